Source: an optimization exercise on an open RTL-to-GDS flow (aim: small area, a short achievable clock period and few clock cycles per item). Production flows keep margins and buffers that such runs may drop.
RTL that was checked went through simulation tests only; none was proved equivalent to the original.
Runs are listed by start time; runs that overlapped did not see each other's results, and the first one shown may already differ from the original design.
The series may have gaps, and a smaller design here may also do less where the tests do not look.
Only the layout flow was run in run 16; the RTL was not checked for function there.
No activity file was given, so power comes from the tool's default toggle rates.

===== flow/run.sh =====
#!/bin/bash
# synth_recipe.tcl (not shown) runs the flow's synth.tcl, then flattens the netlist and writes it again
# the make line also repeats each setting of config.mk as NAME=value (left out here)
make -C /OpenROAD-flow-scripts/flow DESIGN_CONFIG=/design/flow/config.mk WORK_HOME=/design/flow/orfs CLKGATE_MAP_FILE= SYNTH_SCRIPT=/design/flow/synth_recipe.tcl finish

===== flow/config.mk =====
export PLATFORM = sky130hd
export DESIGN_NAME = sha256_core
export DESIGN_NICKNAME = sha256_core
export VERILOG_FILES = /design/flow/design.v
export SDC_FILE = /design/flow/constraint.sdc
export NUM_CORES = 4
export LEC_CHECK = 0
export CAP_MARGIN = 20
export CORE_MARGIN = 2
export CORE_UTILIZATION = 40
export PLACE_DENSITY = 0.6
export SLEW_MARGIN = 20

===== flow/constraint.sdc =====
create_clock -name core_clock -period 10.0 [get_ports {clk}]
set_input_delay 2.0000 -clock core_clock [delete_from_list [all_inputs] [get_ports {clk}]]
set_output_delay 2.0000 -clock core_clock [all_outputs]
set_load 0.01 [all_outputs]

===== flow/design.v =====
module sha256_core (
    input  wire         clk,
    input  wire         rst,         
    input  wire         in_valid,
    output wire         in_ready,
    input  wire [31:0]  in_data,     
    input  wire         in_first,    
    input  wire         in_last,     
    output wire         out_valid,
    input  wire         out_ready,
    output wire [255:0] out_digest   
);
    localparam [1:0] S_LOAD  = 2'd0,
                     S_ROUND = 2'd1,
                     S_ADD   = 2'd2,
                     S_OUT   = 2'd3;
    reg [1:0]  state;
    reg [3:0]  widx;             
    reg [5:0]  rnd;              
    reg        blk_first, blk_last;
    reg [31:0] w [0:15];         
    reg [31:0] a, b, c, d, e, f, g, h;
    reg [31:0] H0, H1, H2, H3, H4, H5, H6, H7;
    reg [31:0] kt;
    always @(*) begin
        case (rnd)
            6'd0:  kt = 32'h428a2f98; 6'd1:  kt = 32'h71374491;
            6'd2:  kt = 32'hb5c0fbcf; 6'd3:  kt = 32'he9b5dba5;
            6'd4:  kt = 32'h3956c25b; 6'd5:  kt = 32'h59f111f1;
            6'd6:  kt = 32'h923f82a4; 6'd7:  kt = 32'hab1c5ed5;
            6'd8:  kt = 32'hd807aa98; 6'd9:  kt = 32'h12835b01;
            6'd10: kt = 32'h243185be; 6'd11: kt = 32'h550c7dc3;
            6'd12: kt = 32'h72be5d74; 6'd13: kt = 32'h80deb1fe;
            6'd14: kt = 32'h9bdc06a7; 6'd15: kt = 32'hc19bf174;
            6'd16: kt = 32'he49b69c1; 6'd17: kt = 32'hefbe4786;
            6'd18: kt = 32'h0fc19dc6; 6'd19: kt = 32'h240ca1cc;
            6'd20: kt = 32'h2de92c6f; 6'd21: kt = 32'h4a7484aa;
            6'd22: kt = 32'h5cb0a9dc; 6'd23: kt = 32'h76f988da;
            6'd24: kt = 32'h983e5152; 6'd25: kt = 32'ha831c66d;
            6'd26: kt = 32'hb00327c8; 6'd27: kt = 32'hbf597fc7;
            6'd28: kt = 32'hc6e00bf3; 6'd29: kt = 32'hd5a79147;
            6'd30: kt = 32'h06ca6351; 6'd31: kt = 32'h14292967;
            6'd32: kt = 32'h27b70a85; 6'd33: kt = 32'h2e1b2138;
            6'd34: kt = 32'h4d2c6dfc; 6'd35: kt = 32'h53380d13;
            6'd36: kt = 32'h650a7354; 6'd37: kt = 32'h766a0abb;
            6'd38: kt = 32'h81c2c92e; 6'd39: kt = 32'h92722c85;
            6'd40: kt = 32'ha2bfe8a1; 6'd41: kt = 32'ha81a664b;
            6'd42: kt = 32'hc24b8b70; 6'd43: kt = 32'hc76c51a3;
            6'd44: kt = 32'hd192e819; 6'd45: kt = 32'hd6990624;
            6'd46: kt = 32'hf40e3585; 6'd47: kt = 32'h106aa070;
            6'd48: kt = 32'h19a4c116; 6'd49: kt = 32'h1e376c08;
            6'd50: kt = 32'h2748774c; 6'd51: kt = 32'h34b0bcb5;
            6'd52: kt = 32'h391c0cb3; 6'd53: kt = 32'h4ed8aa4a;
            6'd54: kt = 32'h5b9cca4f; 6'd55: kt = 32'h682e6ff3;
            6'd56: kt = 32'h748f82ee; 6'd57: kt = 32'h78a5636f;
            6'd58: kt = 32'h84c87814; 6'd59: kt = 32'h8cc70208;
            6'd60: kt = 32'h90befffa; 6'd61: kt = 32'ha4506ceb;
            6'd62: kt = 32'hbef9a3f7; default: kt = 32'hc67178f2;
        endcase
    end
    wire        use_iv = blk_first;
    wire [31:0] iv0 = use_iv ? 32'h6a09e667 : H0;
    wire [31:0] iv1 = use_iv ? 32'hbb67ae85 : H1;
    wire [31:0] iv2 = use_iv ? 32'h3c6ef372 : H2;
    wire [31:0] iv3 = use_iv ? 32'ha54ff53a : H3;
    wire [31:0] iv4 = use_iv ? 32'h510e527f : H4;
    wire [31:0] iv5 = use_iv ? 32'h9b05688c : H5;
    wire [31:0] iv6 = use_iv ? 32'h1f83d9ab : H6;
    wire [31:0] iv7 = use_iv ? 32'h5be0cd19 : H7;
    wire [31:0] S1  = {e[5:0], e[31:6]} ^ {e[10:0], e[31:11]} ^ {e[24:0], e[31:25]};
    wire [31:0] ch  = (e & f) ^ (~e & g);
    wire [31:0] t1  = h + S1 + ch + kt + w[0];
    wire [31:0] S0  = {a[1:0], a[31:2]} ^ {a[12:0], a[31:13]} ^ {a[21:0], a[31:22]};
    wire [31:0] maj = (a & b) ^ (a & c) ^ (b & c);
    wire [31:0] t2  = S0 + maj;
    wire [31:0] s0  = {w[1][6:0], w[1][31:7]} ^ {w[1][17:0], w[1][31:18]} ^ (w[1] >> 3);
    wire [31:0] s1  = {w[14][16:0], w[14][31:17]} ^ {w[14][18:0], w[14][31:19]} ^ (w[14] >> 10);
    wire [31:0] w_new = s1 + w[9] + s0 + w[0];
    assign in_ready   = (state == S_LOAD);
    assign out_valid  = (state == S_OUT);
    assign out_digest = {H0, H1, H2, H3, H4, H5, H6, H7};
    integer i;
    always @(posedge clk) begin
        if (rst) begin
            state <= S_LOAD;
            widx  <= 4'd0;
        end else begin
            case (state)
                S_LOAD: begin
                    if (in_valid) begin
                        for (i = 0; i < 15; i = i + 1)
                            w[i] <= w[i + 1];
                        w[15] <= in_data;
                        if (widx == 4'd0) begin
                            blk_first <= in_first;
                            blk_last  <= in_last;
                        end
                        widx <= widx + 4'd1;
                        if (widx == 4'd15) begin
                            state <= S_ROUND;
                            rnd   <= 6'd0;
                            a <= iv0; b <= iv1; c <= iv2; d <= iv3;
                            e <= iv4; f <= iv5; g <= iv6; h <= iv7;
                        end
                    end
                end
                S_ROUND: begin
                    h <= g;
                    g <= f;
                    f <= e;
                    e <= d + t1;
                    d <= c;
                    c <= b;
                    b <= a;
                    a <= t1 + t2;
                    for (i = 0; i < 15; i = i + 1)
                        w[i] <= w[i + 1];
                    w[15] <= w_new;
                    rnd <= rnd + 6'd1;
                    if (rnd == 6'd63)
                        state <= S_ADD;
                end
                S_ADD: begin
                    H0 <= iv0 + a;
                    H1 <= iv1 + b;
                    H2 <= iv2 + c;
                    H3 <= iv3 + d;
                    H4 <= iv4 + e;
                    H5 <= iv5 + f;
                    H6 <= iv6 + g;
                    H7 <= iv7 + h;
                    state <= blk_last ? S_OUT : S_LOAD;
                end
                S_OUT: begin
                    if (out_ready)
                        state <= S_LOAD;
                end
            endcase
        end
    end
endmodule

==> impl_results.md, run 1 <==
- Average wire per standard cell: roughly 26 µm
- Global-route usage over all layers: roughly a quarter
- CP max FO: 6
- Cell total after placement: 7795
- CORE AREA: around 160000 µm²
- Count of endpoints failing hold in the final timing report: 0
- Min-delay worst type: reg -> reg
- Number of remaining DRC errors: 0
- Via count of the first global-routing pass: between 40000 and 50000
- First-pass GRT wire length: between 300000 and 400000 µm
- Leak: 27.9 nW
- Cell with the biggest individual delay on the critical path: sky130_fd_sc_hd__edfxtp_1
- Area of the die: about 170000 µm²
- Gate count after technology mapping: ~5500
- Setup skew after layout: around 0.052 ns
- FF+latch count, synth: between 1000 and 1500
- IO buf count: just under 300
- Synthesized area divided by synthesized cell count: approximately 12 µm²
- Final clock period utilization by the worst path: ~85%
- Net Count, Synth: 6110
- Boundary Pins: around 300
- CTS tree: done
- Number of H-tree branching levels: 3
- Effective utilization at floorplan: 40.3%
- Final weighted congestion in routability-driven placement: 0.985
- Number of library cell types mapped by synthesis: approximately 90
- Element type at the critical path start: register
- Clock latency reported for the late side of the worst-skew pair: just under 0.8 ns
- Portion of synthesized cell area occupied by the leading cell type: a little under half
- Number of nets at the end of the flow: 6384
- Setup slack of the most critical reg-to-reg path: about 1.5 ns
- Number of violations of the max-capacitance limit: 0
- Worst IR drop on VDD: 142 µV
- Number of slew-limit violations in the final report: 0
- Inserted Clock Buffers: 119
- Cells taking the most area after synthesis: sky130_fd_sc_hd__edfxtp_1 48%, sky130_fd_sc_hd__ha_1 7.6%, sky130_fd_sc_hd__fa_1 6.0%
- Maximum cell stage delay along the critical path: approximately 0.52 ns
- Worst setup path startpoint: e[27]
- Destination of the critical timing path: a[28]
- Asr flop ratio synth: 0%
- EDFF count, synth: 1032
- Final Non-Filler Cells: ~8000
- Worst Hold Launch: w[3][20]
- Number of nets still failing antenna checks after routing: 0
- Iteration-0 DRC Markers: approximately 4400
- Vias after detailed routing: approximately 45000
- Fraction of the yosys area taken by sequential cells: about 50%
- Die Y: 407 µm
- Min setup slack post-route: approximately 1.5 ns
- Ratio of cells with drive above 1 in the final layout: a little under an eighth
- Post-synth top area cell: sky130_fd_sc_hd__edfxtp_1
- R2r worst-path depth: 30
- Buffer cell driving the clock tree root: sky130_fd_sc_hd__clkbuf_16
- Arr. time, crit path: ~9.0 ns
- Antenna violations before repair: 10
- Required arrival time at the worst endpoint: ~11 ns
- Router iterations before antenna repair: 5
- Number of warnings issued by yosys: 2
- Element type at the critical path end: register
- Unrepaired setup endpoints after global routing: false
- Upper clock frequency limit: 118 MHz
- Reg clk slew, reported paths: about 0.060 ns
- Post-DP HPWL: approximately 160000 µm
- Largest net degree at the start of global routing: between 100 and 150
- Most frequently used flop master after synthesis: sky130_fd_sc_hd__edfxtp_1
- Slew @ Worst Pin: 1.13 ns
- Horizontal die dimension: 407 µm
- Clock sink total: 1070
- RR Startpoint: e[27]
- Number of vias per cell after detailed routing: ~5.6
- Number of failing setup endpoints in the final timing report: 0
- Buffers from clock root to sink, at most: 3
- Global route overflow: 0
- Synth-to-layout area growth: 14.9%
- Hold buffers post-CTS: 0
- Worst rel slew slack: around a quarter
- Final critical-path required period: about 8.5 ns
- Status: complete, no violations
- WS Path Type: reg -> reg
- Floorplan row count: 147
- Worst R2R End: a[28]
- Total detailed-routing wirelength: 210000 µm
- Pwr per Cell Area: approximately 150 nW/µm²
- Post-place setup slack: ~1.7 ns
- Number of buffers added for setup after CTS: 0
- Post-CTS sizing: 0
- Post-Synthesis Cell Area: ~65000 µm²
- Worst hold slack after final layout: about 0.40 ns
per-layer routing:
layer | GRT usage, % | vias to the layer above | wire [µm]
met5 | 0 | - | 24
met4 | 8.92 | 4 | 7550
met3 | 3.04 | 309 | 13300
met2 | 38.3 | 1640 | 93400
met1 | 36.4 | 22600 | 95300
li1 | - | 20500 | -
sequential cells by signal (all words and copies together) (netlist names), 2 cells and up:
register	flops
H1	32
e	32
H2	32
H4	32
b	32
H3	32
kt	32
H0	32
w	512
widx	4
rnd	6
c	32
h	32
state	2
H7	32
H6	32
g	32
d	32
H5	32
f	32
a	32
report_power, final:
| part | leakage, nW | switching (mW) | internal (mW) |
|---|---|---|---|
| Combinational | 16.2 | 0.841 | 0.595 |
| Clock | 1.92 | 1.97 | 2.49 |
| Sequential | 9.79 | 0.0595 | 4.99 |
synth_stat cells, drive strengths merged (15+ instances only):
library cell	n
a21oi	390
o21ai	249
clkbuf	151
dfxtp	38
mux2	241
inv	344
nand2b	50
a21o	188
o21a	56
nand2	209
mux2i	32
nand4	18
nor2	282
or3	27
xnor2	433
a211o	15
a2111oi	16
ha	395
a31oi	37
nand3	84
nor2b	152
a211oi	39
o211ai	35
or2	147
and2	16
xor2	154
and3	52
fa	195
buf	32
o31ai	33
nor3	75
edfxtp	1032
o21bai	53
critical path: cells and delay by family (launching register included):
| family | cells | cell delay, ns |
|---|---|---|
| xor gates and xnor gates | 4 | 0.91 |
| DFF | 1 | 0.52 |
| buffers and inverters | 4 | 0.29 |
| muxes | 1 | 0.26 |
| and+or+nand+nor | 3 | 0.65 |
| adders and majority gates | 6 | 2.63 |
| AOI/OAI and AO/OA | 12 | 2.95 |
worst min path at each step:
stage	endpoint	slack [ns]	cells after the start
after floorplan	w[10][0]	0.40	0
after global placement	w[7][1]	0.40	0
after detailed placement	w[10][18]	0.40	0
after CTS	w[14][13]	0.39	0
after global routing	w[3][9]	0.40	0
final	w[2][20]	0.40	0
layout make-up:
type / count / area (µm²)
Antenna cell: 5 / 12.5
Clock buffer: 138 / 3050
Clock inverter: 88 / 908
Fill cell: 14800 / 86400
Inverter: 346 / 1320
Multi-Input combinational cell: 3883 / 31500
Sequential cell: 1070 / 31800
Tap cell: 2160 / 2700
Timing Repair Buffer: 336 / 3310
metrics by stage:
stage	instance area [µm²]	TNS, ns	power (mW)	utilization, %
after floorplan	65500	-1179.43	6.19	-
after global placement	70600	0	6.54	43.9
after detailed placement	70600	0	6.56	43.9
after CTS	74600	0	11.0	46.3
after global routing	74600	0	11.4	46.3
final	74600	0	11.0	46.3
cell usage in the layout, fill, tap and decap left out, types with 15 or more instances in the layout:
| master | n |
|---|---|
| sky130_fd_sc_hd__a211o_1 | 15 |
| sky130_fd_sc_hd__a211oi_1 | 35 |
| sky130_fd_sc_hd__a21o_1 | 188 |
| sky130_fd_sc_hd__a21oi_1 | 381 |
| sky130_fd_sc_hd__a31oi_1 | 37 |
| sky130_fd_sc_hd__and2_1 | 15 |
| sky130_fd_sc_hd__and3_1 | 52 |
| sky130_fd_sc_hd__buf_4 | 36 |
| sky130_fd_sc_hd__clkbuf_1 | 19 |
| sky130_fd_sc_hd__clkbuf_16 | 119 |
| sky130_fd_sc_hd__clkdlybuf4s50_1 | 295 |
| sky130_fd_sc_hd__clkinv_1 | 29 |
| sky130_fd_sc_hd__clkinv_2 | 25 |
| sky130_fd_sc_hd__dfxtp_1 | 38 |
| sky130_fd_sc_hd__edfxtp_1 | 1032 |
| sky130_fd_sc_hd__fa_1 | 195 |
| sky130_fd_sc_hd__ha_1 | 385 |
| sky130_fd_sc_hd__inv_1 | 341 |
| sky130_fd_sc_hd__mux2_2 | 240 |
| sky130_fd_sc_hd__mux2i_1 | 26 |
| sky130_fd_sc_hd__nand2_1 | 200 |
| sky130_fd_sc_hd__nand2b_1 | 49 |
| sky130_fd_sc_hd__nand3_1 | 84 |
| sky130_fd_sc_hd__nand4_1 | 18 |
| sky130_fd_sc_hd__nor2_1 | 273 |
| sky130_fd_sc_hd__nor2b_1 | 151 |
| sky130_fd_sc_hd__nor3_1 | 71 |
| sky130_fd_sc_hd__o211ai_1 | 35 |
| sky130_fd_sc_hd__o21a_1 | 56 |
| sky130_fd_sc_hd__o21ai_0 | 224 |
| sky130_fd_sc_hd__o21ai_1 | 25 |
| sky130_fd_sc_hd__o21bai_1 | 53 |
| sky130_fd_sc_hd__o31ai_1 | 31 |
| sky130_fd_sc_hd__or2_2 | 147 |
| sky130_fd_sc_hd__or3_1 | 27 |
| sky130_fd_sc_hd__xnor2_1 | 433 |
| sky130_fd_sc_hd__xor2_1 | 154 |
cell families (layout without fill, tap and decap cells):
| logic type | Yosys count | in the layout | synth area share [%] |
|---|---|---|---|
| AO/OA/AOI/OAI | 1274 | 1274 | 12.6 |
| AND/OR/NAND/NOR | 1157 | 1157 | 9.06 |
| flip-flops | 1070 | 1070 | 48.9 |
| adder cells (fa/ha/maj) | 592 | 592 | 13.7 |
| XOR/XNOR | 587 | 587 | 7.92 |
| buffers and inverters | 529 | 908 | 3.10 |
| multiplexers | 273 | 273 | 4.70 |
| other | 0 | 5 | 0 |
Testbench counts, summed over its fixed seeds: cycles 64,958, blocks 798.
==> run 2: changes to the inputs <==
==> flow/design.v (replaced) <==
module sha256_core (
    input  wire         clk,
    input  wire         rst,         
    input  wire         in_valid,
    output wire         in_ready,
    input  wire [31:0]  in_data,     
    input  wire         in_first,    
    input  wire         in_last,     
    output wire         out_valid,
    input  wire         out_ready,
    output wire [255:0] out_digest   
);
    localparam [255:0] IV = 256'h6a09e667bb67ae853c6ef372a54ff53a510e527f9b05688c1f83d9ab5be0cd19;
    reg        run;              
    reg        fin;              
    reg  [5:0] rnd;              
    reg        have0;            
    reg        n_first, n_last;  
    reg        b_first, b_last;  
    reg        ovalid;
    reg [31:0] w [0:15];         
    reg [31:0] a, b, c, d, e, f, g;
    reg [31:0] p;                
    reg [31:0] H0, H1, H2, H3, H4, H5, H6, H7;
    reg [31:0] kt;
    always @(*) begin
        case (rnd)
            6'd0:  kt = 32'h428a2f98; 6'd1:  kt = 32'h71374491;
            6'd2:  kt = 32'hb5c0fbcf; 6'd3:  kt = 32'he9b5dba5;
            6'd4:  kt = 32'h3956c25b; 6'd5:  kt = 32'h59f111f1;
            6'd6:  kt = 32'h923f82a4; 6'd7:  kt = 32'hab1c5ed5;
            6'd8:  kt = 32'hd807aa98; 6'd9:  kt = 32'h12835b01;
            6'd10: kt = 32'h243185be; 6'd11: kt = 32'h550c7dc3;
            6'd12: kt = 32'h72be5d74; 6'd13: kt = 32'h80deb1fe;
            6'd14: kt = 32'h9bdc06a7; 6'd15: kt = 32'hc19bf174;
            6'd16: kt = 32'he49b69c1; 6'd17: kt = 32'hefbe4786;
            6'd18: kt = 32'h0fc19dc6; 6'd19: kt = 32'h240ca1cc;
            6'd20: kt = 32'h2de92c6f; 6'd21: kt = 32'h4a7484aa;
            6'd22: kt = 32'h5cb0a9dc; 6'd23: kt = 32'h76f988da;
            6'd24: kt = 32'h983e5152; 6'd25: kt = 32'ha831c66d;
            6'd26: kt = 32'hb00327c8; 6'd27: kt = 32'hbf597fc7;
            6'd28: kt = 32'hc6e00bf3; 6'd29: kt = 32'hd5a79147;
            6'd30: kt = 32'h06ca6351; 6'd31: kt = 32'h14292967;
            6'd32: kt = 32'h27b70a85; 6'd33: kt = 32'h2e1b2138;
            6'd34: kt = 32'h4d2c6dfc; 6'd35: kt = 32'h53380d13;
            6'd36: kt = 32'h650a7354; 6'd37: kt = 32'h766a0abb;
            6'd38: kt = 32'h81c2c92e; 6'd39: kt = 32'h92722c85;
            6'd40: kt = 32'ha2bfe8a1; 6'd41: kt = 32'ha81a664b;
            6'd42: kt = 32'hc24b8b70; 6'd43: kt = 32'hc76c51a3;
            6'd44: kt = 32'hd192e819; 6'd45: kt = 32'hd6990624;
            6'd46: kt = 32'hf40e3585; 6'd47: kt = 32'h106aa070;
            6'd48: kt = 32'h19a4c116; 6'd49: kt = 32'h1e376c08;
            6'd50: kt = 32'h2748774c; 6'd51: kt = 32'h34b0bcb5;
            6'd52: kt = 32'h391c0cb3; 6'd53: kt = 32'h4ed8aa4a;
            6'd54: kt = 32'h5b9cca4f; 6'd55: kt = 32'h682e6ff3;
            6'd56: kt = 32'h748f82ee; 6'd57: kt = 32'h78a5636f;
            6'd58: kt = 32'h84c87814; 6'd59: kt = 32'h8cc70208;
            6'd60: kt = 32'h90befffa; 6'd61: kt = 32'ha4506ceb;
            6'd62: kt = 32'hbef9a3f7; default: kt = 32'hc67178f2;
        endcase
    end
    wire ld_rnd   = run && (rnd != 6'd0) && (rnd <= 6'd14);    
    wire sch_rnd  = run && (rnd >= 6'd15) && (rnd <= 6'd62);   
    wire r61      = run && (rnd == 6'd62);
    wire r62      = run && (rnd == 6'd63);
    wire r63      = run && (rnd == 6'd0);
    wire win_free = !run || r62 || r63;
    wire take0    = !have0 && win_free;                    
    wire start    = have0 && !run && !fin;                 
    assign in_ready = take0 || start || ld_rnd;
    wire acc      = in_valid && in_ready;
    wire hold61   = ovalid && !out_ready;                  
    wire adv      = run && (ld_rnd ? in_valid : !(r61 && hold61));
    wire go       = (start && in_valid) || adv;            
    wire rot      = (r61 && adv) || r62 || r63 || fin;     
    wire [31:0] S1  = {e[5:0], e[31:6]} ^ {e[10:0], e[31:11]} ^ {e[24:0], e[31:25]};
    wire [31:0] ch  = (e & f) ^ (~e & g);
    wire [31:0] S0  = {a[1:0], a[31:2]} ^ {a[12:0], a[31:13]} ^ {a[21:0], a[31:22]};
    wire [31:0] mj  = (a & b) ^ (a & c) ^ (b & c);
    wire [31:0] x1  = p ^ S1 ^ ch;
    wire [31:0] y1  = {((p & S1) | (p & ch) | (S1 & ch)), 1'b0};
    wire [31:0] x2  = x1 ^ y1 ^ d;
    wire [31:0] y2  = {((x1 & y1) | (x1 & d) | (y1 & d)), 1'b0};
    wire [31:0] x3  = x1 ^ y1 ^ S0;
    wire [31:0] y3  = {((x1 & y1) | (x1 & S0) | (y1 & S0)), 1'b0};
    wire [31:0] x4  = x3 ^ y3 ^ mj;
    wire [31:0] y4  = {((x3 & y3) | (x3 & mj) | (y3 & mj)), 1'b0};
    wire [31:0] e_new = x2 + y2;
    wire [31:0] a_new = x4 + y4;
    wire [31:0] s0  = {w[1][6:0], w[1][31:7]} ^ {w[1][17:0], w[1][31:18]} ^ (w[1] >> 3);
    wire [31:0] s1  = {w[14][16:0], w[14][31:17]} ^ {w[14][18:0], w[14][31:19]} ^ (w[14] >> 10);
    wire [31:0] u1  = s1 ^ w[9] ^ s0;
    wire [31:0] v1  = {((s1 & w[9]) | (s1 & s0) | (w[9] & s0)), 1'b0};
    wire [31:0] u2  = u1 ^ v1 ^ w[0];
    wire [31:0] v2  = {((u1 & v1) | (u1 & w[0]) | (v1 & w[0])), 1'b0};
    wire [31:0] w_new = u2 + v2;
    wire [31:0] w_in  = acc ? in_data : w_new;
    wire        w_sh  = acc || (sch_rnd && adv);
    wire [31:0] hsel = start ? (n_first ? IV[31:0] : H7) : g;
    wire [31:0] pw   = w[15];
    wire [31:0] px   = hsel ^ kt ^ pw;
    wire [31:0] py   = {((hsel & kt) | (hsel & pw) | (kt & pw)), 1'b0};
    wire [31:0] p_new = px + py;
    reg [31:0] iva, ive;
    always @(*) begin
        case ({fin, rnd})
            7'd62:   begin iva = IV[159:128]; ive = IV[31:0];  end    
            7'd63:   begin iva = IV[191:160]; ive = IV[63:32]; end    
            7'd0:    begin iva = IV[223:192]; ive = IV[95:64]; end    
            default: begin iva = IV[255:224]; ive = IV[127:96]; end   
        endcase
    end
    wire [31:0] sum_a = (b_first ? iva : H3) + a;
    wire [31:0] sum_e = (b_first ? ive : H7) + e;
    assign out_valid  = ovalid;
    assign out_digest = {H0, H1, H2, H3, H4, H5, H6, H7};
    integer i;
    always @(posedge clk) begin
        if (rst) begin
            run    <= 1'b0;
            fin    <= 1'b0;
            rnd    <= 6'd0;
            have0  <= 1'b0;
            ovalid <= 1'b0;
        end else begin
            if (acc && take0) begin
                have0   <= 1'b1;
                n_first <= in_first;
                n_last  <= in_last;
            end
            fin <= r63;
            if (start && in_valid) begin
                have0   <= 1'b0;
                run     <= 1'b1;
                rnd     <= 6'd1;
                b_first <= n_first;
                b_last  <= n_last;
            end else if (adv) begin
                if (r63)
                    run <= 1'b0;
                else
                    rnd <= rnd + 6'd1;
            end
            if (fin && b_last)
                ovalid <= 1'b1;
            else if (ovalid && out_ready)
                ovalid <= 1'b0;
        end
        if (w_sh) begin
            for (i = 0; i < 15; i = i + 1)
                w[i] <= w[i + 1];
            w[15] <= w_in;
        end
        if (go) begin
            if (start) begin
                a <= n_first ? IV[255:224] : H0;
                b <= n_first ? IV[223:192] : H1;
                c <= n_first ? IV[191:160] : H2;
                d <= n_first ? IV[159:128] : H3;
                e <= n_first ? IV[127:96]  : H4;
                f <= n_first ? IV[95:64]   : H5;
                g <= n_first ? IV[63:32]   : H6;
            end else begin
                a <= a_new; b <= a; c <= b; d <= c;
                e <= e_new; f <= e; g <= f;
            end
            p <= p_new;
        end
        if (rot) begin
            H0 <= sum_a; H1 <= H0; H2 <= H1; H3 <= H2;
            H4 <= sum_e; H5 <= H4; H6 <= H5; H7 <= H6;
        end
    end
endmodule
==> impl_results.md, run 2 <==
- Status: complete, no violations
- Gate count after technology mapping: ~4700
- Floorplan row count: approximately 140
- Required arrival time at the worst endpoint: about 10 ns
- Largest net degree at the start of global routing: 148
- CP max FO: 35
- Compound-gate portion of the synthesized area: 11.1%
- Number of violations of the max-capacitance limit: 0
- Parity-gate share of the synthesized area counting xor and xnor cells: between 6 and 7%
- Most frequent cell after synthesis: sky130_fd_sc_hd__edfxtp_1
- Area of the die: roughly 140000 µm²
- Number of flip-flops in the largest register: 512
- Number of failing setup endpoints in the final timing report: 0
- Number of nets at the end of the flow: roughly 5300
- Asr flop ratio synth: 0%
- Synthesized area divided by synthesized cell count: around 12 µm²
- Global route overflow: 0
- Average wire per standard cell: between 20 and 30 µm
- Most common cell after layout, fill and taps aside: sky130_fd_sc_hd__edfxtp_1
- WS Path Type: reg -> reg
- Final Non-Filler Cells: between 6000 and 7000
- Post-CTS sizing: 0
- Hold buffers post-CTS: 0
- Most used routing layer in global routing: met2
- Number of buffers added for setup after CTS: 0
- Reg clk slew, reported paths: 0.06 ns
- Upper clock frequency limit: around 140 MHz
- CTS tree: done
- Number of remaining DRC errors: 0
- Die Y: 378 µm
- Iteration-0 DRC Markers: 3905
- R2r worst-path depth: 23
- Horizontal die dimension: between 300 and 400 µm
- Slew @ Worst Pin: ~1.2 ns
- Final clock period utilization by the worst path: a little under three quarters
- Setup slack of the most critical reg-to-reg path: ~2.9 ns
- Number of warnings issued by yosys: 2
- Number of library cell types mapped by synthesis: 92
- Buffers from clock root to sink, at most: 3
- Post-synthesis adder-cell area fraction: around 13%
- Final critical-path required period: 7.12 ns
- Clock sink total: 1038
- Post-synth top area cell: sky130_fd_sc_hd__edfxtp_1
- Element type at the critical path end: register
- Total detailed-routing wirelength: about 180000 µm
- Via count of the first global-routing pass: ~37000
- Ratio of cells with drive above 1 in the final layout: around 6.2%
- EDFF count, synth: slightly above 1000
- Commonest cells after routing, fill and taps aside: 1028 x sky130_fd_sc_hd__edfxtp_1, 550 x sky130_fd_sc_hd__nand2_1, 317 x sky130_fd_sc_hd__inv_1
- Post-DP HPWL: roughly 140000 µm
- Min-delay worst type: reg -> reg
- FF+latch count, synth: 1038
- Post-Synthesis Cell Area: 56100 µm²
- Effective utilization at floorplan: 40.2%
- Worst rel slew slack: between 15 and 20%
- Post-synth top cells: 1028 x sky130_fd_sc_hd__edfxtp_1, 553 x sky130_fd_sc_hd__nand2_1, 318 x sky130_fd_sc_hd__inv_1
- Global-route met3 utilization: around 4.3%
- Number of slew-limit violations in the final report: 0
- Proportion of synthesized area in mux cells: less than 1%
- Most frequently used flop master after synthesis: sky130_fd_sc_hd__edfxtp_1
- Number of nets still failing antenna checks after routing: 0
- Vias after detailed routing: roughly 38000
- Inserted Clock Buffers: between 100 and 150
- Number of vias per cell after detailed routing: approximately 5.5
- Worst setup path startpoint: rnd[0]
- Synth-to-layout area growth: 15.7%
- Dominant combinational cell family by area after synthesis: adder cells
- Post-synthesis simple-gate area fraction: under 10%
- IO buf count: roughly 300
- Element type at the critical path start: register
- Destination of the critical timing path: p[31]
- Portion of synthesized cell area occupied by the leading cell type: 55.1%
- Boundary Pins: between 200 and 300
- Fraction of the yosys area taken by sequential cells: 55.4%
- Net Count, Synth: between 5000 and 6000
- Global-route track usage on met2: 40.3%
- Cells taking the most area after synthesis: sky130_fd_sc_hd__edfxtp_1 55%, sky130_fd_sc_hd__fa_1 7.8%, sky130_fd_sc_hd__xnor2_1 4.8%
- Setup skew after layout: between 0.05 and 0.06 ns
- Clock latency reported for the late side of the worst-skew pair: 0.77 ns
- Antenna violations before repair: 5
- Met1 track demand over resource in global routing: 35.7%
- Unrepaired setup endpoints after global routing: false
- Arr. time, crit path: approximately 7.6 ns
- RR Startpoint: rnd[0]
- Global-route usage over all layers: 25.5%
- Router iterations before antenna repair: 5
- First-pass GRT wire length: between 200000 and 300000 µm
- Largest register by flop count: w
- Final weighted congestion in routability-driven placement: between 0.9 and 1
- Buffer cell driving the clock tree root: sky130_fd_sc_hd__clkbuf_16
- Count of endpoints failing hold in the final timing report: 0
- Worst R2R End: p[31]
- CORE AREA: about 140000 µm²
- Number of H-tree branching levels: 3
- Cell total after placement: between 6000 and 7000
run 2: cell types whose count changed in the layout (fill, tap and decap cells not counted), sizes merged, moves of 109 or more:
| cell | before | now |
|---|---|---|
| xnor2 | 433 | 310 |
| nor2b | 152 | 21 |
| mux2 | 241 | 29 |
| nand2 | 209 | 553 |
| or2 | 147 | 14 |
| ha | 395 | 204 |
| a21oi | 390 | 281 |
run 2: cell families after synthesis:
kind of cell / Yosys count
AND/OR/NAND/NOR: 1118
flip-flops: 1038
AO/OA/AOI/OAI: 1008
buffers and inverters: 559
adder cells (fa/ha/maj): 454
XOR/XNOR: 431
multiplexers: 45
run 2: metrics by stage:
| step | TNS (ns) | hold WS (ns) | util [%] | setup slack [ns] | area, µm² |
|---|---|---|---|---|---|
| floorplan | -511.22 | 0.400 | - | -0.998 | 56100 |
| global placement | 0 | 0.400 | 43.7 | 2.94 | 61000 |
| detailed placement | 0 | 0.405 | 43.7 | 2.89 | 61000 |
| CTS | 0 | 0.386 | 46.5 | 2.81 | 64800 |
| global route | 0 | 0.375 | 46.5 | 2.38 | 64800 |
| finish | 0 | 0.388 | 46.5 | 2.88 | 64800 |
run 2: worst min-delay path by stage:
stage	cells past startpoint	startpoint	slack [ns]	to
4_1_cts	0	w[8][30]	0.39	w[7][30]
2_1_floorplan	0	n_last	0.40	b_last
3_5_place_dp	0	w[11][10]	0.40	w[10][10]
5_1_grt	0	w[8][30]	0.37	w[7][30]
6_report	0	w[7][31]	0.39	w[6][31]
3_3_place_gp	0	w[10][2]	0.40	w[9][2]
run 2: worst max-delay path, cell delays in order, from the launching register on:
cell and delay, ns:
sky130_fd_sc_hd__dfxtp_1 0.31, sky130_fd_sc_hd__buf_4 0.40, sky130_fd_sc_hd__clkinv_1 0.48, sky130_fd_sc_hd__ha_1 0.82
sky130_fd_sc_hd__clkinv_1 0.47, sky130_fd_sc_hd__nand2_1 0.34, sky130_fd_sc_hd__o21ai_0 0.18, sky130_fd_sc_hd__a211oi_1 0.28
sky130_fd_sc_hd__a31oi_1 0.07, sky130_fd_sc_hd__nor2_1 0.15, sky130_fd_sc_hd__a21oi_1 0.10, sky130_fd_sc_hd__fa_1 0.55
sky130_fd_sc_hd__inv_1 0.04, sky130_fd_sc_hd__ha_1 0.23, sky130_fd_sc_hd__fa_1 0.48, sky130_fd_sc_hd__a211oi_1 0.32
sky130_fd_sc_hd__o21a_1 0.19, sky130_fd_sc_hd__o31ai_1 0.14, sky130_fd_sc_hd__o221a_4 0.29, sky130_fd_sc_hd__nor2b_1 0.17
sky130_fd_sc_hd__o41ai_2 0.38, sky130_fd_sc_hd__o2111ai_1 0.18, sky130_fd_sc_hd__a21oi_1 0.19, sky130_fd_sc_hd__xnor2_1 0.08
run 2: per-layer routing:
layer | routed length, µm | up-vias
met2 | 84100 | 1516
met3 | 12500 | 269
met5 | 0 | -
met4 | 6520 | 0
li1 | - | 17000
met1 | 80300 | 18900
run 2: cell type report:
| type | instances | area [µm²] |
|---|---|---|
| Clock buffer | 128 | 2900 |
| Multi-Input combinational cell | 3056 | 22900 |
| Timing Repair Buffer | 349 | 3400 |
| Sequential cell | 1038 | 31100 |
| Inverter | 322 | 1210 |
| Clock inverter | 86 | 961 |
| Fill cell | 12600 | 74500 |
| Tap cell | 1876 | 2350 |
| Antenna cell | 4 | 10.0 |
Testbench counts for the RTL of run 2, summed over its fixed seeds: cycles 52,684, blocks 798.
Power of run 2 is left out: the tool's default activity adds up to more than one toggle a clock period on the data nets, which glitch-free logic cannot reach.
==> run 3: changes to the inputs <==
--- a/flow/design.v
+++ b/flow/design.v
@@ -22,41 +22,42 @@
     reg [31:0] a, b, c, d, e, f, g;
     reg [31:0] p;                
     reg [31:0] H0, H1, H2, H3, H4, H5, H6, H7;
-    reg [31:0] kt;
+    reg [31:0] kt;               
+    reg [31:0] k_rom;            
     always @(*) begin
         case (rnd)
-            6'd0:  kt = 32'h428a2f98; 6'd1:  kt = 32'h71374491;
-            6'd2:  kt = 32'hb5c0fbcf; 6'd3:  kt = 32'he9b5dba5;
-            6'd4:  kt = 32'h3956c25b; 6'd5:  kt = 32'h59f111f1;
-            6'd6:  kt = 32'h923f82a4; 6'd7:  kt = 32'hab1c5ed5;
-            6'd8:  kt = 32'hd807aa98; 6'd9:  kt = 32'h12835b01;
-            6'd10: kt = 32'h243185be; 6'd11: kt = 32'h550c7dc3;
-            6'd12: kt = 32'h72be5d74; 6'd13: kt = 32'h80deb1fe;
-            6'd14: kt = 32'h9bdc06a7; 6'd15: kt = 32'hc19bf174;
-            6'd16: kt = 32'he49b69c1; 6'd17: kt = 32'hefbe4786;
-            6'd18: kt = 32'h0fc19dc6; 6'd19: kt = 32'h240ca1cc;
-            6'd20: kt = 32'h2de92c6f; 6'd21: kt = 32'h4a7484aa;
-            6'd22: kt = 32'h5cb0a9dc; 6'd23: kt = 32'h76f988da;
-            6'd24: kt = 32'h983e5152; 6'd25: kt = 32'ha831c66d;
-            6'd26: kt = 32'hb00327c8; 6'd27: kt = 32'hbf597fc7;
-            6'd28: kt = 32'hc6e00bf3; 6'd29: kt = 32'hd5a79147;
-            6'd30: kt = 32'h06ca6351; 6'd31: kt = 32'h14292967;
-            6'd32: kt = 32'h27b70a85; 6'd33: kt = 32'h2e1b2138;
-            6'd34: kt = 32'h4d2c6dfc; 6'd35: kt = 32'h53380d13;
-            6'd36: kt = 32'h650a7354; 6'd37: kt = 32'h766a0abb;
-            6'd38: kt = 32'h81c2c92e; 6'd39: kt = 32'h92722c85;
-            6'd40: kt = 32'ha2bfe8a1; 6'd41: kt = 32'ha81a664b;
-            6'd42: kt = 32'hc24b8b70; 6'd43: kt = 32'hc76c51a3;
-            6'd44: kt = 32'hd192e819; 6'd45: kt = 32'hd6990624;
-            6'd46: kt = 32'hf40e3585; 6'd47: kt = 32'h106aa070;
-            6'd48: kt = 32'h19a4c116; 6'd49: kt = 32'h1e376c08;
-            6'd50: kt = 32'h2748774c; 6'd51: kt = 32'h34b0bcb5;
-            6'd52: kt = 32'h391c0cb3; 6'd53: kt = 32'h4ed8aa4a;
-            6'd54: kt = 32'h5b9cca4f; 6'd55: kt = 32'h682e6ff3;
-            6'd56: kt = 32'h748f82ee; 6'd57: kt = 32'h78a5636f;
-            6'd58: kt = 32'h84c87814; 6'd59: kt = 32'h8cc70208;
-            6'd60: kt = 32'h90befffa; 6'd61: kt = 32'ha4506ceb;
-            6'd62: kt = 32'hbef9a3f7; default: kt = 32'hc67178f2;
+            6'd0: k_rom = 32'h71374491; 6'd1: k_rom = 32'hb5c0fbcf;
+            6'd2: k_rom = 32'he9b5dba5; 6'd3: k_rom = 32'h3956c25b;
+            6'd4: k_rom = 32'h59f111f1; 6'd5: k_rom = 32'h923f82a4;
+            6'd6: k_rom = 32'hab1c5ed5; 6'd7: k_rom = 32'hd807aa98;
+            6'd8: k_rom = 32'h12835b01; 6'd9: k_rom = 32'h243185be;
+            6'd10: k_rom = 32'h550c7dc3; 6'd11: k_rom = 32'h72be5d74;
+            6'd12: k_rom = 32'h80deb1fe; 6'd13: k_rom = 32'h9bdc06a7;
+            6'd14: k_rom = 32'hc19bf174; 6'd15: k_rom = 32'he49b69c1;
+            6'd16: k_rom = 32'hefbe4786; 6'd17: k_rom = 32'h0fc19dc6;
+            6'd18: k_rom = 32'h240ca1cc; 6'd19: k_rom = 32'h2de92c6f;
+            6'd20: k_rom = 32'h4a7484aa; 6'd21: k_rom = 32'h5cb0a9dc;
+            6'd22: k_rom = 32'h76f988da; 6'd23: k_rom = 32'h983e5152;
+            6'd24: k_rom = 32'ha831c66d; 6'd25: k_rom = 32'hb00327c8;
+            6'd26: k_rom = 32'hbf597fc7; 6'd27: k_rom = 32'hc6e00bf3;
+            6'd28: k_rom = 32'hd5a79147; 6'd29: k_rom = 32'h06ca6351;
+            6'd30: k_rom = 32'h14292967; 6'd31: k_rom = 32'h27b70a85;
+            6'd32: k_rom = 32'h2e1b2138; 6'd33: k_rom = 32'h4d2c6dfc;
+            6'd34: k_rom = 32'h53380d13; 6'd35: k_rom = 32'h650a7354;
+            6'd36: k_rom = 32'h766a0abb; 6'd37: k_rom = 32'h81c2c92e;
+            6'd38: k_rom = 32'h92722c85; 6'd39: k_rom = 32'ha2bfe8a1;
+            6'd40: k_rom = 32'ha81a664b; 6'd41: k_rom = 32'hc24b8b70;
+            6'd42: k_rom = 32'hc76c51a3; 6'd43: k_rom = 32'hd192e819;
+            6'd44: k_rom = 32'hd6990624; 6'd45: k_rom = 32'hf40e3585;
+            6'd46: k_rom = 32'h106aa070; 6'd47: k_rom = 32'h19a4c116;
+            6'd48: k_rom = 32'h1e376c08; 6'd49: k_rom = 32'h2748774c;
+            6'd50: k_rom = 32'h34b0bcb5; 6'd51: k_rom = 32'h391c0cb3;
+            6'd52: k_rom = 32'h4ed8aa4a; 6'd53: k_rom = 32'h5b9cca4f;
+            6'd54: k_rom = 32'h682e6ff3; 6'd55: k_rom = 32'h748f82ee;
+            6'd56: k_rom = 32'h78a5636f; 6'd57: k_rom = 32'h84c87814;
+            6'd58: k_rom = 32'h8cc70208; 6'd59: k_rom = 32'h90befffa;
+            6'd60: k_rom = 32'ha4506ceb; 6'd61: k_rom = 32'hbef9a3f7;
+            6'd62: k_rom = 32'hc67178f2; default: k_rom = 32'h428a2f98;
         endcase
     end
     wire ld_rnd   = run && (rnd != 6'd0) && (rnd <= 6'd14);    
@@ -73,6 +74,17 @@
     wire adv      = run && (ld_rnd ? in_valid : !(r61 && hold61));
     wire go       = (start && in_valid) || adv;            
     wire rot      = (r61 && adv) || r62 || r63 || fin;     
+    reg q61, q62, q63, qfin;
+    always @(posedge clk) begin
+        if (!run || r63)
+            kt <= (start && in_valid) ? 32'h71374491 : 32'h428a2f98;
+        else if (adv)
+            kt <= k_rom;
+        q61  <= run && ((rnd == 6'd61) || ((rnd == 6'd62) && !adv));
+        q62  <= run && (rnd == 6'd62) && adv;
+        q63  <= run && (rnd == 6'd63);
+        qfin <= r63;
+    end
     wire [31:0] S1  = {e[5:0], e[31:6]} ^ {e[10:0], e[31:11]} ^ {e[24:0], e[31:25]};
     wire [31:0] ch  = (e & f) ^ (~e & g);
     wire [31:0] S0  = {a[1:0], a[31:2]} ^ {a[12:0], a[31:13]} ^ {a[21:0], a[31:22]};
@@ -101,15 +113,10 @@
     wire [31:0] px   = hsel ^ kt ^ pw;
     wire [31:0] py   = {((hsel & kt) | (hsel & pw) | (kt & pw)), 1'b0};
     wire [31:0] p_new = px + py;
-    reg [31:0] iva, ive;
-    always @(*) begin
-        case ({fin, rnd})
-            7'd62:   begin iva = IV[159:128]; ive = IV[31:0];  end    
-            7'd63:   begin iva = IV[191:160]; ive = IV[63:32]; end    
-            7'd0:    begin iva = IV[223:192]; ive = IV[95:64]; end    
-            default: begin iva = IV[255:224]; ive = IV[127:96]; end   
-        endcase
-    end
+    wire [31:0] iva = ({32{q61}} & IV[159:128]) | ({32{q62}} & IV[191:160]) |    
+                      ({32{q63}} & IV[223:192]) | ({32{qfin}} & IV[255:224]);    
+    wire [31:0] ive = ({32{q61}} & IV[31:0])    | ({32{q62}} & IV[63:32]) |      
+                      ({32{q63}} & IV[95:64])   | ({32{qfin}} & IV[127:96]);     
     wire [31:0] sum_a = (b_first ? iva : H3) + a;
     wire [31:0] sum_e = (b_first ? ive : H7) + e;
     assign out_valid  = ovalid;
==> impl_results.md, run 3 <==
- Post-synth top area cell: sky130_fd_sc_hd__edfxtp_1
- Number of library cell types mapped by synthesis: slightly above 90
- Post-synthesis simple-gate area fraction: 9.42%
- Compound-gate portion of the synthesized area: around 10%
- Number of violations of the max-capacitance limit: 0
- Setup skew after layout: between 0.04 and 0.05 ns
- Boundary Pins: 296
- Ratio of cells with drive above 1 in the final layout: under 10%
- Global-route usage over all layers: between 20% and 30%
- IO buf count: approximately 300
- Most frequently used flop master after synthesis: sky130_fd_sc_hd__edfxtp_1
- Number of vias per cell after detailed routing: between 5 and 6
- FF+latch count, synth: about 1100
- WS Path Type: reg -> out
- Number of failing setup endpoints in the final timing report: 0
- Inserted Clock Buffers: roughly 110
- Synthesized area divided by synthesized cell count: between 10 and 15 µm²
- Cell with the biggest individual delay on the critical path: sky130_fd_sc_hd__nor2_1
- Die Y: between 300 and 400 µm
- Post-synthesis adder-cell area fraction: around 13%
- Worst hold path cell count: 0
- Horizontal die dimension: 382 µm
- Average wire per standard cell: between 20 and 30 µm
- Global route overflow: 0
- List of cells traversed by the critical path: ha_1, clkinv_1, nor2_1, a21oi_1, o211ai_1, clkdlybuf4s50_1
- Arr. time, crit path: between 4 and 5 ns
- CORE AREA: between 100000 and 150000 µm²
- R2r worst-path depth: 15
- Buffer cell driving the clock tree root: sky130_fd_sc_hd__clkbuf_16
- Cells taking the most area after synthesis: sky130_fd_sc_hd__edfxtp_1 56%, sky130_fd_sc_hd__fa_1 7.7%, sky130_fd_sc_hd__xnor2_1 4.8%
- Final weighted congestion in routability-driven placement: a little under 1
- Number of nets still failing antenna checks after routing: 0
- Clock latency reported for the late side of the worst-skew pair: roughly 0.75 ns
- Number of H-tree branching levels: 3
- Element type at the critical path start: register
- Final critical-path required period: 6.19 ns
- Count of endpoints failing hold in the final timing report: 0
- Post-DP HPWL: about 140000 µm
- Reg clk slew, reported paths: 0.06 ns
- Slew @ Worst Pin: 1.25 ns
- Number of remaining DRC errors: 0
- Number of flip-flops in the largest register: between 500 and 600
- Most frequent cell after synthesis: sky130_fd_sc_hd__edfxtp_1
- Number of buffers added for setup after CTS: 0
- Endpoint, Worst Hold: w[11][1]
- Clock sink total: 1074
- Worst Hold Launch: w[12][1]
- Router iterations before antenna repair: 6
- Post-Synthesis Cell Area: between 50000 and 60000 µm²
- Post-CTS sizing: 0
- Proportion of synthesized area in mux cells: less than 1%
- Floorplan row count: ~140
- Area of the die: 146000 µm²
- Largest net degree at the start of global routing: approximately 210
- Upper clock frequency limit: between 150 and 200 MHz
- Parity-gate share of the synthesized area counting xor and xnor cells: ~6.5%
- Commonest cells after routing, fill and taps aside: 1060 x sky130_fd_sc_hd__edfxtp_1, 511 x sky130_fd_sc_hd__nand2_1, 389 x sky130_fd_sc_hd__inv_1
- Worst rel slew slack: between 10% and 20%
- Unrepaired setup endpoints after global routing: false
- Final clock period utilization by the worst path: 61.9%
- RR Startpoint: b_first
- Post-synth top cells: 1060 x sky130_fd_sc_hd__edfxtp_1, 513 x sky130_fd_sc_hd__nand2_1, 389 x sky130_fd_sc_hd__inv_1
- Number of slew-limit violations in the final report: 0
- Required arrival time at the worst endpoint: about 8.0 ns
- Number of warnings issued by yosys: 2
- Vias after detailed routing: 37900
- Buffers from clock root to sink, at most: 3
- Synth-to-layout area growth: 15.3%
- Iteration-0 DRC Markers: 3895
- CP max FO: 8
- Element type at the critical path end: output pin
- Number of nets at the end of the flow: 5411
- Fraction of the yosys area taken by sequential cells: between 50% and 60%
- Status: complete, no violations
- Asr flop ratio synth: 0%
- FILL cells: ~13000
- Dominant combinational cell family by area after synthesis: adder cells
- Maximum cell stage delay along the critical path: around 0.66 ns
- Final Util: between 40% and 50%
- EDFF count, synth: 1060
- First-pass GRT wire length: 264000 µm
- Effective utilization at floorplan: 40.3%
- Min-delay worst type: reg -> reg
- Net Count, Synth: 5189
- Total detailed-routing wirelength: about 180000 µm
- Hold buffers post-CTS: 0
- Worst R2R End: H0[28]
- Setup slack of the most critical reg-to-reg path: ~4.1 ns
- Portion of synthesized cell area occupied by the leading cell type: between 50% and 60%
- Antenna violations before repair: 5
- Gate count after technology mapping: between 4000 and 5000
- CTS tree: done
- Most common cell after layout, fill and taps aside: sky130_fd_sc_hd__edfxtp_1
- Via count of the first global-routing pass: 37200
- Largest register by flop count: w
==> run 3: changes by cell type in the layout (fill, tap and decap cells not counted), sizes merged, moves of 14 or more <==
cell	delta
edfxtp	+32
or3	+15
o21a	-19
nand2	-40
inv	+72
nor3	+35
nand3	-19
o21ai	-14
==> run 3: cell families (layout without fill, tap and decap cells) <==
| family | after synthesis | count (layout) |
|---|---|---|
| AND/OR/NAND/NOR | 1154 | 1154 |
| flip-flops | 1074 | 1074 |
| AO/OA/AOI/OAI | 948 | 948 |
| buffers and inverters | 630 | 946 |
| adder cells (fa/ha/maj) | 456 | 456 |
| XOR/XNOR | 423 | 423 |
| multiplexers | 41 | 41 |
| other | 0 | 4 |
==> run 3: worst max-delay path by stage <==
stage,slack (ns),from,cells after the start,end
floorplan,-1.75,out_ready,5,w[0][0]
global placement,4.18,in_valid,6,f[29]
detailed placement,4.09,in_valid,6,g[28]
CTS,3.79,rnd[0],6,in_ready
global route,3.64,rnd[0],6,in_ready
finish,3.81,rnd[0],6,in_ready
==> run 3: cell type report <==
type / count / area, µm² / share of cell area (%)
Antenna cell: 4 / 10.0 / 0.0152
Clock buffer: 129 / 2870 / 4.35
Clock inverter: 78 / 898 / 1.36
Inverter: 392 / 1470 / 2.23
Multi-Input combinational cell: 3022 / 22700 / 34.5
Sequential cell: 1074 / 32100 / 48.7
Tap cell: 1890 / 2360 / 3.59
Timing Repair Buffer: 347 / 3420 / 5.19
==> run 3: critical path: cells and delay by family, from the launching register on <==
family | cells | cell delay (ns)
buffers and inverters | 2 | 1.22
AND/OR/NAND/NOR | 1 | 0.66
AO/OA/AOI/OAI | 2 | 0.64
adder cells (fa/ha/maj) | 1 | 0.57
flip-flops | 1 | 0.37
==> run 3: metal layers <==
layer | track usage (%) | wire [µm]
met2 | 38.5 | 83700
met5 | 0 | 0
met1 | 35.5 | 82000
met4 | 8.19 | 6240
met3 | 4.07 | 12100
==> run 3: metrics by stage <==
step           setup TNS [ns]  hold WS [ns]  instances  worst slack (ns)  area, µm²
2_1_floorplan         -894.60         0.400       4726             -1.75      57200
3_3_place_gp                0         0.400       6724              4.18      62100
3_5_place_dp                0         0.405       6724              4.09      62100
4_1_cts                     0         0.377       6931              3.79      65800
5_1_grt                     0         0.386       6933              3.64      65900
6_report                    0         0.383       6936              3.81      65900
Testbench counts for the RTL of run 3, summed over its fixed seeds: cycles 52,684, blocks 798.
Power of run 3 is left out for the same reason.
==> run 4: changes to the inputs <==
--- a/flow/config.mk
+++ b/flow/config.mk
@@ -9,4 +9,5 @@
 export CORE_MARGIN = 2
 export CORE_UTILIZATION = 40
 export PLACE_DENSITY = 0.6
+export SETUP_SLACK_MARGIN = 4.5
 export SLEW_MARGIN = 20
==> impl_results.md, run 4 <==
- Number of vias per cell after detailed routing: around 5.5
- Vias after detailed routing: between 30000 and 40000
- Min-delay worst type: reg -> reg
- Count of endpoints failing hold in the final timing report: 0
- Total detailed-routing wirelength: 186000 µm
- Effective utilization at floorplan: approximately two fifths
- Most frequently used flop master after synthesis: sky130_fd_sc_hd__edfxtp_1
- Element type at the critical path end: output pin
- Average wire per standard cell: 26.6 µm
- Final weighted congestion in routability-driven placement: approximately 0.95
- Number of remaining DRC errors: 0
- Final Util: approximately 47%
- Number of violations of the max-capacitance limit: 0
- Number of failing setup endpoints in the final timing report: 0
- CP max FO: 35
- Antenna violations before repair: 2
- CORE AREA: 142000 µm²
- Number of H-tree branching levels: 3
- Cell total after placement: slightly below 7000
- Number of nets at the end of the flow: between 5000 and 6000
- Synth-to-layout area growth: 16.3%
- Destination of the critical timing path: in_ready
- FF+latch count, synth: 1074
- Slew @ Worst Pin: about 1.1 ns
- Die Y: roughly 380 µm
- Inserted Clock Buffers: 114
- Setup slack of the most critical reg-to-reg path: around 4.7 ns
- Number of nets still failing antenna checks after routing: 0
- Post-synth top area cell: sky130_fd_sc_hd__edfxtp_1
- Worst setup path startpoint: rnd[4]
- Buffers from clock root to sink, at most: 3
- Cells taking the most area after synthesis: sky130_fd_sc_hd__edfxtp_1 56%, sky130_fd_sc_hd__fa_1 7.7%, sky130_fd_sc_hd__xnor2_1 4.8%
- Largest net degree at the start of global routing: 199
- Unrepaired setup endpoints after global routing: true
- Reg clk slew, reported paths: around 0.06 ns
- Ratio of cells with drive above 1 in the final layout: under 10%
- RR Startpoint: w[14][20]
- Post-DP HPWL: about 140000 µm
- Setup skew after layout: a little over 0.04 ns
- Final Non-Filler Cells: 6976
- Number of slew-limit violations in the final report: 0
- Largest register by flop count: w
- Post-synth top cells: 1060 x sky130_fd_sc_hd__edfxtp_1, 513 x sky130_fd_sc_hd__nand2_1, 389 x sky130_fd_sc_hd__inv_1
- Required arrival time at the worst endpoint: around 8 ns
- WS Path Type: reg -> out
- Cell area after layout: roughly 66000 µm²
- Most frequent cell after synthesis: sky130_fd_sc_hd__edfxtp_1
- Worst rel slew slack: between 20 and 30%
- Global-route usage over all layers: between 20% and 30%
- First-pass GRT wire length: about 260000 µm
- CTS tree: done
- Upper clock frequency limit: 187 MHz
- Final clock period utilization by the worst path: 53.6%
- Number of flip-flops in the largest register: 512
- Horizontal die dimension: around 380 µm
- Most common cell after layout, fill and taps aside: sky130_fd_sc_hd__edfxtp_1
- Via count of the first global-routing pass: roughly 37000
- Synthesized area divided by synthesized cell count: about 12 µm²
- Number of library cell types mapped by synthesis: 91
- Asr flop ratio synth: 0%
- Buffer cell driving the clock tree root: sky130_fd_sc_hd__clkbuf_16
- Final critical-path required period: roughly 5.4 ns
- Arr. time, crit path: between 3 and 4 ns
- Portion of synthesized cell area occupied by the leading cell type: 55.7%
- Clock latency reported for the late side of the worst-skew pair: 0.76 ns
- Router iterations before antenna repair: 6
- Iteration-0 DRC Markers: between 4000 and 5000
- Status: complete, no violations
- EDFF count, synth: 1060
- R2r worst-path depth: 16
- Area of the die: between 100000 and 150000 µm²
- N_diodes: 0
- Cell Area, Placed: between 60000 and 70000 µm²
- Global route overflow: 0
- Net Count, Synth: 5189
- Fraction of the yosys area taken by sequential cells: 56.2%
- Gate count after technology mapping: about 4700
- Clock sink total: 1074
- Hold buffers post-CTS: 0
- Boundary Pins: 296
- IO buf count: about 300
- Post-Synthesis Cell Area: 57200 µm²
- Floorplan row count: roughly 140
- Commonest cells after routing, fill and taps aside: 1060 x sky130_fd_sc_hd__edfxtp_1, 511 x sky130_fd_sc_hd__nand2_1, 387 x sky130_fd_sc_hd__inv_1
- Worst R2R End: w[15][31]
- Element type at the critical path start: register
- Number of warnings issued by yosys: 2
-- run 4: per-layer routing --
layer,track usage (%),up-vias,routed length [µm]
met5,0,-,23
met4,8.61,4,7390
met3,4.26,298,14700
met2,38.3,1667,83800
met1,35.5,19200,79800
li1,-,17200,-
-- run 4: cell families after synthesis --
| kind of cell | after synthesis | share of synthesized area, % |
|---|---|---|
| adders and majority gates | 456 | 12.7 |
| AOI/OAI and AO/OA | 948 | 10.2 |
| DFF | 1074 | 56.2 |
| buffers and inverters | 630 | 4.16 |
| muxes | 41 | 0.847 |
| and+or+nand+nor | 1154 | 9.42 |
| xor gates and xnor gates | 423 | 6.48 |
-- run 4: critical path, stage by stage (launching register included) --
cell and delay, ns:
sky130_fd_sc_hd__dfxtp_2 0.31, sky130_fd_sc_hd__buf_4 0.36, sky130_fd_sc_hd__buf_6 0.35, sky130_fd_sc_hd__and2_0 0.48, sky130_fd_sc_hd__a21oi_1 0.16, sky130_fd_sc_hd__o211ai_1 0.20, sky130_fd_sc_hd__buf_4 0.17, sky130_fd_sc_hd__clkdlybuf4s50_1 0.54
-- run 4: how the worst min path moves through the flow --
stage / start / endpoint / slack, ns / depth (start not counted)
3_3_place_gp: w[11][27] / w[10][27] / 0.40 / 0
6_report: w[11][28] / w[10][28] / 0.40 / 0
2_1_floorplan: n_last / b_last / 0.40 / 0
5_1_grt: w[11][4] / w[10][4] / 0.40 / 0
4_1_cts: w[11][4] / w[10][4] / 0.40 / 0
3_5_place_dp: w[11][14] / w[10][14] / 0.40 / 0
-- run 4: repair_timing --
item,in CTS,in global routing
resized for setup,19,36
setup buffers,10,23
cloned,0,2
setup endpoints to repair,593,34
pin swaps,2,4
-- run 4: final cells by class --
type                            instances  area (µm²)
Multi-Input combinational cell       3023       22900
Inverter                              392        1480
Clock inverter                         82         876
Sequential cell                      1074       32100
Timing Repair Buffer                  385        3780
Tap cell                             1890        2360
Fill cell                           12700       75300
Clock buffer                          130        2910
-- run 4: per-stage QoR --
stage               hold slack, ns  setup TNS, ns  setup slack [ns]
floorplan                    0.400        -894.60             -1.75
global placement             0.400              0              3.90
detailed placement           0.405              0              3.69
CTS                          0.405              0              4.47
global route                 0.404              0              4.37
finish                       0.401              0              4.64
Power of run 4 is left out for the same reason.
==> run 5: changes to the inputs <==
--- a/flow/design.v
+++ b/flow/design.v
@@ -12,18 +12,24 @@
 );
     localparam [255:0] IV = 256'h6a09e667bb67ae853c6ef372a54ff53a510e527f9b05688c1f83d9ab5be0cd19;
     reg        run;              
+    reg  [5:0] rnd;              
     reg        fin;              
-    reg  [5:0] rnd;              
     reg        have0;            
     reg        n_first, n_last;  
     reg        b_first, b_last;  
     reg        ovalid;
+    reg        rdy;              
+    reg        need;             
+    reg        stq;              
+    reg        free;             
+    reg        s61, s62, s63;    
+    reg        sch;              
     reg [31:0] w [0:15];         
     reg [31:0] a, b, c, d, e, f, g;
     reg [31:0] p;                
+    reg [31:0] kt;               
     reg [31:0] H0, H1, H2, H3, H4, H5, H6, H7;
-    reg [31:0] kt;               
-    reg [31:0] k_rom;            
+    reg [31:0] k_rom;
     always @(*) begin
         case (rnd)
             6'd0: k_rom = 32'h71374491; 6'd1: k_rom = 32'hb5c0fbcf;
@@ -60,30 +66,51 @@
             6'd62: k_rom = 32'hc67178f2; default: k_rom = 32'h428a2f98;
         endcase
     end
-    wire ld_rnd   = run && (rnd != 6'd0) && (rnd <= 6'd14);    
-    wire sch_rnd  = run && (rnd >= 6'd15) && (rnd <= 6'd62);   
-    wire r61      = run && (rnd == 6'd62);
-    wire r62      = run && (rnd == 6'd63);
-    wire r63      = run && (rnd == 6'd0);
-    wire win_free = !run || r62 || r63;
-    wire take0    = !have0 && win_free;                    
-    wire start    = have0 && !run && !fin;                 
-    assign in_ready = take0 || start || ld_rnd;
-    wire acc      = in_valid && in_ready;
-    wire hold61   = ovalid && !out_ready;                  
-    wire adv      = run && (ld_rnd ? in_valid : !(r61 && hold61));
-    wire go       = (start && in_valid) || adv;            
-    wire rot      = (r61 && adv) || r62 || r63 || fin;     
-    reg q61, q62, q63, qfin;
+    wire acc   = in_valid && rdy;
+    wire take0 = rdy && !need;
+    wire stgo  = stq && in_valid;
+    wire adv   = (need && run && in_valid) || free || (s61 && !(ovalid && !out_ready));
+    wire go    = stgo || adv;                            
+    wire rot   = (s61 && adv) || s62 || s63 || fin;      
+    wire [5:0] rnd_n  = rst ? 6'd0 : stgo ? 6'd1 : (adv && !s63) ? rnd + 6'd1 : rnd;
+    wire       run_n  = rst ? 1'b0 : stgo ? 1'b1 : (adv && s63) ? 1'b0 : run;
+    wire       fin_n  = !rst && s63;
+    wire       have_n = rst ? 1'b0 : (acc && take0) ? 1'b1 : stgo ? 1'b0 : have0;
+    wire       ld_n   = run_n && (rnd_n != 6'd0) && (rnd_n <= 6'd14);
+    wire       st_n   = have_n && !run_n && !fin_n;
+    wire       wf_n   = !run_n || (rnd_n == 6'd63) || (rnd_n == 6'd0);
+    wire       s61_n  = run_n && (rnd_n == 6'd62);
     always @(posedge clk) begin
-        if (!run || r63)
-            kt <= (start && in_valid) ? 32'h71374491 : 32'h428a2f98;
+        rnd   <= rnd_n;
+        run   <= run_n;
+        fin   <= fin_n;
+        have0 <= have_n;
+        rdy   <= (!have_n && wf_n) || st_n || ld_n;
+        need  <= st_n || ld_n;
+        stq   <= st_n;
+        free  <= run_n && !ld_n && !s61_n;
+        s61   <= s61_n;
+        s62   <= run_n && (rnd_n == 6'd63);
+        s63   <= run_n && (rnd_n == 6'd0);
+        sch   <= run_n && (rnd_n >= 6'd15) && (rnd_n <= 6'd62);
+        if (acc && take0) begin
+            n_first <= in_first;
+            n_last  <= in_last;
+        end
+        if (stgo) begin
+            b_first <= n_first;
+            b_last  <= n_last;
+        end
+        if (rst)
+            ovalid <= 1'b0;
+        else if (fin && b_last)
+            ovalid <= 1'b1;
+        else if (out_ready)
+            ovalid <= 1'b0;
+        if (!run || s63)
+            kt <= stgo ? 32'h71374491 : 32'h428a2f98;
         else if (adv)
             kt <= k_rom;
-        q61  <= run && ((rnd == 6'd61) || ((rnd == 6'd62) && !adv));
-        q62  <= run && (rnd == 6'd62) && adv;
-        q63  <= run && (rnd == 6'd63);
-        qfin <= r63;
     end
     wire [31:0] S1  = {e[5:0], e[31:6]} ^ {e[10:0], e[31:11]} ^ {e[24:0], e[31:25]};
     wire [31:0] ch  = (e & f) ^ (~e & g);
@@ -107,59 +134,30 @@
     wire [31:0] v2  = {((u1 & v1) | (u1 & w[0]) | (v1 & w[0])), 1'b0};
     wire [31:0] w_new = u2 + v2;
     wire [31:0] w_in  = acc ? in_data : w_new;
-    wire        w_sh  = acc || (sch_rnd && adv);
-    wire [31:0] hsel = start ? (n_first ? IV[31:0] : H7) : g;
+    wire        w_sh  = acc || (sch && adv);
+    wire [31:0] hsel = stq ? (n_first ? IV[31:0] : H7) : g;
     wire [31:0] pw   = w[15];
     wire [31:0] px   = hsel ^ kt ^ pw;
     wire [31:0] py   = {((hsel & kt) | (hsel & pw) | (kt & pw)), 1'b0};
     wire [31:0] p_new = px + py;
-    wire [31:0] iva = ({32{q61}} & IV[159:128]) | ({32{q62}} & IV[191:160]) |    
-                      ({32{q63}} & IV[223:192]) | ({32{qfin}} & IV[255:224]);    
-    wire [31:0] ive = ({32{q61}} & IV[31:0])    | ({32{q62}} & IV[63:32]) |      
-                      ({32{q63}} & IV[95:64])   | ({32{qfin}} & IV[127:96]);     
+    wire [31:0] iva = ({32{s61}} & IV[159:128]) | ({32{s62}} & IV[191:160]) |    
+                      ({32{s63}} & IV[223:192]) | ({32{fin}} & IV[255:224]);    
+    wire [31:0] ive = ({32{s61}} & IV[31:0])    | ({32{s62}} & IV[63:32]) |      
+                      ({32{s63}} & IV[95:64])   | ({32{fin}} & IV[127:96]);     
     wire [31:0] sum_a = (b_first ? iva : H3) + a;
     wire [31:0] sum_e = (b_first ? ive : H7) + e;
+    assign in_ready   = rdy;
     assign out_valid  = ovalid;
     assign out_digest = {H0, H1, H2, H3, H4, H5, H6, H7};
     integer i;
     always @(posedge clk) begin
-        if (rst) begin
-            run    <= 1'b0;
-            fin    <= 1'b0;
-            rnd    <= 6'd0;
-            have0  <= 1'b0;
-            ovalid <= 1'b0;
-        end else begin
-            if (acc && take0) begin
-                have0   <= 1'b1;
-                n_first <= in_first;
-                n_last  <= in_last;
-            end
-            fin <= r63;
-            if (start && in_valid) begin
-                have0   <= 1'b0;
-                run     <= 1'b1;
-                rnd     <= 6'd1;
-                b_first <= n_first;
-                b_last  <= n_last;
-            end else if (adv) begin
-                if (r63)
-                    run <= 1'b0;
-                else
-                    rnd <= rnd + 6'd1;
-            end
-            if (fin && b_last)
-                ovalid <= 1'b1;
-            else if (ovalid && out_ready)
-                ovalid <= 1'b0;
-        end
         if (w_sh) begin
             for (i = 0; i < 15; i = i + 1)
                 w[i] <= w[i + 1];
             w[15] <= w_in;
         end
         if (go) begin
-            if (start) begin
+            if (stq) begin
                 a <= n_first ? IV[255:224] : H0;
                 b <= n_first ? IV[223:192] : H1;
                 c <= n_first ? IV[191:160] : H2;
--- a/flow/config.mk
+++ b/flow/config.mk
@@ -9,5 +9,5 @@
 export CORE_MARGIN = 2
 export CORE_UTILIZATION = 40
 export PLACE_DENSITY = 0.6
-export SETUP_SLACK_MARGIN = 4.5
+export SETUP_SLACK_MARGIN = 5
 export SLEW_MARGIN = 20
==> impl_results.md, run 5 <==
- Setup skew after layout: 0.0590 ns
- Largest net degree at the start of global routing: 176
- Final weighted congestion in routability-driven placement: 0.939
- Cells taking the most area after synthesis: sky130_fd_sc_hd__edfxtp_1 56%, sky130_fd_sc_hd__fa_1 7.7%, sky130_fd_sc_hd__xnor2_1 5.0%
- Vias after detailed routing: 38800
- Antenna violations before repair: 5
- Worst rel slew slack: between 10% and 20%
- CP max FO: 4
- Routed length on met1: 84900 µm
- Inserted Clock Buffers: 120
- Number of flip-flops in the largest register: approximately 510
- Post-synth top area cell: sky130_fd_sc_hd__edfxtp_1
- Cell total after placement: about 6500
- Slew @ Worst Pin: around 1.2 ns
- Portion of synthesized cell area occupied by the leading cell type: 55.6%
- Synth-to-layout area growth: 19.7%
- Gate count after technology mapping: approximately 4500
- Total negative slack: 0 ns
- Min setup slack post-route: slightly below 5 ns
- CTS tree: done
- Number of slew-limit violations in the final report: 0
- FILL cells: around 12000
- Count of endpoints failing hold in the final timing report: 0
- Total detailed-routing wirelength: between 150000 and 200000 µm
- Fraction of the yosys area taken by sequential cells: roughly 57%
- Global route overflow: 0
- Status: complete, no violations
- Horizontal die dimension: about 380 µm
- Setup slack of the most critical reg-to-reg path: 4.82 ns
- Boundary Pins: 296
- Iteration-0 DRC Markers: 4482
- FF+latch count, synth: ~1100
- Cell area after layout: just under 70000 µm²
- Cell Area, Placed: 62300 µm²
- Detailed route wirelength on metal2: 88100 µm
- Element type at the critical path end: register
- Net Count, Synth: approximately 4900
- Required arrival time at the worst endpoint: 10.51 ns
- Die Y: 382 µm
- R2r worst-path depth: 20
- Hold buffers post-CTS: 0
- Buffer cell driving the clock tree root: sky130_fd_sc_hd__clkbuf_16
- Effective utilization at floorplan: 40.4%
- Reg clk slew, reported paths: 0.07 ns
- Ratio of cells with drive above 1 in the final layout: approximately an eighth
- Number of warnings issued by yosys: 2
- Number of library cell types mapped by synthesis: 89
- Arr. time, crit path: 5.69 ns
- Final critical-path required period: 5.18 ns
- Area of the die: about 150000 µm²
- IO buf count: between 200 and 300
- Post-Synthesis Cell Area: 57200 µm²
- Clock sink total: approximately 1100
- Number of H-tree branching levels: 3
- Most frequent cell after synthesis: sky130_fd_sc_hd__edfxtp_1
- Buffers from clock root to sink, at most: 3
- RR Startpoint: e[11]
- Largest register by flop count: w
- Average wire per standard cell: slightly below 30 µm
- Asr flop ratio synth: 0%
- Post-place setup slack: around 3.3 ns
- Number of violations of the max-capacitance limit: 0
- Unrepaired setup endpoints after global routing: true
- First-pass GRT wire length: 278000 µm
- Final Non-Filler Cells: 6839
- Global-route usage over all layers: a little over a quarter
- Endpoint, Worst Hold: w[5][9]
- Synthesized area divided by synthesized cell count: 12.9 µm²
- Post-synth top cells: 1060 x sky130_fd_sc_hd__edfxtp_1, 383 x sky130_fd_sc_hd__inv_1, 324 x sky130_fd_sc_hd__xnor2_1
- Routed length on met3: 17200 µm
- Commonest cells after routing, fill and taps aside: 1060 x sky130_fd_sc_hd__edfxtp_1, 367 x sky130_fd_sc_hd__inv_1, 295 x sky130_fd_sc_hd__xnor2_1, 295 x sky130_fd_sc_hd__clkdlybuf4s50_1, 271 x sky130_fd_sc_hd__nor2_1
- Floorplan row count: 138
- Worst R2R End: a[31]
- Number of failing setup endpoints in the final timing report: 0
- Number of nets still failing antenna checks after routing: 0
- CORE AREA: between 100000 and 150000 µm²
- Router iterations before antenna repair: 8
- Number of nets at the end of the flow: roughly 5300
- Highest routing layer actually used: met5
- Via count of the first global-routing pass: ~38000
- Most common cell after layout, fill and taps aside: sky130_fd_sc_hd__edfxtp_1
- Number of vias per cell after detailed routing: 5.68
- Element type at the critical path start: register
- Clock latency reported for the late side of the worst-skew pair: about 0.77 ns
- Most frequently used flop master after synthesis: sky130_fd_sc_hd__edfxtp_1
- EDFF count, synth: 1060
- WS Path Type: reg -> reg
- Number of remaining DRC errors: 0
- Min-delay worst type: reg -> reg
- Worst hold path cell count: 0
- Final clock period utilization by the worst path: between 50% and 60%
- Worst Hold Launch: w[6][9]
- Post-DP HPWL: about 140000 µm
- Upper clock frequency limit: around 190 MHz
## run 5: how the worst max path moves through the flow
| stage | depth (start not counted) | slack (ns) | endpoint | from |
|---|---|---|---|---|
| 2_1_floorplan | 3 | 4.22 | H0[0] | in_valid |
| 3_3_place_gp | 12 | 3.36 | k_rom[15] | in_valid |
| 3_5_place_dp | 12 | 3.26 | k_rom[15] | in_valid |
| 4_1_cts | 18 | 4.89 | a[31] | e[25] |
| 5_1_grt | 20 | 4.70 | a[31] | e[11] |
| 6_report | 20 | 4.82 | a[31] | e[11] |
## run 5: layout make-up
type / count / area, µm² / area share, %
Sequential cell: 1110 / 32800 / 47.9
Multi-Input combinational cell: 2745 / 23100 / 33.7
Timing Repair Buffer: 472 / 4550 / 6.65
Clock buffer: 135 / 3070 / 4.48
Tap cell: 1890 / 2360 / 3.45
Inverter: 388 / 1470 / 2.15
Clock inverter: 94 / 1110 / 1.62
Antenna cell: 5 / 12.5 / 0.0183
## run 5: critical path, cell delays in order, from the launching register on
cell and delay, ns:
sky130_fd_sc_hd__edfxtp_1 0.49, sky130_fd_sc_hd__buf_4 0.18, sky130_fd_sc_hd__xor2_1 0.26, sky130_fd_sc_hd__xnor2_2 0.17
sky130_fd_sc_hd__fa_2 0.41, sky130_fd_sc_hd__fa_1 0.50, sky130_fd_sc_hd__fa_1 0.52, sky130_fd_sc_hd__inv_1 0.04
sky130_fd_sc_hd__ha_2 0.18, sky130_fd_sc_hd__inv_2 0.06, sky130_fd_sc_hd__fa_2 0.21, sky130_fd_sc_hd__nor2b_2 0.04
sky130_fd_sc_hd__o21ai_2 0.17, sky130_fd_sc_hd__a21boi_2 0.11, sky130_fd_sc_hd__o2111ai_2 0.27, sky130_fd_sc_hd__a21boi_4 0.14
sky130_fd_sc_hd__o41ai_4 0.43, sky130_fd_sc_hd__buf_6 0.19, sky130_fd_sc_hd__nand2b_4 0.08, sky130_fd_sc_hd__a221oi_4 0.35
sky130_fd_sc_hd__o211ai_1 0.15
## run 5: cells by family after synthesis
family / share of synthesized area, %
DFF: 57.4
muxes: 0.710
buffers and inverters: 4.03
and+or+nand+nor: 5.92
xor gates and xnor gates: 6.60
AOI/OAI and AO/OA: 12.6
adders and majority gates: 12.7
## run 5: stage by stage
| step | utilization [%] | hold WS (ns) |
|---|---|---|
| global route | 48.3 | 0.392 |
| detailed placement | 44.0 | 0.405 |
| global placement | 44.0 | 0.400 |
| finish | 48.3 | 0.386 |
| floorplan | - | 0.400 |
| CTS | 47.7 | 0.381 |
## run 5: timing repair
item | 4_1_cts | 5_1_grt
setup endpoints to repair | 101 | 78
resized for setup | 119 | 105
pin swaps | 52 | 60
cloned | 3 | 2
setup buffers | 69 | 43
## run 5: per-layer routing
metal	vias to the layer above	track usage, %
li1	16900	-
met2	1783	40.2
met4	2	8.99
met5	-	0
met1	19900	38.1
met3	316	5.09
Testbench counts for the RTL of run 5, summed over its fixed seeds: cycles 52,684, blocks 798.
Power of run 5 is left out for the same reason.
==> run 6: changes to the inputs <==
--- a/flow/config.mk
+++ b/flow/config.mk
@@ -7,7 +7,7 @@
 export LEC_CHECK = 0
 export CAP_MARGIN = 20
 export CORE_MARGIN = 2
-export CORE_UTILIZATION = 40
-export PLACE_DENSITY = 0.6
+export CORE_UTILIZATION = 60
+export PLACE_DENSITY = 0.75
 export SETUP_SLACK_MARGIN = 5
 export SLEW_MARGIN = 20
==> impl_results.md, run 6 <==
- Portion of synthesized cell area occupied by the leading cell type: 55.6%
- First-pass GRT wire length: approximately 270000 µm
- Commonest cells after routing, fill and taps aside: 1060 x sky130_fd_sc_hd__edfxtp_1, 374 x sky130_fd_sc_hd__inv_1, 301 x sky130_fd_sc_hd__xnor2_1
- Iteration-0 DRC Markers: 5675
- Antenna violations before repair: 5
- Buffer cell driving the clock tree root: sky130_fd_sc_hd__clkbuf_16
- Post-DP HPWL: around 130000 µm
- Most common cell after layout, fill and taps aside: sky130_fd_sc_hd__edfxtp_1
- Net Count, Synth: 4919
- Clock latency reported for the late side of the worst-skew pair: about 0.76 ns
- Area of the die: approximately 98000 µm²
- Number of warnings issued by yosys: 2
- Asr flop ratio synth: 0%
- Element type at the critical path end: register
- Average wire per standard cell: 30.1 µm
- Largest net degree at the start of global routing: 170
- FILL cells: 6389
- Most frequent cell after synthesis: sky130_fd_sc_hd__edfxtp_1
- Number of violations of the max-capacitance limit: 0
- Floorplan row count: 113
- Number of remaining DRC errors: 0
- Slew @ Worst Pin: 1.18 ns
- CP max FO: 4
- EDFF count, synth: 1060
- Setup skew after layout: slightly below 0.06 ns
- Die Y: between 300 and 400 µm
- Total detailed-routing wirelength: between 150000 and 200000 µm
- IO buf count: between 200 and 300
- Required arrival time at the worst endpoint: roughly 10 ns
- Final critical-path required period: roughly 5.3 ns
- Final weighted congestion in routability-driven placement: just under 1
- WS Path Type: reg -> reg
- Gate count after technology mapping: between 4000 and 5000
- Clock sink total: ~1100
- Worst rel slew slack: a little over a fifth
- Number of nets still failing antenna checks after routing: 0
- Final clock period utilization by the worst path: around 53%
- Count of endpoints failing hold in the final timing report: 0
- Boundary Pins: roughly 300
- Status: complete, no violations
- Synth-to-layout area growth: 17.6%
- Ratio of cells with drive above 1 in the final layout: roughly 11%
- Router iterations before antenna repair: 6
- Number of library cell types mapped by synthesis: 89
- CORE AREA: around 95000 µm²
- Post-synth top area cell: sky130_fd_sc_hd__edfxtp_1
- Arr. time, crit path: slightly below 6 ns
- Effective utilization at floorplan: 60.4%
- Global-route usage over all layers: 37.5%
- Cells taking the most area after synthesis: sky130_fd_sc_hd__edfxtp_1 56%, sky130_fd_sc_hd__fa_1 7.7%, sky130_fd_sc_hd__xnor2_1 5.0%
- Number of nets at the end of the flow: roughly 5300
- Most frequently used flop master after synthesis: sky130_fd_sc_hd__edfxtp_1
- Global route overflow: 0
- Fraction of the yosys area taken by sequential cells: 57.4%
- Upper clock frequency limit: around 190 MHz
- Via count of the first global-routing pass: 38600
- Largest register by flop count: w
- Inserted Clock Buffers: 113
- Number of flip-flops in the largest register: about 500
- Buffers from clock root to sink, at most: 3
- Synthesized area divided by synthesized cell count: ~13 µm²
- Vias after detailed routing: roughly 40000
- Number of slew-limit violations in the final report: 0
- Post-Synthesis Cell Area: 57200 µm²
- Total negative slack: 0 ns
- Number of failing setup endpoints in the final timing report: 0
- Number of H-tree branching levels: 3
- FF+latch count, synth: between 1000 and 1500
- Reg clk slew, reported paths: approximately 0.070 ns
- Horizontal die dimension: between 300 and 400 µm
- Unrepaired setup endpoints after global routing: true
- Element type at the critical path start: register
- Post-synth top cells: 1060 x sky130_fd_sc_hd__edfxtp_1, 383 x sky130_fd_sc_hd__inv_1, 324 x sky130_fd_sc_hd__xnor2_1
- Number of vias per cell after detailed routing: ~6.4
- Min-delay worst type: reg -> reg
- CTS tree: done
-- run 6: repair_timing --
item                       CTS  global route
resized for setup          110           118
gates cloned                 2             2
setup endpoints to repair  111            77
pin swaps                   57            59
hold buffers                 0             0
setup buffers               59            44
-- run 6: cell type report --
class,count,area (µm²),area share (%)
Sequential cell,1110,32800,48.8
Multi-Input combinational cell,2746,23100,34.3
Timing Repair Buffer,453,4360,6.48
Clock buffer,134,2950,4.38
Tap cell,1265,1580,2.35
Inverter,388,1470,2.19
Clock inverter,79,1000,1.49
Antenna cell,5,12.5,0.0186
-- run 6: path summary, 6_finish.rpt --
path | slack (ns) | cells past startpoint | to | startpoint
max | 4.67 | 21 | a[29] | e[26]
min | 0.41 | 0 | w[12][25] | w[13][25]
max reg2reg | 4.67 | 21 | a[29] | e[26]
min reg2reg | 0.41 | 0 | w[12][25] | w[13][25]
-- run 6: metal layers --
metal / share of wire (%) / wire length (µm) / vias to the layer above / GRT usage (%)
met4: 4.1 / 7600 / 6 / 14.0
met3: 13 / 24800 / 459 / 11.2
met1: 39 / 72500 / 19600 / 53.7
li1: - / - / 16800 / -
met5: 0.025 / 46 / - / 0
met2: 44 / 81300 / 2698 / 54.5
-- run 6: worst max-delay path, cell delays in order, from the launching register on --
cell                        delay (ns)
sky130_fd_sc_hd__edfxtp_1         0.56
sky130_fd_sc_hd__xnor2_2          0.24
sky130_fd_sc_hd__xnor2_2          0.32
sky130_fd_sc_hd__fa_1             0.50
sky130_fd_sc_hd__inv_2            0.10
sky130_fd_sc_hd__fa_1             0.44
sky130_fd_sc_hd__fa_1             0.46
sky130_fd_sc_hd__inv_1            0.08
sky130_fd_sc_hd__ha_2             0.18
sky130_fd_sc_hd__inv_2            0.04
sky130_fd_sc_hd__fa_2             0.40
sky130_fd_sc_hd__nor2b_2          0.14
sky130_fd_sc_hd__o21ai_2          0.08
sky130_fd_sc_hd__a21boi_2         0.28
sky130_fd_sc_hd__o2111ai_4        0.18
sky130_fd_sc_hd__a21boi_4         0.33
sky130_fd_sc_hd__o41ai_4          0.15
sky130_fd_sc_hd__buf_6            0.17
sky130_fd_sc_hd__o21ai_2          0.10
sky130_fd_sc_hd__a21oi_1          0.08
sky130_fd_sc_hd__xor2_1           0.15
sky130_fd_sc_hd__o21ai_1          0.07
-- run 6: stage by stage --
step                      std cells  utilization (%)  hold slack (ns)  cell area [µm²]  worst slack (ns)
after floorplan                4454                -            0.400            57300              4.22
after global placement         5854             64.9            0.400            61500              3.47
after detailed placement       5855             64.9            0.405            61500              3.36
after CTS                      6129             70.1            0.392            66400              4.73
after global routing           6175             71.1            0.409            67300              4.61
final                          6180             71.1            0.406            67300              4.67
-- run 6: cells by family after synthesis --
group / count (synthesis) / synth area share (%)
buffers and inverters: 600 / 4.03
AOI/OAI and AO/OA: 1070 / 12.6
DFF: 1110 / 57.4
xor gates and xnor gates: 430 / 6.60
adders and majority gates: 458 / 12.7
and+or+nand+nor: 749 / 5.92
muxes: 37 / 0.710
Power of run 6 is left out for the same reason.
==> run 7: changes to the inputs <==
--- a/flow/design.v
+++ b/flow/design.v
@@ -29,43 +29,71 @@
     reg [31:0] p;                
     reg [31:0] kt;               
     reg [31:0] H0, H1, H2, H3, H4, H5, H6, H7;
-    reg [31:0] k_rom;
-    always @(*) begin
-        case (rnd)
-            6'd0: k_rom = 32'h71374491; 6'd1: k_rom = 32'hb5c0fbcf;
-            6'd2: k_rom = 32'he9b5dba5; 6'd3: k_rom = 32'h3956c25b;
-            6'd4: k_rom = 32'h59f111f1; 6'd5: k_rom = 32'h923f82a4;
-            6'd6: k_rom = 32'hab1c5ed5; 6'd7: k_rom = 32'hd807aa98;
-            6'd8: k_rom = 32'h12835b01; 6'd9: k_rom = 32'h243185be;
-            6'd10: k_rom = 32'h550c7dc3; 6'd11: k_rom = 32'h72be5d74;
-            6'd12: k_rom = 32'h80deb1fe; 6'd13: k_rom = 32'h9bdc06a7;
-            6'd14: k_rom = 32'hc19bf174; 6'd15: k_rom = 32'he49b69c1;
-            6'd16: k_rom = 32'hefbe4786; 6'd17: k_rom = 32'h0fc19dc6;
-            6'd18: k_rom = 32'h240ca1cc; 6'd19: k_rom = 32'h2de92c6f;
-            6'd20: k_rom = 32'h4a7484aa; 6'd21: k_rom = 32'h5cb0a9dc;
-            6'd22: k_rom = 32'h76f988da; 6'd23: k_rom = 32'h983e5152;
-            6'd24: k_rom = 32'ha831c66d; 6'd25: k_rom = 32'hb00327c8;
-            6'd26: k_rom = 32'hbf597fc7; 6'd27: k_rom = 32'hc6e00bf3;
-            6'd28: k_rom = 32'hd5a79147; 6'd29: k_rom = 32'h06ca6351;
-            6'd30: k_rom = 32'h14292967; 6'd31: k_rom = 32'h27b70a85;
-            6'd32: k_rom = 32'h2e1b2138; 6'd33: k_rom = 32'h4d2c6dfc;
-            6'd34: k_rom = 32'h53380d13; 6'd35: k_rom = 32'h650a7354;
-            6'd36: k_rom = 32'h766a0abb; 6'd37: k_rom = 32'h81c2c92e;
-            6'd38: k_rom = 32'h92722c85; 6'd39: k_rom = 32'ha2bfe8a1;
-            6'd40: k_rom = 32'ha81a664b; 6'd41: k_rom = 32'hc24b8b70;
-            6'd42: k_rom = 32'hc76c51a3; 6'd43: k_rom = 32'hd192e819;
-            6'd44: k_rom = 32'hd6990624; 6'd45: k_rom = 32'hf40e3585;
-            6'd46: k_rom = 32'h106aa070; 6'd47: k_rom = 32'h19a4c116;
-            6'd48: k_rom = 32'h1e376c08; 6'd49: k_rom = 32'h2748774c;
-            6'd50: k_rom = 32'h34b0bcb5; 6'd51: k_rom = 32'h391c0cb3;
-            6'd52: k_rom = 32'h4ed8aa4a; 6'd53: k_rom = 32'h5b9cca4f;
-            6'd54: k_rom = 32'h682e6ff3; 6'd55: k_rom = 32'h748f82ee;
-            6'd56: k_rom = 32'h78a5636f; 6'd57: k_rom = 32'h84c87814;
-            6'd58: k_rom = 32'h8cc70208; 6'd59: k_rom = 32'h90befffa;
-            6'd60: k_rom = 32'ha4506ceb; 6'd61: k_rom = 32'hbef9a3f7;
-            6'd62: k_rom = 32'hc67178f2; default: k_rom = 32'h428a2f98;
-        endcase
-    end
+    wire [31:0] k_rom =
+        ({32{rnd == 6'd0}} & 32'h71374491) |
+        ({32{rnd == 6'd1}} & 32'hb5c0fbcf) |
+        ({32{rnd == 6'd2}} & 32'he9b5dba5) |
+        ({32{rnd == 6'd3}} & 32'h3956c25b) |
+        ({32{rnd == 6'd4}} & 32'h59f111f1) |
+        ({32{rnd == 6'd5}} & 32'h923f82a4) |
+        ({32{rnd == 6'd6}} & 32'hab1c5ed5) |
+        ({32{rnd == 6'd7}} & 32'hd807aa98) |
+        ({32{rnd == 6'd8}} & 32'h12835b01) |
+        ({32{rnd == 6'd9}} & 32'h243185be) |
+        ({32{rnd == 6'd10}} & 32'h550c7dc3) |
+        ({32{rnd == 6'd11}} & 32'h72be5d74) |
+        ({32{rnd == 6'd12}} & 32'h80deb1fe) |
+        ({32{rnd == 6'd13}} & 32'h9bdc06a7) |
+        ({32{rnd == 6'd14}} & 32'hc19bf174) |
+        ({32{rnd == 6'd15}} & 32'he49b69c1) |
+        ({32{rnd == 6'd16}} & 32'hefbe4786) |
+        ({32{rnd == 6'd17}} & 32'h0fc19dc6) |
+        ({32{rnd == 6'd18}} & 32'h240ca1cc) |
+        ({32{rnd == 6'd19}} & 32'h2de92c6f) |
+        ({32{rnd == 6'd20}} & 32'h4a7484aa) |
+        ({32{rnd == 6'd21}} & 32'h5cb0a9dc) |
+        ({32{rnd == 6'd22}} & 32'h76f988da) |
+        ({32{rnd == 6'd23}} & 32'h983e5152) |
+        ({32{rnd == 6'd24}} & 32'ha831c66d) |
+        ({32{rnd == 6'd25}} & 32'hb00327c8) |
+        ({32{rnd == 6'd26}} & 32'hbf597fc7) |
+        ({32{rnd == 6'd27}} & 32'hc6e00bf3) |
+        ({32{rnd == 6'd28}} & 32'hd5a79147) |
+        ({32{rnd == 6'd29}} & 32'h06ca6351) |
+        ({32{rnd == 6'd30}} & 32'h14292967) |
+        ({32{rnd == 6'd31}} & 32'h27b70a85) |
+        ({32{rnd == 6'd32}} & 32'h2e1b2138) |
+        ({32{rnd == 6'd33}} & 32'h4d2c6dfc) |
+        ({32{rnd == 6'd34}} & 32'h53380d13) |
+        ({32{rnd == 6'd35}} & 32'h650a7354) |
+        ({32{rnd == 6'd36}} & 32'h766a0abb) |
+        ({32{rnd == 6'd37}} & 32'h81c2c92e) |
+        ({32{rnd == 6'd38}} & 32'h92722c85) |
+        ({32{rnd == 6'd39}} & 32'ha2bfe8a1) |
+        ({32{rnd == 6'd40}} & 32'ha81a664b) |
+        ({32{rnd == 6'd41}} & 32'hc24b8b70) |
+        ({32{rnd == 6'd42}} & 32'hc76c51a3) |
+        ({32{rnd == 6'd43}} & 32'hd192e819) |
+        ({32{rnd == 6'd44}} & 32'hd6990624) |
+        ({32{rnd == 6'd45}} & 32'hf40e3585) |
+        ({32{rnd == 6'd46}} & 32'h106aa070) |
+        ({32{rnd == 6'd47}} & 32'h19a4c116) |
+        ({32{rnd == 6'd48}} & 32'h1e376c08) |
+        ({32{rnd == 6'd49}} & 32'h2748774c) |
+        ({32{rnd == 6'd50}} & 32'h34b0bcb5) |
+        ({32{rnd == 6'd51}} & 32'h391c0cb3) |
+        ({32{rnd == 6'd52}} & 32'h4ed8aa4a) |
+        ({32{rnd == 6'd53}} & 32'h5b9cca4f) |
+        ({32{rnd == 6'd54}} & 32'h682e6ff3) |
+        ({32{rnd == 6'd55}} & 32'h748f82ee) |
+        ({32{rnd == 6'd56}} & 32'h78a5636f) |
+        ({32{rnd == 6'd57}} & 32'h84c87814) |
+        ({32{rnd == 6'd58}} & 32'h8cc70208) |
+        ({32{rnd == 6'd59}} & 32'h90befffa) |
+        ({32{rnd == 6'd60}} & 32'ha4506ceb) |
+        ({32{rnd == 6'd61}} & 32'hbef9a3f7) |
+        ({32{rnd == 6'd62}} & 32'hc67178f2) |
+        ({32{rnd == 6'd63}} & 32'h428a2f98);
     wire acc   = in_valid && rdy;
     wire take0 = rdy && !need;
     wire stgo  = stq && in_valid;
@@ -116,16 +144,18 @@
     wire [31:0] ch  = (e & f) ^ (~e & g);
     wire [31:0] S0  = {a[1:0], a[31:2]} ^ {a[12:0], a[31:13]} ^ {a[21:0], a[31:22]};
     wire [31:0] mj  = (a & b) ^ (a & c) ^ (b & c);
-    wire [31:0] x1  = p ^ S1 ^ ch;
-    wire [31:0] y1  = {((p & S1) | (p & ch) | (S1 & ch)), 1'b0};
-    wire [31:0] x2  = x1 ^ y1 ^ d;
-    wire [31:0] y2  = {((x1 & y1) | (x1 & d) | (y1 & d)), 1'b0};
-    wire [31:0] x3  = x1 ^ y1 ^ S0;
-    wire [31:0] y3  = {((x1 & y1) | (x1 & S0) | (y1 & S0)), 1'b0};
-    wire [31:0] x4  = x3 ^ y3 ^ mj;
-    wire [31:0] y4  = {((x3 & y3) | (x3 & mj) | (y3 & mj)), 1'b0};
-    wire [31:0] e_new = x2 + y2;
-    wire [31:0] a_new = x4 + y4;
+    wire [31:0] x1  = p ^ ch ^ mj;
+    wire [31:0] y1  = {((p & ch) | (p & mj) | (ch & mj)), 1'b0};
+    wire [31:0] x2  = x1 ^ y1 ^ S1;
+    wire [31:0] y2  = {((x1 & y1) | (x1 & S1) | (y1 & S1)), 1'b0};
+    wire [31:0] x3  = x2 ^ y2 ^ S0;
+    wire [31:0] y3  = {((x2 & y2) | (x2 & S0) | (y2 & S0)), 1'b0};
+    wire [31:0] x4  = p ^ ch ^ d;
+    wire [31:0] y4  = {((p & ch) | (p & d) | (ch & d)), 1'b0};
+    wire [31:0] x5  = x4 ^ y4 ^ S1;
+    wire [31:0] y5  = {((x4 & y4) | (x4 & S1) | (y4 & S1)), 1'b0};
+    wire [31:0] e_new = x5 + y5;
+    wire [31:0] a_new = x3 + y3;
     wire [31:0] s0  = {w[1][6:0], w[1][31:7]} ^ {w[1][17:0], w[1][31:18]} ^ (w[1] >> 3);
     wire [31:0] s1  = {w[14][16:0], w[14][31:17]} ^ {w[14][18:0], w[14][31:19]} ^ (w[14] >> 10);
     wire [31:0] u1  = s1 ^ w[9] ^ s0;
--- a/flow/config.mk
+++ b/flow/config.mk
@@ -7,7 +7,7 @@
 export LEC_CHECK = 0
 export CAP_MARGIN = 20
 export CORE_MARGIN = 2
-export CORE_UTILIZATION = 60
-export PLACE_DENSITY = 0.75
+export CORE_UTILIZATION = 40
+export PLACE_DENSITY = 0.6
 export SETUP_SLACK_MARGIN = 5
 export SLEW_MARGIN = 20
==> impl_results.md, run 7 <==
- Arr. time, crit path: roughly 5.4 ns
- Number of flip-flops in the largest register: 512
- Router iterations before antenna repair: 5
- Unrepaired setup endpoints after global routing: false
- Iteration-0 DRC Markers: between 5000 and 6000
- Reg clk slew, reported paths: about 0.06 ns
- Inserted Clock Buffers: approximately 110
- Element type at the critical path end: register
- Number of remaining DRC errors: 0
- Via count of the first global-routing pass: between 30000 and 40000
- Number of failing setup endpoints in the final timing report: 0
- Upper clock frequency limit: between 200 and 250 MHz
- Post-synthesis simple-gate area fraction: slightly below 7%
- Vias after detailed routing: approximately 40000
- Worst Hold Launch: w[12][5]
- Total negative slack: 0 ns
- Worst rel slew slack: around a quarter
- Kind of cell adding the most delay to the critical path: adder cells
- Highest routing layer actually used: met5
- Post-synth top area cell: sky130_fd_sc_hd__edfxtp_1
- Maximum cell stage delay along the critical path: around 0.53 ns
- Status: complete, no violations
- Die Y: around 380 µm
- Final critical-path required period: just under 5 ns
- Setup skew after layout: between 0.06 and 0.07 ns
- Ratio of cells with drive above 1 in the final layout: 8.62%
- RR Startpoint: a[5]
- Global route overflow: 0
- Number of library cell types mapped by synthesis: 95
- Endpoint, Worst Hold: w[11][5]
- CP max FO: 7
- Worst hold path cell count: 0
- Critical path's most frequent cell: sky130_fd_sc_hd__fa_1
- Number of slew-limit violations in the final report: 0
- Final weighted congestion in routability-driven placement: a little under 1
- Post-synth top cells: 1060 x sky130_fd_sc_hd__edfxtp_1, 437 x sky130_fd_sc_hd__inv_1, 317 x sky130_fd_sc_hd__xnor2_1
- Floorplan row count: roughly 140
- Hold buffers post-CTS: 0
- Number of warnings issued by yosys: 2
- List of cells traversed by the critical path: maj3_1, fa_1, inv_1, fa_1, inv_1, fa_1, ha_1, or3_1, o21a_4, a2111o_1, a221o_1, a21oi_2, xnor2_1, o21ai_1
- WS Path Type: reg -> reg
- Commonest cells after routing, fill and taps aside: 1060 x sky130_fd_sc_hd__edfxtp_1, 435 x sky130_fd_sc_hd__inv_1, 305 x sky130_fd_sc_hd__xnor2_1
- Most common cell after layout, fill and taps aside: sky130_fd_sc_hd__edfxtp_1
- Horizontal die dimension: 383 µm
- Most frequent cell after synthesis: sky130_fd_sc_hd__edfxtp_1
- Antenna violations before repair: 7
- Average wire per standard cell: around 28 µm
- Portion of synthesized cell area occupied by the leading cell type: a little under three fifths
- Post-Synthesis Cell Area: slightly below 60000 µm²
- FF+latch count, synth: about 1100
- Element type at the critical path start: register
- Worst hold slack after final layout: around 0.38 ns
- Proportion of synthesized area in mux cells: 0.693%
- Effective utilization at floorplan: approximately 40%
- Routed length on met1: 84000 µm
- Post-DP HPWL: about 150000 µm
- Gate count after technology mapping: 4618
- IO buf count: 295
- FILL cells: 12900
- Boundary Pins: ~300
- Largest net degree at the start of global routing: approximately 190
- Largest register by flop count: w
- Synthesized area divided by synthesized cell count: between 10 and 15 µm²
- Cells taking the most area after synthesis: sky130_fd_sc_hd__edfxtp_1 55%, sky130_fd_sc_hd__fa_1 8.7%, sky130_fd_sc_hd__xnor2_1 4.8%
- Final clock period utilization by the worst path: between 40 and 50%
- Net Count, Synth: just over 5000
- Number of nets at the end of the flow: between 5000 and 6000
- Count of endpoints failing hold in the final timing report: 0
- Detailed route wirelength on metal2: 87300 µm
- Clock latency reported for the late side of the worst-skew pair: just under 0.8 ns
- CORE AREA: around 140000 µm²
- Number of violations of the max-capacitance limit: 0
- First-pass GRT wire length: 277000 µm
- Buffers from clock root to sink, at most: 3
- Min-delay worst type: reg -> reg
- Number of nets still failing antenna checks after routing: 0
- Clock sink total: around 1100
- Post-synthesis adder-cell area fraction: 13.3%
- Compound-gate portion of the synthesized area: approximately 13%
- Routed length on met3: 17500 µm
- Parity-gate share of the synthesized area counting xor and xnor cells: 6.39%
- Fraction of the yosys area taken by sequential cells: 55.9%
- R2r worst-path depth: 14
- Most frequently used flop master after synthesis: sky130_fd_sc_hd__edfxtp_1
- Global-route usage over all layers: between 20% and 30%
- Asr flop ratio synth: 0%
- Cell with the biggest individual delay on the critical path: sky130_fd_sc_hd__fa_1
- Setup slack of the most critical reg-to-reg path: 5.11 ns
- Total detailed-routing wirelength: around 200000 µm
- Dominant combinational cell family by area after synthesis: adder cells
- Number of vias per cell after detailed routing: roughly 5.7
- Worst setup path startpoint: a[5]
- Synth-to-layout area growth: 16.9%
- Area of the die: between 100000 and 150000 µm²
- CTS tree: done
- Worst R2R End: a[31]
- Required arrival time at the worst endpoint: approximately 10 ns
- Slew @ Worst Pin: 1.10 ns
- Buffer cell driving the clock tree root: sky130_fd_sc_hd__clkbuf_16
- Sum of buffers and inverters on the critical path: 2
- Number of H-tree branching levels: 3
- EDFF count, synth: ~1100
[run 7: timing repair]
| item | in CTS | in global routing |
|---|---|---|
| endpoints found under the setup margin | 22 | 45 |
| setup buffers | 25 | 52 |
| pin swaps | 0 | 10 |
| resized for setup | 12 | 60 |
[run 7: cell families after synthesis]
kind of cell / after synthesis
DFF: 1078
buffers and inverters: 659
muxes: 36
xor gates and xnor gates: 420
and+or+nand+nor: 874
AOI/OAI and AO/OA: 1082
adders and majority gates: 469
[run 7: worst max-delay path by stage]
stage,depth (start not counted),end,slack (ns)
floorplan,3,H0[0],4.24
global placement,10,rdy,4.72
detailed placement,17,a[30],4.71
CTS,17,a[30],4.93
global route,16,a[31],4.98
finish,14,a[31],5.11
[run 7: per-stage QoR]
step / worst slack (ns) / instance area [µm²] / util, % / std cells
2_1_floorplan: 4.24 / 57600 / - / 4618
3_3_place_gp: 4.72 / 62700 / 43.7 / 6656
3_5_place_dp: 4.71 / 62700 / 43.7 / 6657
4_1_cts: 4.93 / 66700 / 46.5 / 6883
5_1_grt: 4.98 / 67300 / 47.0 / 6935
6_report: 5.11 / 67300 / 47.0 / 6937
[run 7: final cells by class]
cell class | instances | area, µm² | share of cell area [%]
inverter | 440 | 1660 | 2.46
clock inverter | 70 | 863 | 1.28
sequential | 1078 | 32200 | 47.8
antenna | 2 | 5.00 | 0.00743
timing repair buffer | 432 | 4050 | 6.01
multi-input combinational | 2881 | 23300 | 34.6
clock buffer | 131 | 2900 | 4.30
tap | 1903 | 2380 | 3.54
[run 7: per-layer routing]
metal | vias up | global-route usage [%]
met5 | - | 0
met4 | 8 | 8.82
met3 | 288 | 5.66
met2 | 1872 | 39.5
met1 | 20100 | 37.3
li1 | 17300 | -
Testbench counts for the RTL of run 7, summed over its fixed seeds: cycles 52,684, blocks 798.
Power of run 7 is left out for the same reason.
==> run 8: changes to the inputs <==
--- a/flow/config.mk
+++ b/flow/config.mk
@@ -8,6 +8,7 @@
 export CAP_MARGIN = 20
 export CORE_MARGIN = 2
 export CORE_UTILIZATION = 40
+export CTS_BUF_LIST = sky130_fd_sc_hd__clkbuf_4 sky130_fd_sc_hd__clkbuf_8
 export PLACE_DENSITY = 0.6
 export SETUP_SLACK_MARGIN = 5
 export SLEW_MARGIN = 20
==> impl_results.md, run 8 <==
- Setup slack of the most critical reg-to-reg path: between 5 and 6 ns
- Vias after detailed routing: roughly 40000
- Cell area after layout: between 60000 and 70000 µm²
- Number of warnings issued by yosys: 2
- Portion of synthesized cell area occupied by the leading cell type: 55.3%
- Min setup slack post-route: around 5.1 ns
- Most frequent cell after synthesis: sky130_fd_sc_hd__edfxtp_1
- EDFF count, synth: between 1000 and 1500
- Slew @ Worst Pin: approximately 1.1 ns
- Total detailed-routing wirelength: ~200000 µm
- Number of violations of the max-capacitance limit: 0
- Kind of cell adding the most delay to the critical path: compound AO/OA/AOI/OAI gates
- Inserted Clock Buffers: around 180
- Status: complete, no violations
- Clock sink total: between 1000 and 1500
- Number of slew-limit violations in the final report: 0
- Cell Area, Placed: about 63000 µm²
- Global route overflow: 0
- Most common cell after layout, fill and taps aside: sky130_fd_sc_hd__edfxtp_1
- Upper clock frequency limit: between 200 and 250 MHz
- Synth-to-layout area growth: 17.2%
- Largest net degree at the start of global routing: roughly 190
- Required arrival time at the worst endpoint: about 11 ns
- FF+latch count, synth: approximately 1100
- Boundary Pins: between 200 and 300
- Area of the die: 147000 µm²
- CTS tree: done
- First-pass GRT wire length: between 200000 and 300000 µm
- Post-synth top cells: 1060 x sky130_fd_sc_hd__edfxtp_1, 437 x sky130_fd_sc_hd__inv_1, 317 x sky130_fd_sc_hd__xnor2_1
- Number of library cell types mapped by synthesis: 95
- Via count of the first global-routing pass: around 39000
- Worst hold path cell count: 0
- Average wire per standard cell: between 20 and 30 µm
- Worst Hold Launch: w[12][5]
- Reg clk slew, reported paths: around 0.07 ns
- Post-place setup slack: between 4 and 5 ns
- Number of failing setup endpoints in the final timing report: 0
- Floorplan row count: ~140
- Maximum cell stage delay along the critical path: about 0.63 ns
- Final weighted congestion in routability-driven placement: between 0.9 and 1
- Commonest cells after routing, fill and taps aside: 1060 x sky130_fd_sc_hd__edfxtp_1, 435 x sky130_fd_sc_hd__inv_1, 304 x sky130_fd_sc_hd__xnor2_1
- Worst rel slew slack: a little over a fifth
- Antenna violations before repair: 9
- IO buf count: approximately 300
- Number of nets still failing antenna checks after routing: 0
- Router iterations before antenna repair: 6
- Sum of buffers and inverters on the critical path: 1
- Die Y: between 300 and 400 µm
- WS Path Type: reg -> reg
- Worst R2R End: a[31]
- Largest register by flop count: w
- Asr flop ratio synth: 0%
- Worst setup path startpoint: e[26]
- Post-DP HPWL: ~150000 µm
- Fraction of the yosys area taken by sequential cells: a little under three fifths
- Number of remaining DRC errors: 0
- Iteration-0 DRC Markers: 4679
- Buffer cell driving the clock tree root: sky130_fd_sc_hd__clkbuf_8
- CORE AREA: 143000 µm²
- Final clock period utilization by the worst path: 48.9%
- List of cells traversed by the critical path: xnor2_2, xnor2_2, fa_1, fa_1, ha_2, inv_1, fa_2, nor2b_1, o21a_1, o21a_1, o21a_4, a2111o_1, a221o_1, a21oi_2, xnor2_1, o21ai_1
- Total negative slack: 0 ns
- Effective utilization at floorplan: between 40% and 50%
- Final Util: between 40% and 50%
- Buffers from clock root to sink, at most: 3
- Gate count after technology mapping: between 4000 and 5000
- Arr. time, crit path: roughly 5.6 ns
- Global-route usage over all layers: 26.3%
- Unrepaired setup endpoints after global routing: false
- R2r worst-path depth: 16
- Min-delay worst type: reg -> reg
- Ratio of cells with drive above 1 in the final layout: between 10 and 15%
- Number of vias per cell after detailed routing: between 5 and 6
- FILL cells: about 13000
- Number of H-tree branching levels: 4
- CP max FO: 7
- Net Count, Synth: ~5000
- RR Startpoint: e[26]
- Hold buffers post-CTS: 0
- Setup skew after layout: around 0.056 ns
- Cells taking the most area after synthesis: sky130_fd_sc_hd__edfxtp_1 55%, sky130_fd_sc_hd__fa_1 8.7%, sky130_fd_sc_hd__xnor2_1 4.8%
- Synthesized area divided by synthesized cell count: 12.5 µm²
- Post-synth top area cell: sky130_fd_sc_hd__edfxtp_1
- Endpoint, Worst Hold: w[11][5]
- Horizontal die dimension: 383 µm
- Most frequently used flop master after synthesis: sky130_fd_sc_hd__edfxtp_1
- Element type at the critical path start: register
- Element type at the critical path end: register
- Final critical-path required period: 4.89 ns
- Cell with the biggest individual delay on the critical path: sky130_fd_sc_hd__edfxtp_1
- Number of flip-flops in the largest register: approximately 510
- Post-Synthesis Cell Area: roughly 58000 µm²
- Clock latency reported for the late side of the worst-skew pair: between 0.9 and 1 ns
- Count of endpoints failing hold in the final timing report: 0
- Number of nets at the end of the flow: about 5500
[run 8: kinds of logic after synthesis]
logic type	synth area share (%)
multiplexers	0.693
flip-flops	55.9
AND/OR/NAND/NOR	6.88
AO/OA/AOI/OAI	12.5
buffers and inverters	4.31
adder cells (fa/ha/maj)	13.3
XOR/XNOR	6.39
[run 8: final cells by class]
class | count | area (µm²) | area share, %
flip-flops and latches | 1078 | 32200 | 47.7
multi-input cells | 2881 | 23300 | 34.5
repair buffers | 430 | 4030 | 5.97
clock buffers | 219 | 2780 | 4.11
well taps | 1903 | 2380 | 3.53
inverters | 440 | 1660 | 2.46
clock inverters | 119 | 1140 | 1.69
diodes | 5 | 12.5 | 0.0185
[run 8: worst max path at each step]
stage | cells past startpoint | endpoint | slack [ns]
2_1_floorplan | 3 | H0[0] | 4.24
3_3_place_gp | 10 | rdy | 4.72
3_5_place_dp | 17 | a[30] | 4.71
4_1_cts | 17 | a[30] | 4.94
5_1_grt | 17 | H0[30] | 4.96
6_report | 16 | a[31] | 5.11
[run 8: worst reg2reg max path: stages (launching register included)]
cell,delay (ns)
sky130_fd_sc_hd__edfxtp_1,0.63
sky130_fd_sc_hd__xnor2_2,0.29
sky130_fd_sc_hd__xnor2_2,0.38
sky130_fd_sc_hd__fa_1,0.49
sky130_fd_sc_hd__fa_1,0.45
sky130_fd_sc_hd__ha_2,0.20
sky130_fd_sc_hd__inv_1,0.08
sky130_fd_sc_hd__fa_2,0.22
sky130_fd_sc_hd__nor2b_1,0.05
sky130_fd_sc_hd__o21a_1,0.19
sky130_fd_sc_hd__o21a_1,0.20
sky130_fd_sc_hd__o21a_4,0.25
sky130_fd_sc_hd__a2111o_1,0.46
sky130_fd_sc_hd__a221o_1,0.37
sky130_fd_sc_hd__a21oi_2,0.15
sky130_fd_sc_hd__xnor2_1,0.13
sky130_fd_sc_hd__o21ai_1,0.07
[run 8: what timing repair did]
| item | 4_1_cts | 5_1_grt |
|---|---|---|
| setup endpoints to repair | 23 | 42 |
| gates resized for setup | 11 | 62 |
| setup buffers | 25 | 50 |
| pin swaps | 0 | 12 |
[run 8: metal layers]
layer	up-vias	routed length (µm)	global-route usage, %
li1	17500	-	-
met1	20200	83200	37.3
met2	1983	87500	39.4
met3	288	18900	6.30
met4	8	7360	9.52
met5	-	45	0
[run 8: per-stage QoR]
step           std cells  hold slack (ns)
6_report            7075            0.390
5_1_grt             7073            0.397
4_1_cts             7020            0.376
3_5_place_dp        6657            0.405
3_3_place_gp        6656            0.400
2_1_floorplan       4618            0.400
Power of run 8 is left out for the same reason.
==> run 9: changes to the inputs <==
--- a/flow/design.v
+++ b/flow/design.v
@@ -97,15 +97,15 @@
     wire acc   = in_valid && rdy;
     wire take0 = rdy && !need;
     wire stgo  = stq && in_valid;
-    wire adv   = (need && run && in_valid) || free || (s61 && !(ovalid && !out_ready));
+    wire adv   = (need && run && in_valid) || free || (s61 && !ovalid);
     wire go    = stgo || adv;                            
-    wire rot   = (s61 && adv) || s62 || s63 || fin;      
+    wire rot   = (s61 && !ovalid) || s62 || s63 || fin;  
     wire [5:0] rnd_n  = rst ? 6'd0 : stgo ? 6'd1 : (adv && !s63) ? rnd + 6'd1 : rnd;
     wire       run_n  = rst ? 1'b0 : stgo ? 1'b1 : (adv && s63) ? 1'b0 : run;
     wire       fin_n  = !rst && s63;
     wire       have_n = rst ? 1'b0 : (acc && take0) ? 1'b1 : stgo ? 1'b0 : have0;
     wire       ld_n   = run_n && (rnd_n != 6'd0) && (rnd_n <= 6'd14);
-    wire       st_n   = have_n && !run_n && !fin_n;
+    wire       st_n   = have_n && !run_n;
     wire       wf_n   = !run_n || (rnd_n == 6'd63) || (rnd_n == 6'd0);
     wire       s61_n  = run_n && (rnd_n == 6'd62);
     always @(posedge clk) begin
@@ -165,7 +165,7 @@
     wire [31:0] w_new = u2 + v2;
     wire [31:0] w_in  = acc ? in_data : w_new;
     wire        w_sh  = acc || (sch && adv);
-    wire [31:0] hsel = stq ? (n_first ? IV[31:0] : H7) : g;
+    wire [31:0] hsel = stq ? (n_first ? IV[31:0] : Hn7) : g;
     wire [31:0] pw   = w[15];
     wire [31:0] px   = hsel ^ kt ^ pw;
     wire [31:0] py   = {((hsel & kt) | (hsel & pw) | (kt & pw)), 1'b0};
@@ -176,6 +176,15 @@
                       ({32{s63}} & IV[95:64])   | ({32{fin}} & IV[127:96]);     
     wire [31:0] sum_a = (b_first ? iva : H3) + a;
     wire [31:0] sum_e = (b_first ? ive : H7) + e;
+    wire [31:0] rm  = {32{rot}};
+    wire [31:0] Hn0 = (rm & sum_a) | (~rm & H0);
+    wire [31:0] Hn1 = (rm & H0)    | (~rm & H1);
+    wire [31:0] Hn2 = (rm & H1)    | (~rm & H2);
+    wire [31:0] Hn3 = (rm & H2)    | (~rm & H3);
+    wire [31:0] Hn4 = (rm & sum_e) | (~rm & H4);
+    wire [31:0] Hn5 = (rm & H4)    | (~rm & H5);
+    wire [31:0] Hn6 = (rm & H5)    | (~rm & H6);
+    wire [31:0] Hn7 = (rm & H6)    | (~rm & H7);
     assign in_ready   = rdy;
     assign out_valid  = ovalid;
     assign out_digest = {H0, H1, H2, H3, H4, H5, H6, H7};
@@ -188,22 +197,20 @@
         end
         if (go) begin
             if (stq) begin
-                a <= n_first ? IV[255:224] : H0;
-                b <= n_first ? IV[223:192] : H1;
-                c <= n_first ? IV[191:160] : H2;
-                d <= n_first ? IV[159:128] : H3;
-                e <= n_first ? IV[127:96]  : H4;
-                f <= n_first ? IV[95:64]   : H5;
-                g <= n_first ? IV[63:32]   : H6;
+                a <= n_first ? IV[255:224] : Hn0;
+                b <= n_first ? IV[223:192] : Hn1;
+                c <= n_first ? IV[191:160] : Hn2;
+                d <= n_first ? IV[159:128] : Hn3;
+                e <= n_first ? IV[127:96]  : Hn4;
+                f <= n_first ? IV[95:64]   : Hn5;
+                g <= n_first ? IV[63:32]   : Hn6;
             end else begin
                 a <= a_new; b <= a; c <= b; d <= c;
                 e <= e_new; f <= e; g <= f;
             end
             p <= p_new;
         end
-        if (rot) begin
-            H0 <= sum_a; H1 <= H0; H2 <= H1; H3 <= H2;
-            H4 <= sum_e; H5 <= H4; H6 <= H5; H7 <= H6;
-        end
+        H0 <= Hn0; H1 <= Hn1; H2 <= Hn2; H3 <= Hn3;
+        H4 <= Hn4; H5 <= Hn5; H6 <= Hn6; H7 <= Hn7;
     end
 endmodule
--- a/flow/config.mk
+++ b/flow/config.mk
@@ -8,7 +8,6 @@
 export CAP_MARGIN = 20
 export CORE_MARGIN = 2
 export CORE_UTILIZATION = 40
-export CTS_BUF_LIST = sky130_fd_sc_hd__clkbuf_4 sky130_fd_sc_hd__clkbuf_8
 export PLACE_DENSITY = 0.6
 export SETUP_SLACK_MARGIN = 5
 export SLEW_MARGIN = 20
==> impl_results.md, run 9 <==
- FILL cells: between 10000 and 15000
- Final weighted congestion in routability-driven placement: 0.959
- Average wire per standard cell: roughly 28 µm
- Upper clock frequency limit: between 200 and 250 MHz
- Unrepaired setup endpoints after global routing: true
- FF+latch count, synth: around 1100
- Cells taking the most area after synthesis: sky130_fd_sc_hd__edfxtp_1 42%, sky130_fd_sc_hd__dfxtp_1 9.5%, sky130_fd_sc_hd__fa_1 8.7%
- Most frequently used flop master after synthesis: sky130_fd_sc_hd__edfxtp_1
- Cell total after placement: between 7000 and 8000
- Net Count, Synth: between 5000 and 6000
- Slew @ Worst Pin: between 1 and 1.5 ns
- Element type at the critical path start: register
- Post-synth top cells: 804 x sky130_fd_sc_hd__edfxtp_1, 789 x sky130_fd_sc_hd__nand2_1, 431 x sky130_fd_sc_hd__inv_1
- Number of failing setup endpoints in the final timing report: 0
- WS Path Type: reg -> reg
- Router iterations before antenna repair: 5
- Cell with the biggest individual delay on the critical path: sky130_fd_sc_hd__fa_1
- Reg clk slew, reported paths: 0.07 ns
- Number of library cell types mapped by synthesis: 92
- Required arrival time at the worst endpoint: ~10 ns
- Vias after detailed routing: around 43000
- Number of slew-limit violations in the final report: 0
- Horizontal die dimension: 383 µm
- CTS tree: done
- Largest register by flop count: w
- Effective utilization at floorplan: between 40 and 50%
- Fraction of the yosys area taken by sequential cells: 51.4%
- Arr. time, crit path: around 5.4 ns
- Number of remaining DRC errors: 0
- Total detailed-routing wirelength: 213000 µm
- Portion of synthesized cell area occupied by the leading cell type: about two fifths
- CP max FO: 5
- Maximum cell stage delay along the critical path: roughly 0.54 ns
- Clock sink total: approximately 1100
- Number of nets at the end of the flow: 6064
- Post-synthesis adder-cell area fraction: 13.3%
- Setup slack of the most critical reg-to-reg path: ~5.1 ns
- Via count of the first global-routing pass: approximately 41000
- Commonest cells after routing, fill and taps aside: 804 x sky130_fd_sc_hd__edfxtp_1, 784 x sky130_fd_sc_hd__nand2_1, 427 x sky130_fd_sc_hd__inv_1
- IO buf count: 295
- Min-delay worst type: reg -> reg
- Footprint of the flip-flops and latches: between 20000 and 30000 µm²
- Boundary Pins: 296
- Post-synth top area cell: sky130_fd_sc_hd__edfxtp_1
- Most common cell after layout, fill and taps aside: sky130_fd_sc_hd__edfxtp_1
- Number of H-tree branching levels: 3
- Buffer cell driving the clock tree root: sky130_fd_sc_hd__clkbuf_16
- Number of vias per cell after detailed routing: between 5 and 6
- Setup skew after layout: a little over 0.07 ns
- Number of warnings issued by yosys: 2
- Worst rel slew slack: between 20% and 30%
- Global-route usage over all layers: between 20 and 30%
- EDFF count, synth: about 800
- Count of endpoints failing hold in the final timing report: 0
- Buffers from clock root to sink, at most: 3
- Post-synthesis simple-gate area fraction: a little over a tenth
- Post-Synthesis Cell Area: roughly 58000 µm²
- Element type at the critical path end: register
- Die Y: between 300 and 400 µm
- Cell Area, Placed: between 60000 and 70000 µm²
- Final Non-Filler Cells: around 7600
- Most frequent cell after synthesis: sky130_fd_sc_hd__edfxtp_1
- Critical path's most frequent cell: sky130_fd_sc_hd__buf_4
- Number of flip-flops in the largest register: roughly 510
- First-pass GRT wire length: 297000 µm
- Largest net degree at the start of global routing: about 180
- Number of nets still failing antenna checks after routing: 0
- Parity-gate share of the synthesized area counting xor and xnor cells: a little over 6%
- Synth-to-layout area growth: 19.0%
- Cell area after layout: 68500 µm²
- Hold buffers post-CTS: 0
- CORE AREA: between 100000 and 150000 µm²
- Floorplan row count: 139
- Status: complete, no violations
- Inserted Clock Buffers: around 110
- Post-DP HPWL: about 160000 µm
- Multi-input combinational cell area: approximately 26000 µm²
- Iteration-0 DRC Markers: 4410
- Proportion of synthesized area in mux cells: less than 1%
- Final clock period utilization by the worst path: about half
- Worst hold slack after final layout: 0.414 ns
- Synthesized area divided by synthesized cell count: around 11 µm²
- Area of the die: ~150000 µm²
- Global route overflow: 0
- Number of violations of the max-capacitance limit: 0
- Dominant combinational cell family by area after synthesis: adder cells
- Gate count after technology mapping: roughly 5200
- Asr flop ratio synth: 0%
- Antenna violations before repair: 7
- Ratio of cells with drive above 1 in the final layout: approximately 10%
- Final critical-path required period: slightly below 5 ns
- Clock latency reported for the late side of the worst-skew pair: roughly 0.76 ns
- Compound-gate portion of the synthesized area: 12.9%
[run 9: cell types whose count changed after synthesis, moves of 20 or more]
cell / previous run / this run
sky130_fd_sc_hd__nand2b_1: 20 / 40
sky130_fd_sc_hd__dfxtp_1: 18 / 274
sky130_fd_sc_hd__clkbuf_1: 196 / 238
sky130_fd_sc_hd__nand2_1: 268 / 789
sky130_fd_sc_hd__a21oi_1: 259 / 281
sky130_fd_sc_hd__edfxtp_1: 1060 / 804
sky130_fd_sc_hd__o21ai_0: 242 / 222
[run 9: cells by family after synthesis]
family          after synthesis
compound gates             1105
xor+xnor                    406
fa+ha+maj                   468
buf+inv                     692
flops                      1078
mux                          47
simple gates               1438
[run 9: cell type report]
class / count / share of cell area, %
Clock buffer: 135 / 4.43
Antenna cell: 1 / 0.00365
Inverter: 432 / 2.37
Timing Repair Buffer: 495 / 6.92
Sequential cell: 1078 / 43.3
Multi-Input combinational cell: 3466 / 38.2
Clock inverter: 81 / 1.36
Tap cell: 1903 / 3.48
[run 9: layer usage]
| metal | global-route usage [%] | share of wire (%) | vias up |
|---|---|---|---|
| met5 | 0 | 0.0061 | - |
| li1 | - | - | 19000 |
| met4 | 9.88 | 4.2 | 2 |
| met1 | 38.9 | 42 | 21500 |
| met2 | 44.8 | 46 | 1796 |
| met3 | 4.69 | 7.4 | 342 |
[run 9: stage by stage]
stage               setup TNS (ns)  utilization [%]  worst slack [ns]
floorplan                  -440.95                -            -0.861
global placement                 0             43.7              4.36
detailed placement               0             43.7              4.23
CTS                              0             46.9              4.88
global route                     0             47.8              4.91
finish                           0             47.8              5.06
[run 9: timing repair]
action | CTS | global route
resized for setup | 44 | 128
endpoints found under the setup margin | 53 | 41
pin swaps | 4 | 45
cloned | 3 | 4
setup buffers | 48 | 83
[run 9: path summary, 6_finish.rpt]
kind	start	depth (start not counted)	end
worst min register to register	w[7][23]	0	w[6][23]
worst max-delay path	s61	29	p[9]
worst max register to register	s61	29	p[9]
worst min-delay path	w[7][23]	0	w[6][23]
[run 9: worst max-delay path, delay by kind of cell, from the launching register on]
kind / cells / cell delay (ns)
adder cells (fa/ha/maj): 3 / 0.94
buffers and inverters: 16 / 1.93
flip-flops: 1 / 0.36
AND/OR/NAND/NOR: 5 / 0.75
AO/OA/AOI/OAI: 5 / 0.69
Testbench counts for the RTL of run 9, summed over its fixed seeds: cycles 51,894, blocks 798.
Power of run 9 is left out for the same reason.
==> run 10: changes to the inputs <==
==> flow/flow/run.sh (new file) <==
#!/bin/bash
# The standard layout, with the port buffers made of the smallest buffer
# (buf_1) instead of the delay buffer buffer_ports picks by default.
set -euo pipefail
bash standard.sh "BUFFER_PORTS_ARGS=-buffer_cell sky130_fd_sc_hd__buf_1" SETUP_SLACK_MARGIN=6.5 finish > orfs_make.log 2>&1
==> flow/standard.sh (new file) <==
#!/bin/bash
# synth_recipe.tcl (not shown) runs the flow's synth.tcl, then flattens the netlist and writes it again
# the make line also repeats each setting of config.mk as NAME=value (left out here)
make -C /OpenROAD-flow-scripts/flow DESIGN_CONFIG=/design/flow/config.mk WORK_HOME=/design/flow/orfs CLKGATE_MAP_FILE= SYNTH_SCRIPT=/design/flow/synth_recipe.tcl "${@:-finish}"
removed: flow/run.sh
==> impl_results.md, run 10 <==
- Number of violations of the max-capacitance limit: 0
- Multi-input combinational cell area: ~29000 µm²
- Arr. time, crit path: 5.38 ns
- Inserted Clock Buffers: between 100 and 150
- Buffers from clock root to sink, at most: 3
- Average wire per standard cell: roughly 29 µm
- Worst rel slew slack: around 17%
- CP max FO: 3
- Post-synth top cells: 804 x sky130_fd_sc_hd__edfxtp_1, 789 x sky130_fd_sc_hd__nand2_1, 431 x sky130_fd_sc_hd__inv_1
- Synth-to-layout area growth: 25.8%
- Most frequently used flop master after synthesis: sky130_fd_sc_hd__edfxtp_1
- Most frequent cell after synthesis: sky130_fd_sc_hd__edfxtp_1
- Setup skew after layout: 0.0297 ns
- Number of flip-flops in the largest register: around 510
- Via count of the first global-routing pass: 42800
- Final clock period utilization by the worst path: between 40% and 50%
- FF+latch count, synth: ~1100
- Number of warnings issued by yosys: 2
- Required arrival time at the worst endpoint: roughly 11 ns
- Number of failing setup endpoints in the final timing report: 0
- CORE AREA: approximately 140000 µm²
- Cell Area, Placed: between 60000 and 70000 µm²
- Post-Synthesis Cell Area: 57600 µm²
- Post-DP HPWL: between 150000 and 200000 µm
- Die Y: approximately 380 µm
- Number of nets at the end of the flow: approximately 6300
- FILL cells: 12700
- Routed length on met3: 21400 µm
- IO buf count: just under 300
- Iteration-0 DRC Markers: about 4600
- Final Util: just over 50%
- Largest net degree at the start of global routing: about 110
- Count of endpoints failing hold in the final timing report: 0
- First-pass GRT wire length: 312000 µm
- Ratio of cells with drive above 1 in the final layout: between 20 and 25%
- Vias after detailed routing: roughly 45000
- Unrepaired setup endpoints after global routing: true
- Number of remaining DRC errors: 0
- Horizontal die dimension: around 380 µm
- Gate count after technology mapping: ~5200
- Status: complete, no violations
- Largest register by flop count: w
- Footprint of the flip-flops and latches: ~30000 µm²
- Fraction of the yosys area taken by sequential cells: between 50 and 60%
- Area of the die: roughly 150000 µm²
- Antenna violations before repair: 5
- Element type at the critical path start: register
- Clock latency reported for the late side of the worst-skew pair: ~0.76 ns
- Net Count, Synth: between 5000 and 6000
- Cells taking the most area after synthesis: sky130_fd_sc_hd__edfxtp_1 42%, sky130_fd_sc_hd__dfxtp_1 9.5%, sky130_fd_sc_hd__fa_1 8.7%
- Effective utilization at floorplan: approximately two fifths
- Detailed route wirelength on metal2: 102000 µm
- Router iterations before antenna repair: 6
- Highest routing layer actually used: met5
- Upper clock frequency limit: ~210 MHz
- Floorplan row count: roughly 140
- EDFF count, synth: about 800
- Number of vias per cell after detailed routing: 5.69
- Reg clk slew, reported paths: around 0.07 ns
- Buffer cell driving the clock tree root: sky130_fd_sc_hd__clkbuf_16
- Final weighted congestion in routability-driven placement: ~1.0
- Number of H-tree branching levels: 3
- Cell area after layout: slightly above 70000 µm²
- Global route overflow: 0
- Boundary Pins: ~300
- Global-route usage over all layers: between 20 and 30%
- Post-synth top area cell: sky130_fd_sc_hd__edfxtp_1
- WS Path Type: reg -> reg
- Most common cell after layout, fill and taps aside: sky130_fd_sc_hd__edfxtp_1
- Number of slew-limit violations in the final report: 0
- CTS tree: done
- Number of nets still failing antenna checks after routing: 0
- Total detailed-routing wirelength: roughly 230000 µm
- Routed length on met1: 90200 µm
- Final critical-path required period: roughly 4.8 ns
- Min-delay worst type: reg -> reg
- Synthesized area divided by synthesized cell count: approximately 11 µm²
- Clock sink total: approximately 1100
- Asr flop ratio synth: 0%
- Slew @ Worst Pin: roughly 1.2 ns
- Portion of synthesized cell area occupied by the leading cell type: 41.9%
- Element type at the critical path end: register
- Number of library cell types mapped by synthesis: between 90 and 100
- Commonest cells after routing, fill and taps aside: 804 x sky130_fd_sc_hd__edfxtp_1, 762 x sky130_fd_sc_hd__nand2_1, 413 x sky130_fd_sc_hd__inv_1
run 10: cells by family after synthesis:
family	synth area share [%]
simple gates	10.8
compound gates	12.9
flops	51.4
buf+inv	4.51
fa+ha+maj	13.3
xor+xnor	6.17
mux	0.893
run 10: worst paths after layout:
kind	slack, ns	cells past startpoint	start	end
max	5.23	20	e[1]	e[21]
min	0.40	0	w[8][25]	w[7][25]
max reg2reg	5.23	20	e[1]	e[21]
min reg2reg	0.40	0	w[8][25]	w[7][25]
run 10: area by class of cell:
cell class | instances | area share (%)
clock inverters | 67 | 1.25
well taps | 1903 | 3.28
flip-flops and latches | 1078 | 40.9
multi-input cells | 3467 | 40.2
clock buffers | 147 | 4.30
repair buffers | 754 | 7.79
inverters | 432 | 2.25
diodes | 1 | 0.00345
run 10: worst max-delay path, stage by stage, from the launching register on:
cell	delay [ns]
sky130_fd_sc_hd__edfxtp_1	0.41
sky130_fd_sc_hd__mux2_4	0.35
sky130_fd_sc_hd__buf_6	0.12
sky130_fd_sc_hd__buf_6	0.10
sky130_fd_sc_hd__fa_1	0.47
sky130_fd_sc_hd__inv_1	0.05
sky130_fd_sc_hd__fa_1	0.44
sky130_fd_sc_hd__inv_1	0.07
sky130_fd_sc_hd__ha_2	0.20
sky130_fd_sc_hd__inv_2	0.04
sky130_fd_sc_hd__fa_2	0.34
sky130_fd_sc_hd__nor2b_1	0.15
sky130_fd_sc_hd__o21a_1	0.19
sky130_fd_sc_hd__o21ai_2	0.08
sky130_fd_sc_hd__a211o_1	0.36
sky130_fd_sc_hd__a21boi_2	0.21
sky130_fd_sc_hd__o21a_1	0.23
sky130_fd_sc_hd__o31ai_4	0.09
sky130_fd_sc_hd__a21boi_2	0.19
sky130_fd_sc_hd__xor2_2	0.35
sky130_fd_sc_hd__a22o_1	0.18
run 10: what timing repair did:
item | 4_1_cts | 5_1_grt
endpoints found under the setup margin | 890 | 431
pin swaps | 263 | 239
resized for setup | 642 | 349
setup buffers | 272 | 112
cloned | 17 | 3
hold buffers | 0 | 0
hold endpoints to repair | 0 | 0
run 10: layer usage:
layer / GRT usage (%) / vias up
li1: - / 19500
met1: 39.3 / 22500
met2: 46.1 / 2152
met3: 7.10 / 518
met4: 14.1 / 8
met5: 0 / -
run 10: metrics by stage:
stage,instances,hold WS (ns),setup slack (ns),setup TNS (ns)
finish,7849,0.396,5.23,0
global route,7849,0.410,5.09,0
CTS,7733,0.391,5.26,0
detailed placement,7230,0.405,4.33,0
global placement,7230,0.400,4.30,0
floorplan,5234,0.400,-0.861,-440.95
Power of run 10 is left out for the same reason.
==> run 11: changes to the inputs <==
==> flow/design.v: back to that of run 7 <==
==> flow/flow/run.sh (replaced) <==
#!/bin/bash
# The standard layout, with the port buffers made of the smallest buffer
# (buf_1) instead of the delay buffer buffer_ports picks by default.
set -euo pipefail
bash standard.sh "BUFFER_PORTS_ARGS=-buffer_cell sky130_fd_sc_hd__buf_1" finish > orfs_make.log 2>&1
==> impl_results.md, run 11 <==
- Footprint of the flip-flops and latches: ~32000 µm²
- Number of remaining DRC errors: 0
- Post-DP HPWL: ~140000 µm
- Most common cell after layout, fill and taps aside: sky130_fd_sc_hd__edfxtp_1
- Number of nets still failing antenna checks after routing: 0
- Fraction of the yosys area taken by sequential cells: between 50% and 60%
- Element type at the critical path start: register
- Commonest cells after routing, fill and taps aside: 1060 x sky130_fd_sc_hd__edfxtp_1, 437 x sky130_fd_sc_hd__inv_1, 308 x sky130_fd_sc_hd__xnor2_1
- Vias after detailed routing: between 30000 and 40000
- Largest net degree at the start of global routing: 200
- Number of flip-flops in the largest register: slightly above 500
- Final critical-path required period: 4.92 ns
- First-pass GRT wire length: approximately 270000 µm
- Most frequent cell after synthesis: sky130_fd_sc_hd__edfxtp_1
- CTS tree: done
- Final weighted congestion in routability-driven placement: 0.969
- Router iterations before antenna repair: 5
- Required arrival time at the worst endpoint: between 10 and 15 ns
- Total negative slack: 0 ns
- FF+latch count, synth: 1078
- Min-delay worst type: reg -> reg
- Synth-to-layout area growth: 13.7%
- WS Path Type: reg -> reg
- EDFF count, synth: approximately 1100
- Post-synth top cells: 1060 x sky130_fd_sc_hd__edfxtp_1, 437 x sky130_fd_sc_hd__inv_1, 317 x sky130_fd_sc_hd__xnor2_1
- Asr flop ratio synth: 0%
- Number of vias per cell after detailed routing: 5.68
- Cell total after placement: roughly 6600
- Parity-gate share of the synthesized area counting xor and xnor cells: ~6.4%
- Reg clk slew, reported paths: approximately 0.070 ns
- Number of nets at the end of the flow: approximately 5400
- IO buf count: around 300
- Hold buffers post-CTS: 0
- Upper clock frequency limit: 203 MHz
- Sum of buffers and inverters on the critical path: 2
- Setup skew after layout: between 0.03 and 0.04 ns
- Number of H-tree branching levels: 3
- Setup slack of the most critical reg-to-reg path: approximately 5 ns
- Total detailed-routing wirelength: 191000 µm
- Cell Area, Placed: around 60000 µm²
- Buffer cell driving the clock tree root: sky130_fd_sc_hd__clkbuf_16
- Buffers from clock root to sink, at most: 3
- Post-synthesis adder-cell area fraction: 13.3%
- Kind of cell adding the most delay to the critical path: adder cells
- Clock sink total: about 1100
- Most frequently used flop master after synthesis: sky130_fd_sc_hd__edfxtp_1
- List of cells traversed by the critical path: mux2_4, fa_1, inv_1, fa_1, inv_1, fa_1, ha_1, nor2b_1, o21a_1, o21a_1, o21a_4, a2111o_1, a221o_1, a21oi_2, xnor2_1, o21ai_1
- Floorplan row count: ~140
- Status: complete, no violations
- Net Count, Synth: ~5100
- Post-place setup slack: approximately 4.1 ns
- Gate count after technology mapping: ~4600
- Maximum cell stage delay along the critical path: 0.48 ns
- Arr. time, crit path: ~5.4 ns
- Average wire per standard cell: around 28 µm
- Post-synth top area cell: sky130_fd_sc_hd__edfxtp_1
- Ratio of cells with drive above 1 in the final layout: about 8.5%
- Final clock period utilization by the worst path: approximately half
- Post-synthesis simple-gate area fraction: around 6.9%
- Compound-gate portion of the synthesized area: about 13%
- Clock latency reported for the late side of the worst-skew pair: about 0.75 ns
- CP max FO: 7
- Multi-input combinational cell area: between 20000 and 25000 µm²
- Global-route usage over all layers: between 20% and 30%
- Iteration-0 DRC Markers: roughly 4600
- Final Non-Filler Cells: slightly below 7000
- Dominant combinational cell family by area after synthesis: adder cells
- Critical path's most frequent cell: sky130_fd_sc_hd__fa_1
- Number of slew-limit violations in the final report: 0
- Inserted Clock Buffers: roughly 110
- Post-Synthesis Cell Area: between 50000 and 60000 µm²
- Cell area after layout: between 60000 and 70000 µm²
- Number of library cell types mapped by synthesis: 95
- Element type at the critical path end: register
- Worst rel slew slack: 25.2%
- Horizontal die dimension: about 380 µm
- Slew @ Worst Pin: about 1.1 ns
- Effective utilization at floorplan: 40.2%
- Die Y: between 300 and 400 µm
- Unrepaired setup endpoints after global routing: true
- Cells taking the most area after synthesis: sky130_fd_sc_hd__edfxtp_1 55%, sky130_fd_sc_hd__fa_1 8.7%, sky130_fd_sc_hd__xnor2_1 4.8%
- Boundary Pins: about 300
- CORE AREA: around 140000 µm²
- Via count of the first global-routing pass: around 37000
- Area of the die: around 150000 µm²
- Portion of synthesized cell area occupied by the leading cell type: 55.3%
- Number of violations of the max-capacitance limit: 0
- Largest register by flop count: w
- Number of warnings issued by yosys: 2
- Proportion of synthesized area in mux cells: less than 1%
- Synthesized area divided by synthesized cell count: 12.5 µm²
- Count of endpoints failing hold in the final timing report: 0
- Min setup slack post-route: between 5 and 6 ns
- Global route overflow: 0
- Number of failing setup endpoints in the final timing report: 0
- Antenna violations before repair: 11
- Cell with the biggest individual delay on the critical path: sky130_fd_sc_hd__fa_1
- FILL cells: between 10000 and 15000
==> run 11: kinds of logic after synthesis <==
| family | after synthesis |
|---|---|
| fa+ha+maj | 469 |
| mux | 36 |
| simple gates | 874 |
| flops | 1078 |
| xor+xnor | 420 |
| compound gates | 1082 |
| buf+inv | 659 |
==> run 11: repair_timing <==
| item | in CTS | in global routing |
|---|---|---|
| setup buffers | 40 | 44 |
| resized for setup | 16 | 58 |
| endpoints found under the setup margin | 35 | 56 |
| pin swaps | 1 | 9 |
==> run 11: routing by layer <==
layer / up-vias / global-route usage [%] / share of wire [%]
met2: 1880 / 38.7 / 45
li1: 17300 / - / -
met3: 277 / 5.53 / 9.3
met4: 6 / 7.88 / 3.5
met5: - / 0 / 0.020
met1: 20000 / 36.5 / 43
==> run 11: path summary, 6_finish.rpt <==
path	startpoint	to	depth (start not counted)
worst min register to register	w[10][25]	w[9][25]	0
worst max-delay path	e[3]	a[31]	16
worst max register to register	e[3]	a[31]	16
worst min-delay path	w[10][25]	w[9][25]	0
==> run 11: final cells by class <==
type	count	share of cell area (%)
timing repair buffer	431	3.43
clock inverter	71	1.19
inverter	440	2.52
multi-input combinational	2881	35.6
tap	1903	3.63
clock buffer	134	4.47
sequential	1078	49.1
antenna	2	0.00764
==> run 11: metrics by stage <==
stage | hold slack (ns) | utilization, %
after global placement | 0.400 | 42.4
after floorplan | 0.400 | -
after CTS | 0.409 | 45.3
final | 0.399 | 45.7
after detailed placement | 0.405 | 42.4
after global routing | 0.415 | 45.7
Testbench counts for the RTL of run 11, summed over its fixed seeds: cycles 52,684, blocks 798.
Power of run 11 is left out for the same reason.
==> run 12: changes to the inputs <==
==> flow/run.sh (new file) <==
#!/bin/bash
# synth_recipe.tcl (not shown) runs the flow's synth.tcl, then flattens the netlist and writes it again
# the make line also repeats each setting of config.mk as NAME=value (left out here)
make -C /OpenROAD-flow-scripts/flow DESIGN_CONFIG=/design/flow/config.mk WORK_HOME=/design/flow/orfs CLKGATE_MAP_FILE= SYNTH_SCRIPT=/design/flow/synth_recipe.tcl finish
--- a/flow/config.mk
+++ b/flow/config.mk
@@ -8,6 +8,8 @@
 export CAP_MARGIN = 20
 export CORE_MARGIN = 2
 export CORE_UTILIZATION = 40
+export CTS_CLUSTER_DIAMETER = 60
+export CTS_CLUSTER_SIZE = 22
 export PLACE_DENSITY = 0.6
 export SETUP_SLACK_MARGIN = 5
 export SLEW_MARGIN = 20
removed: flow/flow/run.sh
removed: flow/standard.sh
==> impl_results.md, run 12 <==
- Count of endpoints failing hold in the final timing report: 0
- Worst hold path cell count: 0
- Via count of the first global-routing pass: approximately 38000
- Number of flip-flops in the largest register: 512
- Number of library cell types mapped by synthesis: between 90 and 100
- Ratio of cells with drive above 1 in the final layout: under 10%
- Number of slew-limit violations in the final report: 0
- Total detailed-routing wirelength: 195000 µm
- Number of nets still failing antenna checks after routing: 0
- Post-synth top cells: 1060 x sky130_fd_sc_hd__edfxtp_1, 437 x sky130_fd_sc_hd__inv_1, 317 x sky130_fd_sc_hd__xnor2_1
- Global-route usage over all layers: 26.1%
- Post-synth top area cell: sky130_fd_sc_hd__edfxtp_1
- Synth-to-layout area growth: 16.6%
- Most common cell after layout, fill and taps aside: sky130_fd_sc_hd__edfxtp_1
- Antenna violations before repair: 7
- Global route overflow: 0
- WS Path Type: reg -> reg
- Cells taking the most area after synthesis: sky130_fd_sc_hd__edfxtp_1 55%, sky130_fd_sc_hd__fa_1 8.7%, sky130_fd_sc_hd__xnor2_1 4.8%
- Clock latency reported for the late side of the worst-skew pair: about 0.75 ns
- Final weighted congestion in routability-driven placement: slightly below 1
- Number of nets at the end of the flow: roughly 5400
- Post-Synthesis Cell Area: just under 60000 µm²
- CTS tree: done
- Largest register by flop count: w
- Number of warnings issued by yosys: 2
- Number of vias per cell after detailed routing: 5.72
- Hold buffers post-CTS: 0
- FF+latch count, synth: about 1100
- IO buf count: 295
- Number of remaining DRC errors: 0
- Horizontal die dimension: 383 µm
- Total negative slack: 0 ns
- Router iterations before antenna repair: 6
- Iteration-0 DRC Markers: between 4000 and 5000
- Min-delay worst type: reg -> reg
- Final critical-path required period: around 5 ns
- Reg clk slew, reported paths: ~0.08 ns
- Synthesized area divided by synthesized cell count: about 12 µm²
- Inserted Clock Buffers: between 90 and 100
- Portion of synthesized cell area occupied by the leading cell type: 55.3%
- Number of failing setup endpoints in the final timing report: 0
- Setup skew after layout: between 0.05 and 0.06 ns
- Area of the die: ~150000 µm²
- Number of H-tree branching levels: 3
- Net Count, Synth: 5096
- Unrepaired setup endpoints after global routing: true
- CORE AREA: 143000 µm²
- Boundary Pins: approximately 300
- R2r worst-path depth: 16
- Number of violations of the max-capacitance limit: 0
- Largest net degree at the start of global routing: about 190
- Upper clock frequency limit: 204 MHz
- Buffers from clock root to sink, at most: 3
- Asr flop ratio synth: 0%
- Commonest cells after routing, fill and taps aside: 1060 x sky130_fd_sc_hd__edfxtp_1, 435 x sky130_fd_sc_hd__inv_1, 305 x sky130_fd_sc_hd__xnor2_1
- Most frequently used flop master after synthesis: sky130_fd_sc_hd__edfxtp_1
- Final clock period utilization by the worst path: a little under 50%
- Gate count after technology mapping: ~4600
- Floorplan row count: between 100 and 150
- Slew @ Worst Pin: 1.16 ns
- Element type at the critical path start: register
- CP max FO: 6
- Buffer cell driving the clock tree root: sky130_fd_sc_hd__clkbuf_16
- Clock sink total: about 1100
- First-pass GRT wire length: 276000 µm
- Status: complete, no violations
- Arr. time, crit path: 5.37 ns
- Element type at the critical path end: register
- Effective utilization at floorplan: between 40% and 50%
- Vias after detailed routing: approximately 40000
- Fraction of the yosys area taken by sequential cells: 55.9%
- EDFF count, synth: ~1100
- Average wire per standard cell: 28.2 µm
- Required arrival time at the worst endpoint: between 10 and 15 ns
- Die Y: around 380 µm
- Worst rel slew slack: 20.5%
- Post-DP HPWL: ~150000 µm
- Most frequent cell after synthesis: sky130_fd_sc_hd__edfxtp_1
==> run 12: cell count changes in the layout (fill, tap and decap cells not counted), sizes merged, moves of 6 or more <==
| cell | before | now |
|---|---|---|
| clkinvlp | 15 | 9 |
| buf | 431 | 133 |
| inv | 446 | 478 |
| clkinv | 39 | 26 |
| clkbuf | 134 | 102 |
| clkdlybuf4s50 | 0 | 295 |
==> run 12: layout make-up <==
type / instances / area [µm²]
Antenna cell: 2 / 5.00
Clock inverter: 81 / 1140
Clock buffer: 101 / 2460
Multi-Input combinational cell: 2881 / 23300
Tap cell: 1903 / 2380
Inverter: 440 / 1660
Fill cell: 12900 / 76100
Sequential cell: 1078 / 32200
Timing Repair Buffer: 429 / 4030
==> run 12: logic make-up after synthesis <==
| kind of cell | Yosys count | synth area share, % |
|---|---|---|
| buffers and inverters | 659 | 4.31 |
| flip-flops | 1078 | 55.9 |
| XOR/XNOR | 420 | 6.39 |
| adder cells (fa/ha/maj) | 469 | 13.3 |
| multiplexers | 36 | 0.693 |
| AND/OR/NAND/NOR | 874 | 6.88 |
| AO/OA/AOI/OAI | 1082 | 12.5 |
==> run 12: path summary, 6_finish.rpt <==
check                               from  slack [ns]  endpoint
worst max-delay path               b[14]        5.09     a[31]
worst min-delay path            w[12][3]        0.40  w[11][3]
worst max register to register     b[14]        5.09     a[31]
worst min register to register  w[12][3]        0.40  w[11][3]
==> run 12: through the flow <==
step | worst slack, ns | instance area (µm²) | std cells | util (%) | hold WS [ns]
final | 5.09 | 67200 | 6915 | 46.9 | 0.404
after global routing | 4.97 | 67200 | 6913 | 46.9 | 0.400
after CTS | 5.00 | 66600 | 6869 | 46.4 | 0.392
after detailed placement | 4.71 | 62700 | 6657 | 43.7 | 0.405
after global placement | 4.72 | 62700 | 6656 | 43.7 | 0.400
after floorplan | 4.24 | 57600 | 4618 | - | 0.400
==> run 12: what timing repair did <==
item / CTS / global route
resized for setup: 15 / 54
cloned: 0 / 0
endpoints found under the setup margin: 23 / 42
setup buffers: 30 / 44
pin swaps: 0 / 6
==> run 12: critical path: stages, from the launching register on <==
cell,delay [ns]
sky130_fd_sc_hd__edfxtp_1,0.41
sky130_fd_sc_hd__maj3_2,0.37
sky130_fd_sc_hd__fa_1,0.52
sky130_fd_sc_hd__inv_1,0.05
sky130_fd_sc_hd__fa_1,0.48
sky130_fd_sc_hd__inv_1,0.05
sky130_fd_sc_hd__fa_1,0.49
sky130_fd_sc_hd__ha_2,0.32
sky130_fd_sc_hd__and3_4,0.20
sky130_fd_sc_hd__a221oi_4,0.30
sky130_fd_sc_hd__o21ai_2,0.12
sky130_fd_sc_hd__and2_4,0.18
sky130_fd_sc_hd__a2111o_1,0.42
sky130_fd_sc_hd__a221o_1,0.35
sky130_fd_sc_hd__a21oi_2,0.17
sky130_fd_sc_hd__xnor2_1,0.13
sky130_fd_sc_hd__o21ai_1,0.07
==> run 12: per-layer routing <==
metal | share of wire, % | global-route usage, % | wire [µm] | vias up
met5 | 0.0051 | 0 | 10 | -
met4 | 4.1 | 9.32 | 7960 | 2
met3 | 9.0 | 5.50 | 17600 | 311
met2 | 44 | 39.4 | 86400 | 1911
met1 | 43 | 37.1 | 83400 | 20100
li1 | - | - | - | 17300
Power of run 12 is left out for the same reason.
==> run 13: changes to the inputs <==
==> flow/flow/run.sh (new file) <==
#!/bin/bash
# The standard layout, with the port buffers made of the smallest buffer
# (buf_1) instead of the delay buffer buffer_ports picks by default.
set -euo pipefail
bash standard.sh "BUFFER_PORTS_ARGS=-buffer_cell sky130_fd_sc_hd__buf_1" finish > orfs_make.log 2>&1
==> flow/standard.sh (new file) <==
#!/bin/bash
# synth_recipe.tcl (not shown) runs the flow's synth.tcl, then flattens the netlist and writes it again
# the make line also repeats each setting of config.mk as NAME=value (left out here)
make -C /OpenROAD-flow-scripts/flow DESIGN_CONFIG=/design/flow/config.mk WORK_HOME=/design/flow/orfs CLKGATE_MAP_FILE= SYNTH_SCRIPT=/design/flow/synth_recipe.tcl "${@:-finish}"
--- a/flow/config.mk
+++ b/flow/config.mk
@@ -8,8 +8,8 @@
 export CAP_MARGIN = 20
 export CORE_MARGIN = 2
 export CORE_UTILIZATION = 40
-export CTS_CLUSTER_DIAMETER = 60
-export CTS_CLUSTER_SIZE = 22
+export CTS_CLUSTER_DIAMETER = 150
+export CTS_CLUSTER_SIZE = 25
 export PLACE_DENSITY = 0.6
 export SETUP_SLACK_MARGIN = 5
 export SLEW_MARGIN = 20
removed: flow/run.sh
==> impl_results.md, run 13 <==
- Status: complete, no violations
- EDFF count, synth: 1060
- Asr flop ratio synth: 0%
- Number of slew-limit violations in the final report: 0
- Horizontal die dimension: roughly 380 µm
- Synth-to-layout area growth: 9.55%
- WS Path Type: reg -> reg
- Largest net degree at the start of global routing: 200
- Global route overflow: 0
- Routed length on met1: approximately 82000 µm
- Kind of cell adding the most delay to the critical path: adder cells
- Iteration-0 DRC Markers: 4365
- Routed length on met3: ~17000 µm
- Most frequently used flop master after synthesis: sky130_fd_sc_hd__edfxtp_1
- Boundary Pins: 296
- Detailed route wirelength on metal2: approximately 85000 µm
- FF+latch count, synth: around 1100
- Portion of synthesized cell area occupied by the leading cell type: about 55%
- Number of remaining DRC errors: 0
- Final clock period utilization by the worst path: between 40% and 50%
- Area of the die: around 150000 µm²
- Arr. time, crit path: 5.35 ns
- Clock latency reported for the late side of the worst-skew pair: 0.70 ns
- Parity-gate share of the synthesized area counting xor and xnor cells: roughly 6.4%
- Compound-gate portion of the synthesized area: between 10% and 20%
- Post-synthesis adder-cell area fraction: about an eighth
- Post-synthesis simple-gate area fraction: 6.88%
- Net Count, Synth: 5096
- Element type at the critical path start: register
- List of cells traversed by the critical path: mux2_2, fa_1, inv_1, fa_1, inv_1, ha_1, nand3_1, or2_2, nor4_1, o31ai_1, a21oi_1, a21oi_1, xnor2_1, o21ai_1
- Number of nets still failing antenna checks after routing: 0
- Number of flip-flops in the largest register: a little over 500
- Setup skew after layout: 0.0418 ns
- Buffers from clock root to sink, at most: 3
- Final Non-Filler Cells: slightly below 7000
- Die Y: between 300 and 400 µm
- Cell with the biggest individual delay on the critical path: sky130_fd_sc_hd__nor4_1
- Number of library cell types mapped by synthesis: 95
- Count of endpoints failing hold in the final timing report: 0
- Post-DP HPWL: around 140000 µm
- Number of H-tree branching levels: 2
- Upper clock frequency limit: 202 MHz
- First-pass GRT wire length: ~270000 µm
- Commonest cells after routing, fill and taps aside: 1060 x sky130_fd_sc_hd__edfxtp_1, 437 x sky130_fd_sc_hd__inv_1, 308 x sky130_fd_sc_hd__xnor2_1
- Cells taking the most area after synthesis: sky130_fd_sc_hd__edfxtp_1 55%, sky130_fd_sc_hd__fa_1 8.7%, sky130_fd_sc_hd__xnor2_1 4.8%
- Required arrival time at the worst endpoint: about 10 ns
- Post-synth top area cell: sky130_fd_sc_hd__edfxtp_1
- Antenna violations before repair: 9
- Global-route usage over all layers: ~25%
- Reg clk slew, reported paths: 0.10 ns
- Average wire per standard cell: 27.9 µm
- Hold buffers post-CTS: 0
- Most common cell after layout, fill and taps aside: sky130_fd_sc_hd__edfxtp_1
- Number of warnings issued by yosys: 2
- Number of vias per cell after detailed routing: about 5.7
- Footprint of the flip-flops and latches: 32200 µm²
- Dominant combinational cell family by area after synthesis: adder cells
- FILL cells: approximately 13000
- Total negative slack: 0 ns
- Number of nets at the end of the flow: 5356
- CTS tree: done
- Element type at the critical path end: register
- Slew @ Worst Pin: around 1.1 ns
- Total detailed-routing wirelength: approximately 190000 µm
- Proportion of synthesized area in mux cells: 0.693%
- Min-delay worst type: reg -> reg
- IO buf count: 295
- Sum of buffers and inverters on the critical path: 2
- Multi-input combinational cell area: about 23000 µm²
- CP max FO: 6
- Cell Area, Placed: ~61000 µm²
- Cell area after layout: roughly 63000 µm²
- Final weighted congestion in routability-driven placement: just under 1
- Maximum cell stage delay along the critical path: approximately 0.76 ns
- Number of failing setup endpoints in the final timing report: 0
- Clock sink total: 1078
- Buffer cell driving the clock tree root: sky130_fd_sc_hd__clkbuf_16
- Effective utilization at floorplan: between 40% and 50%
- Highest routing layer actually used: met5
- Via count of the first global-routing pass: 36600
- Ratio of cells with drive above 1 in the final layout: under 10%
- Inserted Clock Buffers: 49
- Cell total after placement: between 6000 and 7000
- Router iterations before antenna repair: 5
- Number of violations of the max-capacitance limit: 0
- Post-synth top cells: 1060 x sky130_fd_sc_hd__edfxtp_1, 437 x sky130_fd_sc_hd__inv_1, 317 x sky130_fd_sc_hd__xnor2_1
- CORE AREA: between 100000 and 150000 µm²
- Vias after detailed routing: around 39000
- Fraction of the yosys area taken by sequential cells: 55.9%
- Worst rel slew slack: about a quarter
- Largest register by flop count: w
- Gate count after technology mapping: between 4000 and 5000
- Synthesized area divided by synthesized cell count: between 10 and 15 µm²
- Floorplan row count: 139
- Post-Synthesis Cell Area: between 50000 and 60000 µm²
- Final critical-path required period: 4.95 ns
- Most frequent cell after synthesis: sky130_fd_sc_hd__edfxtp_1
- Unrepaired setup endpoints after global routing: true
[run 13: cell count changes in the layout (fill, tap and decap cells not counted), moves of 10 or more]
cell / delta
sky130_fd_sc_hd__clkdlybuf4s50_1: -295
sky130_fd_sc_hd__clkbuf_16: -49
sky130_fd_sc_hd__buf_1: +295
sky130_fd_sc_hd__inv_6: -10
sky130_fd_sc_hd__inv_12: -11
sky130_fd_sc_hd__inv_8: -10
[run 13: cells by family (layout without fill, tap and decap cells)]
kind of cell | after synthesis | in the layout
and+or+nand+nor | 874 | 874
muxes | 36 | 36
DFF | 1078 | 1078
buffers and inverters | 659 | 930
AOI/OAI and AO/OA | 1082 | 1082
xor gates and xnor gates | 420 | 420
adders and majority gates | 469 | 469
other | 0 | 4
[run 13: worst reg2reg max path, stage by stage, from the launching register on]
cell and delay (ns):
sky130_fd_sc_hd__edfxtp_1 0.61, sky130_fd_sc_hd__mux2_2 0.45, sky130_fd_sc_hd__fa_1 0.49, sky130_fd_sc_hd__inv_1 0.05, sky130_fd_sc_hd__fa_1 0.50, sky130_fd_sc_hd__inv_1 0.04
sky130_fd_sc_hd__ha_1 0.36, sky130_fd_sc_hd__nand3_1 0.12, sky130_fd_sc_hd__or2_2 0.36, sky130_fd_sc_hd__nor4_1 0.76, sky130_fd_sc_hd__o31ai_1 0.24, sky130_fd_sc_hd__a21oi_1 0.20
sky130_fd_sc_hd__a21oi_1 0.10, sky130_fd_sc_hd__xnor2_1 0.26, sky130_fd_sc_hd__o21ai_1 0.10
[run 13: through the flow]
stage               worst slack [ns]  utilization [%]  hold slack [ns]
floorplan                       4.24                -            0.400
global placement                4.25             42.4            0.400
detailed placement              4.13             42.4            0.405
CTS                             5.00             43.6            0.402
global route                    4.95             44.0            0.412
finish                          5.05             44.0            0.393
[run 13: path summary, 6_finish.rpt]
check,start,to,slack [ns],cells after the start
worst max register to register,e[22],e[30],5.05,14
worst min register to register,w[5][20],w[4][20],0.39,0
worst min-delay path,w[5][20],w[4][20],0.39,0
worst max-delay path,e[22],e[30],5.05,14
[run 13: repair_timing]
| item | in CTS | in global routing |
|---|---|---|
| gates resized for setup | 16 | 54 |
| endpoints found under the setup margin | 33 | 51 |
| pin swaps | 0 | 11 |
| setup buffers | 41 | 40 |
[run 13: area by class of cell]
| type | instances | area share, % |
|---|---|---|
| Antenna cell | 4 | 0.0159 |
| Clock buffer | 56 | 1.98 |
| Clock inverter | 6 | 0.157 |
| Inverter | 440 | 2.62 |
| Multi-Input combinational cell | 2881 | 36.9 |
| Sequential cell | 1078 | 51.0 |
| Tap cell | 1903 | 3.77 |
| Timing Repair Buffer | 428 | 3.49 |
[run 13: layer usage]
layer  up-vias  track usage [%]
met5         -                0
met4         4             7.38
met3       243             4.50
met2      1768             38.7
met1     19800             36.5
li1      17100                -
Power of run 13 is left out for the same reason.
==> run 14: changes to the inputs <==
==> flow/run.sh (new file) <==
#!/bin/bash
# synth_recipe.tcl (not shown) runs the flow's synth.tcl, then flattens the netlist and writes it again
# the make line also repeats each setting of config.mk as NAME=value (left out here)
make -C /OpenROAD-flow-scripts/flow DESIGN_CONFIG=/design/flow/config.mk WORK_HOME=/design/flow/orfs CLKGATE_MAP_FILE= SYNTH_SCRIPT=/design/flow/synth_recipe.tcl finish
--- a/flow/config.mk
+++ b/flow/config.mk
@@ -9,7 +9,7 @@
 export CORE_MARGIN = 2
 export CORE_UTILIZATION = 40
 export CTS_CLUSTER_DIAMETER = 150
-export CTS_CLUSTER_SIZE = 25
+export CTS_CLUSTER_SIZE = 20
 export PLACE_DENSITY = 0.6
 export SETUP_SLACK_MARGIN = 5
 export SLEW_MARGIN = 20
removed: flow/flow/run.sh
removed: flow/standard.sh
==> impl_results.md, run 14 <==
- Final weighted congestion in routability-driven placement: a little under 1
- Largest net degree at the start of global routing: approximately 190
- Global-route usage over all layers: 25.9%
- Number of warnings issued by yosys: 2
- Area of the die: around 150000 µm²
- Most frequently used flop master after synthesis: sky130_fd_sc_hd__edfxtp_1
- Parity-gate share of the synthesized area counting xor and xnor cells: around 6.4%
- FF+latch count, synth: roughly 1100
- Global route overflow: 0
- Ratio of cells with drive above 1 in the final layout: under 10%
- Number of failing setup endpoints in the final timing report: 0
- CP max FO: 6
- Horizontal die dimension: approximately 380 µm
- Clock latency reported for the late side of the worst-skew pair: 0.73 ns
- Number of flip-flops in the largest register: around 510
- Synth-to-layout area growth: 13.2%
- Cell with the biggest individual delay on the critical path: sky130_fd_sc_hd__edfxtp_1
- Kind of cell adding the most delay to the critical path: compound AO/OA/AOI/OAI gates
- Number of H-tree branching levels: 2
- Antenna violations before repair: 6
- Setup skew after layout: roughly 0.046 ns
- Proportion of synthesized area in mux cells: less than 1%
- Most common cell after layout, fill and taps aside: sky130_fd_sc_hd__edfxtp_1
- Number of slew-limit violations in the final report: 0
- Arr. time, crit path: around 5.4 ns
- Final critical-path required period: 4.92 ns
- Gate count after technology mapping: roughly 4600
- Net Count, Synth: about 5000
- Die Y: between 300 and 400 µm
- Final clock period utilization by the worst path: 49.2%
- Post-synthesis adder-cell area fraction: approximately an eighth
- Buffers from clock root to sink, at most: 3
- CTS tree: done
- Post-synthesis simple-gate area fraction: 6.88%
- Average wire per standard cell: ~29 µm
- Commonest cells after routing, fill and taps aside: 1060 x sky130_fd_sc_hd__edfxtp_1, 435 x sky130_fd_sc_hd__inv_1, 304 x sky130_fd_sc_hd__xnor2_1
- Sum of buffers and inverters on the critical path: 1
- Unrepaired setup endpoints after global routing: true
- Maximum cell stage delay along the critical path: roughly 0.62 ns
- Reg clk slew, reported paths: 0.10 ns
- Floorplan row count: between 100 and 150
- Element type at the critical path start: register
- Buffer cell driving the clock tree root: sky130_fd_sc_hd__clkbuf_16
- Post-Synthesis Cell Area: approximately 58000 µm²
- Number of remaining DRC errors: 0
- Min-delay worst type: reg -> reg
- Effective utilization at floorplan: between 40 and 50%
- Upper clock frequency limit: slightly above 200 MHz
- Post-synth top area cell: sky130_fd_sc_hd__edfxtp_1
- Number of nets still failing antenna checks after routing: 0
- Total negative slack: 0 ns
- WS Path Type: reg -> reg
- IO buf count: between 200 and 300
- Cells taking the most area after synthesis: sky130_fd_sc_hd__edfxtp_1 55%, sky130_fd_sc_hd__fa_1 8.7%, sky130_fd_sc_hd__xnor2_1 4.8%
- Fraction of the yosys area taken by sequential cells: between 50% and 60%
- Vias after detailed routing: 39200
- Number of library cell types mapped by synthesis: between 90 and 100
- Iteration-0 DRC Markers: approximately 5000
- Count of endpoints failing hold in the final timing report: 0
- Asr flop ratio synth: 0%
- Via count of the first global-routing pass: roughly 38000
- Number of vias per cell after detailed routing: approximately 5.8
- Total detailed-routing wirelength: 195000 µm
- Compound-gate portion of the synthesized area: between 10% and 20%
- Synthesized area divided by synthesized cell count: approximately 12 µm²
- EDFF count, synth: between 1000 and 1500
- First-pass GRT wire length: between 200000 and 300000 µm
- Number of violations of the max-capacitance limit: 0
- Inserted Clock Buffers: roughly 60
- Post-synth top cells: 1060 x sky130_fd_sc_hd__edfxtp_1, 437 x sky130_fd_sc_hd__inv_1, 317 x sky130_fd_sc_hd__xnor2_1
- Most frequent cell after synthesis: sky130_fd_sc_hd__edfxtp_1
- CORE AREA: 143000 µm²
- Boundary Pins: 296
- Required arrival time at the worst endpoint: roughly 10 ns
- Portion of synthesized cell area occupied by the leading cell type: 55.3%
- Router iterations before antenna repair: 6
- Status: complete, no violations
- Element type at the critical path end: register
- Number of nets at the end of the flow: between 5000 and 6000
- List of cells traversed by the critical path: xnor2_1, xnor2_2, fa_1, fa_1, ha_2, inv_1, fa_2, nor2b_1, o21a_1, o21a_1, o21a_4, a2111o_1, a221o_1, a21oi_2, xnor2_1, o21ai_1
- Dominant combinational cell family by area after synthesis: adder cells
- Clock sink total: about 1100
- Slew @ Worst Pin: 1.06 ns
- FILL cells: about 13000
- Post-DP HPWL: about 150000 µm
- Worst rel slew slack: a little over a quarter
- Largest register by flop count: w
==> run 14: routing by layer <==
metal / GRT usage (%) / part of all wire, % / up-vias
li1: - / - / 17100
met1: 37.0 / 43 / 20000
met2: 39.4 / 44 / 1881
met3: 5.45 / 9.1 / 274
met4: 8.30 / 3.7 / 6
met5: 0 / 0.018 / -
==> run 14: worst paths after layout <==
path / cells after the start / slack (ns) / endpoint / from
max: 16 / 5.08 / a[31] / e[26]
max reg2reg: 16 / 5.08 / a[31] / e[26]
min: 0 / 0.39 / w[10][19] / w[11][19]
min reg2reg: 0 / 0.39 / w[10][19] / w[11][19]
==> run 14: what timing repair did <==
item / 4_1_cts / 5_1_grt
hold endpoints to repair: 0 / 0
hold buffers: 0 / 0
resized for setup: 14 / 67
endpoints found under the setup margin: 23 / 38
pin swaps: 0 / 15
setup buffers: 42 / 33
==> run 14: final cells by class <==
cell class              instances  area (µm²)  share of cell area [%]
diodes                          2        5.00                 0.00768
clock buffers                  68        1510                    2.32
clock inverters                 3        63.8                  0.0979
inverters                     440        1660                    2.54
multi-input cells            2881       23400                    35.8
flip-flops and latches       1078       32200                    49.4
well taps                    1903        2380                    3.65
repair buffers                430        4030                    6.19
==> run 14: cells by family (layout without fill, tap and decap cells) <==
group                    Yosys count  in the layout
multiplexers                      36             36
adder cells (fa/ha/maj)          469            469
buffers and inverters            659            941
AND/OR/NAND/NOR                  874            874
AO/OA/AOI/OAI                   1082           1082
XOR/XNOR                         420            420
flip-flops                      1078           1078
other                              0              2
==> run 14: worst reg2reg max path: cells and delay by family, from the launching register on <==
kind / cells / cell delay [ns]
AO/OA/AOI/OAI: 7 / 1.71
adder cells (fa/ha/maj): 4 / 1.43
buffers and inverters: 1 / 0.08
AND/OR/NAND/NOR: 1 / 0.05
XOR/XNOR: 3 / 0.79
flip-flops: 1 / 0.62
==> run 14: per-stage QoR <==
step | hold slack [ns] | cells | setup slack [ns] | utilization (%) | instance area, µm²
3_5_place_dp | 0.405 | 6657 | 4.71 | 43.7 | 62700
3_3_place_gp | 0.400 | 6656 | 4.72 | 43.7 | 62700
2_1_floorplan | 0.400 | 4618 | 4.24 | - | 57600
6_report | 0.388 | 6805 | 5.08 | 45.5 | 65200
5_1_grt | 0.406 | 6803 | 4.91 | 45.5 | 65200
4_1_cts | 0.393 | 6770 | 4.97 | 45.1 | 64600
Power of run 14 is left out for the same reason.
==> run 15: changes to the inputs <==
==> flow/flow/run.sh (new file) <==
#!/bin/bash
# The standard layout, with the port buffers made of the smallest buffer
# (buf_1) instead of the delay buffer buffer_ports picks by default.
set -euo pipefail
bash standard.sh "BUFFER_PORTS_ARGS=-buffer_cell sky130_fd_sc_hd__buf_1" finish > orfs_make.log 2>&1
==> flow/standard.sh (new file) <==
#!/bin/bash
# synth_recipe.tcl (not shown) runs the flow's synth.tcl, then flattens the netlist and writes it again
# the make line also repeats each setting of config.mk as NAME=value (left out here)
make -C /OpenROAD-flow-scripts/flow DESIGN_CONFIG=/design/flow/config.mk WORK_HOME=/design/flow/orfs CLKGATE_MAP_FILE= SYNTH_SCRIPT=/design/flow/synth_recipe.tcl "${@:-finish}"
removed: flow/run.sh
==> impl_results.md, run 15 <==
- Status: complete, no violations
- Element type at the critical path start: register
- Slew @ Worst Pin: between 1 and 1.5 ns
- Horizontal die dimension: around 380 µm
- Cells taking the most area after synthesis: sky130_fd_sc_hd__edfxtp_1 55%, sky130_fd_sc_hd__fa_1 8.7%, sky130_fd_sc_hd__xnor2_1 4.8%
- CP max FO: 7
- CORE AREA: around 140000 µm²
- Fraction of the yosys area taken by sequential cells: 55.9%
- Most frequent cell after synthesis: sky130_fd_sc_hd__edfxtp_1
- Number of failing setup endpoints in the final timing report: 0
- Largest net degree at the start of global routing: 200
- Final clock period utilization by the worst path: roughly half
- Final weighted congestion in routability-driven placement: about 0.97
- Synth-to-layout area growth: 10.2%
- Area of the die: around 150000 µm²
- Buffer cell driving the clock tree root: sky130_fd_sc_hd__clkbuf_16
- Maximum cell stage delay along the critical path: roughly 0.5 ns
- CTS tree: done
- FF+latch count, synth: 1078
- Global-route usage over all layers: approximately a quarter
- Commonest cells after routing, fill and taps aside: 1060 x sky130_fd_sc_hd__edfxtp_1, 437 x sky130_fd_sc_hd__inv_1, 306 x sky130_fd_sc_hd__xnor2_1
- Total negative slack: 0 ns
- Synthesized area divided by synthesized cell count: roughly 12 µm²
- Reg clk slew, reported paths: ~0.10 ns
- Post-synth top cells: 1060 x sky130_fd_sc_hd__edfxtp_1, 437 x sky130_fd_sc_hd__inv_1, 317 x sky130_fd_sc_hd__xnor2_1
- Setup skew after layout: 0.0409 ns
- Post-DP HPWL: 142000 µm
- Number of slew-limit violations in the final report: 0
- First-pass GRT wire length: 268000 µm
- Largest register by flop count: w
- Boundary Pins: roughly 300
- Gate count after technology mapping: 4618
- Router iterations before antenna repair: 6
- Required arrival time at the worst endpoint: 10.44 ns
- Floorplan row count: between 100 and 150
- Via count of the first global-routing pass: around 37000
- Upper clock frequency limit: between 200 and 250 MHz
- FILL cells: around 13000
- Most frequently used flop master after synthesis: sky130_fd_sc_hd__edfxtp_1
- Kind of cell adding the most delay to the critical path: adder cells
- Most used routing layer in global routing: met2
- Number of library cell types mapped by synthesis: between 90 and 100
- Buffers from clock root to sink, at most: 3
- Final critical-path required period: 4.93 ns
- Count of endpoints failing hold in the final timing report: 0
- Post-synth top area cell: sky130_fd_sc_hd__edfxtp_1
- Ratio of cells with drive above 1 in the final layout: 6.87%
- Global route overflow: 0
- Effective utilization at floorplan: between 40 and 50%
- Worst rel slew slack: 25.6%
- Post-Synthesis Cell Area: approximately 58000 µm²
- Sum of buffers and inverters on the critical path: 2
- Number of violations of the max-capacitance limit: 0
- Average wire per standard cell: around 28 µm
- Portion of synthesized cell area occupied by the leading cell type: 55.3%
- Clock sink total: ~1100
- Vias after detailed routing: between 30000 and 40000
- Total detailed-routing wirelength: 190000 µm
- Global-route met3 utilization: roughly 5%
- Inserted Clock Buffers: 60
- Antenna violations before repair: 10
- WS Path Type: reg -> reg
- Die Y: between 300 and 400 µm
- Number of nets still failing antenna checks after routing: 0
- Cell with the biggest individual delay on the critical path: sky130_fd_sc_hd__fa_1
- Net Count, Synth: roughly 5100
- Asr flop ratio synth: 0%
- IO buf count: about 300
- Global-route track usage on met2: 38.6%
- Min-delay worst type: reg -> reg
- Element type at the critical path end: register
- Arr. time, crit path: between 5 and 6 ns
- Unrepaired setup endpoints after global routing: true
- EDFF count, synth: about 1100
- Number of vias per cell after detailed routing: 5.71
- List of cells traversed by the critical path: mux2_2, fa_1, inv_1, fa_1, inv_1, fa_1, ha_2, a21o_1, or3_1, o21a_4, a2111o_1, a221o_1, a21oi_2, xnor2_1, o21ai_1
- Most common cell after layout, fill and taps aside: sky130_fd_sc_hd__edfxtp_1
- Number of remaining DRC errors: 0
- Hold buffers post-CTS: 0
- Number of flip-flops in the largest register: approximately 510
- Met1 track demand over resource in global routing: 36.2%
- Number of H-tree branching levels: 2
- Clock latency reported for the late side of the worst-skew pair: 0.73 ns
- Number of warnings issued by yosys: 2
- Critical path's most frequent cell: sky130_fd_sc_hd__fa_1
- Number of nets at the end of the flow: between 5000 and 6000
- Iteration-0 DRC Markers: roughly 4600
## run 15: path summary, 6_finish.rpt
path,slack (ns),end,cells after the start,from
max,5.07,a[31],15,e[8]
min,0.40,w[4][20],0,w[5][20]
max reg2reg,5.07,a[31],15,e[8]
min reg2reg,0.40,w[4][20],0,w[5][20]
## run 15: layer usage
metal,wire length [µm],share of wire (%)
met4,6800,3.6
met2,85100,45
met1,80400,42
met3,17400,9.2
met5,69,0.036
## run 15: logic make-up after synthesis
| kind of cell | Yosys count | synth area share (%) |
|---|---|---|
| flops | 1078 | 55.9 |
| xor+xnor | 420 | 6.39 |
| fa+ha+maj | 469 | 13.3 |
| mux | 36 | 0.693 |
| compound gates | 1082 | 12.5 |
| buf+inv | 659 | 4.31 |
| simple gates | 874 | 6.88 |
## run 15: layout make-up
class                           count  area [µm²]  share of cell area (%)
Timing Repair Buffer              434        2270                    3.58
Multi-Input combinational cell   2881       23300                    36.7
Clock buffer                       69        1560                    2.45
Antenna cell                        2        5.00                 0.00788
Sequential cell                  1078       32200                    50.7
Tap cell                         1903        2380                    3.75
Clock inverter                      5        88.8                   0.140
Inverter                          440        1650                    2.61
## run 15: stage by stage
stage / utilization [%] / hold WS, ns / setup WS, ns / cells / cell area (µm²)
after floorplan: - / 0.400 / 4.24 / 4618 / 57600
after global placement: 42.4 / 0.400 / 4.25 / 6649 / 60800
after detailed placement: 42.4 / 0.405 / 4.13 / 6649 / 60800
after CTS: 43.8 / 0.408 / 4.95 / 6763 / 62800
after global routing: 44.3 / 0.423 / 4.97 / 6811 / 63500
final: 44.3 / 0.397 / 5.07 / 6812 / 63500
## run 15: what timing repair did
| action | 4_1_cts | 5_1_grt |
|---|---|---|
| pin swaps | 0 | 11 |
| setup buffers | 40 | 47 |
| endpoints found under the setup margin | 34 | 56 |
| resized for setup | 16 | 59 |
| hold endpoints to repair | 0 | 0 |
## run 15: worst reg2reg max path, cell delays in order, from the launching register on
cell	delay, ns
sky130_fd_sc_hd__edfxtp_1	0.40
sky130_fd_sc_hd__mux2_2	0.41
sky130_fd_sc_hd__fa_1	0.50
sky130_fd_sc_hd__inv_1	0.05
sky130_fd_sc_hd__fa_1	0.48
sky130_fd_sc_hd__inv_1	0.05
sky130_fd_sc_hd__fa_1	0.50
sky130_fd_sc_hd__ha_2	0.32
sky130_fd_sc_hd__a21o_1	0.18
sky130_fd_sc_hd__or3_1	0.33
sky130_fd_sc_hd__o21a_4	0.28
sky130_fd_sc_hd__a2111o_1	0.44
sky130_fd_sc_hd__a221o_1	0.35
sky130_fd_sc_hd__a21oi_2	0.16
sky130_fd_sc_hd__xnor2_1	0.13
sky130_fd_sc_hd__o21ai_1	0.07
Power of run 15 is left out for the same reason.
==> run 16: changes to the inputs <==
--- a/flow/design.v
+++ b/flow/design.v
@@ -24,6 +24,8 @@
     reg        free;             
     reg        s61, s62, s63;    
     reg        sch;              
+    reg        hkeep;            
+    reg        iv61, iv62, iv63, ivfin;  
     reg [31:0] w [0:15];         
     reg [31:0] a, b, c, d, e, f, g;
     reg [31:0] p;                
@@ -108,6 +110,7 @@
     wire       st_n   = have_n && !run_n && !fin_n;
     wire       wf_n   = !run_n || (rnd_n == 6'd63) || (rnd_n == 6'd0);
     wire       s61_n  = run_n && (rnd_n == 6'd62);
+    wire       bf_n   = stgo ? n_first : b_first;
     always @(posedge clk) begin
         rnd   <= rnd_n;
         run   <= run_n;
@@ -121,6 +124,11 @@
         s62   <= run_n && (rnd_n == 6'd63);
         s63   <= run_n && (rnd_n == 6'd0);
         sch   <= run_n && (rnd_n >= 6'd15) && (rnd_n <= 6'd62);
+        hkeep <= !bf_n;
+        iv61  <= bf_n && s61_n;
+        iv62  <= bf_n && run_n && (rnd_n == 6'd63);
+        iv63  <= bf_n && run_n && (rnd_n == 6'd0);
+        ivfin <= bf_n && fin_n;
         if (acc && take0) begin
             n_first <= in_first;
             n_last  <= in_last;
@@ -170,12 +178,12 @@
     wire [31:0] px   = hsel ^ kt ^ pw;
     wire [31:0] py   = {((hsel & kt) | (hsel & pw) | (kt & pw)), 1'b0};
     wire [31:0] p_new = px + py;
-    wire [31:0] iva = ({32{s61}} & IV[159:128]) | ({32{s62}} & IV[191:160]) |    
-                      ({32{s63}} & IV[223:192]) | ({32{fin}} & IV[255:224]);    
-    wire [31:0] ive = ({32{s61}} & IV[31:0])    | ({32{s62}} & IV[63:32]) |      
-                      ({32{s63}} & IV[95:64])   | ({32{fin}} & IV[127:96]);     
-    wire [31:0] sum_a = (b_first ? iva : H3) + a;
-    wire [31:0] sum_e = (b_first ? ive : H7) + e;
+    wire [31:0] iva = ({32{iv61}} & IV[159:128]) | ({32{iv62}} & IV[191:160]) |    
+                      ({32{iv63}} & IV[223:192]) | ({32{ivfin}} & IV[255:224]);    
+    wire [31:0] ive = ({32{iv61}} & IV[31:0])    | ({32{iv62}} & IV[63:32]) |      
+                      ({32{iv63}} & IV[95:64])   | ({32{ivfin}} & IV[127:96]);     
+    wire [31:0] sum_a = ((H3 & {32{hkeep}}) | iva) + a;
+    wire [31:0] sum_e = ((H7 & {32{hkeep}}) | ive) + e;
     assign in_ready   = rdy;
     assign out_valid  = ovalid;
     assign out_digest = {H0, H1, H2, H3, H4, H5, H6, H7};
==> impl_results.md, run 16 <==
- Element type at the critical path end: register
- R2r worst-path depth: 16
- IO buf count: slightly below 300
- Number of flip-flops in the largest register: 512
- Final weighted congestion in routability-driven placement: 0.978
- Most frequent cell after synthesis: sky130_fd_sc_hd__edfxtp_1
- Setup slack of the most critical reg-to-reg path: 5.03 ns
- Router iterations before antenna repair: 8
- Global-route usage over all layers: 26.1%
- Slew @ Worst Pin: 1.12 ns
- Arr. time, crit path: ~5.5 ns
- Synth-to-layout area growth: 9.96%
- Most frequently used flop master after synthesis: sky130_fd_sc_hd__edfxtp_1
- Total negative slack: 0 ns
- Inserted Clock Buffers: 60
- Number of H-tree branching levels: 2
- Status: complete, no violations
- Post-place setup slack: approximately 4.6 ns
- Average wire per standard cell: approximately 29 µm
- EDFF count, synth: between 1000 and 1500
- FF+latch count, synth: roughly 1100
- RR Startpoint: a[11]
- Min setup slack post-route: 5.03 ns
- Total detailed-routing wirelength: 196000 µm
- First-pass GRT wire length: 274000 µm
- Largest net degree at the start of global routing: 152
- Ratio of cells with drive above 1 in the final layout: 6.27%
- Global route overflow: 0
- Boundary Pins: around 300
- Buffer cell driving the clock tree root: sky130_fd_sc_hd__clkbuf_16
- Asr flop ratio synth: 0%
- CTS tree: done
- Iteration-0 DRC Markers: between 5000 and 6000
- Die Y: 383 µm
- Cell total after placement: about 6600
- CORE AREA: 143000 µm²
- Synthesized area divided by synthesized cell count: 12.6 µm²
- Post-DP HPWL: approximately 150000 µm
- Final Non-Filler Cells: around 6800
- Number of nets still failing antenna checks after routing: 0
- Vias after detailed routing: slightly below 40000
- Floorplan row count: between 100 and 150
- Routed length on met3: 17600 µm
- Worst rel slew slack: between 20% and 30%
- Antenna violations before repair: 16
- Reg clk slew, reported paths: around 0.10 ns
- Number of library cell types mapped by synthesis: between 90 and 100
- Net Count, Synth: 5039
- Detailed route wirelength on metal2: 87300 µm
- Most common cell after layout, fill and taps aside: sky130_fd_sc_hd__edfxtp_1
- Worst hold path cell count: 0
- Portion of synthesized cell area occupied by the leading cell type: between 50% and 60%
- Number of slew-limit violations in the final report: 0
- Upper clock frequency limit: 201 MHz
- Largest register by flop count: w
- Fraction of the yosys area taken by sequential cells: between 50% and 60%
- WS Path Type: reg -> reg
- Commonest cells after routing, fill and taps aside: 1059 x sky130_fd_sc_hd__edfxtp_1, 408 x sky130_fd_sc_hd__inv_1, 314 x sky130_fd_sc_hd__nand2_1
- Highest routing layer actually used: met5
- Number of remaining DRC errors: 0
- Clock sink total: 1083
- Number of violations of the max-capacitance limit: 0
- Final critical-path required period: between 4 and 5 ns
- Gate count after technology mapping: about 4600
- Via count of the first global-routing pass: ~37000
- Final clock period utilization by the worst path: approximately half
- Post-synth top cells: 1059 x sky130_fd_sc_hd__edfxtp_1, 409 x sky130_fd_sc_hd__inv_1, 315 x sky130_fd_sc_hd__nand2_1
- Unrepaired setup endpoints after global routing: true
- Endpoint, Worst Hold: w[3][15]
- Setup skew after layout: between 0.07 and 0.08 ns
- Count of endpoints failing hold in the final timing report: 0
- Area of the die: around 150000 µm²
- Post-Synthesis Cell Area: approximately 58000 µm²
- Element type at the critical path start: register
- Worst Hold Launch: w[4][15]
- Effective utilization at floorplan: between 40% and 50%
- Number of warnings issued by yosys: 2
- Buffers from clock root to sink, at most: 3
- Routed length on met1: a little over 80000 µm
- Number of nets at the end of the flow: around 5300
- Hold buffers post-CTS: 0
- Number of vias per cell after detailed routing: between 5 and 6
- CP max FO: 4
- Horizontal die dimension: approximately 380 µm
- Min-delay worst type: reg -> reg
- Clock latency reported for the late side of the worst-skew pair: 0.75 ns
- Number of failing setup endpoints in the final timing report: 0
- Cells taking the most area after synthesis: sky130_fd_sc_hd__edfxtp_1 55%, sky130_fd_sc_hd__fa_1 8.7%, sky130_fd_sc_hd__xnor2_1 4.7%
- Worst R2R End: a[26]
- Post-synth top area cell: sky130_fd_sc_hd__edfxtp_1
- Required arrival time at the worst endpoint: 10.48 ns
## run 16: cell count changes after synthesis, sizes merged, moves of 13 or more
cell	previous run	this run
a21o	91	108
a21oi	261	274
inv	438	411
nand2	268	315
nand2b	20	38
nor2	291	233
o21ai	251	211
## run 16: metal layers
metal,up-vias,GRT usage (%)
li1,16900,-
met1,19900,37.2
met2,2000,39.8
met3,299,4.29
met4,10,10.1
met5,-,0
## run 16: cell families after synthesis
kind of cell	synth area share, %
AND/OR/NAND/NOR	6.69
buffers and inverters	4.11
AO/OA/AOI/OAI	12.8
adder cells (fa/ha/maj)	13.3
multiplexers	0.726
XOR/XNOR	6.31
flip-flops	56.1
## run 16: layout make-up
type                    count  area (µm²)
inverters                 412        1550
multi-input cells        2849       23100
clock inverters             6        82.6
repair buffers            435        2260
clock buffers              80        1590
flip-flops and latches   1083       32300
diodes                      1        2.50
well taps                1903        2380
fillers                 13200       80000
## run 16: how the worst max path moves through the flow
stage / depth (start not counted) / startpoint / end / slack (ns)
after floorplan: 3 / in_valid / w[0][0] / -0.98
after global routing: 16 / a[5] / a[16] / 4.83
after detailed placement: 15 / stq / p[30] / 4.60
after CTS: 16 / a[6] / a[31] / 5.00
after global placement: 14 / stq / p[31] / 4.66
final: 16 / a[11] / a[26] / 5.03
## run 16: through the flow
stage | utilization (%) | hold WS (ns) | cell area [µm²]
2_1_floorplan | - | 0.400 | 57600
3_3_place_gp | 42.5 | 0.400 | 60900
3_5_place_dp | 42.5 | 0.405 | 60900
4_1_cts | 43.8 | 0.415 | 62700
5_1_grt | 44.2 | 0.423 | 63300
6_report | 44.2 | 0.407 | 63300
## run 16: worst max-delay path: stages (launching register included)
cell and delay [ns]:
sky130_fd_sc_hd__edfxtp_1 0.49, sky130_fd_sc_hd__maj3_1 0.41, sky130_fd_sc_hd__fa_1 0.51, sky130_fd_sc_hd__inv_1 0.05
sky130_fd_sc_hd__fa_1 0.48, sky130_fd_sc_hd__inv_1 0.05, sky130_fd_sc_hd__fa_1 0.43, sky130_fd_sc_hd__ha_1 0.37
sky130_fd_sc_hd__a211oi_1 0.33, sky130_fd_sc_hd__o21ai_1 0.16, sky130_fd_sc_hd__a221oi_2 0.40, sky130_fd_sc_hd__o22a_1 0.19
sky130_fd_sc_hd__nand3b_1 0.10, sky130_fd_sc_hd__or3_1 0.34, sky130_fd_sc_hd__a21oi_1 0.16, sky130_fd_sc_hd__xor2_1 0.16
sky130_fd_sc_hd__o21ai_1 0.07
## run 16: timing repair
item / 4_1_cts / 5_1_grt
gates cloned: 0 / 0
pin swaps: 0 / 6
setup buffers: 20 / 57
endpoints found under the hold margin: 0 / 0
gates resized for setup: 9 / 18
endpoints found under the setup margin: 32 / 37
Power of run 16 is left out for the same reason.
==> run 17: changes to the inputs <==
--- a/flow/design.v
+++ b/flow/design.v
@@ -24,8 +24,6 @@
     reg        free;             
     reg        s61, s62, s63;    
     reg        sch;              
-    reg        hkeep;            
-    reg        iv61, iv62, iv63, ivfin;  
     reg [31:0] w [0:15];         
     reg [31:0] a, b, c, d, e, f, g;
     reg [31:0] p;                
@@ -110,7 +108,6 @@
     wire       st_n   = have_n && !run_n && !fin_n;
     wire       wf_n   = !run_n || (rnd_n == 6'd63) || (rnd_n == 6'd0);
     wire       s61_n  = run_n && (rnd_n == 6'd62);
-    wire       bf_n   = stgo ? n_first : b_first;
     always @(posedge clk) begin
         rnd   <= rnd_n;
         run   <= run_n;
@@ -124,11 +121,6 @@
         s62   <= run_n && (rnd_n == 6'd63);
         s63   <= run_n && (rnd_n == 6'd0);
         sch   <= run_n && (rnd_n >= 6'd15) && (rnd_n <= 6'd62);
-        hkeep <= !bf_n;
-        iv61  <= bf_n && s61_n;
-        iv62  <= bf_n && run_n && (rnd_n == 6'd63);
-        iv63  <= bf_n && run_n && (rnd_n == 6'd0);
-        ivfin <= bf_n && fin_n;
         if (acc && take0) begin
             n_first <= in_first;
             n_last  <= in_last;
@@ -178,12 +170,12 @@
     wire [31:0] px   = hsel ^ kt ^ pw;
     wire [31:0] py   = {((hsel & kt) | (hsel & pw) | (kt & pw)), 1'b0};
     wire [31:0] p_new = px + py;
-    wire [31:0] iva = ({32{iv61}} & IV[159:128]) | ({32{iv62}} & IV[191:160]) |    
-                      ({32{iv63}} & IV[223:192]) | ({32{ivfin}} & IV[255:224]);    
-    wire [31:0] ive = ({32{iv61}} & IV[31:0])    | ({32{iv62}} & IV[63:32]) |      
-                      ({32{iv63}} & IV[95:64])   | ({32{ivfin}} & IV[127:96]);     
-    wire [31:0] sum_a = ((H3 & {32{hkeep}}) | iva) + a;
-    wire [31:0] sum_e = ((H7 & {32{hkeep}}) | ive) + e;
+    wire [31:0] iva = ({32{s61}} & IV[159:128]) | ({32{s62}} & IV[191:160]) |    
+                      ({32{s63}} & IV[223:192]) | ({32{fin}} & IV[255:224]);    
+    wire [31:0] ive = ({32{s61}} & IV[31:0])    | ({32{s62}} & IV[63:32]) |      
+                      ({32{s63}} & IV[95:64])   | ({32{fin}} & IV[127:96]);     
+    wire [31:0] sum_a = (b_first ? iva : H3) + a;
+    wire [31:0] sum_e = (b_first ? ive : H7) + e;
     assign in_ready   = rdy;
     assign out_valid  = ovalid;
     assign out_digest = {H0, H1, H2, H3, H4, H5, H6, H7};
--- a/flow/config.mk
+++ b/flow/config.mk
@@ -5,11 +5,11 @@
 export SDC_FILE = /design/flow/constraint.sdc
 export NUM_CORES = 4
 export LEC_CHECK = 0
-export CAP_MARGIN = 20
+export CAP_MARGIN = 5
 export CORE_MARGIN = 2
 export CORE_UTILIZATION = 40
 export CTS_CLUSTER_DIAMETER = 150
 export CTS_CLUSTER_SIZE = 20
 export PLACE_DENSITY = 0.6
 export SETUP_SLACK_MARGIN = 5
-export SLEW_MARGIN = 20
+export SLEW_MARGIN = 5
==> impl_results.md, run 17 <==
- EDFF count, synth: approximately 1100
- Critical path's most frequent cell: sky130_fd_sc_hd__fa_1
- Unrepaired setup endpoints after global routing: true
- Post-synth top cells: 1060 x sky130_fd_sc_hd__edfxtp_1, 437 x sky130_fd_sc_hd__inv_1, 317 x sky130_fd_sc_hd__xnor2_1
- Final weighted congestion in routability-driven placement: just under 1
- Horizontal die dimension: ~380 µm
- Most used routing layer in global routing: met2
- Global-route met3 utilization: under 10%
- Number of violations of the max-capacitance limit: 0
- Count of endpoints failing hold in the final timing report: 0
- Cell with the biggest individual delay on the critical path: sky130_fd_sc_hd__fa_1
- Post-DP HPWL: approximately 140000 µm
- Final clock period utilization by the worst path: 49.3%
- Total negative slack: 0 ns
- Worst hold slack after final layout: about 0.40 ns
- Number of vias per cell after detailed routing: 5.71
- Via count of the first global-routing pass: around 37000
- Iteration-0 DRC Markers: approximately 4600
- Number of nets still failing antenna checks after routing: 0
- Clock latency reported for the late side of the worst-skew pair: approximately 0.73 ns
- Status: complete, no violations
- Number of library cell types mapped by synthesis: between 90 and 100
- Global route overflow: 0
- Number of nets at the end of the flow: about 5400
- Effective utilization at floorplan: around two fifths
- Cells taking the most area after synthesis: sky130_fd_sc_hd__edfxtp_1 55%, sky130_fd_sc_hd__fa_1 8.7%, sky130_fd_sc_hd__xnor2_1 4.8%
- Upper clock frequency limit: around 200 MHz
- Met1 track demand over resource in global routing: 36.2%
- List of cells traversed by the critical path: mux2_2, fa_1, inv_1, fa_1, inv_1, fa_1, ha_2, a21o_1, or3_1, o21a_4, a2111o_1, a221o_1, a21oi_2, xnor2_1, o21ai_1
- Global-route track usage on met2: around two fifths
- Slew @ Worst Pin: 1.12 ns
- Maximum cell stage delay along the critical path: 0.50 ns
- Total detailed-routing wirelength: between 150000 and 200000 µm
- Inserted Clock Buffers: 60
- Boundary Pins: between 200 and 300
- Most frequently used flop master after synthesis: sky130_fd_sc_hd__edfxtp_1
- Number of H-tree branching levels: 2
- Final critical-path required period: roughly 4.9 ns
- Global-route usage over all layers: between 20% and 30%
- Post-Synthesis Cell Area: 57600 µm²
- Element type at the critical path start: register
- CORE AREA: roughly 140000 µm²
- Die Y: about 380 µm
- Ratio of cells with drive above 1 in the final layout: around 6.9%
- Floorplan row count: roughly 140
- Arr. time, crit path: approximately 5.4 ns
- Number of warnings issued by yosys: 2
- Required arrival time at the worst endpoint: ~10 ns
- Reg clk slew, reported paths: 0.10 ns
- Hold buffers post-CTS: 0
- Number of failing setup endpoints in the final timing report: 0
- Clock sink total: around 1100
- Net Count, Synth: about 5000
- Min-delay worst type: reg -> reg
- Commonest cells after routing, fill and taps aside: 1060 x sky130_fd_sc_hd__edfxtp_1, 437 x sky130_fd_sc_hd__inv_1, 306 x sky130_fd_sc_hd__xnor2_1
- Worst setup path startpoint: e[8]
- WS Path Type: reg -> reg
- Buffer cell driving the clock tree root: sky130_fd_sc_hd__clkbuf_16
- Average wire per standard cell: approximately 28 µm
- Worst rel slew slack: between 20 and 30%
- First-pass GRT wire length: around 270000 µm
- CP max FO: 7
- Synth-to-layout area growth: 10.2%
- Sum of buffers and inverters on the critical path: 2
- Setup skew after layout: slightly above 0.04 ns
- Synthesized area divided by synthesized cell count: 12.5 µm²
- Element type at the critical path end: register
- Number of remaining DRC errors: 0
- Worst Hold Launch: w[5][20]
- Largest register by flop count: w
- CTS tree: done
- Router iterations before antenna repair: 6
- RR Startpoint: e[8]
- Area of the die: between 100000 and 150000 µm²
- Most common cell after layout, fill and taps aside: sky130_fd_sc_hd__edfxtp_1
- Asr flop ratio synth: 0%
- Number of slew-limit violations in the final report: 0
- Largest net degree at the start of global routing: 200
- Number of flip-flops in the largest register: ~510
- IO buf count: around 300
- FF+latch count, synth: 1078
- Kind of cell adding the most delay to the critical path: adder cells
- Antenna violations before repair: 10
- Most frequent cell after synthesis: sky130_fd_sc_hd__edfxtp_1
- Post-synth top area cell: sky130_fd_sc_hd__edfxtp_1
- Vias after detailed routing: just under 40000
- Portion of synthesized cell area occupied by the leading cell type: 55.3%
- Fraction of the yosys area taken by sequential cells: 55.9%
- Buffers from clock root to sink, at most: 3
- FILL cells: 13300
- Gate count after technology mapping: around 4600
==> run 17: cell types whose count changed after synthesis, sizes merged, moves of 17 or more <==
cell and delta:
nor2 +58, nand2 -47, o21ai +40, inv +27
nand2b -18, a21o -17
==> run 17: metal layers <==
metal | routed length, µm | part of all wire (%) | vias to the layer above
met1 | 80400 | 42 | 19800
met2 | 85100 | 45 | 1724
met5 | 69 | 0.036 | -
met4 | 6800 | 3.6 | 10
met3 | 17400 | 9.2 | 277
li1 | - | - | 17100
==> run 17: area by class of cell <==
class	instances	area (µm²)	share of cell area, %
clock buffers	69	1560	2.45
flip-flops and latches	1078	32200	50.7
diodes	2	5.00	0.00788
inverters	440	1650	2.61
repair buffers	434	2270	3.58
multi-input cells	2881	23300	36.7
well taps	1903	2380	3.75
clock inverters	5	88.8	0.140
==> run 17: what timing repair did <==
action                     CTS  global route
resized for setup           16            59
pin swaps                    0            11
setup buffers               40            47
cloned                       0             0
setup endpoints to repair   34            56
==> run 17: cell families after synthesis <==
group	after synthesis	synth area share, %
DFF	1078	55.9
buffers and inverters	659	4.31
xor gates and xnor gates	420	6.39
muxes	36	0.693
AOI/OAI and AO/OA	1082	12.5
adders and majority gates	469	13.3
and+or+nand+nor	874	6.88
==> run 17: worst paths after layout <==
path,slack (ns),end,cells after the start
hold reg to reg,0.40,w[4][20],0
setup reg to reg,5.07,a[31],15
hold / removal,0.40,w[4][20],0
setup / recovery,5.07,a[31],15
==> run 17: worst register-to-register path, delay by kind of cell, from the launching register on <==
family,cells,cell delay [ns]
multiplexers,1,0.41
AND/OR/NAND/NOR,1,0.33
XOR/XNOR,1,0.13
AO/OA/AOI/OAI,6,1.48
flip-flops,1,0.40
buffers and inverters,2,0.10
adder cells (fa/ha/maj),4,1.80
==> run 17: through the flow <==
| step | setup slack [ns] | std cells | util, % | instance area, µm² |
|---|---|---|---|---|
| CTS | 4.95 | 6763 | 43.8 | 62800 |
| global placement | 4.25 | 6649 | 42.4 | 60800 |
| global route | 4.97 | 6811 | 44.3 | 63500 |
| finish | 5.07 | 6812 | 44.3 | 63500 |
| floorplan | 4.24 | 4618 | - | 57600 |
| detailed placement | 4.13 | 6649 | 42.4 | 60800 |
Testbench counts for the RTL of run 17, summed over its fixed seeds: cycles 52,684, blocks 798.
Power of run 17 is left out for the same reason.

[port drivers added, routing unchanged]
The flow's constraints put no driver on any port. The routed layouts listed below were extracted and timed again, unchanged, in two steps. Step 1: set_driving_cell puts a clkbuf_16 on clk and a buf_2 on each other input, an assumption about the parent block. Step 2 also shifts input and output timing later by t, the mid clock arrival at the registers, as if the neighbouring blocks saw the same clock. Slacks: ideal / step 1 / step 2; pairs: ideal / step 1.
run	t (ns)	slack for setup (ns)	worst setup path after step 2	worst slew at a driven data input, ns	cell pins on the clock port's net
run 1	0.849	1.546 / 1.546 / 1.546	register to register	0.08	1
run 2	0.817	2.882 / 2.882 / 2.882	register to register	0.06	1
run 3	0.803	3.810 / 3.731 / 3.962	input to register	0.13	1
run 4	0.827	4.640 / 4.557 / 4.318	input to register	0.09	1
run 5	0.832	4.818 / 4.818 / 4.269	input to register	0.08	1
run 6	0.804	4.667 / 4.667 / 4.319	input to register	0.05	1
run 7	0.824	5.108 / 5.108 / 4.712	input to register	0.08	1
run 8	0.990	5.106 / 5.106 / 4.674	input to register	0.08	1
run 9	0.822	5.056 / 5.056 / 4.442	input to register	0.15	1
run 10	0.835	5.234 / 5.234 / 5.234	register to register	0.13	1
run 11	0.811	5.079 / 5.079 / 4.872	input to register	0.10	1
run 12	0.802	5.093 / 5.093 / 4.749	input to register	0.07	1
run 13	0.769	5.052 / 5.052 / 4.852	input to register	0.10	1
run 14	0.787	5.076 / 5.076 / 4.711	input to register	0.07	1
run 15	0.800	5.070 / 5.070 / 4.883	input to register	0.10	1
run 16	0.797	5.031 / 5.031 / 5.031	register to register	0.08	1
run 17	0.800	5.070 / 5.070 / 4.883	input to register	0.10	1
After both steps every run listed still meets setup and hold. For run 9, which loses most, drivers alone change the setup slack by 0.000 ns; drivers and shift together by -0.614 ns.
